This is an optimization exercise on Yosys and OpenROAD, whose aim is small area, not a production implementation. Where RTL was checked, it was by simulation tests only, not by an equivalence proof against the original. Order is by start time. A run may have started before the one above it ended, and the first run may already hold edits. Some runs may be left out. An edit can pass the tests and still lose a function that they never use. Function not checked in run 1: the RTL went through the layout flow alone. Power is estimated from default activity; no workload was simulated.

$ cat design/flow/run.sh
#!/bin/bash
# synth_recipe.tcl (not shown) runs the flow's synth.tcl, then flattens the netlist and writes it again
# the make line also repeats each setting of config.mk as NAME=value (left out here)
make -C /OpenROAD-flow-scripts/flow DESIGN_CONFIG=/design/flow/config.mk WORK_HOME=/design/flow/orfs CLKGATE_MAP_FILE= SYNTH_SCRIPT=/design/flow/synth_recipe.tcl finish
$ cat design/flow/config.mk
export PLATFORM = sky130hd
export DESIGN_NAME = rng_health
export DESIGN_NICKNAME = rng_health
export VERILOG_FILES = /design/flow/design.v
export SDC_FILE = /design/flow/constraint.sdc
export NUM_CORES = 4
export LEC_CHECK = 0
export CAP_MARGIN = 20
export CORE_MARGIN = 2
export CORE_UTILIZATION = 40
export SLEW_MARGIN = 20
$ cat design/flow/constraint.sdc
create_clock -name core_clock -period 20.0 [get_ports {clk}]
set_input_delay 4.0000 -clock core_clock [delete_from_list [all_inputs] [get_ports {clk}]]
set_output_delay 4.0000 -clock core_clock [all_outputs]
set_load 0.01 [all_outputs]
$ cat design/flow/design.v
module rng_src_health (
  input  wire        clk,
  input  wire        rst,
  input  wire        smp,         
  input  wire        bit_i,       
  input  wire        en,          
  input  wire        restart,     
  input  wire        tick,        
  output reg  [1:0]  st,          
  output reg  [1:0]  last_fail,   
  output reg  [15:0] fails,       
  output reg  [15:0] bias,        
  output reg  [15:0] corr         
);
  localparam [1:0] S_DIS = 2'd0, S_TEST = 2'd1, S_OK = 2'd2, S_RET = 2'd3;
  reg        prev;
  reg  [5:0] run;
  reg  [9:0] su_cnt;
  reg  [9:0] su_ones;
  reg        su_bad;
  reg  [9:0]  apt_pos;
  reg         apt_ref;
  reg  [10:0] apt_cnt;
  reg  [3:0] age1, age2;
  reg         est_on;
  reg  [11:0] est_cnt;
  reg  [12:0] est_ones;
  reg  [11:0] est_eq;
  reg         est_prev;
  wire [5:0]  run_nx    = (run != 6'd0 && bit_i == prev) ? ((run == 6'd61) ? run : run + 6'd1) : 6'd1;
  wire [9:0]  su_cnt_nx = su_cnt + 10'd1;
  wire [9:0]  su_ones_nx = su_ones + {9'd0, bit_i};
  wire        su_bad_nx = su_bad | (run_nx == 6'd61);
  wire        su_pass   = !su_bad_nx && su_ones_nx >= 10'd250 && su_ones_nx <= 10'd750;
  wire [10:0] apt_cnt_nx = (apt_pos == 10'd0) ? 11'd1 : apt_cnt + {10'd0, bit_i == apt_ref};
  wire        rep_fail  = (run_nx == 6'd61);
  wire        apt_fail  = (apt_cnt_nx == 11'd840);
  wire [3:0]  age1_t    = (tick && age1 != 4'd15) ? age1 + 4'd1 : age1;
  wire [3:0]  age2_t    = (tick && age2 != 4'd15) ? age2 + 4'd1 : age2;
  wire        retire    = (age2_t < 4'd10);
  wire [11:0] est_cnt_nx  = est_cnt + 12'd1;
  wire [12:0] est_ones_nx = est_ones + {12'd0, bit_i};
  wire [11:0] est_eq_nx   = est_eq + {11'd0, bit_i == est_prev};
  wire [16:0] bias_raw    = {est_ones_nx, 4'd0};
  wire [15:0] bias_nx     = (bias_raw > 17'hFFFF) ? 16'hFFFF : bias_raw[15:0];
  wire signed [13:0] ed   = $signed({1'b0, est_eq_nx, 1'b0}) - 14'sd4095;
  wire        [12:0] mag  = ed[13] ? -ed[12:0] : ed[12:0];
  wire        [27:0] quo  = {mag, 15'd0} / 28'd4095;
  wire        [15:0] corr_nx = ed[13] ? -quo[15:0] : ((quo > 28'd32767) ? 16'h7FFF : quo[15:0]);
  task start_test_now;    
    begin
      st      <= S_TEST;
      su_cnt  <= 10'd1;
      su_ones <= {9'd0, bit_i};
      su_bad  <= 1'b0;
      run     <= 6'd1;
      prev    <= bit_i;
    end
  endtask
  task fail_now;
    input [1:0] kind;
    begin
      last_fail <= kind;
      if (fails != 16'hFFFF) fails <= fails + 16'd1;
      st      <= retire ? S_RET : S_TEST;
      su_cnt  <= 10'd0;
      su_ones <= 10'd0;
      su_bad  <= 1'b0;
      run     <= 6'd0;
      age2    <= age1_t;
      age1    <= 4'd0;
    end
  endtask
  always @(posedge clk) begin
    if (rst) begin
      st <= S_TEST; last_fail <= 2'd0; fails <= 16'd0; bias <= 16'd0; corr <= 16'd0;
      prev <= 1'b0; run <= 6'd0;
      su_cnt <= 10'd0; su_ones <= 10'd0; su_bad <= 1'b0;
      apt_pos <= 10'd0; apt_ref <= 1'b0; apt_cnt <= 11'd0;
      age1 <= 4'd15; age2 <= 4'd15;
      est_on <= 1'b0; est_cnt <= 12'd0; est_ones <= 13'd0; est_eq <= 12'd0; est_prev <= 1'b0;
    end else if (smp) begin
      if (restart) begin
        age1 <= 4'd15; age2 <= 4'd15;
      end else begin
        age1 <= age1_t; age2 <= age2_t;
      end
      if (!en) begin
        st <= S_DIS;
        run <= 6'd0; su_cnt <= 10'd0; su_ones <= 10'd0; su_bad <= 1'b0;
      end else if (restart || st == S_DIS) begin
        start_test_now;
      end else begin
        case (st)
          S_TEST: begin
            prev <= bit_i;
            run  <= run_nx;
            if (su_cnt_nx == 10'd1000) begin
              if (su_pass) begin
                st      <= S_OK;
                run     <= 6'd0;
                apt_pos <= 10'd0;
              end else begin
                fail_now(2'd1);
              end
            end else begin
              su_cnt  <= su_cnt_nx;
              su_ones <= su_ones_nx;
              su_bad  <= su_bad_nx;
            end
          end
          S_OK: begin
            prev    <= bit_i;
            run     <= run_nx;
            apt_pos <= apt_pos + 10'd1;
            apt_cnt <= apt_cnt_nx;
            if (apt_pos == 10'd0) apt_ref <= bit_i;
            if (rep_fail)      fail_now(2'd2);
            else if (apt_fail) fail_now(2'd3);
          end
          default: ;
        endcase
      end
      if (!en) begin
        est_on <= 1'b0;
      end else if (!est_on) begin
        est_on   <= 1'b1;
        est_cnt  <= 12'd1;
        est_ones <= {12'd0, bit_i};
        est_eq   <= 12'd0;
        est_prev <= bit_i;
      end else begin
        est_cnt  <= est_cnt_nx;
        est_ones <= est_ones_nx;
        est_eq   <= est_eq_nx;
        est_prev <= bit_i;
        if (est_cnt_nx == 12'd0) begin    
          est_on <= 1'b0;
          bias   <= bias_nx;
          corr   <= corr_nx;
        end
      end
    end
  end
endmodule
module rng_health (
  input  wire        clk,
  input  wire        rst,         
  input  wire        sample,      
  input  wire [3:0]  bits,        
  input  wire [3:0]  src_en,      
  input  wire        restart,     
  input  wire        tick,        
  output wire [7:0]  state,       
  output wire [7:0]  last_fail,   
  output wire [63:0] fails,       
  output wire [63:0] bias,        
  output wire [63:0] corr         
);
  genvar s;
  generate
    for (s = 0; s < 4; s = s + 1) begin : g_src
      rng_src_health u_src (
        .clk(clk), .rst(rst), .smp(sample), .bit_i(bits[s]), .en(src_en[s]),
        .restart(restart), .tick(tick),
        .st(state[2*s +: 2]), .last_fail(last_fail[2*s +: 2]),
        .fails(fails[16*s +: 16]), .bias(bias[16*s +: 16]), .corr(corr[16*s +: 16])
      );
    end
  endgenerate
endmodule
==> results_dict.tcl, run 1 <==
set metrics [dict create \
    synthFlopType "dfxtp_1" \
    synth_edf_count 0 \
    drv_slew 0 \
    nFillCells 12800 \
    cpMostUsedCell "ha_2" \
    place_ws_ns -0.482 \
    die_x_um 365 \
    gp_congestion 0.950 \
    setup_violations 0 \
    synth-async-reset-ratio_pct 0 \
    antenna_found_initial 1 \
    drc 0 \
    crit_arrival_ns 19.67 \
    viasPerCell 5.88 \
    hp-class "flop to flop" \
    cpMaxStageDelayCell "or4_1" \
    drt-total-wl_mm 166 \
    whs_ns 0.453 \
    layout_min_cycle_time_ns 19.15 \
    layout_common_cells "nor2_1, nand2_1, buf_4" \
    overflow 0 \
    critPathLaunchType "input pin" \
    num_vias 56800 \
    dp_hpwl_mm 124 \
    drt_iter0_drc 4555 \
    worstSkewPairLatency_ns 0.66 \
    grt_max_degree 176 \
    relSlewSlack_pct 25.4 \
    port_buffers 220 \
    clock-skew-final_ns 0.0363 \
    ys_types 138 \
    die-area_mm2 0.134 \
    cts_tree "built" \
    cts_max_level 3 \
    ys_ff_latch 584 \
    status "no timing/DRC/antenna violations" \
    netlist_area_mm2 0.0523 \
    leakagePower_uw 0.0234 \
    cts-root-buf "clkbuf_16" \
    synth-seq-area-share_pct 22.4 \
    hold_violations 0 \
    crit_fanout 7 \
    end_kind "flop" \
    core_mm2 0.130 \
    layout.cells.non_filler 9661 \
    cp_slowest_stage_delay_ns 0.59 \
    grt_pass1_vias 52400 \
    final_antenna_net_count 0 \
    num_rows 132 \
    avgRoutedWirePerCell_um 17.2 \
    ios 221 \
    cp.required_ns 20.52 \
    cellPowerDensity_mw_per_mm2 79.9 \
    tightestPinTransition_ns 1.11 \
    cts.clk_slew.worst_paths_ns 0.06 \
    final_nets 8027 \
    critPathKind "input pin to flop" \
    drive_above_1_share_pct 15.8 \
    max_freq_mhz 52.2 \
    clock_path_buffers 3 \
    die_h_um 365 \
    final_common_cell "nor2_1" \
    synth.avg_cell_area_um2 7.11 \
    drv_cap 0 \
    dr.pass1.iters 5 \
    start_util_pct 40.3 \
    clkSinkCount 584 \
    peakVddDrop_v 0.0000575 \
    cts_made_buffers 71 \
    yosys_warnings 1 \
    grt_pass1_wl_mm 270 \
    synth_cells 7350 \
    track_usage_pct 23.7 \
    timing.final.ws_setup_ns 0.851 \
    area_growth_syn_to_layout_pct 22.6 \
    place_inst 9502 \
    ctsHoldBuffers 0 \
    fin_crit_sh_pct 95.7 \
]
[metal layers]
layer	vias to the layer above	share of wire [%]	global-route usage, %
met2	1463	45	38.3
met5	-	0.0066	0
met3	225	4.9	3.01
met4	2	2.1	5.60
met1	26900	48	33.4
li1	28300	-	-
[area by class of cell]
| type | instances | area (µm²) | share of cell area, % |
|---|---|---|---|
| Clock inverter | 28 | 379 | 0.592 |
| Sequential cell | 584 | 11700 | 18.2 |
| Inverter | 198 | 763 | 1.19 |
| Antenna cell | 1 | 2.50 | 0.00390 |
| Timing Repair Buffer | 819 | 6710 | 10.5 |
| Clock buffer | 101 | 2110 | 3.29 |
| Tap cell | 1742 | 2180 | 3.40 |
| Multi-Input combinational cell | 6188 | 40300 | 62.8 |
[kinds of logic after synthesis]
| family | Yosys count | share of synthesized area [%] |
|---|---|---|
| other | 1 | 0.00718 |
| buffers and inverters | 581 | 4.52 |
| adders and majority gates | 154 | 3.68 |
| and+or+nand+nor | 3235 | 30.5 |
| DFF | 584 | 22.4 |
| muxes | 148 | 2.97 |
| xor gates and xnor gates | 450 | 7.63 |
| AOI/OAI and AO/OA | 2197 | 28.3 |
[metrics by stage]
| stage | util [%] | total power [µW] | setup TNS (ns) | area [µm²] |
|---|---|---|---|---|
| 4_1_cts | 49.0 | 5090 | 0 | 63500 |
| 2_1_floorplan | - | 2920 | -12.08 | 54200 |
| 3_3_place_gp | 47.1 | 3670 | -0.0527 | 61000 |
| 3_5_place_dp | 47.1 | 3680 | -1.17 | 61000 |
| 6_report | 49.4 | 5120 | 0 | 64100 |
| 5_1_grt | 49.4 | 5430 | -0.188 | 64100 |
[state kept, by name, indices dropped and copies added, names as in the netlist, 16 cells and up]
register and count:
g_src.u_src.age1 16, g_src.u_src.age2 16, g_src.u_src.apt_cnt 44, g_src.u_src.apt_pos 40
g_src.u_src.bias 52, g_src.u_src.corr 64, g_src.u_src.est_cnt 48, g_src.u_src.est_eq 48
g_src.u_src.est_ones 52, g_src.u_src.fails 64, g_src.u_src.run 24, g_src.u_src.su_cnt 40
g_src.u_src.su_ones 40
[final timing paths]
check                                         endpoint                                   start  cells after the start  slack, ns
hold / removal    g_src[3].u_src.corr[11]$_SDFFE_PP0P_    g_src[3].u_src.corr[11]$_SDFFE_PP0P_                      2       0.45
setup reg to reg  g_src[2].u_src.corr[14]$_SDFFE_PP0P_  g_src[2].u_src.est_eq[11]$_SDFFE_PP0P_                     91       3.75
setup / recovery  g_src[3].u_src.corr[14]$_SDFFE_PP0P_                                 bits[3]                     92       0.85
hold reg to reg   g_src[3].u_src.corr[11]$_SDFFE_PP0P_    g_src[3].u_src.corr[11]$_SDFFE_PP0P_                      2       0.45
[synth_stat cells, types with 75 or more instances]
| cell type | instances | share of area, % |
|---|---|---|
| or3_1 | 86 | 1.0 |
| inv_1 | 188 | 1.4 |
| and3_1 | 166 | 2.0 |
| a211oi_1 | 135 | 1.9 |
| nand3_1 | 394 | 3.8 |
| clkbuf_1 | 288 | 2.1 |
| nor3_1 | 258 | 2.5 |
| and2_1 | 89 | 1.1 |
| xnor2_1 | 263 | 4.4 |
| ha_1 | 152 | 3.6 |
| o211ai_1 | 87 | 1.2 |
| o21ai_0 | 423 | 4.1 |
| a21oi_1 | 578 | 5.5 |
| nand4_1 | 101 | 1.2 |
| nand2_1 | 729 | 5.2 |
| a21o_1 | 75 | 1.1 |
| dfxtp_1 | 584 | 22 |
| xor2_1 | 183 | 3.1 |
| nor2_1 | 931 | 6.7 |
| mux2i_1 | 98 | 1.9 |
| a31oi_1 | 95 | 1.1 |
[power by group]
part / internal (µW) / leakage [µW] / switching [µW] / total, µW
Combinational: 996 / 0.0175 / 1570 / 2560
Clock: 820 / 0.00121 / 555 / 1380
Sequential: 1170 / 0.00471 / 11.7 / 1180
[worst max-delay path: cells and delay by family]
family	cells	cell delay, ns
AOI/OAI and AO/OA	25	3.90
adders and majority gates	14	2.97
buffers and inverters	11	1.49
xor gates and xnor gates	10	1.44
and+or+nand+nor	32	5.83
[what timing repair did]
item,CTS,global route
setup buffers,0,29
resized for setup,0,66
endpoints found under the setup margin,0,23
==> inputs of run 2 (changes only) <==
==> design/flow/design.v (replaced) <==
module rng_health (
  input  wire        clk,
  input  wire        rst,         
  input  wire        sample,      
  input  wire [3:0]  bits,        
  input  wire [3:0]  src_en,      
  input  wire        restart,     
  input  wire        tick,        
  output wire [7:0]  state,       
  output wire [7:0]  last_fail,   
  output wire [63:0] fails,       
  output wire [63:0] bias,        
  output wire [63:0] corr         
);
  localparam [1:0] S_DIS = 2'd0, S_TEST = 2'd1, S_OK = 2'd2, S_RET = 2'd3;
  reg [1:0] phase;      
  reg       pend;       
  reg       pend_rst;   
  reg       act;        
  reg       wrst;       
  reg [3:0] lb, le;     
  reg       lrs, ltk;   
  always @(posedge clk) begin
    if (rst) begin
      phase <= 2'd0; pend <= 1'b1; pend_rst <= 1'b1; act <= 1'b0; wrst <= 1'b1;
    end else begin
      phase <= phase + 2'd1;
      if (sample) begin
        pend <= 1'b1;
        lb <= bits; le <= src_en; lrs <= restart; ltk <= tick;
      end
      if (phase == 2'd3) begin
        act <= pend | sample; wrst <= pend_rst;
        pend <= 1'b0; pend_rst <= 1'b0;
      end
    end
  end
  localparam IW = 72;
  localparam OW = 49;
  reg [IW-1:0] i0, i1, i2, i3;
  reg [OW-1:0] o0, o1, o2, o3;
  wire [IW-1:0] i_nx;
  wire [OW-1:0] o_nx;
  always @(posedge clk) begin
    i0 <= i1; i1 <= i2; i2 <= i3; i3 <= i_nx;
    if (act) begin
      o0 <= o1; o1 <= o2; o2 <= o3; o3 <= o_nx;
    end
  end
  wire [3:0]  a1 = i0[71:68];
  wire [3:0]  a2 = i0[67:64];
  wire        pv = i0[63];
  wire [5:0]  run = i0[62:57];
  wire [9:0]  ca = i0[56:47];
  wire [9:0]  cb = i0[46:37];
  wire        fg = i0[36];
  wire [11:0] ec = i0[35:24];
  wire [11:0] eo = i0[23:12];
  wire [11:0] ee = i0[11:0];
  wire [1:0]  st = o0[48:47];
  wire [1:0]  lf = o0[46:45];
  wire [15:0] fl = o0[44:29];
  wire [11:0] bh = o0[28:17];
  wire        bs = o0[16];
  wire [15:0] cr = o0[15:0];
  wire b  = lb[phase];
  wire e  = le[phase];
  wire rs = lrs;
  wire tk = ltk;
  wire [3:0] a1t = (tk && a1 != 4'd15) ? a1 + 4'd1 : a1;
  wire [3:0] a2t = (tk && a2 != 4'd15) ? a2 + 4'd1 : a2;
  wire       retire = (a2t < 4'd10);
  wire       eqb = (b == pv);
  wire [5:0] run_nx = (run != 6'd0 && eqb) ? run + 6'd1 : 6'd1;
  wire       rep = (run_nx == 6'd61);
  wire [9:0] ca_inc = ca + 10'd1;
  wire [9:0] ones_nx = cb + {9'd0, b};
  wire       bad_nx = fg | rep;
  wire       su_pass = !bad_nx && ones_nx >= 10'd250 && ones_nx <= 10'd750;
  wire [9:0] apt_nx = (ca == 10'd0) ? 10'd1 : cb + {9'd0, b == fg};
  wire       apt_fail = (apt_nx == 10'd840);
  reg [1:0]  st_n, lf_n;
  reg [15:0] fl_n;
  reg [3:0]  a1_n, a2_n;
  reg [5:0]  run_n;
  reg [9:0]  ca_n, cb_n;
  reg        fg_n;
  reg        fail;
  reg [1:0]  kind;
  always @* begin
    st_n = st; lf_n = lf; fl_n = fl;
    a1_n = rs ? 4'd15 : a1t;
    a2_n = rs ? 4'd15 : a2t;
    run_n = run; ca_n = ca; cb_n = cb; fg_n = fg;
    fail = 1'b0; kind = 2'd0;
    if (!e) begin
      st_n = S_DIS;
    end else if (rs || st == S_DIS) begin
      st_n = S_TEST; ca_n = 10'd1; cb_n = {9'd0, b}; fg_n = 1'b0; run_n = 6'd1;
    end else if (st == S_TEST) begin
      run_n = run_nx;
      if (ca_inc == 10'd1000) begin
        if (su_pass) begin
          st_n = S_OK; run_n = 6'd0; ca_n = 10'd0;
        end else begin
          fail = 1'b1; kind = 2'd1;
        end
      end else begin
        ca_n = ca_inc; cb_n = ones_nx; fg_n = bad_nx;
      end
    end else if (st == S_OK) begin
      run_n = run_nx; ca_n = ca_inc; cb_n = apt_nx;
      if (ca == 10'd0) fg_n = b;
      if (rep) begin
        fail = 1'b1; kind = 2'd2;
      end else if (apt_fail) begin
        fail = 1'b1; kind = 2'd3;
      end
    end
    if (fail) begin
      lf_n = kind;
      if (fl != 16'hFFFF) fl_n = fl + 16'd1;
      st_n = retire ? S_RET : S_TEST;
      ca_n = 10'd0; cb_n = 10'd0; fg_n = 1'b0; run_n = 6'd0;
      a2_n = a1t; a1_n = 4'd0;
    end
  end
  wire [11:0] ec_inc = ec + 12'd1;
  wire [12:0] eo_inc = {1'b0, eo} + {12'd0, b};
  wire [11:0] ee_inc = ee + {11'd0, eqb && ec != 12'd0};
  wire        blk_end = e && ec == 12'hFFF;
  wire        est_clr = !e || blk_end;
  wire [11:0] ec_n = e ? ec_inc : 12'd0;
  wire [11:0] eo_n = est_clr ? 12'd0 : eo_inc[11:0];
  wire [11:0] ee_n = est_clr ? 12'd0 : ee_inc;
  wire [11:0] bh_n = blk_end ? (eo_inc[12] ? 12'hFFF : eo_inc[11:0]) : bh;
  wire        bs_n = blk_end ? eo_inc[12] : bs;
  wire        cpos = ee_inc[11];
  wire [15:0] cbase = {~cpos, ee_inc[10:0], cpos, ee_inc[10:8]};
  wire [15:0] cval = cbase + {15'd0, !cpos && ee_inc[10:0] != 11'd0};
  wire [15:0] cr_n = blk_end ? cval : cr;
  wire [IW-1:0] i_upd = {a1_n, a2_n, b, run_n, ca_n, cb_n, fg_n, ec_n, eo_n, ee_n};
  wire [OW-1:0] o_upd = {st_n, lf_n, fl_n, bh_n, bs_n, cr_n};
  wire [IW-1:0] i_rst = {4'd15, 4'd15, 1'b0, 6'd0, 10'd0, 10'd0, 1'b0, 12'd0, 12'd0, 12'd0};
  wire [OW-1:0] o_rst = {S_TEST, 2'd0, 16'd0, 12'd0, 1'b0, 16'd0};
  assign i_nx = !act ? i0 : (wrst ? i_rst : i_upd);
  assign o_nx = wrst ? o_rst : o_upd;
  assign state     = {o3[48:47], o2[48:47], o1[48:47], o0[48:47]};
  assign last_fail = {o3[46:45], o2[46:45], o1[46:45], o0[46:45]};
  assign fails     = {o3[44:29], o2[44:29], o1[44:29], o0[44:29]};
  assign bias      = {o3[28:17], {4{o3[16]}}, o2[28:17], {4{o2[16]}},
                      o1[28:17], {4{o1[16]}}, o0[28:17], {4{o0[16]}}};
  assign corr      = {o3[15:0], o2[15:0], o1[15:0], o0[15:0]};
endmodule
==> run 2 against run 1 <==
Clock skew decreased by 0.014 ns. Register-to-register slack gained 11 ns. Clock power is 29% lower. Critical path type is now flop to output port.
==> results_dict.tcl, run 2 <==
set metrics [dict create \
    status "no timing/DRC/antenna violations" \
    critPathKind "flop to output port" \
    crit_fanout 31 \
    dpl_cell_area_mm2 0.0197 \
    critical_path.cell_chain "buf_4, clkdlybuf4s50_1" \
    cts_max_level 2 \
    synth-async-reset-ratio_pct 0 \
    clkSinkCount 500 \
    area_growth_syn_to_layout_pct 25.9 \
    clock_path_buffers 3 \
    ys_ff_latch 500 \
    grt_pass1_wl_mm 61.0 \
    postCtsSetupRepairBufs 0 \
    diodes 0 \
    multi_input_area_mm2 0.00451 \
    synthFlopType "dfxtp_1" \
    setup_violations 0 \
    die-area_mm2 0.0444 \
    relSlewSlack_pct 27.5 \
    yosys.area.top_type "edfxtp_1" \
    die_h_um 211 \
    gp_congestion 0.846 \
    register_area_mm2 0.0121 \
    cellPowerDensity_mw_per_mm2 112 \
    hp-class "flop to flop" \
    start_util_pct 40.6 \
    synth_top_area_share_pct 36.2 \
    die_x_um 211 \
    drv_slew 0 \
    nFillCells 3655 \
    stdcell_area_mm2 0.0215 \
    final_antenna_net_count 0 \
    clock-skew-final_ns 0.0226 \
    final_common_cell "dfxtp_1" \
    dp_hpwl_mm 24.9 \
    max_freq_mhz 172 \
    drv_cap 0 \
    synth_cells 1383 \
    peakVddDrop_v 0.0000688 \
    cts-root-buf "clkbuf_16" \
    viasPerCell 5.18 \
    track_usage_pct 17.3 \
    yosys_warnings 1 \
    end_kind "output port" \
    cpMaxStageDelayCell "clkdlybuf4s50_1" \
    cts_made_buffers 51 \
    tns_ns 0 \
    ctsHoldBuffers 0 \
    hold_violations 0 \
    synth_common_cells "dfxtp_1, edfxtp_1, nand2_1, nor2_1, o21ai_0" \
    synth-seq-area-share_pct 70.6 \
    num_vias 11300 \
    cp_num_buf_inv 2 \
    grt_max_degree 186 \
    cts.clk_slew.worst_paths_ns 0.06 \
    final_nets 1631 \
    avgRoutedWirePerCell_um 17.8 \
    antenna_found_initial 0 \
    dr.pass1.iters 6 \
    ctsResizeCount 0 \
    netlist_area_mm2 0.0171 \
    layout_min_cycle_time_ns 5.82 \
    ys_types 71 \
    cp.required_ns 16.00 \
    crit_family "buffers and inverters" \
    crit_arrival_ns 1.82 \
    port_buffers 220 \
    grt_pass1_vias 10900 \
    cp_slowest_stage_delay_ns 0.60 \
    tightestPinTransition_ns 1.09 \
    rsz0062_at_grt "no" \
    drive_above_1_share_pct 7.13 \
    worstSkewPairLatency_ns 0.60 \
    fin_crit_sh_pct 29.1 \
    drc 0 \
    critPathLaunchType "flop" \
    synthTopCellsByArea "edfxtp_1, dfxtp_1, o21ai_0" \
    drt_iter0_drc 961 \
    ios 221 \
    overflow 0 \
    synth_edf_count 206 \
    synth_most_common_cell "dfxtp_1" \
    synth.avg_cell_area_um2 12.4 \
    leakagePower_uw 0.00768 \
    cts_tree "built" \
    drt-total-wl_mm 38.8 \
    num_rows 75 \
    layout_common_cells "dfxtp_1, clkdlybuf4s50_1, edfxtp_1" \
    core_mm2 0.0420 \
]
[run 2: cell count changes in the layout (fill, tap and decap cells not counted), sizes merged, moves of 348 or more]
cell,before,now
nor2,935,97
nand2,732,114
buf,601,8
a21oi,581,79
o21ai,457,91
nand3,396,48
[run 2: layout make-up]
| type | instances | share of cell area, % |
|---|---|---|
| timing repair buffer | 228 | 10.6 |
| tap | 539 | 3.13 |
| sequential | 500 | 56.1 |
| clock inverter | 17 | 0.692 |
| clock buffer | 78 | 7.57 |
| multi-input combinational | 764 | 21.0 |
| inverter | 53 | 0.925 |
[run 2: kinds of logic (layout without fill, tap and decap cells)]
kind of cell | count (synthesis) | in the layout | synth area share (%)
AND/OR/NAND/NOR | 401 | 401 | 11.4
flip-flops | 500 | 500 | 70.6
adder cells (fa/ha/maj) | 20 | 20 | 1.46
multiplexers | 9 | 9 | 0.674
AO/OA/AOI/OAI | 285 | 285 | 10.2
buffers and inverters | 119 | 376 | 3.02
XOR/XNOR | 49 | 49 | 2.56
[run 2: worst paths after layout]
check,startpoint,endpoint,slack [ns],cells after the start
worst min register to register,i1[40]$_DFF_P_,i0[40]$_DFF_P_,0.31,0
worst max-delay path,o0[47]$_DFFE_PP_,state[0],14.18,2
worst max register to register,phase[0]$_SDFF_PP0_,o3[12]$_SDFFCE_PP0P_,14.93,17
worst min-delay path,i1[40]$_DFF_P_,i0[40]$_DFF_P_,0.31,0
[run 2: metrics by stage]
stage	power (µW)	setup slack [ns]	cells	utilization [%]	hold WS (ns)
floorplan	1380	13.56	1383	-	0.310
global placement	1460	14.14	2084	46.9	0.310
detailed placement	1460	14.47	2084	46.9	0.312
CTS	2440	14.15	2179	51.2	0.313
global route	2520	14.09	2179	51.2	0.322
finish	2420	14.18	2179	51.2	0.311
[run 2: routing by layer]
metal | vias to the layer above | track usage [%] | routed length [µm]
met1 | 5403 | 24.3 | 18300
met4 | 0 | 5.42 | 983
li1 | 5451 | - | -
met5 | - | 0 | 0
met2 | 364 | 26.4 | 17000
met3 | 65 | 4.45 | 2480
[run 2: power by group]
| part | switching (µW) | total, µW | internal, µW |
|---|---|---|---|
| logic | 120 | 207 | 87.0 |
| registers | 61.8 | 1230 | 1170 |
| clock network | 395 | 973 | 578 |
==> inputs of run 3 (changes only) <==
--- a/design/flow/config.mk
+++ b/design/flow/config.mk
@@ -10,2 +10,3 @@
 export CORE_UTILIZATION = 40
+export CTS_BUF_LIST = sky130_fd_sc_hd__clkbuf_2 sky130_fd_sc_hd__clkbuf_4 sky130_fd_sc_hd__clkbuf_8
 export SLEW_MARGIN = 20
==> run 3 against run 2 <==
Still clean on timing, DRC and antenna. Die area unchanged. Critical path depth unchanged. Setup slack worse by 0.026 ns. Via count up 1.9%. Sequential share of layout area about the same. First-iteration DRC count down 12%. Worst hold slack worse by 0.0019 ns. Fmax down 0.45%. Register-to-register slack better by 0.04 ns. Non-clock buffer count unchanged.
==> results_dict.tcl, run 3 <==
set metrics [dict create \
    hold_depth 0 \
    synth_common_cells "dfxtp_1, edfxtp_1, nand2_1, nor2_1, o21ai_0" \
    peakVddDrop_v 0.0000562 \
    cp_slowest_stage_delay_ns 0.60 \
    avgRoutedWirePerCell_um 17.5 \
    drv_slew 0 \
    critPathLaunchType "flop" \
    tightestPinTransition_ns 1.10 \
    dp_hpwl_mm 24.9 \
    top_layer_used "met4" \
    worstSkewPairLatency_ns 0.62 \
    setup_violations 0 \
    rsz0062_at_grt "no" \
    gp_congestion 0.846 \
    yosys.area.top_type "edfxtp_1" \
    hold_violations 0 \
    postCtsSetupRepairBufs 0 \
    num_vias 11500 \
    dpl_cell_area_mm2 0.0197 \
    wl_met1_mm 18.3 \
    final_common_cell "dfxtp_1" \
    antenna_found_initial 0 \
    start_util_pct 40.6 \
    ios 221 \
    combPwrFrac_pct 8.7 \
    synthAdderAreaFrac_pct 1.46 \
    layout_common_cells "dfxtp_1, clkdlybuf4s50_1, edfxtp_1" \
    synthSimpleGateAreaFrac_pct 11.4 \
    tns_ns 0 \
    core_mm2 0.0420 \
    num_rows 75 \
    sw_frac_of_total_pct 24.4 \
    synth_compound_area_share_pct 10.2 \
    final_nets 1661 \
    stdcell_area_mm2 0.0215 \
    ctsHoldBuffers 0 \
    hp-class "flop to flop" \
    cts_made_buffers 81 \
    drv_cap 0 \
    fin_crit_sh_pct 29.2 \
    synth_cells 1383 \
    drt-total-wl_mm 39.0 \
    port_buffers 220 \
    cp.required_ns 16.00 \
    switchingPower_uw 581 \
    netlist_area_mm2 0.0171 \
    diodes 0 \
    ys_ff_latch 500 \
    leakagePower_uw 0.00774 \
    cpMaxStageDelayCell "clkdlybuf4s50_1" \
    wl_met3_mm 2.42 \
    layout.cells.non_filler 2231 \
    clock-skew-final_ns 0.0260 \
    yosys_warnings 1 \
    reg2regPathDepth 17 \
    die_h_um 211 \
    final_antenna_net_count 0 \
    dr.pass1.iters 5 \
    seqPwrFrac_pct 51.9 \
    grt_pass1_vias 11200 \
    drc 0 \
    critical_path.cell_chain "buf_4, clkdlybuf4s50_1" \
    place_inst 2084 \
    ctsResizeCount 0 \
    drt_iter0_drc 842 \
    clock_path_buffers 3 \
    synth_most_common_cell "dfxtp_1" \
    synthFlopType "dfxtp_1" \
    end_kind "output port" \
    status "no timing/DRC/antenna violations" \
    crit_arrival_ns 1.84 \
    die_x_um 211 \
    drive_above_1_share_pct 10.5 \
    power_uw 2380 \
    clkSinkCount 500 \
    cts.clk_slew.worst_paths_ns 0.06 \
    viasPerCell 5.16 \
    synth-async-reset-ratio_pct 0 \
    track_usage_pct 17.5 \
    critPathKind "flop to output port" \
    crit_fanout 31 \
    layout_min_cycle_time_ns 5.84 \
    synth_top_area_share_pct 36.2 \
    synth-seq-area-share_pct 70.6 \
    cts_max_level 3 \
    synthTopCellsByArea "edfxtp_1, dfxtp_1, o21ai_0" \
    synth-xor-area-share_pct 2.56 \
    cts-root-buf "clkbuf_8" \
    ys_types 71 \
    grt_pass1_wl_mm 61.4 \
    max_freq_mhz 171 \
    wl_met2_mm 17.3 \
    grt_max_degree 186 \
    area_growth_syn_to_layout_pct 26.0 \
    relSlewSlack_pct 26.4 \
    die-area_mm2 0.0444 \
    cellPowerDensity_mw_per_mm2 111 \
    overflow 0 \
    synth.avg_cell_area_um2 12.4 \
    synth_edf_count 206 \
    yosys-mux-area-fraction_pct 0.674 \
    clkPwrFrac_pct 39.4 \
    synth_comb_area_leader "simple AND/OR/NAND/NOR gates" \
    internal_power_uw 1800 \
    cts_tree "built" \
]
run 3: cell counts after synthesis:
Identical to the previous run, type by type.
run 3: power groups by stage:
| stage | clock network, µW | registers (µW) | logic [µW] |
|---|---|---|---|
| global route | 1010 | 1250 | 231 |
| CTS | 970 | 1240 | 207 |
| detailed placement | 0 | 1250 | 206 |
| finish | 938 | 1230 | 207 |
| global placement | 0 | 1250 | 204 |
| floorplan | 0 | 1240 | 138 |
run 3: area by class of cell:
cell class	count	area [µm²]
clock buffers	123	1600
clock inverters	24	189
fillers	3685	20500
inverters	53	199
multi-input cells	764	4510
flip-flops and latches	500	12100
well taps	539	674
repair buffers	228	2270
run 3: worst max-delay path, delay by kind of cell, from the launching register on:
kind / cells / cell delay (ns)
flip-flops: 1 / 0.32
buffers and inverters: 2 / 0.92
run 3: worst paths after layout:
| kind | slack, ns | start | to |
|---|---|---|---|
| max | 14.16 | o0[47]$_DFFE_PP_ | state[0] |
| min | 0.31 | i2[31]$_DFF_P_ | i1[31]$_DFF_P_ |
| max reg2reg | 14.97 | phase[0]$_SDFF_PP0_ | o3[12]$_SDFFCE_PP0P_ |
| min reg2reg | 0.31 | i2[31]$_DFF_P_ | i1[31]$_DFF_P_ |
run 3: metrics by stage:
| stage | util [%] | hold WS [ns] | setup slack (ns) |
|---|---|---|---|
| floorplan | - | 0.310 | 13.56 |
| global placement | 46.9 | 0.310 | 14.14 |
| detailed placement | 46.9 | 0.312 | 14.47 |
| CTS | 51.2 | 0.306 | 14.11 |
| global route | 51.2 | 0.319 | 14.04 |
| finish | 51.2 | 0.309 | 14.16 |
run 3: metal layers:
metal | vias to the layer above | GRT usage [%]
li1 | 5505 | -
met1 | 5542 | 24.2
met2 | 384 | 26.5
met3 | 72 | 4.61
met4 | 0 | 6.22
met5 | - | 0
run 3: cell families (layout without fill, tap and decap cells):
| family | after synthesis | after routing |
|---|---|---|
| xor gates and xnor gates | 49 | 49 |
| adders and majority gates | 20 | 20 |
| muxes | 9 | 9 |
| AOI/OAI and AO/OA | 285 | 285 |
| DFF | 500 | 500 |
| buffers and inverters | 119 | 428 |
| and+or+nand+nor | 401 | 401 |
==> inputs of run 4 (changes only) <==
--- a/design/flow/config.mk
+++ b/design/flow/config.mk
@@ -10,3 +10,3 @@
 export CORE_UTILIZATION = 40
-export CTS_BUF_LIST = sky130_fd_sc_hd__clkbuf_2 sky130_fd_sc_hd__clkbuf_4 sky130_fd_sc_hd__clkbuf_8
+export CTS_BUF_LIST = sky130_fd_sc_hd__clkbuf_4
 export SLEW_MARGIN = 20
==> run 4 against run 3 <==
Highest routed layer unchanged. Sequential power about the same. Global-route usage grew 0.29 points. Sequential share of layout area grew 0.34 points. Register-to-register slack is essentially flat. Via count grew 2.4%. Critical endpoint unchanged. Sequential cell count stayed put. Routed wire length is 0.80% higher. Final cell count up 3.7%. Total power is 2.8% lower.
==> results_dict.tcl, run 4 <==
set metrics [dict create \
    status "no timing/DRC/antenna violations" \
    netlist_area_mm2 0.0171 \
    area_growth_syn_to_layout_pct 25.2 \
    synth_most_common_cell "dfxtp_1" \
    reg2regPathDepth 17 \
    ios 221 \
    port_buffers 220 \
    nFillCells 3745 \
    dr.pass1.iters 5 \
    reg2reg_from "phase[0]$_SDFF_PP0_" \
    power_uw 2310 \
    yosys_warnings 1 \
    critPathKind "flop to output port" \
    wl_met1_mm 18.2 \
    internal_power_uw 1730 \
    start_util_pct 40.6 \
    crit_arrival_ns 2.00 \
    whs_endpoint "i0[38]$_DFF_P_" \
    setup_violations 0 \
    final_common_cell "dfxtp_1" \
    ys_types 71 \
    r2r_slack_ns 14.97 \
    hold_depth 0 \
    overflow 0 \
    synth_top_area_share_pct 36.2 \
    fin_crit_sh_pct 30.0 \
    end_kind "output port" \
    synth_edf_count 206 \
    yosys.area.top_type "edfxtp_1" \
    worstSkewPairLatency_ns 0.82 \
    num_vias 11800 \
    final_nets 1711 \
    dp_hpwl_mm 24.9 \
    drv_cap 0 \
    wl_met3_mm 2.73 \
    layout_min_cycle_time_ns 6.00 \
    drive_above_1_share_pct 13.8 \
    cts_max_level 4 \
    combPwrFrac_pct 8.9 \
    critPathLaunchType "flop" \
    antenna_found_initial 1 \
    whs_ns 0.277 \
    clock_path_buffers 3 \
    dpl_cell_area_mm2 0.0197 \
    grt_pass1_vias 11600 \
    die_x_um 211 \
    max_freq_mhz 167 \
    final_antenna_net_count 0 \
    gp_congestion 0.846 \
    fin_util_pct 50.9 \
    crit_fanout 31 \
    seqPwrFrac_pct 53.3 \
    grt_pass1_wl_mm 62.3 \
    synth-async-reset-ratio_pct 0 \
    cts-root-buf "clkbuf_4" \
    clkSinkCount 500 \
    synth_cells 1383 \
    clkPwrFrac_pct 37.7 \
    drc 0 \
    top_layer_used "met4" \
    synth.avg_cell_area_um2 12.4 \
    cellPowerDensity_mw_per_mm2 108 \
    track_usage_pct 17.8 \
    wl_met2_mm 17.5 \
    synth-seq-area-share_pct 70.6 \
    drv_slew 0 \
    ys_ff_latch 500 \
    postCtsSetupRepairBufs 0 \
    avgRoutedWirePerCell_um 17.0 \
    cp.required_ns 16.00 \
    tightestPinTransition_ns 1.07 \
    cts_tree "built" \
    ctsHoldBuffers 0 \
    peakVddDrop_v 0.0000545 \
    ctsResizeCount 0 \
    drt_iter0_drc 829 \
    synthTopCellsByArea "edfxtp_1, dfxtp_1, o21ai_0" \
    stdcell_area_mm2 0.0214 \
    clock-skew-final_ns 0.0662 \
    hold_path.startpoint "i1[38]$_DFF_P_" \
    switchingPower_uw 581 \
    hold_violations 0 \
    die_h_um 211 \
    layout_common_cells "dfxtp_1, clkdlybuf4s50_1, edfxtp_1" \
    sw_frac_of_total_pct 25.1 \
    drt-total-wl_mm 39.3 \
    tns_ns 0 \
    viasPerCell 5.09 \
    rsz0062_at_grt "no" \
    num_rows 75 \
    core_mm2 0.0420 \
    die-area_mm2 0.0444 \
    synthFlopType "dfxtp_1" \
    r2r-end "o3[6]$_SDFFCE_PP0P_" \
    hp-class "flop to flop" \
    cts.clk_slew.worst_paths_ns 0.06 \
    synth_common_cells "dfxtp_1, edfxtp_1, nand2_1, nor2_1, o21ai_0" \
    grt_max_degree 186 \
    cts_made_buffers 131 \
    leakagePower_uw 0.00780 \
    relSlewSlack_pct 28.4 \
]
run 4: cell counts after synthesis:
Identical to the previous run, type by type.
run 4: worst max-delay path: stages (launching register included):
cell and delay, ns:
edfxtp_1 0.32, buf_4 0.31, clkdlybuf4s50_1 0.60
run 4: power groups by stage:
stage / registers, µW / logic [µW] / clock network, µW
after detailed placement: 1250 / 206 / 0
after global routing: 1250 / 231 / 963
final: 1230 / 207 / 872
after CTS: 1230 / 207 / 908
after global placement: 1250 / 204 / 0
after floorplan: 1240 / 138 / 0
run 4: area by class of cell:
type / instances / area, µm² / area share [%]
diodes: 2 / 5.00 / 0.0234
clock buffers: 196 / 1470 / 6.88
clock inverters: 31 / 183 / 0.854
inverters: 53 / 199 / 0.930
multi-input cells: 764 / 4510 / 21.1
flip-flops and latches: 500 / 12100 / 56.4
well taps: 539 / 674 / 3.15
repair buffers: 228 / 2270 / 10.6
run 4: per-layer routing:
layer	GRT usage, %	vias up
met1	24.0	5606
met4	7.19	0
met5	0	-
met2	26.4	417
met3	5.75	73
li1	-	5683
run 4: per-stage QoR:
stage	worst slack [ns]	instances
after floorplan	13.56	1383
after global placement	14.14	2084
after detailed placement	14.47	2084
after CTS	13.90	2311
after global routing	13.82	2313
final	14.00	2313
run 4: cells by family after synthesis:
| family | Yosys count | share of synthesized area, % |
|---|---|---|
| XOR/XNOR | 49 | 2.56 |
| AO/OA/AOI/OAI | 285 | 10.2 |
| multiplexers | 9 | 0.674 |
| buffers and inverters | 119 | 3.02 |
| AND/OR/NAND/NOR | 401 | 11.4 |
| flip-flops | 500 | 70.6 |
| adder cells (fa/ha/maj) | 20 | 1.46 |
run 4: worst max path at each step:
stage / start / end / slack (ns) / depth (start not counted)
floorplan: act$_SDFFE_PP0P_ / i3[22]$_DFF_P_ / 13.56 / 7
global placement: sample / lb[1]$_DFFE_PP_ / 14.14 / 2
global route: o0[47]$_DFFE_PP_ / state[0] / 13.82 / 2
CTS: o0[47]$_DFFE_PP_ / state[0] / 13.90 / 2
detailed placement: sample / le[3]$_DFFE_PP_ / 14.47 / 2
finish: o0[47]$_DFFE_PP_ / state[0] / 14.00 / 2
==> inputs of run 5 (changes only) <==
==> design/flow/flow/run.sh (new file) <==
#!/bin/bash
# The standard layout, with each port buffered by the smallest buffer cell.
set -euo pipefail
export BUFFER_PORTS_ARGS="-buffer_cell sky130_fd_sc_hd__buf_1"
bash standard.sh > standard.log 2>&1
==> design/flow/standard.sh (new file) <==
#!/bin/bash
# synth_recipe.tcl (not shown) runs the flow's synth.tcl, then flattens the netlist and writes it again
# the make line also repeats each setting of config.mk as NAME=value (left out here)
make -C /OpenROAD-flow-scripts/flow DESIGN_CONFIG=/design/flow/config.mk WORK_HOME=/design/flow/orfs CLKGATE_MAP_FILE= SYNTH_SCRIPT=/design/flow/synth_recipe.tcl "${@:-finish}"
--- a/design/flow/config.mk
+++ b/design/flow/config.mk
@@ -10,3 +10,2 @@
 export CORE_UTILIZATION = 40
-export CTS_BUF_LIST = sky130_fd_sc_hd__clkbuf_4
 export SLEW_MARGIN = 20
removed: design/flow/run.sh
==> run 5 against run 4 <==
Setup slack improved by 0.59 ns. Sequential cell count did not move. Clock power rose by 5.5%. Fmax rose by 11%. Sequential power barely moved. First-iteration DRC count fell by 0.24%. Final cell count fell by 5.8%. Worst hold slack improved by 0.026 ns. Via count fell by 4.8%. Non-clock buffer count rose by 3. Clock skew fell by 0.040 ns. Largest power group unchanged.
==> results_dict.tcl, run 5 <==
set metrics [dict create \
    drt-total-wl_mm 37.9 \
    crit_end "state[0]" \
    synthAdderAreaFrac_pct 1.46 \
    rsz0062_at_grt "no" \
    synth_cells 1383 \
    cp.required_ns 16.00 \
    cellPowerDensity_mw_per_mm2 117 \
    fin_util_pct 47.6 \
    ys_ff_latch 500 \
    crit_path_start "o0[47]$_DFFE_PP_" \
    die_x_um 211 \
    setup_violations 0 \
    ios 221 \
    netlist_area_mm2 0.0171 \
    clkSinkCount 500 \
    yosys.area.top_type "edfxtp_1" \
    drt_iter0_drc 827 \
    layout_common_cells "dfxtp_1, buf_1, edfxtp_1" \
    dr.pass1.iters 5 \
    gp_congestion 0.871 \
    final_antenna_net_count 0 \
    core_mm2 0.0420 \
    crit_arrival_ns 1.41 \
    synth.avg_cell_area_um2 12.4 \
    final_common_cell "dfxtp_1" \
    crit_family "buffers and inverters" \
    avgRoutedWirePerCell_um 17.4 \
    crit_fanout 31 \
    grt_max_degree 79 \
    cts_made_buffers 49 \
    synthFlopType "dfxtp_1" \
    drive_above_1_share_pct 6.59 \
    relSlewSlack_pct 29.8 \
    clock_path_buffers 3 \
    synthTopCellsByArea "edfxtp_1, dfxtp_1, o21ai_0" \
    cts_max_level 2 \
    r2r_slack_ns 15.09 \
    synth-async-reset-ratio_pct 0 \
    power_uw 2340 \
    yosys_warnings 1 \
    cp_slowest_stage_delay_ns 0.32 \
    die_h_um 211 \
    drv_cap 0 \
    final_nets 1632 \
    synth_compound_area_share_pct 10.2 \
    peakVddDrop_v 0.0000718 \
    ctsResizeCount 0 \
    critPathKind "flop to output port" \
    synth-xor-area-share_pct 2.56 \
    crit_cells 2 \
    layout_min_cycle_time_ns 5.41 \
    hold_violations 0 \
    cts-root-buf "clkbuf_16" \
    r2r-end "o3[12]$_SDFFCE_PP0P_" \
    tns_ns 0 \
    track_usage_pct 16.7 \
    die-area_mm2 0.0444 \
    synthSimpleGateAreaFrac_pct 11.4 \
    worstSkewPairLatency_ns 0.59 \
    clock-skew-final_ns 0.0257 \
    grt_pass1_wl_mm 58.8 \
    cpMaxStageDelayCell "edfxtp_1" \
    reg2regPathDepth 17 \
    cts.clk_slew.worst_paths_ns 0.06 \
    reg2reg_from "phase[0]$_SDFF_PP0_" \
    drv_slew 0 \
    synth-seq-area-share_pct 70.6 \
    fin_crit_sh_pct 27.1 \
    drc 0 \
    yosys-mux-area-fraction_pct 0.674 \
    ys_types 71 \
    hp-class "flop to flop" \
    stdcell_area_mm2 0.0200 \
    port_buffers 220 \
    area_growth_syn_to_layout_pct 17.0 \
    synth_top_area_share_pct 36.2 \
    overflow 0 \
    status "no timing/DRC/antenna violations" \
    grt_pass1_vias 10600 \
    synth_most_common_cell "dfxtp_1" \
    leakagePower_uw 0.00700 \
    start_util_pct 40.6 \
    critical_path.cell_chain "buf_4, buf_1" \
    synth_edf_count 206 \
    viasPerCell 5.15 \
    max_freq_mhz 185 \
    cp_num_buf_inv 2 \
    num_vias 11200 \
    dpl_cell_area_mm2 0.0184 \
    dp_hpwl_mm 25.0 \
    num_rows 75 \
    cts_tree "built" \
    critPathLaunchType "flop" \
    tightestPinTransition_ns 1.05 \
    ctsHoldBuffers 0 \
    postCtsSetupRepairBufs 0 \
    antenna_found_initial 0 \
    synth_comb_area_leader "simple AND/OR/NAND/NOR gates" \
    synth_common_cells "dfxtp_1, edfxtp_1, nand2_1, nor2_1, o21ai_0" \
    diodes 0 \
    end_kind "output port" \
]
-- run 5: changes by cell type in the layout (fill, tap and decap cells not counted), sizes merged --
cell / change
clkinv: -9
inv: -6
clkbuf: -122
buf: +223
clkdlybuf4s50: -220
diode: -2
bufinv: +1
-- run 5: worst min-delay path by stage --
stage | cells past startpoint | start | end
2_1_floorplan | 0 | i1[0]$_DFF_P_ | i0[0]$_DFF_P_
3_3_place_gp | 0 | i2[5]$_DFF_P_ | i1[5]$_DFF_P_
3_5_place_dp | 0 | i1[32]$_DFF_P_ | i0[32]$_DFF_P_
4_1_cts | 0 | i1[31]$_DFF_P_ | i0[31]$_DFF_P_
5_1_grt | 0 | i2[56]$_DFF_P_ | i1[56]$_DFF_P_
6_report | 0 | i2[25]$_DFF_P_ | i1[25]$_DFF_P_
-- run 5: area by class of cell --
| cell class | instances | area [µm²] |
|---|---|---|
| tap | 539 | 674 |
| clock inverter | 17 | 176 |
| multi-input combinational | 764 | 4510 |
| inverter | 53 | 199 |
| clock buffer | 74 | 1460 |
| fill | 3840 | 22000 |
| timing repair buffer | 231 | 908 |
| sequential | 500 | 12100 |
-- run 5: metrics by stage --
stage | setup WS (ns) | hold WS, ns | cells
floorplan | 13.56 | 0.310 | 1383
global placement | 14.63 | 0.310 | 2087
detailed placement | 14.55 | 0.312 | 2087
CTS | 14.54 | 0.308 | 2178
global route | 14.50 | 0.313 | 2178
finish | 14.59 | 0.303 | 2178
-- run 5: metal layers --
metal	wire (µm)	global-route usage [%]	up-vias	part of all wire, %
met5	0	0	-	0
met4	903	5.25	0	2.4
met3	2330	3.82	75	6.1
met2	17100	25.9	336	45
met1	17600	23.4	5375	46
li1	-	-	5426	-
-- run 5: kinds of logic (layout without fill, tap and decap cells) --
group | Yosys count | after routing
compound gates | 285 | 285
flops | 500 | 500
xor+xnor | 49 | 49
fa+ha+maj | 20 | 20
buf+inv | 119 | 375
simple gates | 401 | 401
mux | 9 | 9
-- run 5: where the power goes --
part	switching (µW)	leakage [µW]	internal (µW)
combinational	119	0.00190	69.8
sequential	62.1	0.00430	1170
clock	376	0.000802	544
==> inputs of run 6 (changes only) <==
==> design/flow/flow/run.sh (replaced) <==
#!/bin/bash
# The standard layout, with each port buffered by the smallest buffer cell and
# a clock tree of larger sink clusters without dummy loads.
set -euo pipefail
export BUFFER_PORTS_ARGS="-buffer_cell sky130_fd_sc_hd__buf_1"
export CTS_ARGS="-sink_clustering_enable -repair_clock_nets -sink_clustering_size 30 -sink_clustering_max_diameter 60 -buf_list sky130_fd_sc_hd__clkbuf_16 -dont_use_dummy_load"
bash standard.sh > standard.log 2>&1
==> run 6 against run 5 <==
Count of clock-buffer cells in the layout fell by 46. Final area fell by 4.7%. Combinational power is essentially flat. Sequential power about the same. Register-to-register slack gained 0.07 ns. Via count is 2.1% lower. Critical path depth did not move. Clock power shrank 41%. Largest power group unchanged.
==> results_dict.tcl, run 6 <==
set metrics [dict create \
    status "no timing/DRC/antenna violations" \
    synth-xor-area-share_pct 2.56 \
    layout_min_cycle_time_ns 5.40 \
    synth_common_cells "dfxtp_1, edfxtp_1, nand2_1, nor2_1, o21ai_0" \
    synthFlopType "dfxtp_1" \
    synth-seq-area-share_pct 70.6 \
    dr.pass1.iters 5 \
    die_x_um 211 \
    netlist_area_mm2 0.0171 \
    fin_util_pct 45.3 \
    crit_family "buffers and inverters" \
    setup_violations 0 \
    critical_path.cell_chain "buf_4, buf_1" \
    internal_power_uw 1490 \
    end_kind "output port" \
    seqPwrFrac_pct 62.7 \
    start_util_pct 40.6 \
    final_antenna_net_count 0 \
    cts-root-buf "clkbuf_16" \
    clkSinkCount 500 \
    final_common_cell "dfxtp_1" \
    crit_arrival_ns 1.40 \
    drive_above_1_share_pct 3.87 \
    synthTopCellsByArea "edfxtp_1, dfxtp_1, o21ai_0" \
    avgRoutedWirePerCell_um 17.6 \
    worstSkewPairLatency_ns 0.59 \
    drv_slew 0 \
    ys_types 71 \
    clkPwrFrac_pct 27.7 \
    diodes 0 \
    die-area_mm2 0.0444 \
    sw_frac_of_total_pct 24.4 \
    synth-async-reset-ratio_pct 0 \
    drv_cap 0 \
    synth.avg_cell_area_um2 12.4 \
    ctsResizeCount 0 \
    core_mm2 0.0420 \
    synth_most_common_cell "dfxtp_1" \
    cp.required_ns 16.00 \
    ios 221 \
    clock-skew-final_ns 0.0488 \
    grt_max_degree 79 \
    combPwrFrac_pct 9.6 \
    cellPowerDensity_mw_per_mm2 103 \
    yosys.area.top_type "edfxtp_1" \
    drt_iter0_drc 923 \
    synthSimpleGateAreaFrac_pct 11.4 \
    synth_compound_area_share_pct 10.2 \
    antenna_found_initial 1 \
    crit_fanout 31 \
    postCtsSetupRepairBufs 0 \
    clock_path_buffers 3 \
    leakagePower_uw 0.00655 \
    layout_common_cells "dfxtp_1, buf_1, edfxtp_1" \
    cp_slowest_stage_delay_ns 0.33 \
    cp_num_buf_inv 2 \
    port_buffers 220 \
    drt-total-wl_mm 37.2 \
    peakVddDrop_v 0.0000644 \
    relSlewSlack_pct 28.9 \
    synth_top_area_share_pct 36.2 \
    num_vias 11000 \
    cts_made_buffers 28 \
    die_h_um 211 \
    final_nets 1611 \
    hold_violations 0 \
    max_freq_mhz 185 \
    synth_cells 1383 \
    fin_crit_sh_pct 27.0 \
    cts_max_level 1 \
    gp_congestion 0.871 \
    ctsHoldBuffers 0 \
    synthAdderAreaFrac_pct 1.46 \
    dp_hpwl_mm 25.0 \
    hp-class "flop to flop" \
    switchingPower_uw 479 \
    yosys_warnings 1 \
    area_growth_syn_to_layout_pct 11.6 \
    tightestPinTransition_ns 1.06 \
    critPathLaunchType "flop" \
    synth_edf_count 206 \
    ys_ff_latch 500 \
    cts.clk_slew.worst_paths_ns 0.11 \
    r2r_slack_ns 15.16 \
    cpMaxStageDelayCell "buf_4" \
    rsz0062_at_grt "no" \
    drc 0 \
    overflow 0 \
    track_usage_pct 16.2 \
    grt_pass1_wl_mm 57.7 \
    yosys-mux-area-fraction_pct 0.674 \
    num_rows 75 \
    grt_pass1_vias 10400 \
    tns_ns 0 \
    viasPerCell 5.19 \
    cts_tree "built" \
    critPathKind "flop to output port" \
    synth_comb_area_leader "simple AND/OR/NAND/NOR gates" \
]
## run 6: cell counts after synthesis
Identical to the previous run, type by type.
## run 6: worst paths after layout
| path | start | to | cells after the start |
|---|---|---|---|
| setup reg to reg | phase[0]$_SDFF_PP0_ | o3[12]$_SDFFCE_PP0P_ | 17 |
| hold / removal | i2[60]$_DFF_P_ | i1[60]$_DFF_P_ | 0 |
| setup / recovery | o0[47]$_DFFE_PP_ | state[0] | 2 |
| hold reg to reg | i2[60]$_DFF_P_ | i1[60]$_DFF_P_ | 0 |
## run 6: power by group through the flow
stage | clock (µW) | combinational [µW] | sequential (µW)
finish | 546 | 189 | 1230
floorplan | 0 | 138 | 1240
detailed placement | 0 | 189 | 1260
global placement | 0 | 187 | 1250
global route | 595 | 212 | 1250
CTS | 565 | 190 | 1230
## run 6: kinds of logic (layout without fill, tap and decap cells)
group	Yosys count	in the layout
mux	9	9
simple gates	401	401
buf+inv	119	312
flops	500	500
fa+ha+maj	20	20
compound gates	285	285
xor+xnor	49	49
## run 6: metrics by stage
stage	area (µm²)	power [µW]	instances	hold WS, ns	worst slack (ns)
global placement	18400	1440	2087	0.310	14.63
CTS	19100	1990	2115	0.276	14.58
floorplan	17100	1380	1383	0.310	13.56
finish	19100	1970	2115	0.271	14.60
detailed placement	18400	1440	2087	0.312	14.55
global route	19100	2050	2115	0.274	14.54
## run 6: worst register-to-register path: stages, from the launching register on
cell and delay, ns:
dfxtp_1 0.51, mux4_2 0.70, xnor2_2 0.23, a31oi_1 0.21, ha_1 0.24, ha_1 0.25
nand3_1 0.14, or4_1 0.46, xnor2_1 0.46, nand3_1 0.13, o31a_1 0.27, ha_1 0.19
ha_1 0.25, nand4_1 0.17, nor2_1 0.07, xnor2_1 0.12, mux2i_1 0.14, nor2_1 0.06
## run 6: layer usage
layer	wire length, µm	global-route usage [%]	vias to the layer above
li1	-	-	5341
met3	2050	2.69	56
met1	17400	23.1	5239
met4	789	3.89	0
met5	0	0	-
met2	17000	26.0	338
## run 6: cell type report
| class | count | area [µm²] |
|---|---|---|
| clock buffer | 28 | 701 |
| fill | 3899 | 23000 |
| inverter | 53 | 199 |
| multi-input combinational | 764 | 4510 |
| sequential | 500 | 12100 |
| tap | 539 | 674 |
| timing repair buffer | 231 | 908 |
==> inputs of run 7 (changes only) <==
==> design/flow/flow/run.sh (replaced) <==
#!/bin/bash
# The standard layout, with each port buffered by the smallest buffer cell and
# a clock tree of larger sink clusters without dummy loads.
set -euo pipefail
export BUFFER_PORTS_ARGS="-buffer_cell sky130_fd_sc_hd__buf_1"
export CTS_ARGS="-sink_clustering_enable -repair_clock_nets -sink_clustering_size 16 -sink_clustering_max_diameter 60 -buf_list sky130_fd_sc_hd__clkbuf_8 -dont_use_dummy_load"
bash standard.sh > standard.log 2>&1
==> run 7 against run 6 <==
Still clean. Sequential cell count is the same. Global-route usage grew 0.29 points. Sequential power is essentially flat. Total power shrank 3.3%. Final cell count grew 0.57%. Setup slack lost 0.0023 ns. Sequential share of layout area grew 0.50 points.
==> results_dict.tcl, run 7 <==
set metrics [dict create \
    synth_common_cells "dfxtp_1, edfxtp_1, nand2_1, nor2_1, o21ai_0" \
    start_util_pct 40.6 \
    register_area_mm2 0.0121 \
    reg2regPathDepth 17 \
    final_antenna_net_count 0 \
    leakagePower_uw 0.00649 \
    track_usage_pct 16.5 \
    drt_iter0_drc 830 \
    cp.required_ns 16.00 \
    grt.met1_usage_pct 23.3 \
    clock_path_buffers 3 \
    tightestPinTransition_ns 1.06 \
    hp-class "flop to flop" \
    max_freq_mhz 185 \
    crit_arrival_ns 1.40 \
    ys_ff_latch 500 \
    rsz0062_at_grt "no" \
    synth_top_area_share_pct 36.2 \
    yosys_warnings 1 \
    die_h_um 211 \
    diodes 0 \
    hold_path.startpoint "i3[38]$_DFF_P_" \
    ctsHoldBuffers 0 \
    synth_edf_count 206 \
    multi_input_area_mm2 0.00451 \
    port_buffers 220 \
    cts-root-buf "clkbuf_8" \
    r2r_slack_ns 15.10 \
    hold_depth 0 \
    synth_cells 1383 \
    hold_violations 0 \
    cts_made_buffers 40 \
    clkSinkCount 500 \
    core_mm2 0.0420 \
    crit_fanout 31 \
    layout_min_cycle_time_ns 5.40 \
    overflow 0 \
    reg2reg_from "phase[0]$_SDFF_PP0_" \
    critPathLaunchType "flop" \
    drc 0 \
    clock-skew-final_ns 0.0691 \
    status "no timing/DRC/antenna violations" \
    gr-max-usage-layer "met2" \
    gp_congestion 0.871 \
    worstSkewPairLatency_ns 0.58 \
    cts_tree "built" \
    area_growth_syn_to_layout_pct 10.7 \
    num_vias 11100 \
    dp_hpwl_mm 25.0 \
    dr.pass1.iters 6 \
    grt_max_degree 79 \
    critPathKind "flop to output port" \
    timing.final.ws_setup_ns 14.60 \
    peakVddDrop_v 0.0000552 \
    cts.clk_slew.worst_paths_ns 0.09 \
    tns_ns 0 \
    final_nets 1623 \
    layout_common_cells "dfxtp_1, buf_1, edfxtp_1" \
    grt_pass1_vias 10500 \
    yosys.area.top_type "edfxtp_1" \
    end_kind "output port" \
    synthFlopType "dfxtp_1" \
    viasPerCell 5.21 \
    fin_crit_sh_pct 27.0 \
    r2r-end "o3[12]$_SDFFCE_PP0P_" \
    nFillCells 3925 \
    ctsResizeCount 0 \
    ios 221 \
    setup_violations 0 \
    cellPowerDensity_mw_per_mm2 101 \
    drv_slew 0 \
    grt_util_met2_pct 26.0 \
    drv_cap 0 \
    die-area_mm2 0.0444 \
    avgRoutedWirePerCell_um 17.7 \
    num_rows 75 \
    postCtsSetupRepairBufs 0 \
    grt_pass1_wl_mm 58.3 \
    synth-seq-area-share_pct 70.6 \
    die_x_um 211 \
    cts_max_level 2 \
    grtUsageMet3_pct 3.24 \
    final_common_cell "dfxtp_1" \
    synthTopCellsByArea "edfxtp_1, dfxtp_1, o21ai_0" \
    place_ws_ns 14.55 \
    relSlewSlack_pct 28.9 \
    ys_types 71 \
    drt-total-wl_mm 37.7 \
    netlist_area_mm2 0.0171 \
    synth-async-reset-ratio_pct 0 \
    drive_above_1_share_pct 4.60 \
    whs_endpoint "i2[38]$_DFF_P_" \
    synth_most_common_cell "dfxtp_1" \
    synth.avg_cell_area_um2 12.4 \
    crit_path_start "o0[47]$_DFFE_PP_" \
    antenna_found_initial 1 \
]
==> run 7: cells by family (layout without fill, tap and decap cells) <==
family,count (synthesis),count (layout),share of synthesized area (%)
flip-flops,500,500,70.6
AND/OR/NAND/NOR,401,401,11.4
AO/OA/AOI/OAI,285,285,10.2
buffers and inverters,119,324,3.02
XOR/XNOR,49,49,2.56
adder cells (fa/ha/maj),20,20,1.46
multiplexers,9,9,0.674
==> run 7: through the flow <==
stage | power (µW) | hold WS (ns) | cell area, µm² | cells | util [%]
2_1_floorplan | 1380 | 0.310 | 17100 | 1383 | -
3_3_place_gp | 1440 | 0.310 | 18400 | 2087 | 43.7
3_5_place_dp | 1440 | 0.312 | 18400 | 2087 | 43.7
4_1_cts | 1930 | 0.293 | 18900 | 2127 | 45.0
5_1_grt | 1990 | 0.299 | 18900 | 2127 | 45.0
6_report | 1900 | 0.288 | 18900 | 2127 | 45.0
==> run 7: area by class of cell <==
cell class	count	share of cell area, %
flip-flops and latches	500	63.8
multi-input cells	764	23.8
repair buffers	231	4.80
well taps	539	3.57
clock buffers	40	2.91
inverters	53	1.05
==> run 7: worst max-delay path, stage by stage, from the launching register on <==
cell and delay [ns]:
edfxtp_1 0.33, buf_4 0.32, buf_1 0.19
==> run 7: worst max-delay path by stage <==
stage | endpoint | slack, ns | cells after the start
2_1_floorplan | i3[22]$_DFF_P_ | 13.56 | 7
3_3_place_gp | le[1]$_DFFE_PP_ | 14.63 | 2
6_report | state[0] | 14.60 | 2
4_1_cts | state[0] | 14.56 | 2
3_5_place_dp | lb[3]$_DFFE_PP_ | 14.55 | 2
5_1_grt | state[0] | 14.51 | 2
==> run 7: power by group <==
group / switching, µW / internal [µW]
sequential: 62.2 / 1170
combinational: 119 / 69.9
clock: 301 / 180
==> run 7: layer usage <==
metal	routed length, µm	share of wire (%)
met1	17600	47
met2	17200	46
met3	2110	5.6
met4	698	1.9
met5	0	0
==> inputs of run 8 (changes only) <==
==> design/flow/design.v (replaced) <==
module rng_health (
  input  wire        clk,
  input  wire        rst,         
  input  wire        sample,      
  input  wire [3:0]  bits,        
  input  wire [3:0]  src_en,      
  input  wire        restart,     
  input  wire        tick,        
  output wire [7:0]  state,       
  output wire [7:0]  last_fail,   
  output wire [63:0] fails,       
  output wire [63:0] bias,        
  output wire [63:0] corr         
);
  localparam [1:0] S_DIS = 2'd0, S_TEST = 2'd1, S_OK = 2'd2, S_RET = 2'd3;
  reg [1:0] phase;      
  reg       pend;       
  reg       pend_rst;   
  reg       act;        
  reg       wrst;       
  reg [3:0] lb, le;     
  reg       lrs, ltk;   
  always @(posedge clk) begin
    if (rst) begin
      phase <= 2'd0; pend <= 1'b1; pend_rst <= 1'b1; act <= 1'b0; wrst <= 1'b1;
    end else begin
      phase <= phase + 2'd1;
      if (sample) begin
        pend <= 1'b1;
        lb <= bits; le <= src_en; lrs <= restart; ltk <= tick;
      end
      if (phase == 2'd3) begin
        act <= pend | sample; wrst <= pend_rst;
        pend <= 1'b0; pend_rst <= 1'b0;
      end
    end
  end
  localparam IW = 72;
  localparam OW = 49;
  reg [IW-1:0] i0, i1, i2, i3;
  reg [OW-1:0] o0, o1, o2, o3;
  wire [IW-1:0] i_nx;
  wire [OW-1:0] o_nx;
  always @(posedge clk) begin
    i0 <= i1; i1 <= i2; i2 <= i3; i3 <= i_nx;
    if (act) begin
      o0 <= o1; o1 <= o2; o2 <= o3; o3 <= o_nx;
    end
  end
  wire [3:0]  a1 = i0[71:68];
  wire [3:0]  a2 = i0[67:64];
  wire        pv = i0[63];
  wire [5:0]  run = i0[62:57];
  wire [9:0]  ca = i0[56:47];
  wire [9:0]  cb = i0[46:37];
  wire        fg = i0[36];
  wire [11:0] ec = i0[35:24];
  wire [11:0] eo = i0[23:12];
  wire [11:0] ee = i0[11:0];
  wire [1:0]  st = o0[48:47];
  wire [1:0]  lf = o0[46:45];
  wire [15:0] fl = o0[44:29];
  wire [11:0] bh = o0[28:17];
  wire        bs = o0[16];
  wire [15:0] cr = o0[15:0];
  wire b  = lb[phase];
  wire e  = le[phase];
  wire rs = lrs;
  wire tk = ltk;
  wire       st_dis = (st == S_DIS);
  wire       go     = act && !wrst;                          
  wire       start  = go && e && (rs || st_dis);             
  wire       test   = go && e && !rs && st == S_TEST;
  wire       ok     = go && e && !rs && st == S_OK;
  wire       clr    = act && wrst;                           
  wire       rs_g   = go && rs;
  wire       tk_g   = go && tk;
  wire       off    = go && !e;
  wire [3:0] a1t = (tk_g && a1 != 4'd15) ? a1 + 4'd1 : a1;
  wire [3:0] a2t = (tk_g && a2 != 4'd15) ? a2 + 4'd1 : a2;
  wire       retire = (a2t < 4'd10);
  wire       eqb  = (b == pv);
  wire       keep = !go || (!start && run != 6'd0 && eqb);
  wire [5:0] run_inc = (keep ? run : 6'd0) + {5'd0, go};
  wire       rep  = go && keep && run == 6'd60;
  wire       pos0 = (ca == 10'd0);
  wire [9:0] ca_inc = (start ? 10'd0 : ca) + {9'd0, go};
  wire       cb_clr = start || (ok && pos0);
  wire       cb_bit = ok ? (pos0 || b == fg) : (go && b);
  wire [9:0] cb_inc = (cb_clr ? 10'd0 : cb) + {9'd0, cb_bit};
  wire       su_end = test && ca == 10'd999;
  wire       su_bad = fg | rep;
  wire       su_pass = !su_bad && cb_inc >= 10'd250 && cb_inc <= 10'd750;
  wire       pass = su_end && su_pass;
  wire       f_su  = su_end && !su_pass;
  wire       f_rep = ok && rep;
  wire       f_apt = ok && !rep && cb_inc == 10'd840;
  wire       fail = f_su || f_rep || f_apt;
  wire       hclr = clr || fail;
  wire [5:0] run_n = (hclr || pass) ? 6'd0 : run_inc;
  wire [9:0] ca_n  = (hclr || pass) ? 10'd0 : ca_inc;
  wire [9:0] cb_n  = hclr ? 10'd0 : cb_inc;
  wire       fg_n  = (hclr || start) ? 1'b0 : (ok ? (pos0 ? b : fg) : su_bad);
  wire [3:0] a1_n  = (clr || rs_g) ? 4'd15 : (fail ? 4'd0 : a1t);
  wire [3:0] a2_n  = (clr || rs_g) ? 4'd15 : (fail ? a1t : a2t);
  wire [1:0] st_n = wrst ? S_TEST :
                    !e ? S_DIS :
                    fail ? (retire ? S_RET : S_TEST) :
                    start ? S_TEST :
                    pass ? S_OK : st;
  wire [1:0] lf_n = wrst ? 2'd0 : f_su ? 2'd1 : f_rep ? 2'd2 : f_apt ? 2'd3 : lf;
  wire [15:0] fl_inc = fl + {15'd0, fail && fl != 16'hFFFF};
  wire [15:0] fl_n = wrst ? 16'd0 : fl_inc;
  wire        blk_end = go && e && ec == 12'hFFF;
  wire        est_clr = clr || off || blk_end;
  wire [11:0] ec_inc = ec + {11'd0, go};
  wire [12:0] eo_inc = {1'b0, eo} + {12'd0, go && b};
  wire [11:0] ee_inc = ee + {11'd0, go && eqb && ec != 12'd0};
  wire [11:0] ec_n = (clr || off) ? 12'd0 : ec_inc;
  wire [11:0] eo_n = est_clr ? 12'd0 : eo_inc[11:0];
  wire [11:0] ee_n = est_clr ? 12'd0 : ee_inc;
  wire [11:0] bh_n = wrst ? 12'd0 : blk_end ? (eo_inc[12] ? 12'hFFF : eo_inc[11:0]) : bh;
  wire        bs_n = wrst ? 1'b0 : blk_end ? eo_inc[12] : bs;
  wire        cpos = ee_inc[11];
  wire [3:0]  clo  = {cpos, ee_inc[10:8]} + {3'd0, !cpos && ee_inc[10:0] != 11'd0};
  wire [15:0] cval = {~cpos, ee_inc[10:0], clo};
  wire [15:0] cr_n = wrst ? 16'd0 : blk_end ? cval : cr;
  wire [IW-1:0] i_upd = {a1_n, a2_n, act ? b : pv, run_n, ca_n, cb_n, fg_n, ec_n, eo_n, ee_n};
  wire [OW-1:0] o_upd = {st_n, lf_n, fl_n, bh_n, bs_n, cr_n};
  assign i_nx = i_upd;
  assign o_nx = o_upd;
  assign state     = {o3[48:47], o2[48:47], o1[48:47], o0[48:47]};
  assign last_fail = {o3[46:45], o2[46:45], o1[46:45], o0[46:45]};
  assign fails     = {o3[44:29], o2[44:29], o1[44:29], o0[44:29]};
  assign bias      = {o3[28:17], {4{o3[16]}}, o2[28:17], {4{o2[16]}},
                      o1[28:17], {4{o1[16]}}, o0[28:17], {4{o0[16]}}};
  assign corr      = {o3[15:0], o2[15:0], o1[15:0], o0[15:0]};
endmodule
==> run 8 against run 7 <==
Still clean. Fmax decreased by 13%. Sequential power decreased by 7%. Worst hold slack improved by 0.0032 ns. Total power decreased by 12%. Setup slack got worse by 0.78 ns. Register-to-register slack got worse by 1.3 ns. Via count decreased by 22%. Global-route usage decreased by 1.7 points. Clock power decreased by 3%. Area after synthesis decreased by 8.2%. Count of clock-buffer cells in the layout decreased by 1. Core utilization increased by 0.38 points. Largest power group unchanged. Highest routed layer unchanged.
==> results_dict.tcl, run 8 <==
set metrics [dict create \
    clock-skew-final_ns 0.0647 \
    die-area_mm2 0.0408 \
    synthAdderAreaFrac_pct 1.52 \
    cp_slowest_stage_delay_ns 0.91 \
    gp_congestion 0.819 \
    leakagePower_uw 0.00614 \
    die_h_um 202 \
    port_buffers 220 \
    relSlewSlack_pct 36.5 \
    layout_common_cells "dfxtp_1, buf_1, edfxtp_1" \
    final_nets 1325 \
    cts-root-buf "clkbuf_8" \
    setup_violations 0 \
    dpl_cell_area_mm2 0.0170 \
    synth_comb_area_leader "simple AND/OR/NAND/NOR gates" \
    final_antenna_net_count 0 \
    tightestPinTransition_ns 0.953 \
    synth-xor-area-share_pct 3.79 \
    stdcell_area_mm2 0.0175 \
    cts_made_buffers 39 \
    synth_compound_area_share_pct 4.56 \
    rsz0062_at_grt "no" \
    cpMostUsedCell "ha_1" \
    yosys-mux-area-fraction_pct 0.813 \
    overflow 0 \
    yosys.area.top_type "edfxtp_1" \
    crit_arrival_ns 6.46 \
    die_x_um 202 \
    cellPowerDensity_mw_per_mm2 95.2 \
    cp.required_ns 20.29 \
    layout_min_cycle_time_ns 6.18 \
    yosys_warnings 1 \
    drc 0 \
    area_growth_syn_to_layout_pct 11.8 \
    end_kind "flop" \
    drt_iter0_drc 478 \
    track_usage_pct 14.9 \
    synth_common_cells "dfxtp_1, edfxtp_1, nor2_1, nand2_1, xor2_1" \
    ctsResizeCount 0 \
    drv_cap 0 \
    synthTopCellsByArea "edfxtp_1, dfxtp_1, xor2_1" \
    num_vias 8675 \
    ys_types 71 \
    hp-class "flop to flop" \
    grt_pass1_wl_mm 47.3 \
    synth_cells 1066 \
    critPathLaunchType "flop" \
    fin_crit_sh_pct 30.9 \
    cpMaxStageDelayCell "dfxtp_4" \
    antenna_found_initial 0 \
    dp_hpwl_mm 21.1 \
    ios 221 \
    synth-async-reset-ratio_pct 0 \
    max_freq_mhz 162 \
    diodes 0 \
    core_mm2 0.0386 \
    final_common_cell "dfxtp_1" \
    viasPerCell 4.80 \
    drv_slew 0 \
    netlist_area_mm2 0.0157 \
    status "no timing/DRC/antenna violations" \
    critical_path.cell_chain "nor3b_2, a2bb2oi_4, or3_1, nor3_1, a21oi_1, nor2_1, a211oi_1, ha_1, ha_1, and4_1, a211oi_1, nor3b_1, o41ai_1, a221oi_2, nor3_2, nor2_1, ha_1, ha_1, and2_1, nand4_1, xor2_1, nor2_1" \
    synth_most_common_cell "dfxtp_1" \
    drt-total-wl_mm 30.9 \
    grt_max_degree 77 \
    worstSkewPairLatency_ns 0.58 \
    synth_top_area_share_pct 39.4 \
    synth.avg_cell_area_um2 14.7 \
    critPathKind "flop to flop" \
    synthSimpleGateAreaFrac_pct 10.5 \
    start_util_pct 40.6 \
    tns_ns 0 \
    hold_violations 0 \
    peakVddDrop_v 0.0000546 \
    drive_above_1_share_pct 5.81 \
    ys_ff_latch 500 \
    crit_fanout 64 \
    dr.pass1.iters 5 \
    avgRoutedWirePerCell_um 17.1 \
    cts_max_level 2 \
    grt_pass1_vias 8558 \
    whs_ns 0.291 \
    clkSinkCount 500 \
    synthFlopType "dfxtp_1" \
    synth-seq-area-share_pct 76.9 \
    clock_path_buffers 3 \
    num_rows 72 \
    nFillCells 3536 \
    ctsHoldBuffers 0 \
    synth_edf_count 206 \
    cts.clk_slew.worst_paths_ns 0.10 \
    postCtsSetupRepairBufs 0 \
    cts_tree "built" \
]
[run 8: cell count changes in the layout (fill, tap and decap cells not counted), sizes merged, moves of 18 or more]
cell,change
nand2,-63
a21oi,-58
o21ai,-76
xor2,+31
a31oi,-18
inv,-33
[run 8: final cells by class]
cell class | count | area (µm²) | area share [%]
Multi-Input combinational cell | 508 | 3330 | 19.0
Tap cell | 518 | 648 | 3.70
Clock buffer | 39 | 537 | 3.06
Sequential cell | 500 | 12100 | 68.9
Inverter | 18 | 67.6 | 0.385
Timing Repair Buffer | 226 | 871 | 4.97
[run 8: power by group]
part	total [µW]	switching, µW	internal (µW)
registers	1140	26.0	1110
logic	69.6	44.1	25.4
clock network	464	288	175
[run 8: worst paths after layout]
check / start / endpoint / slack, ns / depth (start not counted)
worst min-delay path: i3[50]$_SDFF_PP0_ / i2[50]$_DFF_P_ / 0.29 / 0
worst max-delay path: act$_SDFFE_PP0P_ / o3[43]$_SDFFCE_PP0P_ / 13.82 / 22
worst min register to register: i3[50]$_SDFF_PP0_ / i2[50]$_DFF_P_ / 0.29 / 0
worst max register to register: act$_SDFFE_PP0P_ / o3[43]$_SDFFCE_PP0P_ / 13.82 / 22
[run 8: logic make-up (layout without fill, tap and decap cells)]
kind of cell               count (synthesis)  count (layout)
DFF                                      500             500
buffers and inverters                     58             283
AOI/OAI and AO/OA                         94              94
xor gates and xnor gates                  67              67
and+or+nand+nor                          317             317
muxes                                     11              11
adders and majority gates                 19              19
[run 8: per-stage QoR]
step | setup WS, ns | cells | util [%] | power [µW]
after floorplan | 10.41 | 1066 | - | 1200
after global placement | 13.98 | 1770 | 44.0 | 1230
final | 13.82 | 1809 | 45.4 | 1670
after detailed placement | 13.62 | 1770 | 44.0 | 1230
after CTS | 13.60 | 1809 | 45.4 | 1700
after global routing | 13.47 | 1809 | 45.4 | 1740
[run 8: worst max-delay path, delay by kind of cell, from the launching register on]
family	cells	cell delay (ns)
xor+xnor	1	0.15
fa+ha+maj	4	1.03
flops	1	0.91
simple gates	11	2.38
compound gates	6	1.43
[run 8: per-layer routing]
layer	track usage, %	vias to the layer above	routed length, µm
met5	0	-	0
met2	24.0	217	14400
li1	-	4183	-
met1	19.9	4218	14100
met4	4.36	0	729
met3	3.60	57	1670
==> inputs of run 9 (changes only) <==
==> design/flow/flow/run.sh (replaced) <==
#!/bin/bash
# The standard layout, with each port buffered by the smallest buffer cell and
# a clock tree of larger sink clusters without dummy loads.
set -euo pipefail
export BUFFER_PORTS_ARGS="-buffer_cell sky130_fd_sc_hd__buf_1"
export CTS_ARGS="-sink_clustering_enable -repair_clock_nets -sink_clustering_size 10 -sink_clustering_max_diameter 40 -buf_list sky130_fd_sc_hd__clkbuf_4 -dont_use_dummy_load"
bash standard.sh > standard.log 2>&1
==> run 9 against run 8 <==
Still clean on timing, DRC and antenna. Register-to-register slack hardly changed. Clock power is 3% lower. Area after synthesis stayed put. Global-route usage is 0.36 points higher. Setup slack worse by 0.012 ns. Core utilization is 0.087 points lower. First-iteration DRC count is 0.84% lower. Combinational power hardly changed. Total power is 0.81% lower. Die area stayed put. Final area is 0.19% lower. Sequential cell count stayed put. Critical path type unchanged. Largest cell class unchanged. Largest power group unchanged.
==> results_dict.tcl, run 9 <==
set metrics [dict create \
    viasPerCell 4.81 \
    cts-root-buf "clkbuf_4" \
    fin_crit_sh_pct 30.9 \
    r2r-end "o3[43]$_SDFFCE_PP0P_" \
    ios 221 \
    rsz0062_at_grt "no" \
    ys_types 71 \
    num_rows 72 \
    relSlewSlack_pct 35.5 \
    gp_congestion 0.819 \
    die_h_um 202 \
    internal_power_uw 1290 \
    synthFlopType "dfxtp_1" \
    synth-seq-area-share_pct 76.9 \
    cellPowerDensity_mw_per_mm2 94.7 \
    core_mm2 0.0386 \
    clock_path_buffers 3 \
    hold_violations 0 \
    dr.pass1.iters 7 \
    crit_arrival_ns 6.61 \
    final_common_cell "dfxtp_1" \
    grt_pass1_vias 8762 \
    drv_cap 0 \
    yosys_warnings 1 \
    die-area_mm2 0.0408 \
    final_nets 1352 \
    dp_hpwl_mm 21.1 \
    drt_iter0_drc 474 \
    netlist_area_mm2 0.0157 \
    overflow 0 \
    drt-total-wl_mm 31.3 \
    fin_util_pct 45.3 \
    grt_pass1_wl_mm 47.9 \
    ctsResizeCount 0 \
    clkSinkCount 500 \
    r2r_slack_ns 13.81 \
    ctsHoldBuffers 0 \
    critPathLaunchType "flop" \
    critical_path.cell_chain "nor3b_2, a2bb2oi_4, or3_1, nor3_1, a21oi_1, nor2_1, a211oi_1, ha_1, ha_1, and4_1, a211oi_1, nor3b_1, o41ai_1, a221oi_2, nor3_2, nor2_1, ha_1, ha_1, and2_1, nand4_1, xor2_1, nor2_1" \
    reg2reg_from "act$_SDFFE_PP0P_" \
    yosys.area.top_type "edfxtp_1" \
    postCtsSetupRepairBufs 0 \
    cts_tree "built" \
    clock-skew-final_ns 0.0787 \
    cpMostUsedCell "ha_1" \
    layout_common_cells "dfxtp_1, buf_1, edfxtp_1" \
    final_antenna_net_count 0 \
    synth_most_common_cell "dfxtp_1" \
    port_buffers 220 \
    cts_made_buffers 66 \
    whs_endpoint "i1[69]$_DFF_P_" \
    leakagePower_uw 0.00616 \
    cts.clk_slew.worst_paths_ns 0.10 \
    synth.avg_cell_area_um2 14.7 \
    synthTopCellsByArea "edfxtp_1, dfxtp_1, xor2_1" \
    cp.required_ns 20.42 \
    peakVddDrop_v 0.0000470 \
    synth-async-reset-ratio_pct 0 \
    clkPwrFrac_pct 27.2 \
    synth_cells 1066 \
    ys_ff_latch 500 \
    worstSkewPairLatency_ns 0.72 \
    die_x_um 202 \
    crit_family "simple AND/OR/NAND/NOR gates" \
    start_util_pct 40.6 \
    drive_above_1_share_pct 7.74 \
    drc 0 \
    crit_fanout 64 \
    reg2regPathDepth 22 \
    cp_slowest_stage_delay_ns 0.91 \
    cts_max_level 3 \
    tns_ns 0 \
    setup_violations 0 \
    drv_slew 0 \
    combPwrFrac_pct 4.2 \
    num_vias 8846 \
    avgRoutedWirePerCell_um 17.0 \
    cpMaxStageDelayCell "dfxtp_4" \
    synth_common_cells "dfxtp_1, edfxtp_1, nor2_1, nand2_1, xor2_1" \
    area_growth_syn_to_layout_pct 11.5 \
    antenna_found_initial 2 \
    status "no timing/DRC/antenna violations" \
    sw_frac_of_total_pct 22.2 \
    hp-class "flop to flop" \
    grt_max_degree 77 \
    synth_edf_count 206 \
    critPathKind "flop to flop" \
    switchingPower_uw 368 \
    tightestPinTransition_ns 0.967 \
    max_freq_mhz 162 \
    synth_top_area_share_pct 39.4 \
    hold_depth 0 \
    hold_path.startpoint "i2[69]$_DFF_P_" \
    end_kind "flop" \
    track_usage_pct 15.2 \
    layout_min_cycle_time_ns 6.19 \
    nFillCells 3555 \
    cp_num_buf_inv 0 \
    seqPwrFrac_pct 68.6 \
]
## run 9: cell counts after synthesis
Identical to the previous run, type by type.
## run 9: cells by family (layout without fill, tap and decap cells)
logic type	Yosys count	in the layout	share of synthesized area, %
adder cells (fa/ha/maj)	19	19	1.52
AND/OR/NAND/NOR	317	317	10.5
buffers and inverters	58	310	1.88
multiplexers	11	11	0.813
XOR/XNOR	67	67	3.79
flip-flops	500	500	76.9
other	0	3	0
AO/OA/AOI/OAI	94	94	4.56
## run 9: worst max-delay path by stage
stage / from / to / slack [ns] / cells past startpoint
after floorplan: act$_SDFFE_PP0P_ / o3[43]$_SDFFCE_PP0P_ / 10.41 / 23
after global placement: act$_SDFFE_PP0P_ / o3[43]$_SDFFCE_PP0P_ / 13.98 / 19
after detailed placement: act$_SDFFE_PP0P_ / o3[43]$_SDFFCE_PP0P_ / 13.62 / 19
after CTS: act$_SDFFE_PP0P_ / o3[43]$_SDFFCE_PP0P_ / 13.54 / 19
after global routing: act$_SDFFE_PP0P_ / o3[43]$_SDFFCE_PP0P_ / 13.43 / 22
final: act$_SDFFE_PP0P_ / o3[43]$_SDFFCE_PP0P_ / 13.81 / 22
## run 9: layout make-up
type,count,area [µm²],share of cell area [%]
repair buffers,226,871,4.98
well taps,518,648,3.70
diodes,3,7.51,0.0429
clock buffers,66,495,2.83
inverters,18,67.6,0.386
multi-input cells,508,3330,19.0
flip-flops and latches,500,12100,69.0
## run 9: power groups by stage
stage | clock network (µW) | logic [µW] | registers, µW
3_3_place_gp | 0 | 70.2 | 1160
2_1_floorplan | 0 | 40.1 | 1160
6_report | 450 | 69.8 | 1140
5_1_grt | 512 | 77.9 | 1140
4_1_cts | 475 | 70.8 | 1140
3_5_place_dp | 0 | 70.5 | 1160
## run 9: metrics by stage
step	setup slack [ns]	instances	hold slack (ns)	cell area, µm²	power (µW)
6_report	13.81	1839	0.273	17500	1660
3_5_place_dp	13.62	1770	0.312	17000	1230
5_1_grt	13.43	1839	0.280	17500	1730
4_1_cts	13.54	1836	0.270	17500	1680
2_1_floorplan	10.41	1066	0.310	15700	1200
3_3_place_gp	13.98	1770	0.309	17000	1230
## run 9: routing by layer
metal / global-route usage, % / part of all wire (%) / vias to the layer above
li1: - / - / 4273
met1: 19.9 / 45 / 4244
met2: 24.1 / 46 / 257
met3: 4.45 / 6.2 / 72
met4: 5.62 / 2.6 / 0
met5: 0 / 0 / -
==> inputs of run 10 (changes only) <==
==> design/flow/flow/run.sh (replaced) <==
#!/bin/bash
# The standard layout, with each port buffered by the smallest buffer cell and
# a clock tree of larger sink clusters without dummy loads.
set -euo pipefail
export BUFFER_PORTS_ARGS="-buffer_cell sky130_fd_sc_hd__buf_1"
export CTS_ARGS="-sink_clustering_enable -repair_clock_nets -sink_clustering_size 22 -sink_clustering_max_diameter 60 -buf_list sky130_fd_sc_hd__clkbuf_8 -dont_use_dummy_load"
bash standard.sh > standard.log 2>&1
==> run 10 against run 9 <==
Still clean. Non-clock buffer count unchanged. Sequential cell count unchanged. Clock power fell by 3%. Count of clock-buffer cells in the layout is 32 lower. Critical path depth is the same. Worst hold slack about the same. First-iteration DRC count is 1.5% higher.
==> results_dict.tcl, run 10 <==
set metrics [dict create \
    yosys_warnings 1 \
    synth_most_common_cell "dfxtp_1" \
    gp_congestion 0.819 \
    avgRoutedWirePerCell_um 17.1 \
    seqPwrFrac_pct 69.1 \
    ys_types 71 \
    tightestPinTransition_ns 0.956 \
    drv_cap 0 \
    dp_hpwl_mm 21.1 \
    tns_ns 0 \
    reg2reg_from "act$_SDFFE_PP0P_" \
    nFillCells 3539 \
    reg2regPathDepth 22 \
    final_common_cell "dfxtp_1" \
    final_nets 1320 \
    internal_power_uw 1290 \
    synth-seq-area-share_pct 76.9 \
    timing.final.ws_setup_ns 13.82 \
    synth-xor-area-share_pct 3.79 \
    switchingPower_uw 354 \
    yosys-mux-area-fraction_pct 0.813 \
    antenna_found_initial 0 \
    overflow 0 \
    viasPerCell 4.79 \
    sw_frac_of_total_pct 21.5 \
    relSlewSlack_pct 36.3 \
    synth_cells 1066 \
    area_growth_syn_to_layout_pct 11.3 \
    end_kind "flop" \
    cts-root-buf "clkbuf_8" \
    synth-async-reset-ratio_pct 0 \
    hp-class "flop to flop" \
    fin_util_pct 45.2 \
    clock-skew-final_ns 0.0660 \
    grt_pass1_vias 8503 \
    r2r_slack_ns 13.82 \
    diodes 0 \
    layout_common_cells "dfxtp_1, buf_1, edfxtp_1" \
    whs_endpoint "i2[50]$_DFF_P_" \
    drive_above_1_share_pct 5.44 \
    leakagePower_uw 0.00610 \
    synth_compound_area_share_pct 4.56 \
    ys_ff_latch 500 \
    die_h_um 202 \
    status "no timing/DRC/antenna violations" \
    place_inst 1770 \
    num_vias 8643 \
    clkPwrFrac_pct 26.6 \
    cts_made_buffers 34 \
    die_x_um 202 \
    drv_slew 0 \
    synth_top_area_share_pct 39.4 \
    yosys.area.top_type "edfxtp_1" \
    synthTopCellsByArea "edfxtp_1, dfxtp_1, xor2_1" \
    clock_path_buffers 3 \
    rsz0062_at_grt "no" \
    crit_arrival_ns 6.46 \
    synth_comb_area_leader "simple AND/OR/NAND/NOR gates" \
    track_usage_pct 14.9 \
    cp.required_ns 20.28 \
    port_buffers 220 \
    layout_min_cycle_time_ns 6.18 \
    peakVddDrop_v 0.0000550 \
    ctsResizeCount 0 \
    synth.avg_cell_area_um2 14.7 \
    cts_max_level 2 \
    crit_fanout 64 \
    synth_common_cells "dfxtp_1, edfxtp_1, nor2_1, nand2_1, xor2_1" \
    hold_violations 0 \
    cts.clk_slew.worst_paths_ns 0.11 \
    synthFlopType "dfxtp_1" \
    grt_pass1_wl_mm 47.2 \
    fin_crit_sh_pct 30.9 \
    drt-total-wl_mm 30.9 \
    ctsHoldBuffers 0 \
    hold_path.startpoint "i3[50]$_SDFF_PP0_" \
    die-area_mm2 0.0408 \
    postCtsSetupRepairBufs 0 \
    synth_edf_count 206 \
    max_freq_mhz 162 \
    netlist_area_mm2 0.0157 \
    core_mm2 0.0386 \
    grt_max_degree 77 \
    synthSimpleGateAreaFrac_pct 10.5 \
    start_util_pct 40.6 \
    num_rows 72 \
    drt_iter0_drc 481 \
    combPwrFrac_pct 4.2 \
    clkSinkCount 500 \
    final_antenna_net_count 0 \
    synthAdderAreaFrac_pct 1.52 \
    critPathKind "flop to flop" \
    whs_ns 0.273 \
    layout.cells.non_filler 1804 \
    r2r-end "o3[43]$_SDFFCE_PP0P_" \
    ios 221 \
    hold_depth 0 \
    cellPowerDensity_mw_per_mm2 94.2 \
    place_ws_ns 13.62 \
    drc 0 \
    critPathLaunchType "flop" \
    cts_tree "built" \
    worstSkewPairLatency_ns 0.56 \
    setup_violations 0 \
    dr.pass1.iters 7 \
]
## run 10: cell counts after synthesis
Identical to the previous run, type by type.
## run 10: metrics by stage
| stage | total power (µW) | area (µm²) |
|---|---|---|
| global placement | 1230 | 17000 |
| global route | 1720 | 17500 |
| finish | 1640 | 17500 |
| CTS | 1670 | 17500 |
| detailed placement | 1230 | 17000 |
| floorplan | 1200 | 15700 |
## run 10: cell type report
type / instances / area, µm² / share of cell area (%)
sequential: 500 / 12100 / 69.2
multi-input combinational: 508 / 3330 / 19.1
timing repair buffer: 226 / 871 / 4.99
tap: 518 / 648 / 3.71
clock buffer: 34 / 468 / 2.68
inverter: 18 / 67.6 / 0.387
## run 10: critical path: stages, from the launching register on
cell and delay, ns:
dfxtp_4 0.90, nor3b_2 0.40, a2bb2oi_4 0.15, or3_1 0.42, nor3_1 0.15, a21oi_1 0.06, nor2_1 0.10, a211oi_1 0.06
ha_1 0.27, ha_1 0.26, and4_1 0.26, a211oi_1 0.27, nor3b_1 0.14, o41ai_1 0.66, a221oi_2 0.23, nor3_2 0.45
nor2_1 0.10, ha_1 0.24, ha_1 0.25, and2_1 0.20, nand4_1 0.11, xor2_1 0.16, nor2_1 0.06
## run 10: power by group through the flow
stage	logic, µW	registers, µW	clock network, µW
after detailed placement	70.5	1160	0
after global routing	78.0	1140	495
after global placement	70.2	1160	0
after floorplan	40.1	1160	0
final	69.6	1140	438
after CTS	70.9	1140	463
## run 10: layer usage
metal	vias to the layer above	part of all wire, %	global-route usage [%]
li1	4173	-	-
met1	4215	46	20.0
met2	209	47	24.0
met3	46	5.5	3.61
met4	0	2.0	4.15
met5	-	0	0
## run 10: how the worst max path moves through the flow
stage | from | end | slack [ns] | cells past startpoint
floorplan | act$_SDFFE_PP0P_ | o3[43]$_SDFFCE_PP0P_ | 10.41 | 23
global placement | act$_SDFFE_PP0P_ | o3[43]$_SDFFCE_PP0P_ | 13.98 | 19
detailed placement | act$_SDFFE_PP0P_ | o3[43]$_SDFFCE_PP0P_ | 13.62 | 19
CTS | act$_SDFFE_PP0P_ | o3[43]$_SDFFCE_PP0P_ | 13.60 | 19
global route | act$_SDFFE_PP0P_ | o3[43]$_SDFFCE_PP0P_ | 13.39 | 22
finish | act$_SDFFE_PP0P_ | o3[43]$_SDFFCE_PP0P_ | 13.82 | 22
## run 10: cells by family (layout without fill, tap and decap cells)
logic type | after synthesis | in the layout
buffers and inverters | 58 | 278
AOI/OAI and AO/OA | 94 | 94
adders and majority gates | 19 | 19
xor gates and xnor gates | 67 | 67
and+or+nand+nor | 317 | 317
DFF | 500 | 500
muxes | 11 | 11
==> inputs of run 11 (changes only) <==
--- a/design/flow/design.v
+++ b/design/flow/design.v
@@ -38,3 +38,3 @@
   localparam IW = 72;
-  localparam OW = 49;
+  localparam OW = 20;
   reg [IW-1:0] i0, i1, i2, i3;
@@ -59,8 +59,5 @@
   wire [11:0] ee = i0[11:0];
-  wire [1:0]  st = o0[48:47];
-  wire [1:0]  lf = o0[46:45];
-  wire [15:0] fl = o0[44:29];
-  wire [11:0] bh = o0[28:17];
-  wire        bs = o0[16];
-  wire [15:0] cr = o0[15:0];
+  wire [1:0]  st = o0[19:18];
+  wire [1:0]  lf = o0[17:16];
+  wire [15:0] fl = o0[15:0];
   wire b  = lb[phase];
@@ -121,4 +118,4 @@
   wire [11:0] ee_n = est_clr ? 12'd0 : ee_inc;
-  wire [11:0] bh_n = wrst ? 12'd0 : blk_end ? (eo_inc[12] ? 12'hFFF : eo_inc[11:0]) : bh;
-  wire        bs_n = wrst ? 1'b0 : blk_end ? eo_inc[12] : bs;
+  wire [11:0] bh_n = wrst ? 12'd0 : (eo_inc[12] ? 12'hFFF : eo_inc[11:0]);
+  wire        bs_n = !wrst && eo_inc[12];
   wire        cpos = ee_inc[11];
@@ -126,13 +123,25 @@
   wire [15:0] cval = {~cpos, ee_inc[10:0], clo};
-  wire [15:0] cr_n = wrst ? 16'd0 : blk_end ? cval : cr;
+  wire [15:0] cr_n = wrst ? 16'd0 : cval;
+  wire        est_ld = clr || blk_end;    
   wire [IW-1:0] i_upd = {a1_n, a2_n, act ? b : pv, run_n, ca_n, cb_n, fg_n, ec_n, eo_n, ee_n};
-  wire [OW-1:0] o_upd = {st_n, lf_n, fl_n, bh_n, bs_n, cr_n};
+  wire [OW-1:0] o_upd = {st_n, lf_n, fl_n};
   assign i_nx = i_upd;
   assign o_nx = o_upd;
-  assign state     = {o3[48:47], o2[48:47], o1[48:47], o0[48:47]};
-  assign last_fail = {o3[46:45], o2[46:45], o1[46:45], o0[46:45]};
-  assign fails     = {o3[44:29], o2[44:29], o1[44:29], o0[44:29]};
-  assign bias      = {o3[28:17], {4{o3[16]}}, o2[28:17], {4{o2[16]}},
-                      o1[28:17], {4{o1[16]}}, o0[28:17], {4{o0[16]}}};
-  assign corr      = {o3[15:0], o2[15:0], o1[15:0], o0[15:0]};
+  genvar s;
+  generate
+    for (s = 0; s < 4; s = s + 1) begin : g_est
+      reg [11:0] bh_r;
+      reg        bs_r;
+      reg [15:0] cr_r;
+      always @(posedge clk)
+        if (est_ld && phase == s) begin
+          bh_r <= bh_n; bs_r <= bs_n; cr_r <= cr_n;
+        end
+      assign bias[16*s +: 16] = {bh_r, {4{bs_r}}};
+      assign corr[16*s +: 16] = cr_r;
+    end
+  endgenerate
+  assign state     = {o3[19:18], o2[19:18], o1[19:18], o0[19:18]};
+  assign last_fail = {o3[17:16], o2[17:16], o1[17:16], o0[17:16]};
+  assign fails     = {o3[15:0], o2[15:0], o1[15:0], o0[15:0]};
 endmodule
==> design/flow/flow/run.sh (replaced) <==
#!/bin/bash
# The standard layout, with each port buffered by the smallest buffer cell and
# a clock tree of larger sink clusters without dummy loads.
set -euo pipefail
export BUFFER_PORTS_ARGS="-buffer_cell sky130_fd_sc_hd__buf_1"
export CTS_ARGS="-sink_clustering_enable -repair_clock_nets -sink_clustering_size 10 -sink_clustering_max_diameter 40 -buf_list sky130_fd_sc_hd__clkbuf_4 -dont_use_dummy_load"
bash standard.sh > standard.log 2>&1
==> run 11 against run 10 <==
Total power shrank 1.1%. Clock skew increased by 0.040 ns. Still clean on timing, DRC and antenna. Critical path type unchanged. Setup slack gained 0.68 ns. Critical path depth decreased by 2. Fmax rose by 12%. Final area is 0.44% lower. Via count is 1.6% lower.
==> results_dict.tcl, run 11 <==
set metrics [dict create \
    grt_pass1_wl_mm 45.5 \
    num_vias 8507 \
    drt-total-wl_mm 28.8 \
    max_freq_mhz 182 \
    die_h_um 201 \
    synth_most_common_cell "dfxtp_1" \
    tns_ns 0 \
    num_rows 72 \
    yosys_warnings 1 \
    status "no timing/DRC/antenna violations" \
    cts_tree "built" \
    antenna_found_initial 2 \
    postCtsSetupRepairBufs 0 \
    gp_congestion 0.817 \
    cp_slowest_stage_delay_ns 0.49 \
    peakVddDrop_v 0.0000287 \
    relSlewSlack_pct 44.3 \
    synth_top_area_share_pct 39.9 \
    seqPwrFrac_pct 69.0 \
    synth_compound_area_share_pct 3.08 \
    port_buffers 220 \
    synth_edf_count 206 \
    internal_power_uw 1280 \
    nFillCells 3491 \
    clkSinkCount 500 \
    drt_iter0_drc 461 \
    cpMaxStageDelayCell "nor3b_1" \
    area_growth_syn_to_layout_pct 12.0 \
    end_kind "flop" \
    combPwrFrac_pct 3.4 \
    cts_made_buffers 68 \
    synth-async-reset-ratio_pct 0 \
    crit_fanout 11 \
    r2r_slack_ns 14.50 \
    synthTopCellsByArea "edfxtp_1, dfxtp_1, xor2_1" \
    final_common_cell "dfxtp_1" \
    synth.avg_cell_area_um2 14.8 \
    clock-skew-final_ns 0.106 \
    overflow 0 \
    clock_path_buffers 3 \
    drc 0 \
    worstSkewPairLatency_ns 0.72 \
    die-area_mm2 0.0404 \
    yosys-mux-area-fraction_pct 1.25 \
    viasPerCell 4.66 \
    synth-seq-area-share_pct 77.8 \
    cp.required_ns 20.37 \
    synth-xor-area-share_pct 3.95 \
    synth_cells 1048 \
    clkPwrFrac_pct 27.6 \
    final_nets 1342 \
    drv_cap 0 \
    cts.clk_slew.worst_paths_ns 0.10 \
    cts-root-buf "clkbuf_4" \
    ys_ff_latch 500 \
    synth_comb_area_leader "simple AND/OR/NAND/NOR gates" \
    grt_pass1_vias 8356 \
    synthFlopType "dfxtp_1" \
    dr.pass1.iters 4 \
    netlist_area_mm2 0.0155 \
    ys_types 60 \
    crit_arrival_ns 5.87 \
    tightestPinTransition_ns 0.833 \
    dp_hpwl_mm 19.6 \
    start_util_pct 40.3 \
    die_x_um 201 \
    fin_util_pct 45.2 \
    final_antenna_net_count 0 \
    track_usage_pct 14.2 \
    core_mm2 0.0385 \
    synthAdderAreaFrac_pct 1.77 \
    critPathKind "flop to flop" \
    avgRoutedWirePerCell_um 15.8 \
    drive_above_1_share_pct 7.05 \
    layout_min_cycle_time_ns 5.50 \
    hp-class "flop to flop" \
    ctsHoldBuffers 0 \
    hold_violations 0 \
    switchingPower_uw 348 \
    grt_max_degree 66 \
    cpMostUsedCell "ha_1" \
    leakagePower_uw 0.00628 \
    rsz0062_at_grt "no" \
    critical_path.cell_chain "nor3b_1, nor2b_1, o21ai_0, nand2_1, ha_1, ha_1, nand3_2, nor2_1, xnor2_1, o41a_1, a211o_1, a31o_2, a21oi_1, ha_1, ha_1, nand2_1, nor2_1, nand3_1, xor2_1, nor2_1" \
    synth_common_cells "dfxtp_1, edfxtp_1, nor2_1, nand2_1, xor2_1" \
    ios 221 \
    yosys.area.top_type "edfxtp_1" \
    ctsResizeCount 0 \
    synthSimpleGateAreaFrac_pct 10.3 \
    drv_slew 0 \
    sw_frac_of_total_pct 21.4 \
    setup_violations 0 \
    cellPowerDensity_mw_per_mm2 93.5 \
    fin_crit_sh_pct 27.5 \
    cts_max_level 3 \
    critPathLaunchType "flop" \
    layout_common_cells "dfxtp_1, buf_1, edfxtp_1" \
]
-- run 11: cell count changes after synthesis, sizes merged, moves of 7 or more --
cell,before,now
a211oi,26,2
o21ai,15,25
and2,7,16
a21oi,21,13
clkbuf,20,12
nor2,100,92
xnor2,21,29
nand3,41,34
-- run 11: worst paths after layout --
path	startpoint	end	depth (start not counted)
worst min-delay path	i2[16]$_DFF_P_	i1[16]$_DFF_P_	0
worst max register to register	lrs$_DFFE_PP_	o3[12]$_SDFFCE_PP0P_	20
worst min register to register	i2[16]$_DFF_P_	i1[16]$_DFF_P_	0
worst max-delay path	lrs$_DFFE_PP_	o3[12]$_SDFFCE_PP0P_	20
-- run 11: cells by family (layout without fill, tap and decap cells) --
group           after synthesis  in the layout
flops                       500            500
fa+ha+maj                    22             22
xor+xnor                     70             70
mux                          16             16
buf+inv                      59            316
simple gates                312            312
other cells                   0              4
compound gates               69             69
-- run 11: final cells by class --
| cell class | count | area, µm² | share of cell area [%] |
|---|---|---|---|
| antenna | 4 | 10.0 | 0.0576 |
| clock buffer | 68 | 510 | 2.94 |
| inverter | 22 | 82.6 | 0.475 |
| multi-input combinational | 489 | 3170 | 18.2 |
| sequential | 500 | 12100 | 69.5 |
| tap | 518 | 648 | 3.73 |
| timing repair buffer | 226 | 891 | 5.12 |
-- run 11: stage by stage --
| stage | power, µW | hold WS [ns] | area, µm² | instances | setup slack [ns] |
|---|---|---|---|---|---|
| 2_1_floorplan | 1180 | 0.310 | 15500 | 1048 | 13.85 |
| 3_3_place_gp | 1200 | 0.309 | 16800 | 1754 | 14.48 |
| 3_5_place_dp | 1200 | 0.312 | 16900 | 1755 | 14.29 |
| 4_1_cts | 1650 | 0.265 | 17400 | 1823 | 14.20 |
| 5_1_grt | 1710 | 0.256 | 17400 | 1827 | 14.03 |
| 6_report | 1630 | 0.265 | 17400 | 1827 | 14.50 |
-- run 11: layer usage --
metal	up-vias	share of wire (%)	track usage, %
li1	4178	-	-
met1	4034	46	19.1
met2	245	46	21.8
met3	50	6.4	4.04
met4	0	2.0	5.29
met5	-	0	0
-- run 11: power by group through the flow --
stage          registers [µW]  clock network (µW)  logic [µW]
2_1_floorplan            1140                   0        36.7
3_3_place_gp             1150                   0        55.3
3_5_place_dp             1150                   0        56.2
4_1_cts                  1120                 474        56.6
5_1_grt                  1130                 515        62.1
6_report                 1120                 448        55.6
-- run 11: critical path, delay by kind of cell (launching register included) --
family                   cells  cell delay (ns)
AO/OA/AOI/OAI                5             1.31
XOR/XNOR                     2             0.32
adder cells (fa/ha/maj)      4             1.24
flip-flops                   1             0.47
AND/OR/NAND/NOR              9             1.83
==> inputs of run 12 (changes only) <==
--- a/design/flow/design.v
+++ b/design/flow/design.v
@@ -17,3 +17,2 @@
   reg       pend;       
-  reg       pend_rst;   
   reg       act;        
@@ -24,3 +23,3 @@
     if (rst) begin
-      phase <= 2'd0; pend <= 1'b1; pend_rst <= 1'b1; act <= 1'b0; wrst <= 1'b1;
+      phase <= 2'd0; pend <= 1'b1; act <= 1'b0; wrst <= 1'b1;
     end else begin
@@ -32,4 +31,5 @@
       if (phase == 2'd3) begin
-        act <= pend | sample; wrst <= pend_rst;
-        pend <= 1'b0; pend_rst <= 1'b0;
+        act <= pend | sample;
+        pend <= 1'b0;
+        if (act) wrst <= 1'b0;    
       end
@@ -134,9 +134,11 @@
       reg        bs_r;
-      reg [15:0] cr_r;
+      reg [11:0] ch_r;    
+      reg        cv_r;    
       always @(posedge clk)
         if (est_ld && phase == s) begin
-          bh_r <= bh_n; bs_r <= bs_n; cr_r <= cr_n;
+          bh_r <= bh_n; bs_r <= bs_n; ch_r <= cr_n[15:4]; cv_r <= !wrst;
         end
+      wire [3:0] c_lo = {~ch_r[11], ch_r[10:8]} + {3'd0, ch_r[11] && ch_r[10:0] != 11'd0};
       assign bias[16*s +: 16] = {bh_r, {4{bs_r}}};
-      assign corr[16*s +: 16] = cr_r;
+      assign corr[16*s +: 16] = {ch_r, cv_r ? c_lo : 4'd0};
     end
==> run 12 against run 11 <==
Die area is 0.69% lower. First-iteration DRC count increased by 35%. Count of clock-buffer cells in the layout down 2. Routed wire length grew 4.5%. Non-clock buffer count rose by 3. Critical path depth shrank 13.
==> results_dict.tcl, run 12 <==
set metrics [dict create \
    status "no timing/DRC/antenna violations" \
    antenna_found_initial 1 \
    dr.pass1.iters 5 \
    synthFlopType "dfxtp_1" \
    crit_fanout 2 \
    num_rows 71 \
    drive_above_1_share_pct 7.66 \
    place_inst 1775 \
    cts_max_level 3 \
    r2r_slack_ns 14.34 \
    synth_most_common_cell "dfxtp_1" \
    r2r-end "o3[14]$_SDFFCE_PP0P_" \
    cts_tree "built" \
    port_buffers 220 \
    reg2regPathDepth 23 \
    layout_min_cycle_time_ns 6.44 \
    worstSkewPairLatency_ns 0.70 \
    cpMaxStageDelayCell "nor4_1" \
    crit_path_start "g_est[1].ch_r[1]$_DFFE_PP_" \
    die_h_um 200 \
    grt_pass1_vias 8401 \
    layout.cells.non_filler 1844 \
    critPathLaunchType "flop" \
    synthSimpleGateAreaFrac_pct 11.3 \
    final_nets 1375 \
    drv_cap 0 \
    track_usage_pct 14.9 \
    synth_top_area_share_pct 38.1 \
    synth.avg_cell_area_um2 14.3 \
    synth_common_cells "dfxtp_1, edfxtp_1, nor2_1, xor2_1, nand3_1" \
    clkSinkCount 487 \
    crit_end "corr[18]" \
    gp_congestion 0.841 \
    clock-skew-final_ns 0.0853 \
    hold_violations 0 \
    crit_arrival_ns 2.44 \
    relSlewSlack_pct 40.2 \
    start_util_pct 40.7 \
    end_kind "output port" \
    cp_slowest_stage_delay_ns 0.43 \
    core_mm2 0.0378 \
    grt_pass1_wl_mm 47.1 \
    nFillCells 3474 \
    layout_common_cells "dfxtp_1, buf_1, edfxtp_1" \
    synth-xor-area-share_pct 4.25 \
    cts_made_buffers 66 \
    cpMostUsedCell "ha_1" \
    netlist_area_mm2 0.0154 \
    drt-total-wl_mm 30.1 \
    synth-async-reset-ratio_pct 0 \
    place_ws_ns 14.22 \
    reg2reg_from "phase[1]$_SDFF_PP0_" \
    ys_ff_latch 487 \
    drc 0 \
    cp.required_ns 16.00 \
    rsz0062_at_grt "no" \
    fin_util_pct 45.5 \
    final_antenna_net_count 0 \
    tns_ns 0 \
    critical_path.cell_chain "nor4_1, a31oi_1, ha_1, ha_1, xor2_1, and2_1, buf_1" \
    synth_cells 1081 \
    overflow 0 \
    ios 221 \
    ys_types 60 \
    drv_slew 0 \
    yosys.area.top_type "dfxtp_1" \
    max_freq_mhz 155 \
    synth-seq-area-share_pct 75.9 \
    synthTopCellsByArea "dfxtp_1, edfxtp_1, xor2_1" \
    synthAdderAreaFrac_pct 2.35 \
    multi_input_area_mm2 0.00341 \
    register_area_mm2 0.0117 \
    area_growth_syn_to_layout_pct 11.8 \
    peakVddDrop_v 0.0000510 \
    critPathKind "flop to output port" \
    synth_compound_area_share_pct 2.87 \
    setup_violations 0 \
    timing.final.ws_setup_ns 13.56 \
    synth_comb_area_leader "simple AND/OR/NAND/NOR gates" \
    avgRoutedWirePerCell_um 16.3 \
    yosys-mux-area-fraction_pct 1.26 \
    num_vias 8651 \
    die_x_um 200 \
    ctsHoldBuffers 0 \
    hp-class "flop to flop" \
    final_common_cell "dfxtp_1" \
    yosys_warnings 1 \
    cts.clk_slew.worst_paths_ns 0.10 \
    viasPerCell 4.69 \
    dp_hpwl_mm 21.0 \
    clock_path_buffers 3 \
    tightestPinTransition_ns 0.898 \
    die-area_mm2 0.0401 \
    drt_iter0_drc 621 \
    leakagePower_uw 0.00632 \
    ctsResizeCount 0 \
    grt_max_degree 83 \
    cts-root-buf "clkbuf_4" \
    fin_crit_sh_pct 32.2 \
    synth_edf_count 194 \
    cellPowerDensity_mw_per_mm2 91.4 \
    postCtsSetupRepairBufs 0 \
]
## run 12: changes by cell type after synthesis, sizes merged, moves of 9 or more
cell | previous run | this run
nor4 | 11 | 21
nor2 | 92 | 107
nand4 | 21 | 12
nand3 | 34 | 44
clkbuf | 12 | 23
and3 | 12 | 21
edfxtp | 206 | 194
## run 12: layer usage
layer | up-vias | global-route usage, % | share of wire (%)
met5 | - | 0 | 0
met1 | 4093 | 20.0 | 47
met3 | 50 | 3.38 | 5.3
met4 | 0 | 5.21 | 2.0
li1 | 4261 | - | -
met2 | 247 | 23.8 | 46
## run 12: critical path, delay by kind of cell, from the launching register on
family | cells | cell delay [ns]
AND/OR/NAND/NOR | 2 | 0.58
adder cells (fa/ha/maj) | 2 | 0.41
flip-flops | 1 | 0.39
AO/OA/AOI/OAI | 1 | 0.14
buffers and inverters | 1 | 0.12
XOR/XNOR | 1 | 0.15
## run 12: logic make-up after synthesis
logic type	after synthesis
flops	487
simple gates	343
xor+xnor	74
compound gates	69
buf+inv	64
fa+ha+maj	29
mux	15
## run 12: worst min-delay path by stage
stage / from / end / slack [ns] / cells after the start
after floorplan: i1[0]$_DFF_P_ / i0[0]$_DFF_P_ / 0.31 / 0
after global placement: i3[26]$_SDFF_PP0_ / i2[26]$_DFF_P_ / 0.31 / 0
after detailed placement: i1[45]$_DFF_P_ / i0[45]$_DFF_P_ / 0.31 / 0
after CTS: i3[44]$_SDFF_PP0_ / i2[44]$_DFF_P_ / 0.28 / 0
after global routing: i3[65]$_SDFF_PP1_ / i2[65]$_DFF_P_ / 0.26 / 0
final: i3[65]$_SDFF_PP1_ / i2[65]$_DFF_P_ / 0.27 / 0
## run 12: area by class of cell
class                      instances  share of cell area, %
clock buffer                      66                   2.88
tap                              511                   3.71
timing repair buffer             229                   5.30
multi-input combinational        530                   19.8
antenna                            2                 0.0290
inverter                          19                  0.414
sequential                       487                   67.9
## run 12: per-stage QoR
stage,power [µW],cell area [µm²],hold slack (ns)
after floorplan,1130,15400,0.310
after global placement,1150,16700,0.310
after detailed placement,1160,16700,0.312
after CTS,1600,17200,0.275
after global routing,1650,17200,0.263
final,1570,17200,0.274
## run 12: where the power goes
part / switching (µW) / internal (µW) / total [µW]
logic: 31.1 / 21.7 / 52.7
registers: 16.2 / 1060 / 1080
clock network: 289 / 153 / 442
==> inputs of run 13 (changes only) <==
--- a/design/flow/config.mk
+++ b/design/flow/config.mk
@@ -9,3 +9,3 @@
 export CORE_MARGIN = 2
-export CORE_UTILIZATION = 40
+export CORE_UTILIZATION = 65
 export SLEW_MARGIN = 20
==> run 13 against run 12 <==
Via count increased by 0.69%. Sequential power about the same. Total power decreased by 2.3%. Core utilization increased by 27 points. Final area decreased by 1.8%. Routed wire length decreased by 8.2%. Clock skew decreased by 0.028 ns. Global-route usage increased by 7.1 points. Combinational power decreased by 2%. Critical path depth unchanged. Synthesized cell count unchanged. Critical path type unchanged. Largest cell class unchanged.
==> results_dict.tcl, run 13 <==
set metrics [dict create \
    status "no timing/DRC/antenna violations" \
    cts_tree "built" \
    synthFlopType "dfxtp_1" \
    ys_types 60 \
    drc 0 \
    final_antenna_net_count 0 \
    synth_top_area_share_pct 38.1 \
    synth_common_cells "dfxtp_1, edfxtp_1, nor2_1, xor2_1, nand3_1" \
    grt.met1_usage_pct 30.2 \
    clkPwrFrac_pct 26.3 \
    final_nets 1366 \
    ctsHoldBuffers 0 \
    cpMostUsedCell "ha_1" \
    ios 221 \
    grtUsageMet3_pct 3.94 \
    combPwrFrac_pct 3.4 \
    dp_hpwl_mm 19.2 \
    synth_cells 1081 \
    cp_slowest_stage_delay_ns 0.41 \
    switchingPower_uw 322 \
    clkSinkCount 487 \
    drt-total-wl_mm 27.6 \
    hp-class "flop to flop" \
    netlist_area_mm2 0.0154 \
    synth-seq-area-share_pct 75.9 \
    internal_power_uw 1220 \
    cts_max_level 2 \
    cts-root-buf "clkbuf_4" \
    critPathKind "flop to output port" \
    avgRoutedWirePerCell_um 16.8 \
    synth.avg_cell_area_um2 14.3 \
    relSlewSlack_pct 29.7 \
    antenna_found_initial 2 \
    final_common_cell "dfxtp_1" \
    drv_slew 0 \
    synth_most_common_cell "dfxtp_1" \
    setup_violations 0 \
    grt_pass1_wl_mm 42.6 \
    layout_common_cells "dfxtp_1, buf_1, edfxtp_1" \
    end_kind "output port" \
    max_freq_mhz 157 \
    ys_ff_latch 487 \
    cp.required_ns 16.00 \
    viasPerCell 5.30 \
    die-area_mm2 0.0250 \
    cts_made_buffers 57 \
    synth-async-reset-ratio_pct 0 \
    layout.cells.non_filler 1643 \
    gp_congestion 0.934 \
    track_usage_pct 22.1 \
    dr.pass1.iters 5 \
    crit_family "simple AND/OR/NAND/NOR gates" \
    port_buffers 220 \
    layout_min_cycle_time_ns 6.36 \
    worstSkewPairLatency_ns 0.71 \
    drive_above_1_share_pct 6.96 \
    grt_max_degree 90 \
    critPathLaunchType "flop" \
    clock_path_buffers 3 \
    yosys.area.top_type "dfxtp_1" \
    peakVddDrop_v 0.0000618 \
    sw_frac_of_total_pct 20.9 \
    die_h_um 158 \
    overflow 0 \
    grt_util_met2_pct 35.7 \
    place_inst 1583 \
    cellPowerDensity_mw_per_mm2 90.9 \
    ctsResizeCount 0 \
    gr-max-usage-layer "met2" \
    die_x_um 158 \
    cpMaxStageDelayCell "edfxtp_1" \
    leakagePower_uw 0.00628 \
    drt_iter0_drc 474 \
    seqPwrFrac_pct 70.3 \
    fin_crit_sh_pct 31.8 \
    critical_path.cell_chain "nor4_1, a31oi_1, ha_1, ha_1, xor2_1, and2_1, buf_1" \
    core_mm2 0.0234 \
    tns_ns 0 \
    crit_fanout 2 \
    rsz0062_at_grt "no" \
    cts.clk_slew.worst_paths_ns 0.09 \
    hold_violations 0 \
    area_growth_syn_to_layout_pct 9.82 \
    tightestPinTransition_ns 1.05 \
    synthTopCellsByArea "dfxtp_1, edfxtp_1, xor2_1" \
    num_vias 8711 \
    crit_arrival_ns 2.36 \
    clock-skew-final_ns 0.0569 \
    grt_pass1_vias 8281 \
    yosys_warnings 1 \
    synth_edf_count 194 \
    cp_num_buf_inv 1 \
    start_util_pct 65.8 \
    num_rows 56 \
    postCtsSetupRepairBufs 0 \
    drv_cap 0 \
]
run 13: cell counts after synthesis:
No cell type changed its count.
run 13: power by group through the flow:
stage | logic, µW | clock network (µW) | registers [µW]
CTS | 49.0 | 420 | 1080
global route | 57.8 | 456 | 1090
global placement | 47.7 | 0 | 1100
floorplan | 31.4 | 0 | 1100
finish | 51.6 | 405 | 1080
detailed placement | 48.5 | 0 | 1110
run 13: final cells by class:
class | instances | area [µm²]
diodes | 2 | 5.00
fillers | 1666 | 6480
inverters | 19 | 71.3
clock buffers | 57 | 428
multi-input cells | 530 | 3410
repair buffers | 229 | 913
well taps | 319 | 399
flip-flops and latches | 487 | 11700
run 13: path summary, 6_finish.rpt:
check,depth (start not counted),from,end,slack (ns)
setup / recovery,7,g_est[0].ch_r[1]$_DFFE_PP_,corr[2],13.64
hold / removal,0,i3[56]$_SDFF_PP0_,i2[56]$_DFF_P_,0.29
setup reg to reg,22,wrst$_SDFFE_PP1P_,o3[8]$_SDFFCE_PP0P_,14.03
hold reg to reg,0,i3[56]$_SDFF_PP0_,i2[56]$_DFF_P_,0.29
run 13: routing by layer:
metal  part of all wire (%)  vias to the layer above  wire length, µm
met3                    6.2                       73             1720
met5                      0                        -                0
met2                     47                      276            12900
met4                    2.9                        0              794
met1                     44                     4111            12200
li1                       -                     4251                -
run 13: cell families after synthesis:
kind of cell | after synthesis | share of synthesized area [%]
AOI/OAI and AO/OA | 69 | 2.87
adders and majority gates | 29 | 2.35
muxes | 15 | 1.26
DFF | 487 | 75.9
and+or+nand+nor | 343 | 11.3
buffers and inverters | 64 | 2.07
xor gates and xnor gates | 74 | 4.25
run 13: per-stage QoR:
step	utilization [%]	hold slack [ns]	total power, µW	cell area, µm²	setup WS [ns]
finish	72.3	0.288	1540	16900	13.64
global route	72.3	0.291	1600	16900	13.39
CTS	72.2	0.285	1550	16900	13.56
detailed placement	70.3	0.312	1160	16500	14.09
global placement	70.3	0.310	1150	16500	14.28
floorplan	-	0.310	1130	15400	13.51
==> inputs of run 14 (changes only) <==
--- a/design/flow/config.mk
+++ b/design/flow/config.mk
@@ -9,3 +9,3 @@
 export CORE_MARGIN = 2
-export CORE_UTILIZATION = 65
+export CORE_UTILIZATION = 90
 export SLEW_MARGIN = 20
==> run 14 against run 13 <==
The run now fails in detailed placement (3_5_place_dp). Area after synthesis unchanged. Synthesized cell count unchanged.
==> results_dict.tcl, run 14 <==
set metrics [dict create \
    die_x_um 135 \
    synth-async-reset-ratio_pct 0 \
    synthTopCellsByArea "dfxtp_1, edfxtp_1, xor2_1" \
    netlist_area_mm2 0.0154 \
    synthFlopType "dfxtp_1" \
    ios 221 \
    yosys_warnings 1 \
    ys_types 60 \
    failing_step "detailed placement (3_5_place_dp)" \
    status "aborted with a tool error" \
    synth_common_cells "dfxtp_1, edfxtp_1, nor2_1, xor2_1, nand3_1" \
    firstError "[ERROR DPL-0033] detailed placement checks failed during check placement." \
    synth_edf_count 194 \
    synth_cells 1081 \
    port_buffers 220 \
    num_rows 47 \
    yosys.area.top_type "dfxtp_1" \
    dp_hpwl_mm 35.1 \
    start_util_pct 92.6 \
    gp_congestion 0.929 \
    synth_most_common_cell "dfxtp_1" \
    synth.avg_cell_area_um2 14.3 \
    die_h_um 135 \
    synth-seq-area-share_pct 75.9 \
    ys_ff_latch 487 \
    synth_top_area_share_pct 38.1 \
]
[run 14: how the worst min path moves through the flow]
stage / start / to / slack [ns] / depth (start not counted)
global placement: i1[13]$_DFF_P_ / i0[13]$_DFF_P_ / 0.31 / 0
floorplan: i1[0]$_DFF_P_ / i0[0]$_DFF_P_ / 0.31 / 0
[run 14: power groups by stage]
stage,Combinational [µW],Clock [µW],Sequential [µW]
after floorplan,31.4,0,1100
after global placement,49.5,0,1100
[run 14: through the flow]
step              power, µW  instance area, µm²  setup WS [ns]  cells
floorplan              1130               15400          13.51   1081
global placement       1150               16300          14.22   1483
[run 14: cell families after synthesis]
kind of cell    share of synthesized area (%)
mux                                      1.26
fa+ha+maj                                2.35
flops                                    75.9
buf+inv                                  2.07
simple gates                             11.3
compound gates                           2.87
xor+xnor                                 4.25
==> inputs of run 15 (changes only) <==
==> design/flow/flow/run.sh (replaced) <==
#!/bin/bash
# The standard layout, with each port buffered by the smallest buffer cell and
# a clock tree of larger sink clusters without dummy loads.
set -euo pipefail
export BUFFER_PORTS_ARGS="-buffer_cell sky130_fd_sc_hd__buf_1"
export CTS_ARGS="-sink_clustering_enable -repair_clock_nets -sink_clustering_size 20 -sink_clustering_max_diameter 40 -buf_list sky130_fd_sc_hd__clkbuf_8 -dont_use_dummy_load"
bash standard.sh > standard.log 2>&1
--- a/design/flow/config.mk
+++ b/design/flow/config.mk
@@ -9,3 +9,3 @@
 export CORE_MARGIN = 2
-export CORE_UTILIZATION = 90
+export CORE_UTILIZATION = 80
 export SLEW_MARGIN = 20
==> run 15 against run 14 <==
Now clean on timing, DRC and antenna. Area after synthesis did not move. Synthesized cell count did not move.
==> results_dict.tcl, run 15 <==
set metrics [dict create \
    status "no timing/DRC/antenna violations" \
    synth_top_area_share_pct 38.1 \
    synth-seq-area-share_pct 75.9 \
    synth_cells 1081 \
    drv_cap 0 \
    yosys-mux-area-fraction_pct 1.26 \
    synth_most_common_cell "dfxtp_1" \
    clkSinkCount 487 \
    avgRoutedWirePerCell_um 22.2 \
    dr.pass1.iters 6 \
    start_util_pct 81.8 \
    hold_violations 0 \
    hp-class "flop to flop" \
    synthSimpleGateAreaFrac_pct 11.3 \
    drc 0 \
    die_h_um 143 \
    rsz0062_at_grt "no" \
    crit_cells 22 \
    die-area_mm2 0.0204 \
    grt_pass1_vias 9365 \
    cp_num_buf_inv 1 \
    worstSkewPairLatency_ns 0.57 \
    cts_max_level 2 \
    final_common_cell "dfxtp_1" \
    tns_ns 0 \
    final_antenna_net_count 0 \
    crit_path_start "wrst$_SDFFE_PP1P_" \
    num_rows 50 \
    place_ws_ns 13.82 \
    end_kind "flop" \
    cpMostUsedCell "ha_1" \
    gp_congestion 0.988 \
    critical_path.cell_chain "nand3b_1, a2bb2oi_1, nand2b_1, mux2_2, nand2_1, o21ai_0, ha_1, ha_1, nand3_1, nor3_1, a41o_1, nor4_1, a21oi_1, o21ai_0, a31oi_1, ha_1, ha_1, inv_1, nor2_1, nand2_1, xor2_1, nor2_1" \
    die_x_um 143 \
    layout_min_cycle_time_ns 6.56 \
    overflow 0 \
    grt_pass1_wl_mm 51.9 \
    synth_common_cells "dfxtp_1, edfxtp_1, nor2_1, xor2_1, nand3_1" \
    cellPowerDensity_mw_per_mm2 94.2 \
    num_vias 9575 \
    area_growth_syn_to_layout_pct 9.87 \
    dp_hpwl_mm 22.4 \
    cp.required_ns 20.22 \
    clock_path_buffers 3 \
    tightestPinTransition_ns 1.02 \
    clock-skew-final_ns 0.0647 \
    cts_made_buffers 39 \
    r2r_slack_ns 13.44 \
    synthTopCellsByArea "dfxtp_1, edfxtp_1, xor2_1" \
    postCtsSetupRepairBufs 0 \
    hold_depth 0 \
    core_mm2 0.0188 \
    ys_ff_latch 487 \
    cts_tree "built" \
    reg2regPathDepth 22 \
    fin_crit_sh_pct 32.8 \
    crit_arrival_ns 6.78 \
    cpMaxStageDelayCell "dfxtp_2" \
    whs_ns 0.278 \
    crit_fanout 50 \
    track_usage_pct 34.0 \
    max_freq_mhz 152 \
    power_uw 1600 \
    synth_compound_area_share_pct 2.87 \
    dpl_cell_area_mm2 0.0164 \
    viasPerCell 6.12 \
    port_buffers 220 \
    stdcell_area_mm2 0.0169 \
    peakVddDrop_v 0.0000961 \
    yosys_warnings 1 \
    synth-xor-area-share_pct 4.25 \
    multi_input_area_mm2 0.00341 \
    critPathKind "flop to flop" \
    crit_family "simple AND/OR/NAND/NOR gates" \
    drive_above_1_share_pct 5.60 \
    r2r-end "o3[12]$_SDFFCE_PP0P_" \
    synth-async-reset-ratio_pct 0 \
    final_nets 1347 \
    ctsHoldBuffers 0 \
    antenna_found_initial 1 \
    leakagePower_uw 0.00629 \
    synthFlopType "dfxtp_1" \
    crit_end "o3[12]$_SDFFCE_PP0P_" \
    relSlewSlack_pct 32.0 \
    register_area_mm2 0.0117 \
    ios 221 \
    ctsResizeCount 0 \
    critPathLaunchType "flop" \
    drt_iter0_drc 1129 \
    yosys.area.top_type "dfxtp_1" \
    grt_max_degree 65 \
    drv_slew 0 \
    netlist_area_mm2 0.0154 \
    synth.avg_cell_area_um2 14.3 \
    cts.clk_slew.worst_paths_ns 0.11 \
    synthAdderAreaFrac_pct 2.35 \
    synth_comb_area_leader "simple AND/OR/NAND/NOR gates" \
    timing.final.ws_setup_ns 13.44 \
    reg2reg_from "wrst$_SDFFE_PP1P_" \
    layout_common_cells "dfxtp_1, buf_1, edfxtp_1" \
    cts-root-buf "clkbuf_8" \
    drt-total-wl_mm 34.7 \
    ys_types 60 \
    setup_violations 0 \
    synth_edf_count 194 \
    nFillCells 685 \
    cp_slowest_stage_delay_ns 1.02 \
]
[run 15: cell counts after synthesis]
No cell type changed its count.
[run 15: per-stage QoR]
step,instances,utilization [%]
5_1_grt,1565,89.9
6_report,1565,89.9
3_5_place_dp,1524,87.0
3_3_place_gp,1524,87.0
2_1_floorplan,1081,-
4_1_cts,1563,89.9
[run 15: kinds of logic after synthesis]
kind of cell / Yosys count
DFF: 487
AOI/OAI and AO/OA: 69
and+or+nand+nor: 343
xor gates and xnor gates: 74
muxes: 15
adders and majority gates: 29
buffers and inverters: 64
[run 15: worst reg2reg max path, cell delays in order, from the launching register on]
cell and delay [ns]:
dfxtp_2 1.02, nand3b_1 0.22, a2bb2oi_1 0.73, nand2b_1 0.36
mux2_2 0.21, nand2_1 0.04, o21ai_0 0.09, ha_1 0.24
ha_1 0.35, nand3_1 0.29, nor3_1 0.37, a41o_1 0.23
nor4_1 0.06, a21oi_1 0.20, o21ai_0 0.19, a31oi_1 0.27
ha_1 0.26, ha_1 0.23, inv_1 0.07, nor2_1 0.36
nand2_1 0.15, xor2_1 0.17, nor2_1 0.09
[run 15: how the worst min path moves through the flow]
stage	from	to	slack [ns]
after floorplan	i1[0]$_DFF_P_	i0[0]$_DFF_P_	0.31
after global placement	i1[57]$_DFF_P_	i0[57]$_DFF_P_	0.31
after detailed placement	i1[9]$_DFF_P_	i0[9]$_DFF_P_	0.31
after CTS	i1[56]$_DFF_P_	i0[56]$_DFF_P_	0.28
after global routing	i1[52]$_DFF_P_	i0[52]$_DFF_P_	0.27
final	i1[56]$_DFF_P_	i0[56]$_DFF_P_	0.28
[run 15: per-layer routing]
layer | wire length [µm] | global-route usage [%]
met5 | 0 | 0
met1 | 12500 | 42.8
met3 | 3360 | 5.60
met4 | 1290 | 12.9
met2 | 17500 | 59.8
[run 15: where the power goes]
group,switching [µW],total [µW],leakage [µW],internal [µW]
sequential,20.9,1080,0.00426,1060
combinational,33.7,54.9,0.00175,21.2
clock,280,455,0.000280,175
total,334,1600,0.00629,1260
[run 15: area by class of cell]
type / instances / share of cell area, %
sequential: 487 / 69.1
multi-input combinational: 530 / 20.1
timing repair buffer: 228 / 5.23
clock buffer: 39 / 3.17
tap: 260 / 1.92
inverter: 19 / 0.421
antenna: 2 / 0.0296
==> inputs of run 16 (changes only) <==
==> design/flow/flow/run.sh (replaced) <==
#!/bin/bash
# The standard layout, with each port buffered by the smallest buffer cell and
# a clock tree of larger sink clusters without dummy loads.
set -euo pipefail
export BUFFER_PORTS_ARGS="-buffer_cell sky130_fd_sc_hd__buf_1"
export CTS_ARGS="-sink_clustering_enable -repair_clock_nets -sink_clustering_size 10 -sink_clustering_max_diameter 40 -buf_list sky130_fd_sc_hd__clkbuf_4 -dont_use_dummy_load"
bash standard.sh > standard.log 2>&1
==> run 16 against run 15 <==
Count of clock-buffer cells in the layout up 16. First-iteration DRC count is 25% lower. Clock skew decreased by 0.0027 ns. Sequential share of layout area is 0.52 points higher. Area after synthesis stayed put. Sequential power is essentially flat. Largest power group unchanged. Fmax increased by 0.43%. Die area stayed put. Register-to-register slack better by 0.24 ns. Core utilization fell by 0.67 points. Largest cell class unchanged. Setup slack better by 0.028 ns. Via count fell by 1.5%.
==> results_dict.tcl, run 16 <==
set metrics [dict create \
    cp_slowest_stage_delay_ns 0.42 \
    relSlewSlack_pct 29.5 \
    fin_crit_sh_pct 32.7 \
    reg2regPathDepth 22 \
    viasPerCell 5.97 \
    critical_path.cell_chain "nor4_1, a31oi_1, ha_1, ha_1, xor2_1, and2_1, buf_1" \
    end_kind "output port" \
    dr.pass1.iters 7 \
    postCtsSetupRepairBufs 0 \
    grt_max_degree 65 \
    layout_common_cells "dfxtp_1, buf_1, edfxtp_1" \
    final_common_cell "dfxtp_1" \
    setup_violations 0 \
    cpMostUsedCell "ha_1" \
    crit_arrival_ns 2.53 \
    num_rows 50 \
    max_freq_mhz 153 \
    yosys.area.top_type "dfxtp_1" \
    leakagePower_uw 0.00626 \
    worstSkewPairLatency_ns 0.70 \
    synth_cells 1081 \
    cts_max_level 2 \
    synth-seq-area-share_pct 75.9 \
    status "no timing/DRC/antenna violations" \
    combPwrFrac_pct 3.5 \
    final_nets 1363 \
    port_buffers 220 \
    synth_top_area_share_pct 38.1 \
    synthTopCellsByArea "dfxtp_1, edfxtp_1, xor2_1" \
    grt_pass1_vias 9478 \
    drv_slew 0 \
    cp.required_ns 16.00 \
    cellPowerDensity_mw_per_mm2 91.8 \
    die_h_um 143 \
    final_antenna_net_count 0 \
    drt-total-wl_mm 33.6 \
    ctsHoldBuffers 0 \
    cts-root-buf "clkbuf_4" \
    critPathKind "flop to output port" \
    cts_made_buffers 55 \
    core_mm2 0.0188 \
    layout_min_cycle_time_ns 6.53 \
    antenna_found_initial 1 \
    ctsResizeCount 0 \
    avgRoutedWirePerCell_um 21.3 \
    cts_tree "built" \
    hold_violations 0 \
    ios 221 \
    synth-async-reset-ratio_pct 0 \
    sw_frac_of_total_pct 21.4 \
    synth_edf_count 194 \
    stdcell_area_mm2 0.0168 \
    crit_family "simple AND/OR/NAND/NOR gates" \
    cpMaxStageDelayCell "edfxtp_1" \
    cts.clk_slew.worst_paths_ns 0.11 \
    drt_iter0_drc 851 \
    critPathLaunchType "flop" \
    tightestPinTransition_ns 1.05 \
    synth_common_cells "dfxtp_1, edfxtp_1, nor2_1, xor2_1, nand3_1" \
    drive_above_1_share_pct 6.75 \
    ys_ff_latch 487 \
    cp_num_buf_inv 1 \
    area_growth_syn_to_layout_pct 9.05 \
    grt_pass1_wl_mm 50.7 \
    num_vias 9429 \
    internal_power_uw 1210 \
    die-area_mm2 0.0204 \
    clock-skew-final_ns 0.0620 \
    nFillCells 740 \
    start_util_pct 81.8 \
    hp-class "flop to flop" \
    drc 0 \
    layout.cells.non_filler 1580 \
    rsz0062_at_grt "no" \
    track_usage_pct 32.9 \
    place_inst 1524 \
    netlist_area_mm2 0.0154 \
    synth.avg_cell_area_um2 14.3 \
    clkPwrFrac_pct 26.2 \
    crit_cells 7 \
    dp_hpwl_mm 22.4 \
    ys_types 60 \
    clock_path_buffers 3 \
    synthFlopType "dfxtp_1" \
    hold_depth 0 \
    tns_ns 0 \
    yosys_warnings 1 \
    seqPwrFrac_pct 70.3 \
    synth_most_common_cell "dfxtp_1" \
    crit_fanout 2 \
    peakVddDrop_v 0.0000839 \
    gp_congestion 0.988 \
    die_x_um 143 \
    dpl_cell_area_mm2 0.0164 \
    clkSinkCount 487 \
    drv_cap 0 \
    overflow 0 \
    switchingPower_uw 331 \
]
-- run 16: cell counts after synthesis --
No cell type changed its count.
-- run 16: final timing paths --
check | slack (ns) | from | to
setup / recovery | 13.47 | g_est[0].ch_r[0]$_DFFE_PP_ | corr[2]
hold / removal | 0.29 | i1[38]$_DFF_P_ | i0[38]$_DFF_P_
setup reg to reg | 13.68 | wrst$_SDFFE_PP1P_ | o3[8]$_SDFFCE_PP0P_
hold reg to reg | 0.29 | i1[38]$_DFF_P_ | i0[38]$_DFF_P_
-- run 16: logic make-up (layout without fill, tap and decap cells) --
family | after synthesis | count (layout) | synth area share (%)
flops | 487 | 487 | 75.9
xor+xnor | 74 | 74 | 4.25
buf+inv | 64 | 302 | 2.07
simple gates | 343 | 343 | 11.3
mux | 15 | 15 | 1.26
compound gates | 69 | 69 | 2.87
fa+ha+maj | 29 | 29 | 2.35
other cells | 0 | 1 | 0
-- run 16: routing by layer --
| metal | vias to the layer above | track usage, % | share of wire (%) |
|---|---|---|---|
| met2 | 526 | 58.8 | 52 |
| met5 | - | 0 | 0 |
| li1 | 4235 | - | - |
| met4 | 0 | 12.2 | 2.8 |
| met3 | 93 | 6.17 | 7.9 |
| met1 | 4575 | 40.3 | 37 |
-- run 16: area by class of cell --
| type | instances | area (µm²) | area share [%] |
|---|---|---|---|
| clock buffers | 55 | 413 | 2.46 |
| inverters | 19 | 71.3 | 0.424 |
| repair buffers | 228 | 886 | 5.27 |
| well taps | 260 | 325 | 1.94 |
| flip-flops and latches | 487 | 11700 | 69.6 |
| diodes | 1 | 2.50 | 0.0149 |
| multi-input cells | 530 | 3410 | 20.3 |
-- run 16: power by group through the flow --
stage | combinational (µW) | sequential, µW | clock (µW)
floorplan | 31.4 | 1100 | 0
global placement | 49.4 | 1100 | 0
detailed placement | 51.9 | 1110 | 0
CTS | 53.8 | 1080 | 409
global route | 58.4 | 1090 | 441
finish | 53.7 | 1080 | 404
-- run 16: worst reg2reg max path, stage by stage (launching register included) --
cell and delay, ns:
dfxtp_2 0.98, nand3b_1 0.22, a2bb2oi_1 0.68, nand2b_1 0.36, mux2_2 0.21, nand2_1 0.04, o21ai_0 0.08, ha_1 0.24
ha_1 0.35, nand3_1 0.30, nor3_1 0.36, a41o_1 0.23, nor4_1 0.06, a21oi_1 0.20, o21ai_0 0.19, a31oi_1 0.28
ha_1 0.25, ha_1 0.21, inv_1 0.06, nor2_1 0.29, nand3_1 0.17, xor2_1 0.16, nor2_1 0.07
-- run 16: through the flow --
stage	setup WS, ns	utilization [%]	hold WS, ns	total power [µW]
after floorplan	13.51	-	0.310	1130
after global placement	14.20	87.0	0.310	1150
after detailed placement	13.82	87.0	0.312	1160
after CTS	13.46	89.2	0.287	1550
after global routing	13.25	89.2	0.296	1590
final	13.47	89.2	0.293	1540
==> inputs of run 17 (changes only) <==
==> design/flow/design.v (replaced) <==
module rng_health (
  input  wire        clk,
  input  wire        rst,         
  input  wire        sample,      
  input  wire [3:0]  bits,        
  input  wire [3:0]  src_en,      
  input  wire        restart,     
  input  wire        tick,        
  output wire [7:0]  state,       
  output wire [7:0]  last_fail,   
  output wire [63:0] fails,       
  output wire [63:0] bias,        
  output wire [63:0] corr         
);
  localparam [1:0] S_DIS = 2'd0, S_TEST = 2'd1, S_OK = 2'd2, S_RET = 2'd3;
  reg [2:0] phase;      
  reg       pend;       
  reg       act;        
  reg       wrst;       
  reg [3:0] lb, le;     
  reg       lrs, ltk;   
  always @(posedge clk) begin
    if (rst) begin
      phase <= 3'd0; pend <= 1'b1; act <= 1'b0; wrst <= 1'b1;
    end else begin
      phase <= phase + 3'd1;
      if (sample) begin
        pend <= 1'b1;
        lb <= bits; le <= src_en; lrs <= restart; ltk <= tick;
      end
      if (phase == 3'd7) begin
        act <= pend | sample;
        pend <= 1'b0;
        if (act) wrst <= 1'b0;    
      end
    end
  end
  wire hi = !phase[0];          
  localparam IW = 36;
  localparam OW = 10;
  reg [IW-1:0] i0, i1, i2, i3, i4, i5, i6, i7;
  reg [OW-1:0] o0, o1, o2, o3, o4, o5, o6, o7;
  wire [IW-1:0] i_nx;
  wire [OW-1:0] o_nx;
  always @(posedge clk) begin
    i0 <= i1; i1 <= i2; i2 <= i3; i3 <= i4; i4 <= i5; i5 <= i6; i6 <= i7; i7 <= i_nx;
    if (act) begin
      o0 <= o1; o1 <= o2; o2 <= o3; o3 <= o4; o4 <= o5; o5 <= o6; o6 <= o7; o7 <= o_nx;
    end
  end
  wire b  = lb[phase[2:1]];
  wire e  = le[phase[2:1]];
  wire rs = lrs;
  wire tk = ltk;
  wire [3:0]  a2  = i0[35:32];
  wire [3:0]  a1  = i1[35:32];
  wire        pv  = i0[31];
  wire        fg  = i1[31];
  wire [5:0]  run = {i0[30:28], i1[30:28]};
  wire [9:0]  ca  = {i0[27:23], i1[27:23]};
  wire [9:0]  cb  = {i0[22:18], i1[22:18]};
  wire [11:0] ec  = {i0[17:12], i1[17:12]};
  wire [11:0] eo  = {i0[11:6], i1[11:6]};
  wire [1:0]  st  = o0[9:8];
  wire [15:0] fl  = {o0[7:0], o1[7:0]};
  wire       go     = act && !wrst;                          
  wire       clr    = act && wrst;                           
  wire       rs_g   = go && rs;
  wire       tk_g   = go && tk;
  wire       off    = go && !e;
  wire       start  = go && e && (rs || st == S_DIS);        
  wire       test   = go && e && !rs && st == S_TEST;
  wire       ok     = go && e && !rs && st == S_OK;
  wire       eqb  = (b == pv);
  wire       keep = !go || (!start && run != 6'd0 && eqb);
  wire       rep  = go && keep && run == 6'd60;
  wire       pos0 = (ca == 10'd0);
  wire       su_end = test && ca == 10'd999;
  wire       su_bad = fg | rep;
  wire       su_pass = !su_bad && (cb >= 10'd250 || (cb == 10'd249 && b)) &&
                                  (cb <= 10'd749 || (cb == 10'd750 && !b));
  wire       pass  = su_end && su_pass;
  wire       f_su  = su_end && !su_pass;
  wire       f_rep = ok && rep;
  wire       f_apt = ok && !rep && !pos0 && cb == 10'd839 && b == fg;
  wire       fail  = f_su || f_rep || f_apt;
  wire [1:0] kind  = f_su ? 2'd1 : f_rep ? 2'd2 : 2'd3;
  wire       flc   = fail && fl != 16'hFFFF;
  wire       blk_end = go && e && ec == 12'hFFF;
  wire       eec   = go && eqb && ec != 12'd0;
  wire       sat   = go && b && eo == 12'hFFF;               
  reg        d_keep, d_pass, d_start, d_ok, d_pos0, d_fail, d_rep, d_flc, d_blk, d_eec, d_sat;
  reg [1:0]  d_kind;
  always @(posedge clk) begin
    d_keep <= keep; d_pass <= pass; d_start <= start; d_ok <= ok; d_pos0 <= pos0;
    d_fail <= fail; d_rep <= rep; d_flc <= flc; d_blk <= blk_end; d_eec <= eec;
    d_sat <= sat; d_kind <= kind;
  end
  wire       keep_s  = hi ? keep    : d_keep;
  wire       pass_s  = hi ? pass    : d_pass;
  wire       start_s = hi ? start   : d_start;
  wire       ok_s    = hi ? ok      : d_ok;
  wire       pos0_s  = hi ? pos0    : d_pos0;
  wire       fail_s  = hi ? fail    : d_fail;
  wire       blk_s   = hi ? blk_end : d_blk;
  wire       eec_s   = hi ? eec     : d_eec;
  wire       sat_s   = hi ? sat     : d_sat;
  wire       hclr    = clr || fail_s;
  wire [3:0] ah  = i0[35:32];
  wire [3:0] aht = (tk_g && ah != 4'd15) ? ah + 4'd1 : ah;
  wire [3:0] a1t = (tk_g && a1 != 4'd15) ? a1 + 4'd1 : a1;
  wire       retire = (aht < 4'd10);                         
  wire [3:0] ah_n = (clr || rs_g) ? 4'd15 : fail_s ? (hi ? a1t : 4'd0) : aht;
  wire       fgh  = i0[31];
  wire       fg_n = (hclr || d_start) ? 1'b0 : (d_ok ? (d_pos0 ? b : fgh) : (fgh | d_rep));
  wire       b31_n = hi ? (act ? b : fgh) : fg_n;
  wire       cb_bit = ok_s ? (pos0_s || b == (hi ? fg : fgh)) : (go && b);
  wire       cb_clr = start_s || (ok_s && pos0_s);
  wire [2:0] run_x = keep_s ? i0[30:28] : 3'd0;
  wire       run_c = hi ? (go && keep && i1[30:28] == 3'd7) : go;
  wire [2:0] run_n = (hclr || pass_s) ? 3'd0 : run_x + {2'd0, run_c};
  wire [4:0] ca_x = start_s ? 5'd0 : i0[27:23];
  wire       ca_c = hi ? (go && !start && i1[27:23] == 5'd31) : go;
  wire [4:0] ca_n = (hclr || pass_s) ? 5'd0 : ca_x + {4'd0, ca_c};
  wire [4:0] cb_x = cb_clr ? 5'd0 : i0[22:18];
  wire       cb_c = hi ? (cb_bit && !cb_clr && i1[22:18] == 5'd31) : cb_bit;
  wire [4:0] cb_n = hclr ? 5'd0 : cb_x + {4'd0, cb_c};
  wire       ec_c = hi ? (go && i1[17:12] == 6'd63) : go;
  wire [5:0] ec_n = (clr || off) ? 6'd0 : i0[17:12] + {5'd0, ec_c};
  wire       est_clr = clr || off || blk_s;
  wire       eo_c = hi ? (go && b && i1[11:6] == 6'd63) : (go && b);
  wire [5:0] eo_i = i0[11:6] + {5'd0, eo_c};
  wire [5:0] eo_n = est_clr ? 6'd0 : eo_i;
  wire       ee_c = hi ? (eec && i1[5:0] == 6'd63) : d_eec;
  wire [5:0] ee_i = i0[5:0] + {5'd0, ee_c};
  wire [5:0] ee_n = est_clr ? 6'd0 : ee_i;
  assign i_nx = {ah_n, b31_n, run_n, ca_n, cb_n, ec_n, eo_n, ee_n};
  wire [1:0] st_n = wrst ? S_TEST :
                    !e ? S_DIS :
                    fail ? (retire ? S_RET : S_TEST) :
                    start ? S_TEST :
                    pass ? S_OK : st;
  wire [1:0] lf_n = wrst ? 2'd0 : d_fail ? d_kind : o0[9:8];
  wire       fl_c = hi ? (flc && o1[7:0] == 8'hFF) : d_flc;
  wire [7:0] fl_n = wrst ? 8'd0 : o0[7:0] + {7'd0, fl_c};
  assign o_nx = {hi ? st_n : lf_n, fl_n};
  wire [5:0] bh_n = wrst ? 6'd0 : (eo_i | {6{sat_s}});
  wire [5:0] ch_n = wrst ? 6'd0 : (hi ? {~ee_i[5], ee_i[4:0]} : ee_i);
  wire       est_ld = clr || blk_s;    
  genvar s;
  generate
    for (s = 0; s < 4; s = s + 1) begin : g_est
      reg [11:0] bh_r;
      reg        bs_r;
      reg [11:0] ch_r;    
      reg        cv_r;    
      always @(posedge clk) begin
        if (est_ld && phase == 2*s) begin
          bh_r[11:6] <= bh_n; bs_r <= !wrst && sat; ch_r[11:6] <= ch_n; cv_r <= !wrst;
        end
        if (est_ld && phase == 2*s+1) begin
          bh_r[5:0] <= bh_n; ch_r[5:0] <= ch_n;
        end
      end
      wire [3:0] c_lo = {~ch_r[11], ch_r[10:8]} + {3'd0, ch_r[11] && ch_r[10:0] != 11'd0};
      assign bias[16*s +: 16] = {bh_r, {4{bs_r}}};
      assign corr[16*s +: 16] = {ch_r, cv_r ? c_lo : 4'd0};
    end
  endgenerate
  assign state     = {o6[9:8], o4[9:8], o2[9:8], o0[9:8]};
  assign last_fail = {o7[9:8], o5[9:8], o3[9:8], o1[9:8]};
  assign fails     = {o6[7:0], o7[7:0], o4[7:0], o5[7:0], o2[7:0], o3[7:0], o0[7:0], o1[7:0]};
endmodule
==> run 17 against run 16 <==
Still clean. Total power down 2.1%. Setup slack got worse by 0.060 ns. Sequential share of layout area rose by 4.0 points. Worst hold slack gained 0.017 ns. Final cell count fell by 9.9%. Non-clock buffer count decreased by 3. Sequential cell count up 14. Largest power group unchanged.
==> results_dict.tcl, run 17 <==
set metrics [dict create \
    rsz0062_at_grt "no" \
    grt_max_degree 57 \
    hold_violations 0 \
    area_growth_syn_to_layout_pct 9.34 \
    power_uw 1510 \
    drt-total-wl_mm 29.4 \
    r2r-end "g_est[0].ch_r[5]$_DFFE_PP_" \
    yosys_warnings 1 \
    die_x_um 140 \
    dp_hpwl_mm 20.8 \
    register_area_mm2 0.0120 \
    tightestPinTransition_ns 0.936 \
    reg2regPathDepth 10 \
    layout_min_cycle_time_ns 6.59 \
    grt_pass1_vias 8277 \
    avgRoutedWirePerCell_um 20.7 \
    status "no timing/DRC/antenna violations" \
    whs_endpoint "i1[31]$_DFF_P_" \
    crit_fanout 2 \
    layout_common_cells "dfxtp_1, buf_1, edfxtp_1" \
    whs_ns 0.310 \
    clock-skew-final_ns 0.0470 \
    drc 0 \
    clkSinkCount 501 \
    netlist_area_mm2 0.0149 \
    max_freq_mhz 152 \
    dr.pass1.iters 5 \
    synth-async-reset-ratio_pct 0 \
    overflow 0 \
    final_nets 1238 \
    drt_iter0_drc 622 \
    peakVddDrop_v 0.0000842 \
    r2r_slack_ns 15.95 \
    ctsHoldBuffers 0 \
    hp-class "flop to flop" \
    cts-root-buf "clkbuf_4" \
    crit_arrival_ns 2.59 \
    cts_tree "built" \
    end_kind "output port" \
    multi_input_area_mm2 0.00263 \
    synthFlopType "dfxtp_1" \
    core_mm2 0.0181 \
    ios 221 \
    port_buffers 220 \
    worstSkewPairLatency_ns 0.71 \
    critPathLaunchType "flop" \
    critPathKind "flop to output port" \
    place_ws_ns 14.21 \
    synth_cells 936 \
    clock_path_buffers 3 \
    hold_depth 0 \
    reg2reg_from "phase[1]$_SDFF_PP0_" \
    synth_top_area_share_pct 41.3 \
    synth_edf_count 194 \
    drv_cap 0 \
    ys_ff_latch 501 \
    ctsResizeCount 0 \
    grt_pass1_wl_mm 44.7 \
    reg_top3 "g_est.bh_r: 48 flops, g_est.ch_r: 48 flops" \
    num_rows 49 \
    fin_crit_sh_pct 33.0 \
    viasPerCell 5.90 \
    die_h_um 140 \
    cp.required_ns 16.00 \
    layout.cells.non_filler 1423 \
    final_common_cell "dfxtp_1" \
    synth-seq-area-share_pct 80.5 \
    postCtsSetupRepairBufs 0 \
    timing.final.ws_setup_ns 13.41 \
    tns_ns 0 \
    drv_slew 0 \
    antenna_found_initial 1 \
    final_antenna_net_count 0 \
    num_vias 8397 \
    relSlewSlack_pct 36.7 \
    leakagePower_uw 0.00572 \
    yosys.area.top_type "dfxtp_1" \
    cts_made_buffers 58 \
    synth_common_cells "dfxtp_1, edfxtp_1, nor2_1, and2_1, nand2_1" \
    start_util_pct 82.3 \
    ys_types 65 \
    synth.avg_cell_area_um2 15.9 \
    place_inst 1364 \
    setup_violations 0 \
    track_usage_pct 29.8 \
    cts_max_level 2 \
    synthTopCellsByArea "dfxtp_1, edfxtp_1, ha_1" \
    nFillCells 678 \
    drive_above_1_share_pct 6.96 \
    synth_most_common_cell "dfxtp_1" \
    cellPowerDensity_mw_per_mm2 92.8 \
    gp_congestion 0.846 \
    die-area_mm2 0.0197 \
    cts.clk_slew.worst_paths_ns 0.10 \
    hold_path.startpoint "i2[31]$_DFF_P_" \
]
[run 17: how the worst max path moves through the flow]
stage / startpoint / endpoint / slack [ns] / cells past startpoint
final: g_est[2].ch_r[0]$_DFFE_PP_ / corr[34] / 13.41 / 7
after global routing: g_est[2].ch_r[1]$_DFFE_PP_ / corr[34] / 13.32 / 7
after CTS: g_est[2].ch_r[0]$_DFFE_PP_ / corr[34] / 13.34 / 7
after detailed placement: g_est[2].ch_r[1]$_DFFE_PP_ / corr[34] / 14.21 / 7
after global placement: g_est[2].ch_r[1]$_DFFE_PP_ / corr[34] / 14.40 / 7
after floorplan: g_est[3].ch_r[4]$_DFFE_PP_ / corr[50] / 14.50 / 6
[run 17: logic make-up (layout without fill, tap and decap cells)]
logic type,after synthesis,in the layout,share of synthesized area (%)
and+or+nand+nor,228,228,7.98
buffers and inverters,47,304,1.91
DFF,501,501,80.5
adders and majority gates,30,30,2.52
muxes,14,14,1.07
xor gates and xnor gates,37,37,2.23
other,0,1,0
AOI/OAI and AO/OA,79,79,3.83
[run 17: power breakdown]
group	total [µW]	switching (µW)	internal, µW
Sequential	1070	8.45	1060
Clock	412	279	133
Combinational	24.7	15.5	9.24
Total	1510	303	1210
[run 17: area by class of cell]
type                    instances  share of cell area (%)
well taps                     229                    1.76
multi-input cells             388                    16.1
diodes                          1                  0.0154
clock buffers                  58                    2.68
flip-flops and latches        501                    73.6
inverters                      21                   0.485
repair buffers                225                    5.31
[run 17: layer usage]
layer | routed length (µm) | track usage, % | vias to the layer above
li1 | - | - | 3810
met1 | 11100 | 37.7 | 4024
met2 | 15100 | 51.6 | 481
met3 | 2350 | 5.50 | 82
met4 | 905 | 12.2 | 0
met5 | 0 | 0 | -
[run 17: worst max-delay path, cell delays in order, from the launching register on]
cell      delay, ns
edfxtp_1       0.43
nor4_1         0.43
a31oi_1        0.16
ha_1           0.24
ha_1           0.21
xor2_1         0.15
and2_1         0.14
buf_1          0.15
[run 17: per-stage QoR]
| stage | cell area [µm²] | util, % |
|---|---|---|
| floorplan | 14900 | - |
| global placement | 15800 | 87.5 |
| detailed placement | 15800 | 87.5 |
| CTS | 16300 | 89.9 |
| global route | 16300 | 89.9 |
| finish | 16300 | 89.9 |
==> inputs of run 18 (changes only) <==
==> design/flow/flow/run.sh (replaced) <==
#!/bin/bash
# The standard layout, with each port buffered by the smallest buffer cell and
# a clock tree of larger sink clusters without dummy loads.
set -euo pipefail
export BUFFER_PORTS_ARGS="-buffer_cell sky130_fd_sc_hd__buf_1"
export CTS_ARGS="-sink_clustering_enable -repair_clock_nets -sink_clustering_size 16 -sink_clustering_max_diameter 40 -buf_list sky130_fd_sc_hd__clkbuf_8 -dont_use_dummy_load"
bash standard.sh > standard.log 2>&1
==> run 18 against run 17 <==
Clock skew grew 0.0089 ns. Final cell count shrank 1.3%. First-iteration DRC count increased by 15%. Core utilization increased by 0.70 points. Fmax rose by 4.2%. Sequential cell count did not move. Area after synthesis is the same. Clock power increased by 13%. Register-to-register slack lost 0.14 ns. Non-clock buffer count unchanged. Routed wire length rose by 3.0%. Combinational power barely moved. Critical path type unchanged. Critical endpoint is now corr[2]. Largest power group unchanged.
==> results_dict.tcl, run 18 <==
set metrics [dict create \
    drive_above_1_share_pct 5.61 \
    rsz0062_at_grt "no" \
    top_layer_used "met4" \
    final_common_cell "dfxtp_1" \
    synth.avg_cell_area_um2 15.9 \
    synth_comb_area_leader "simple AND/OR/NAND/NOR gates" \
    relSlewSlack_pct 32.6 \
    switchingPower_uw 306 \
    ys_types 65 \
    grt_max_degree 57 \
    power_uw 1560 \
    viasPerCell 5.95 \
    drv_cap 0 \
    num_vias 8358 \
    peakVddDrop_v 0.000101 \
    die_x_um 140 \
    leakagePower_uw 0.00574 \
    setup_violations 0 \
    track_usage_pct 30.6 \
    cpMostUsedCell "ha_1" \
    sw_frac_of_total_pct 19.6 \
    stdcell_area_mm2 0.0164 \
    area_growth_syn_to_layout_pct 10.2 \
    avgRoutedWirePerCell_um 21.6 \
    synth_common_cells "dfxtp_1, edfxtp_1, nor2_1, and2_1, nand2_1" \
    layout_common_cells "dfxtp_1, buf_1, edfxtp_1" \
    diodes 0 \
    drt-total-wl_mm 30.3 \
    antenna_found_initial 0 \
    synth_compound_area_share_pct 3.83 \
    clkPwrFrac_pct 29.8 \
    clock_path_buffers 3 \
    combPwrFrac_pct 1.6 \
    critPathLaunchType "flop" \
    end_kind "output port" \
    cpMaxStageDelayCell "edfxtp_1" \
    cts-root-buf "clkbuf_8" \
    hold_violations 0 \
    hp-class "flop to flop" \
    place_inst 1364 \
    drc 0 \
    grt_pass1_wl_mm 45.6 \
    crit_fanout 2 \
    final_nets 1221 \
    wl_met1_mm 11.5 \
    dpl_cell_area_mm2 0.0158 \
    synthAdderAreaFrac_pct 2.52 \
    gp_congestion 0.846 \
    crit_arrival_ns 2.32 \
    yosys_warnings 1 \
    die-area_mm2 0.0197 \
    clock-skew-final_ns 0.0559 \
    synthTopCellsByArea "dfxtp_1, edfxtp_1, ha_1" \
    num_rows 49 \
    critPathKind "flop to output port" \
    layout.cells.non_filler 1405 \
    drt_iter0_drc 714 \
    max_freq_mhz 158 \
    wl_met3_mm 2.28 \
    port_buffers 220 \
    cp_slowest_stage_delay_ns 0.39 \
    dr.pass1.iters 5 \
    ctsResizeCount 0 \
    tns_ns 0 \
    drv_slew 0 \
    ios 221 \
    critical_path.cell_chain "nor4_1, a31oi_1, ha_1, ha_1, xor2_1, and2_1, buf_1" \
    cts_made_buffers 41 \
    yosys.area.top_type "dfxtp_1" \
    synth_top_area_share_pct 41.3 \
    final_antenna_net_count 0 \
    cp.required_ns 16.00 \
    wl_met2_mm 15.8 \
    synth_edf_count 194 \
    netlist_area_mm2 0.0149 \
    worstSkewPairLatency_ns 0.57 \
    synth-xor-area-share_pct 2.23 \
    ys_ff_latch 501 \
    synth_most_common_cell "dfxtp_1" \
    synth_cells 936 \
    ctsHoldBuffers 0 \
    synthFlopType "dfxtp_1" \
    start_util_pct 82.3 \
    internal_power_uw 1260 \
    reg_top3 "g_est.bh_r: 48 flops, g_est.ch_r: 48 flops" \
    postCtsSetupRepairBufs 0 \
    layout_min_cycle_time_ns 6.32 \
    cellPowerDensity_mw_per_mm2 95.4 \
    synth-async-reset-ratio_pct 0 \
    cts_max_level 2 \
    synth-seq-area-share_pct 80.5 \
    core_mm2 0.0181 \
    die_h_um 140 \
    status "no timing/DRC/antenna violations" \
    overflow 0 \
    tightestPinTransition_ns 0.998 \
    cts.clk_slew.worst_paths_ns 0.09 \
    clkSinkCount 501 \
    fin_crit_sh_pct 31.6 \
    yosys-mux-area-fraction_pct 1.07 \
    seqPwrFrac_pct 68.6 \
    cts_tree "built" \
    grt_pass1_vias 8226 \
    dp_hpwl_mm 20.8 \
    synthSimpleGateAreaFrac_pct 7.98 \
]
==> run 18: through the flow <==
stage	util [%]	setup slack (ns)	hold slack (ns)
after floorplan	-	14.50	0.310
after global placement	87.5	14.40	0.310
after detailed placement	87.5	14.21	0.312
after CTS	90.6	13.69	0.303
after global routing	90.6	13.57	0.293
final	90.6	13.68	0.302
==> run 18: area by class of cell <==
type	count	area [µm²]
inverter	21	78.8
clock buffer	41	564
sequential	501	12000
timing repair buffer	225	863
fill	635	1690
multi-input combinational	388	2630
tap	229	287
==> run 18: cell families after synthesis <==
group           after synthesis
flops                       501
simple gates                228
compound gates               79
buf+inv                      47
xor+xnor                     37
fa+ha+maj                    30
mux                          14
==> run 18: power by group through the flow <==
stage	Sequential [µW]	Clock (µW)	Combinational, µW
CTS	1070	467	24.4
global placement	1090	0	22.5
global route	1070	501	26.6
finish	1070	466	24.7
detailed placement	1100	0	24.1
floorplan	1090	0	16.8
==> run 18: layer usage <==
layer  global-route usage [%]  vias to the layer above
li1                         -                     3748
met1                     38.6                     4081
met2                     54.5                      448
met3                     4.96                       81
met4                     10.5                        0
met5                        0                        -
==> run 18: worst paths after layout <==
kind / slack [ns] / depth (start not counted) / end / from
hold / removal: 0.30 / 0 / i4[25]$_DFF_P_ / i5[25]$_DFF_P_
setup reg to reg: 15.81 / 10 / g_est[3].ch_r[5]$_DFFE_PP_ / phase[1]$_SDFF_PP0_
hold reg to reg: 0.30 / 0 / i4[25]$_DFF_P_ / i5[25]$_DFF_P_
setup / recovery: 13.68 / 7 / corr[2] / g_est[0].ch_r[1]$_DFFE_PP_
==> run 18: critical path: cells and delay by family (launching register included) <==
kind            cells  cell delay (ns)
simple gates        2             0.53
flops               1             0.39
buf+inv             1             0.12
xor+xnor            1             0.13
compound gates      1             0.17
fa+ha+maj           2             0.43

separate check: timing with driven ports:
The results above use ideal ports. As a check the final layouts listed here were re-extracted and re-timed, cells and wires unchanged. Step 1, drivers: a clkbuf_16 drives clk and a buf_2 each remaining input, both assumed. Step 2, shift: input delay + t, output delay - t, t = (earliest + latest rising clock arrival at the registers) / 2. This alone moves slack from input paths to output paths. Slacks: ideal ports / drivers / drivers and shift; pairs: ideal ports / drivers.
run	shift t [ns]	setup WS [ns]	worst data-port slew with drivers (ns)
run 1	0.718	0.851 / 0.889 / 0.172	0.12
run 2	0.637	14.181 / 14.129 / 14.468	0.04
run 3	0.658	14.155 / 14.104 / 14.484	0.05
run 4	0.834	13.998 / 13.947 / 14.466	0.04
run 5	0.627	14.587 / 14.533 / 14.880	0.03
run 6	0.616	14.602 / 14.550 / 14.885	0.03
run 7	0.606	14.600 / 14.549 / 14.910	0.03
run 8	0.595	13.823 / 13.823 / 13.823	0.04
run 9	0.734	13.811 / 13.811 / 13.811	0.04
run 10	0.586	13.822 / 13.822 / 13.822	0.04
run 11	0.711	14.502 / 14.502 / 14.502	0.08
run 12	0.706	13.563 / 13.517 / 14.223	0.07
run 13	0.722	13.636 / 13.592 / 14.034	0.07
run 15	0.584	13.441 / 13.441 / 13.441	0.08
run 16	0.704	13.469 / 13.429 / 13.676	0.08
run 17	0.725	13.409 / 13.370 / 14.095	0.04
run 18	0.586	13.676 / 13.637 / 14.222	0.06
After both steps every run listed still meets setup and hold. The setup slack of run 1, which loses most, moves by +0.038 ns with the drivers and by -0.679 ns with both steps.
